Background: an optimization exercise with open tools, aiming at small area. Do not read the settings as production practice. RTL that was checked went through simulation tests only; none was proved equivalent to the original. Order is by start time. A run may have started before the one above it ended, and the first run may already hold edits. Not every run is shown, and edits may drop behaviour that the tests do not exercise. For runs 8 to 11 and 16, only the layout was checked, not whether the RTL still works. The clock port is modelled as an ideal driver; clocking choices that lean on that would not hold on a real chip. Power and IR drop assume default switching activity.

==> design/flow/design.v <==
module pwm_timer (
    input  wire        clk,
    input  wire        rst,           
    input  wire [17:0] cfg_per,       
    input  wire        cfg_edge,      
    input  wire        cfg_dbl,       
    input  wire [10:0] cfg_dt_rise,   
    input  wire [10:0] cfg_dt_fall,   
    input  wire        run,           
    input  wire        wr_en,         
    input  wire [2:0]  wr_sel,        
    input  wire [17:0] wr_data,
    input  wire        commit,        
    input  wire [1:0]  ovr,           
    output wire [2:0]  gh,            
    output wire [2:0]  gl,            
    output wire        bnd,           
    output wire        commit_pend,   
    output wire        f_miss,        
    output wire        f_safe         
);
    reg  [17:0] cnt;
    reg         down;             
    reg         run_d;
    reg         turned;           
    wire [17:0] half = {1'b0, cfg_per[17:1]};
    wire at_valley = !down && (cnt == 18'd0);
    wire at_peak   = !cfg_edge && cfg_dbl && down && (cnt == half - 18'd1) && !turned;
    assign bnd = run && (at_valley || at_peak);
    always @(posedge clk) begin
        if (rst || !run) begin
            cnt    <= 18'd0;
            down   <= 1'b0;
            turned <= 1'b0;
        end else if (cfg_edge) begin
            down   <= 1'b0;
            turned <= 1'b0;
            if (cnt == cfg_per - 18'd1)
                cnt <= 18'd0;
            else
                cnt <= cnt + 18'd1;
        end else if (!down) begin
            turned <= 1'b0;
            if (cnt == half - 18'd1)
                down <= 1'b1;             
            else
                cnt <= cnt + 18'd1;
        end else begin
            turned <= 1'b1;
            if (cnt == 18'd0) begin
                down   <= 1'b0;           
                turned <= 1'b0;
            end else
                cnt <= cnt - 18'd1;
        end
    end
    reg  [17:0] sh_a [0:2];
    reg  [17:0] sh_b [0:2];
    reg  [17:0] ac_a [0:2];
    reg  [17:0] ac_b [0:2];
    reg         commit_bit;
    wire load = bnd && (commit_bit || commit);
    assign commit_pend = commit_bit;
    integer i;
    always @(posedge clk) begin
        if (rst) begin
            commit_bit <= 1'b0;
            for (i = 0; i < 3; i = i + 1) begin
                sh_a[i] <= 18'd0;
                sh_b[i] <= 18'd0;
                ac_a[i] <= 18'd0;
                ac_b[i] <= 18'd0;
            end
        end else begin
            if (load) begin
                for (i = 0; i < 3; i = i + 1) begin
                    ac_a[i] <= sh_a[i];
                    ac_b[i] <= sh_b[i];
                end
                commit_bit <= 1'b0;
            end else if (commit) begin
                commit_bit <= 1'b1;
            end
            if (wr_en) begin
                case (wr_sel)
                    3'd0: sh_a[0] <= wr_data;
                    3'd1: sh_a[1] <= wr_data;
                    3'd2: sh_a[2] <= wr_data;
                    3'd3: sh_b[0] <= wr_data;
                    3'd4: sh_b[1] <= wr_data;
                    3'd5: sh_b[2] <= wr_data;
                    default: ;
                endcase
            end
        end
    end
    reg  [2:0]  req;
    reg  [17:0] c_a, c_b, c_use;
    always @(*) begin
        for (i = 0; i < 3; i = i + 1) begin
            c_a = load ? sh_a[i] : ac_a[i];
            c_b = load ? sh_b[i] : ac_b[i];
            c_use = (cfg_dbl && down) ? c_b : c_a;
            if (cfg_edge)
                req[i] = (cnt < c_a);
            else
                req[i] = (cnt >= c_use);
        end
    end
    localparam [1:0] Q_NONE = 2'd0;
    localparam [1:0] Q_HIGH = 2'd1;
    localparam [1:0] Q_LOW  = 2'd2;
    reg  [1:0]  q_d  [0:2];       
    reg  [10:0] wait_cnt [0:2];
    reg  [2:0]  gh_r, gl_r;
    reg  [1:0]  q    [0:2];
    always @(*) begin
        for (i = 0; i < 3; i = i + 1) begin
            if (!run || ovr == 2'd1)
                q[i] = Q_NONE;
            else if (ovr == 2'd2)
                q[i] = Q_LOW;
            else if (ovr == 2'd3)
                q[i] = Q_HIGH;
            else
                q[i] = req[i] ? Q_HIGH : Q_LOW;
        end
    end
    always @(posedge clk) begin
        if (rst) begin
            gh_r <= 3'b000;
            gl_r <= 3'b000;
            for (i = 0; i < 3; i = i + 1) begin
                q_d[i]      <= Q_NONE;
                wait_cnt[i] <= 11'd0;
            end
        end else begin
            for (i = 0; i < 3; i = i + 1) begin
                q_d[i] <= q[i];
                if (q[i] != q_d[i]) begin
                    wait_cnt[i] <= (q[i] == Q_HIGH) ? cfg_dt_rise :
                                   (q[i] == Q_LOW)  ? cfg_dt_fall : 11'd0;
                    gh_r[i] <= (q[i] == Q_HIGH) && (cfg_dt_rise == 11'd0);
                    gl_r[i] <= (q[i] == Q_LOW)  && (cfg_dt_fall == 11'd0);
                end else begin
                    if (wait_cnt[i] != 11'd0)
                        wait_cnt[i] <= wait_cnt[i] - 11'd1;
                    gh_r[i] <= (q[i] == Q_HIGH) && (wait_cnt[i] <= 11'd1);
                    gl_r[i] <= (q[i] == Q_LOW)  && (wait_cnt[i] <= 11'd1);
                end
            end
        end
    end
    assign gh = gh_r;
    assign gl = gl_r;
    reg [2:0] miss_cnt;
    reg       missed_once;
    reg       f_miss_r;
    reg       f_safe_r;
    wire       run_start = run && !run_d;
    wire [2:0] miss_base = run_start ? 3'd0 : miss_cnt;
    wire       once_base = run_start ? 1'b0 : missed_once;
    wire       safe_base = run_start ? 1'b0 : f_safe_r;
    wire       missed    = bnd && (ovr == 2'd0) && !(commit_bit || commit);
    wire       updated   = bnd && (ovr == 2'd0) &&  (commit_bit || commit);
    always @(posedge clk) begin
        if (rst) begin
            run_d       <= 1'b0;
            miss_cnt    <= 3'd0;
            missed_once <= 1'b0;
            f_miss_r    <= 1'b0;
            f_safe_r    <= 1'b0;
        end else begin
            run_d       <= run;
            f_miss_r    <= missed && !once_base;
            missed_once <= once_base || missed;
            f_safe_r    <= safe_base || (missed && miss_base >= 3'd3);
            if (updated)
                miss_cnt <= 3'd0;
            else if (missed && miss_base != 3'd4)
                miss_cnt <= miss_base + 3'd1;
            else
                miss_cnt <= miss_base;
        end
    end
    assign f_miss = f_miss_r;
    assign f_safe = f_safe_r;
endmodule
==> design/flow/run.sh <==
#!/bin/bash
# synth_recipe.tcl (not shown) runs the flow's synth.tcl, then flattens the netlist and writes it again
# the make line also repeats each setting of config.mk as NAME=value (left out here)
make -C /OpenROAD-flow-scripts/flow DESIGN_CONFIG=/design/flow/config.mk WORK_HOME=/design/flow/orfs CLKGATE_MAP_FILE= SYNTH_SCRIPT=/design/flow/synth_recipe.tcl finish
==> design/flow/config.mk <==
export PLATFORM = sky130hd
export DESIGN_NAME = pwm_timer
export DESIGN_NICKNAME = pwm_timer
export VERILOG_FILES = /design/flow/design.v
export SDC_FILE = /design/flow/constraint.sdc
export NUM_CORES = 4
export LEC_CHECK = 0
export CAP_MARGIN = 20
export CORE_MARGIN = 2
export CORE_UTILIZATION = 40
export SLEW_MARGIN = 20
==> design/flow/constraint.sdc <==
create_clock -name core_clock -period 10.0 [get_ports {clk}]
set_input_delay 2.0000 -clock core_clock [delete_from_list [all_inputs] [get_ports {clk}]]
set_output_delay 2.0000 -clock core_clock [all_outputs]
set_load 0.01 [all_outputs]
==> notes.md, run 1 <==
----------------------------------------------------
[Die]
  Die area ... about 43000 um2
  Horizontal die dimension ... between 200 and 250 um
  Top-Level Pins ... 80
  Core footprint ... around 40000 um2
  Initial Utilization ... 0.403
  Row Count ... 74
  Vert. Die Dim ... 206 um

[Clocking]
  Clock latency (worst-skew pair) ... around 0.55 ns
  Number of H-tree levels ... 2
  Clk pin slew, worst setup/hold paths ... approximately 0.060 ns
  Number of buffers inserted to repair setup after CTS ... 0
  Inserted Clock Buffers ... 35
  Count of hold buffers inserted by post-cts repair ... 0
  Buffer depth of the longest clock path ... 3
  CTS tree ... done
  Clock Tree Root ... sky130_fd_sc_hd__clkbuf_16
  Number of clock sinks ... between 200 and 300
  Post-cts gate resize count ... 0

[Layout]
  N_diodes ... 0
  Area of combinational cells with multiple inputs ... 9980 um2
  Most frequent cells in the layout ... 300 x sky130_fd_sc_hd__nand2_1, 289 x sky130_fd_sc_hd__dfxtp_1, 198 x sky130_fd_sc_hd__nor2_1
  Fin util ... 0.462
  Nets@finish ... ~2200
  Fin cells ... around 2600
  Share of cells above drive strength 1 ... 0.0882
  Most common cell after layout, fill and taps aside ... sky130_fd_sc_hd__nand2_1
  Area of all placed cells without fillers ... 18800 um2
  Sequential cell area in the final layout ... between 5000 and 6000 um2
  Layout Area Growth over Synthesis ... 14.6%
  Fillcell total ... ~4000

[Place]
  Port Buf Inserts ... around 80
  Worst-case setup slack after placement ... ~0.88 ns
  Detailed placement HPWL ... ~34000 um
  Final Wtd Congestion ... approximately 0.88
  Cell count after placement ... 2489
  Placed standard-cell area ... ~18000 um2

[Timing]
  Tightest hold margin ... around 0.45 ns
  Post-layout min period ... about 8.6 ns
  RSZ-0062 raised after global routing ... no
  # setup viols final ... 0
  Hold Violations, Final ... 0
  Number of pins with negative max-slew slack in the final report ... 0
  Final worst-path cycle share ... 0.860
  Relative slew slack ... 0.253
  Maximum achievable frequency ... 116 MHz
  Fin Clk Skew ... around 0.037 ns
  Slew @ Worst Pin ... between 1 and 1.5 ns
  Post-route setup TNS ... 0 ns
  Setup ws final ... roughly 1.4 ns

[Yosys]
  Post-synthesis sequential element count ... a little under 300
  Synth Area per Inst ... slightly above 8 um2
  Instance count of the mapped netlist ... roughly 2000
  Number of enable-type register cells in the synthesized netlist ... 0
  Fraction of registers with async set or reset after synthesis ... 0
  Post-synthesis instance area ... 16400 um2
  Number of different library cells in the post-synthesis netlist ... 71
  Portion of synthesized cell area occupied by the leading cell type ... 0.353
  Library cell with the largest summed area after synthesis ... sky130_fd_sc_hd__dfxtp_1
  Biggest area contributors in the synthesized netlist ... sky130_fd_sc_hd__dfxtp_1 35%, sky130_fd_sc_hd__ha_1 9.0%, sky130_fd_sc_hd__mux2i_1 7.5%, sky130_fd_sc_hd__nand2_1 6.9%, sky130_fd_sc_hd__a21oi_1 5.4%
  Seq/Total Area, Yosys ... 0.353
  Most common flop cell mapped by yosys ... sky130_fd_sc_hd__dfxtp_1
  Yosys synthesis warning count ... 8

[Drt]
  Antenna viol nets, final ... 0
  Average vias per placed instance ... between 5 and 6
  Vias after detailed routing ... roughly 14000
  DRC violation total after the first TritonRoute iteration ... roughly 1100
  Remaining design rule violation count ... 0
  DR pass1 iterations ... 6
  DRT Wirelength ... between 40000 and 50000 um
  Detailed-route wire length per cell ... 19.1 um

[Worst setup path]
  Critical path data required time ... 10.45 ns
  Flop-to-flop setup slack ... 2.63 ns
  Maximum fanout along the worst path ... 27
  Critical path class ... in2reg
  Setup crit start kind ... input pin
  Worst Setup End Kind ... register
  Critical Path AT ... between 9 and 10 ns

[Global routing]
  Remaining Overflow, GRT ... 0
  Number of global-route vias before repair ... 14100
  Initial antenna violation count ... 0
  Pin count of the biggest net entering global routing ... ~100
  GRT Resource Usage Total ... 0.232
  First-pass GRT wire length ... between 70000 and 80000 um

[Power and ir drop]
  Total power per unit cell area ... approximately 170 nW/um2
  Total power of the final layout ... between 3 and 4 mW
  Static power due to leakage ... approximately 7.1 nW
  Worst voltage drop across the vdd grid ... roughly 0.13 mV

[Job]
  Max-Cap Viols ... 0

[Min path]
  Path class of the lowest-slack min-delay path ... reg2reg

[Status]
  Run status ... no timing/DRC/antenna violations

----------------------------------------------------
[path summary, 6_finish.rpt]
check	start	endpoint	cells past startpoint
setup / recovery	cfg_per[2]	gh_r[0]	24
hold / removal	sh_a[0][8]	sh_a[0][8]	2
setup reg to reg	cnt[0]	gh_r[0]	22
hold reg to reg	sh_a[0][8]	sh_a[0][8]	2
[worst max-delay path, stage by stage]
cell and delay, ns:
sky130_fd_sc_hd__clkdlybuf4s50_1 0.51, sky130_fd_sc_hd__inv_1 0.12, sky130_fd_sc_hd__ha_1 0.26, sky130_fd_sc_hd__nor3b_1 0.27, sky130_fd_sc_hd__o21ai_0 0.14, sky130_fd_sc_hd__a2111oi_0 0.42, sky130_fd_sc_hd__nand3_1 0.18, sky130_fd_sc_hd__nor4_1 0.39
sky130_fd_sc_hd__a31o_4 0.46, sky130_fd_sc_hd__buf_12 0.27, sky130_fd_sc_hd__buf_4 0.37, sky130_fd_sc_hd__a21oi_1 0.12, sky130_fd_sc_hd__ha_1 0.30, sky130_fd_sc_hd__nor2b_1 0.04, sky130_fd_sc_hd__o21ai_0 0.21, sky130_fd_sc_hd__nand4_1 0.13
sky130_fd_sc_hd__a2111oi_0 0.36, sky130_fd_sc_hd__o221ai_1 0.22, sky130_fd_sc_hd__o311a_1 0.28, sky130_fd_sc_hd__nor4_1 0.21, sky130_fd_sc_hd__a211o_1 0.47, sky130_fd_sc_hd__o22a_1 0.70, sky130_fd_sc_hd__mux2_2 0.41, sky130_fd_sc_hd__nor3_1 0.17
[report_power, final]
part | switching, mW | internal [mW] | total, mW
logic | 0.332 | 0.253 | 0.585
clock network | 0.510 | 0.770 | 1.28
registers | 0.0469 | 1.20 | 1.25
total | 0.888 | 2.23 | 3.12
[cell usage after synthesis, drive strengths merged (6+ instances only)]
master,n
a211o,6
a211oi,17
a21o,17
a21oi,176
a2bb2oi,10
a31oi,6
a32o,11
and2,8
and3,22
buf,28
clkbuf,97
dfxtp,289
ha,118
inv,35
mux2,62
mux2i,122
nand2,301
nand2b,17
nand3,44
nand4,19
nor2,199
nor2b,15
nor3,50
nor4,29
o211ai,13
o21a,7
o21ai,46
o22ai,13
o31ai,6
or2,12
or3,21
or4,6
xnor2,49
xor2,27
[layout make-up]
class / count / area share
clock buffers: 52 / 0.0554
clock inverters: 9 / 0.00553
inverters: 35 / 0.00700
multi-input cells: 1520 / 0.531
flip-flops and latches: 289 / 0.308
well taps: 532 / 0.0354
repair buffers: 113 / 0.0572
[sequential cells by signal (all words and copies together), names as in the netlist]
| name | flops |
|---|---|
| ac_a | 54 |
| gh_r | 3 |
| turned | 1 |
| missed_once | 1 |
| sh_a | 54 |
| run_d | 1 |
| wait_cnt | 33 |
| gl_r | 3 |
| miss_cnt | 3 |
| cnt | 18 |
| f_safe_r | 1 |
| sh_b | 54 |
| down | 1 |
| q_d | 6 |
| ac_b | 54 |
| commit_bit | 1 |
| f_miss_r | 1 |
[logic make-up after synthesis]
logic type      share of synthesized area
fa+ha+maj                          0.0901
xor+xnor                           0.0420
compound gates                      0.145
buf+inv                            0.0392
flops                               0.353
simple gates                        0.213
mux                                 0.117
[per-layer routing]
| layer | vias up | track usage | share of wire | wire length, um |
|---|---|---|---|---|
| met3 | 96 | 0.0416 | 0.055 | 2680 |
| li1 | 7036 | - | - | - |
| met1 | 6855 | 0.310 | 0.46 | 22300 |
| met4 | 0 | 0.0786 | 0.031 | 1500 |
| met2 | 425 | 0.378 | 0.46 | 22200 |
| met5 | - | 0 | 0 | 0 |
==> run 2: changes to the inputs <==
==> design/flow/design.v (replaced) <==
module pwm_timer (
    input  wire        clk,
    input  wire        rst,           
    input  wire [17:0] cfg_per,       
    input  wire        cfg_edge,      
    input  wire        cfg_dbl,       
    input  wire [10:0] cfg_dt_rise,   
    input  wire [10:0] cfg_dt_fall,   
    input  wire        run,           
    input  wire        wr_en,         
    input  wire [2:0]  wr_sel,        
    input  wire [17:0] wr_data,
    input  wire        commit,        
    input  wire [1:0]  ovr,           
    output wire [2:0]  gh,            
    output wire [2:0]  gl,            
    output wire        bnd,           
    output wire        commit_pend,   
    output wire        f_miss,        
    output wire        f_safe         
);
    genvar gi, gb;
    reg  [17:0] r;
    reg         down;
    reg         pk;
    reg         vly;
    wire        idle = pk & ~down;
    wire        s_e  = cfg_edge;
    wire        s_c  = ~cfg_edge & ~down;
    wire [18:0] t;
    wire [17:0] nxn;             
    wire [17:0] eq;              
    wire [17:0] r_d;
    wire        term;
    wire        clr;
    assign t[0] = 1'b1;
    generate
        for (gi = 0; gi < 18; gi = gi + 1) begin : g_ctr
            wire y, lim;
            if (gi % 2 == 0) begin : g_even
                g_xor2  u_y  (.a(r[gi]), .b(down), .y(y));
                g_nand2 u_t  (.a(t[gi]), .b(y), .y(t[gi+1]));
                g_xnor2 u_nx (.a(r[gi]), .b(t[gi]), .y(nxn[gi]));
            end else begin : g_odd
                g_xnor2 u_y  (.a(r[gi]), .b(down), .y(y));
                g_nor2  u_t  (.a(t[gi]), .b(y), .y(t[gi+1]));
                g_xor2  u_nx (.a(r[gi]), .b(t[gi]), .y(nxn[gi]));
            end
            if (gi < 17) begin : g_lim
                g_a22o  u_l (.a1(s_e), .a2(cfg_per[gi]), .b1(s_c), .b2(cfg_per[gi+1]), .y(lim));
            end else begin : g_lim17
                g_and2  u_l (.a(s_e), .b(cfg_per[gi]), .y(lim));
            end
            g_xor2  u_eq (.a(nxn[gi]), .b(lim), .y(eq[gi]));
            g_nor2  u_d  (.a(clr), .b(nxn[gi]), .y(r_d[gi]));
        end
    endgenerate
    assign term = &eq;
    assign clr  = rst | ~run | (cfg_edge & term);
    assign bnd = run & (vly | (pk & down & cfg_dbl));
    always @(posedge clk) begin
        r    <= r_d;
        down <= ~rst & run & (down ^ (~cfg_edge & term));
        pk   <= rst | ~run | (~cfg_edge & ~down & term);
        vly  <= clr | (down & term);
    end
    reg  [17:0] sh [0:5];
    reg  [17:0] ac [0:5];
    reg         commit_bit;
    reg         z;
    wire        load = bnd & (commit_bit | commit);
    wire [17:0] wd   = wr_data & {18{~rst}};
    assign commit_pend = commit_bit;
    integer i;
    always @(posedge clk) begin
        for (i = 0; i < 6; i = i + 1)
            if (rst || (wr_en && wr_sel == i))
                sh[i] <= wd;
        for (i = 0; i < 6; i = i + 1)
            if (load)
                ac[i] <= sh[i];
        commit_bit <= !rst && !load && (commit || commit_bit);
        z          <= rst || (z && !load);
    end
    wire        dd   = cfg_dbl & down;
    wire        s_a  = ~dd;
    wire        s_ab = dd & ~load;
    wire        s_sb = dd & load;
    wire        dn   = ~down;
    wire [2:0]  req;
    generate
        for (gi = 0; gi < 3; gi = gi + 1) begin : g_cmp
            wire [18:0] c;
            wire [17:0] xn;
            assign c[0] = dn;
            for (gb = 0; gb < 18; gb = gb + 1) begin : g_bit
                g_a222oi u_x (.a1(ac[gi][gb]), .a2(s_a), .b1(ac[gi+3][gb]), .b2(s_ab),
                              .c1(sh[gi+3][gb]), .c2(s_sb), .y(xn[gb]));
                g_maj3   u_c (.a(r[gb]), .b(xn[gb]), .c(c[gb]), .y(c[gb+1]));
            end
            wire hit = (load & ~down) ? ~|sh[gi] :
                       (z & ~load)    ? 1'b1 : c[18];
            assign req[gi] = cfg_edge ^ hit;
        end
    endgenerate
    reg  [2:0]  qh_d, ql_d;
    reg  [10:0] nw [0:2];
    wire        o_h = run & (ovr == 2'd3);
    wire        o_l = run & (ovr == 2'd2);
    wire        o_n = run & (ovr == 2'd0);
    wire [2:0]  qh  = {3{o_h}} | ({3{o_n}} &  req);
    wire [2:0]  ql  = {3{o_l}} | ({3{o_n}} & ~req);
    wire [2:0]  wz;
    wire [10:0] nw_d [0:2];
    generate
        for (gi = 0; gi < 3; gi = gi + 1) begin : g_dt
            wire chg = (qh[gi] ^ qh_d[gi]) | (ql[gi] ^ ql_d[gi]);
            wire s_r = chg & qh[gi];
            wire s_f = chg & ql[gi];
            wire s_w = ~chg & ~wz[gi];
            wire [11:0] b;
            wire [10:0] dec;
            assign b[1]   = nw[gi][0];
            assign dec[0] = nw[gi][0];
            g_xnor2 u_d1 (.a(nw[gi][1]), .b(b[1]), .y(dec[1]));
            for (gb = 1; gb < 11; gb = gb + 2) begin : g_pair
                g_nand2 u_bn (.a(b[gb]), .b(nw[gi][gb]), .y(b[gb+1]));
                g_and3  u_b  (.a(b[gb]), .b(nw[gi][gb]), .c(nw[gi][gb+1]), .y(b[gb+2]));
                g_xor2  u_d0 (.a(nw[gi][gb+1]), .b(b[gb+1]), .y(dec[gb+1]));
                if (gb + 2 < 11) begin : g_d1
                    g_xnor2 u_d1 (.a(nw[gi][gb+2]), .b(b[gb+2]), .y(dec[gb+2]));
                end
            end
            assign wz[gi] = b[11];
            for (gb = 0; gb < 11; gb = gb + 1) begin : g_ld
                g_a222oi u_w (.a1(cfg_dt_rise[gb]), .a2(s_r), .b1(cfg_dt_fall[gb]), .b2(s_f),
                              .c1(dec[gb]), .c2(s_w), .y(nw_d[gi][gb]));
            end
        end
    endgenerate
    always @(posedge clk) begin
        for (i = 0; i < 3; i = i + 1)
            nw[i] <= nw_d[i];
        qh_d <= qh & {3{~rst}};
        ql_d <= ql & {3{~rst}};
    end
    assign gh = qh_d & wz;
    assign gl = ql_d & wz;
    reg [2:0] miss_cnt;
    reg       missed_once;
    reg       f_miss_r;
    reg       f_safe_r;
    wire       run_start = run && idle;
    wire [2:0] miss_base = run_start ? 3'd0 : miss_cnt;
    wire       once_base = run_start ? 1'b0 : missed_once;
    wire       safe_base = run_start ? 1'b0 : f_safe_r;
    wire       missed    = bnd && (ovr == 2'd0) && !(commit_bit || commit);
    wire       updated   = bnd && (ovr == 2'd0) &&  (commit_bit || commit);
    always @(posedge clk) begin
        if (rst) begin
            miss_cnt    <= 3'd0;
            missed_once <= 1'b0;
            f_miss_r    <= 1'b0;
            f_safe_r    <= 1'b0;
        end else begin
            f_miss_r    <= missed && !once_base;
            missed_once <= once_base || missed;
            f_safe_r    <= safe_base || (missed && miss_base >= 3'd3);
            if (updated)
                miss_cnt <= 3'd0;
            else if (missed && miss_base != 3'd4)
                miss_cnt <= miss_base + 3'd1;
            else
                miss_cnt <= miss_base;
        end
    end
    assign f_miss = f_miss_r;
    assign f_safe = f_safe_r;
endmodule
module g_xor2 (input wire a, input wire b, output wire y);
    assign y = a ^ b;
endmodule
module g_xnor2 (input wire a, input wire b, output wire y);
    assign y = ~(a ^ b);
endmodule
module g_nand2 (input wire a, input wire b, output wire y);
    assign y = ~(a & b);
endmodule
module g_nor2 (input wire a, input wire b, output wire y);
    assign y = ~(a | b);
endmodule
module g_and2 (input wire a, input wire b, output wire y);
    assign y = a & b;
endmodule
module g_and3 (input wire a, input wire b, input wire c, output wire y);
    assign y = a & b & c;
endmodule
module g_a22o (input wire a1, input wire a2, input wire b1, input wire b2, output wire y);
    assign y = (a1 & a2) | (b1 & b2);
endmodule
module g_a222oi (input wire a1, input wire a2, input wire b1, input wire b2,
                 input wire c1, input wire c2, output wire y);
    assign y = ~((a1 & a2) | (b1 & b2) | (c1 & c2));
endmodule
module g_maj3 (input wire a, input wire b, input wire c, output wire y);
    assign y = (a & b) | (a & c) | (b & c);
endmodule
--- a/design/flow/config.mk
+++ b/design/flow/config.mk
@@ -9,3 +9,4 @@
 export CORE_MARGIN = 2
 export CORE_UTILIZATION = 40
 export SLEW_MARGIN = 20
+export SYNTH_HIERARCHICAL = 1
==> notes.md, run 2 <==
----------------------------------------------------
[Status]
  Run status ... no timing/DRC/antenna violations

[Timing]
  Post-layout min period ... 9.70 ns (+1.10 ns)
  # setup viols final ... 0 (unchanged)
  Slew @ Worst Pin ... 1.05 ns (-0.0689 ns)
  Hold Violations, Final ... 0 (unchanged)
  Fin Clk Skew ... 0.00699 ns (-0.0303 ns)
  Relative slew slack ... 0.299 (+0.0460)
  Final worst-path cycle share ... 0.970 (+0.110)
  Maximum achievable frequency ... 103 MHz (-11%)
  Post-route setup TNS ... 0 ns (unchanged)
  Number of pins with negative max-slew slack in the final report ... 0 (unchanged)
  RSZ-0062 raised after global routing ... no

[Worst setup path]
  Critical path data required time ... 10.40 ns (-0.05 ns)
  Worst Setup End Kind ... register
  R2r startpoint ... down
  Maximum fanout along the worst path ... 11 (-59%)
  Setup crit start kind ... input pin
  Critical path class ... in2reg
  Endpoint of the worst register-to-register path ... nw[0][9]
  Flop-to-flop setup slack ... 1.57 ns (-1.06 ns)
  Critical Path AT ... 10.10 ns (+1.05 ns)
  Reg2Reg Depth ... 27 (+23%)

[Layout]
  N_diodes ... 0 (unchanged)
  Largest registers ... ac (108), sh (108), nw (33)
  Fillcell total ... 2541 (-36%)
  Most frequent cells in the layout ... 216 x sky130_fd_sc_hd__edfxtp_1, 87 x sky130_fd_sc_hd__a222oi_1, 78 x sky130_fd_sc_hd__clkdlybuf4s50_1
  Nets@finish ... 1002 (-54%)
  Share of cells above drive strength 1 ... 0.167 (+0.0788)
  Most common cell after layout, fill and taps aside ... sky130_fd_sc_hd__edfxtp_1
  Fin util ... 0.491 (+0.0287)
  Layout Area Growth over Synthesis ... 21.7%

[Drt]
  DRT Wirelength ... 29000 um (-41%)
  Detailed-route wire length per cell ... 21.6 um (+13%)
  Remaining design rule violation count ... 0 (unchanged)
  DRC violation total after the first TritonRoute iteration ... 1039 (-5.7%)
  Vias after detailed routing ... 7644 (-47%)
  DR pass1 iterations ... 8 (+2)
  Average vias per placed instance ... 5.70 (+0.78%)
  Antenna viol nets, final ... 0 (unchanged)

[Yosys]
  Most numerous cell in the Yosys netlist ... sky130_fd_sc_hd__edfxtp_1
  Synth Area per Inst ... 14.7 um2 (+77%)
  Seq/Total Area, Yosys ... 0.662 (+0.309)
  Post-synthesis sequential element count ... 284 (-1.7%)
  Most common flop cell mapped by yosys ... sky130_fd_sc_hd__edfxtp_1
  List of most frequent post-synthesis cells ... 216 x sky130_fd_sc_hd__edfxtp_1, 87 x sky130_fd_sc_hd__a222oi_1, 68 x sky130_fd_sc_hd__dfxtp_1, 54 x sky130_fd_sc_hd__maj3_2, 51 x sky130_fd_sc_hd__xor2_1
  Portion of synthesized cell area occupied by the leading cell type ... 0.547 (+0.194)
  Library cell with the largest summed area after synthesis ... sky130_fd_sc_hd__edfxtp_1
  Post-synthesis instance area ... 11900 um2 (-28%)
  Number of enable-type register cells in the synthesized netlist ... 216 (+216)
  Number of different library cells in the post-synthesis netlist ... 63 (-11%)
  Biggest area contributors in the synthesized netlist ... sky130_fd_sc_hd__edfxtp_1 55%, sky130_fd_sc_hd__dfxtp_1 11%, sky130_fd_sc_hd__a222oi_1 7.3%, sky130_fd_sc_hd__maj3_2 5.1%, sky130_fd_sc_hd__xor2_1 3.8%
  Fraction of registers with async set or reset after synthesis ... 0 (unchanged)
  Yosys synthesis warning count ... 13 (+5)
  Instance count of the mapped netlist ... 804 (-59%)

[Job]
  Max-Cap Viols ... 0 (unchanged)

[Min path]
  Worst Min Path Start ... sh[1][13]
  Cells on Worst Hold Path ... 0 (-2)
  Path class of the lowest-slack min-delay path ... reg2reg
  Hold EP ... ac[1][13]

[Clocking]
  Number of clock sinks ... 284 (-1.7%)
  Inserted Clock Buffers ... 29 (-17%)
  Clock latency (worst-skew pair) ... 0.56 ns (about the same)
  CTS tree ... done
  Clk pin slew, worst setup/hold paths ... 0.06 ns (about the same)
  Buffer depth of the longest clock path ... 3 (unchanged)
  Number of H-tree levels ... 1 (-1)
  Clock Tree Root ... sky130_fd_sc_hd__clkbuf_16
  Number of buffers inserted to repair setup after CTS ... 0 (unchanged)

[Power and ir drop]
  Static power due to leakage ... 4.84 nW (-32%)
  Total power per unit cell area ... 203 nW/um2 (+23%)
  Switching share of total power ... 0.247 (-0.0383)
  Register share of total power ... 0.508 (+0.106)
  Total power of the final layout ... 2.93 mW (-5.9%)
  Fraction of power consumed by combinational cells ... 0.131 (-0.057)
  Internal cell power ... 2.21 mW (-0.82%)
  Worst voltage drop across the vdd grid ... 0.141 mV (+11%)
  Clk pwr share ... 0.361 (-0.050)
  Sw power ... 724 uW (-19%)

[Die]
  Horizontal die dimension ... 176 um (-15%)
  Core footprint ... 29400 um2 (-28%)
  Die area ... 31000 um2 (-27%)
  Top-Level Pins ... 80 (unchanged)
  Row Count ... 63 (-15%)
  Vert. Die Dim ... 176 um (-15%)
  Initial Utilization ... 0.403 (about the same)

[Place]
  Port Buf Inserts ... 79 (unchanged)
  Final Wtd Congestion ... 0.790 (-11%)
  Detailed placement HPWL ... 19400 um (-43%)

[Global routing]
  Pin count of the biggest net entering global routing ... 69 (-34%)
  Initial antenna violation count ... 0 (unchanged)
  Remaining Overflow, GRT ... 0 (unchanged)
  First-pass GRT wire length ... 44800 um (-42%)
  GRT Resource Usage Total ... 0.188 (-0.0447)
  Number of global-route vias before repair ... 7546 (-46%)

----------------------------------------------------
==> run 2: cell types whose count changed after synthesis, moves of 59 or more <==
cell and delta:
sky130_fd_sc_hd__nor2_1 -152, sky130_fd_sc_hd__mux2i_1 -117, sky130_fd_sc_hd__mux2_2 -59, sky130_fd_sc_hd__a222oi_1 +87
sky130_fd_sc_hd__clkbuf_1 -88, sky130_fd_sc_hd__ha_1 -115, sky130_fd_sc_hd__dfxtp_1 -221, sky130_fd_sc_hd__edfxtp_1 +216
sky130_fd_sc_hd__a21oi_1 -170, sky130_fd_sc_hd__nand2_1 -262
==> run 2: logic make-up (layout without fill, tap and decap cells) <==
group | Yosys count | count (layout) | synth area share
flip-flops | 284 | 284 | 0.662
AND/OR/NAND/NOR | 190 | 190 | 0.0842
AO/OA/AOI/OAI | 156 | 156 | 0.119
XOR/XNOR | 86 | 86 | 0.0635
adder cells (fa/ha/maj) | 57 | 57 | 0.0545
buffers and inverters | 20 | 167 | 0.00644
multiplexers | 10 | 10 | 0.0106
other | 1 | 2 | 0.000316
==> run 2: layer usage <==
metal	vias up	track usage	wire length [um]
met3	46	0.0220	1750
met5	-	0	0
li1	3535	-	-
met2	267	0.310	14000
met1	3796	0.265	12600
met4	0	0.0475	619
==> run 2: per-module statistics from Yosys (local to each module, per instance) <==
module	flip-flops and latches	cells inside
g_nand2	0	1
g_nor2	0	1
g_a22o	0	1
g_xor2	0	1
pwm_timer	284	497
g_and2	0	1
g_a222oi	0	1
g_and3	0	1
g_xnor2	0	1
g_maj3	0	1
==> run 2: area by class of cell <==
cell class	instances	area, um2	share of cell area
inverter	9	37.5	0.00260
multi-input combinational	501	4090	0.283
clock inverter	17	161	0.0112
sequential	284	7850	0.544
tap	390	488	0.0338
timing repair buffer	104	1030	0.0715
clock buffer	37	776	0.0538
==> run 2: how the worst max path moves through the flow <==
| stage | from | end | depth (start not counted) | slack [ns] |
|---|---|---|---|---|
| CTS | run | nw[2][6] | 27 | 0.28 |
| floorplan | cfg_dbl | nw[2][10] | 26 | -1.24 |
| finish | run | nw[0][9] | 27 | 0.30 |
| global route | run | nw[0][9] | 27 | 0.03 |
| detailed placement | cfg_dbl | nw[2][2] | 27 | -0.26 |
| global placement | run | nw[0][8] | 27 | -0.22 |
==> run 2: worst max-delay path, cell delays in order <==
cell and delay (ns):
sky130_fd_sc_hd__clkdlybuf4s50_1 0.53, sky130_fd_sc_hd__clkinvlp_4 0.14, sky130_fd_sc_hd__nor4_4 0.31, sky130_fd_sc_hd__buf_4 0.17
sky130_fd_sc_hd__a222oi_1 0.08, sky130_fd_sc_hd__maj3_2 0.31, sky130_fd_sc_hd__maj3_2 0.29, sky130_fd_sc_hd__maj3_2 0.31
sky130_fd_sc_hd__maj3_2 0.32, sky130_fd_sc_hd__maj3_2 0.31, sky130_fd_sc_hd__maj3_2 0.33, sky130_fd_sc_hd__maj3_2 0.30
sky130_fd_sc_hd__maj3_2 0.29, sky130_fd_sc_hd__maj3_2 0.30, sky130_fd_sc_hd__maj3_2 0.30, sky130_fd_sc_hd__maj3_2 0.30
sky130_fd_sc_hd__maj3_2 0.30, sky130_fd_sc_hd__maj3_2 0.29, sky130_fd_sc_hd__maj3_2 0.29, sky130_fd_sc_hd__maj3_2 0.29
sky130_fd_sc_hd__maj3_2 0.29, sky130_fd_sc_hd__maj3_2 0.30, sky130_fd_sc_hd__maj3_2 0.34, sky130_fd_sc_hd__a211oi_4 0.43
sky130_fd_sc_hd__mux2_4 0.28, sky130_fd_sc_hd__nor3b_4 0.51, sky130_fd_sc_hd__a222oi_1 0.19
==> run 2: metrics by stage <==
step | worst slack (ns) | hold WS (ns) | area [um2] | instances
4_1_cts | 0.278 | 0.449 | 14400 | 1342
6_report | 0.296 | 0.448 | 14400 | 1342
5_1_grt | 0.0321 | 0.453 | 14400 | 1342
3_5_place_dp | -0.261 | 0.435 | 13500 | 1288
3_3_place_gp | -0.221 | 0.429 | 13500 | 1287
2_1_floorplan | -1.24 | 0.427 | 12000 | 805
==> run 2: timing repair <==
item	4_1_cts	5_1_grt
gates resized for setup	0	1
endpoints found under the setup margin	0	3
hold buffers	0	0
==> run 2: power by group through the flow <==
stage                     Sequential (mW)  Clock [mW]  Combinational (mW)
after floorplan                      1.49           0               0.265
after global placement               1.51           0               0.369
after detailed placement             1.51           0               0.378
after CTS                            1.49        1.08               0.382
after global routing                 1.51        1.12               0.417
final                                1.49        1.06               0.383
==> run 3: changes to the inputs <==
--- a/design/flow/config.mk
+++ b/design/flow/config.mk
@@ -8,5 +8,6 @@
 export CAP_MARGIN = 20
 export CORE_MARGIN = 2
 export CORE_UTILIZATION = 40
+export CTS_BUF_LIST = sky130_fd_sc_hd__clkbuf_4 sky130_fd_sc_hd__clkbuf_8
 export SLEW_MARGIN = 20
 export SYNTH_HIERARCHICAL = 1
==> notes.md, run 3 <==
----------------------------------------------------
[Drt]
  Antenna viol nets, final ... 0 (unchanged)
  DR pass1 iterations ... 9 (+1)
  Average vias per placed instance ... 5.68 (-0.20%)
  Vias after detailed routing ... 7788 (+1.9%)
  Detailed-route wire length per cell ... 21.3 um (-1.3%)
  DRC violation total after the first TritonRoute iteration ... 1018 (-2.0%)
  DRT Wirelength ... 29200 um (+0.75%)
  Remaining design rule violation count ... 0 (unchanged)

[Layout]
  Largest registers ... ac (108), sh (108), nw (33)
  Area of combinational cells with multiple inputs ... 4090 um2 (unchanged)
  Fillcell total ... 2541 (unchanged)
  N_diodes ... 0 (unchanged)
  Share of cells above drive strength 1 ... 0.192 (+0.0248)
  Sequential cell area in the final layout ... 7850 um2 (unchanged)
  Most common cell after layout, fill and taps aside ... sky130_fd_sc_hd__edfxtp_1
  Most frequent cells in the layout ... 216 x sky130_fd_sc_hd__edfxtp_1, 87 x sky130_fd_sc_hd__a222oi_1, 78 x sky130_fd_sc_hd__clkdlybuf4s50_1
  Layout Area Growth over Synthesis ... 21.6% (about the same)
  Area of all placed cells without fillers ... 14400 um2 (about the same)
  Nets@finish ... 1019 (+1.7%)

[Timing]
  Slew @ Worst Pin ... 1.04 ns (-0.00721 ns)
  Final worst-path cycle share ... 0.976 (+0.00511)
  # setup viols final ... 0 (unchanged)
  RSZ-0062 raised after global routing ... no
  Maximum achievable frequency ... 103 MHz (-0.52%)
  Hold Violations, Final ... 0 (unchanged)
  Number of pins with negative max-slew slack in the final report ... 0 (unchanged)
  Tightest hold margin ... 0.442 ns (-0.00630 ns)
  Relative slew slack ... 0.304 (+0.00481)
  Fin Clk Skew ... 0.0307 ns (+0.0237 ns)
  Post-layout min period ... 9.76 ns (+0.0511 ns)

[Global routing]
  Initial antenna violation count ... 0 (unchanged)
  Global Route met3 Usage ... 0.0306 (+0.00861)
  Number of global-route vias before repair ... 7778 (+3.1%)
  GRT Resource Usage Total ... 0.190 (+0.00289)
  Met2 global-route usage ... 0.307 (-0.00229)
  First-pass GRT wire length ... 45200 um (+1.0%)
  Pin count of the biggest net entering global routing ... 69 (unchanged)
  Remaining Overflow, GRT ... 0 (unchanged)
  Global-route met1 utilization ... 0.267 (+0.00162)
  Peak-usage layer in the global routing report ... met2

[Status]
  Run status ... no timing/DRC/antenna violations

[Yosys]
  Biggest area contributors in the synthesized netlist ... sky130_fd_sc_hd__edfxtp_1 55%, sky130_fd_sc_hd__dfxtp_1 11%, sky130_fd_sc_hd__a222oi_1 7.3%, sky130_fd_sc_hd__maj3_2 5.1%, sky130_fd_sc_hd__xor2_1 3.8%
  List of most frequent post-synthesis cells ... 216 x sky130_fd_sc_hd__edfxtp_1, 87 x sky130_fd_sc_hd__a222oi_1, 68 x sky130_fd_sc_hd__dfxtp_1, 54 x sky130_fd_sc_hd__maj3_2, 51 x sky130_fd_sc_hd__xor2_1
  Seq/Total Area, Yosys ... 0.662 (unchanged)
  Synth Area per Inst ... 14.7 um2 (unchanged)
  Most numerous cell in the Yosys netlist ... sky130_fd_sc_hd__edfxtp_1
  Library cell with the largest summed area after synthesis ... sky130_fd_sc_hd__edfxtp_1
  Post-synthesis sequential element count ... 284 (unchanged)
  Most common flop cell mapped by yosys ... sky130_fd_sc_hd__edfxtp_1
  Fraction of registers with async set or reset after synthesis ... 0 (unchanged)
  Post-synthesis instance area ... 11900 um2 (unchanged)
  Instance count of the mapped netlist ... 804 (unchanged)
  Number of different library cells in the post-synthesis netlist ... 63 (unchanged)
  Portion of synthesized cell area occupied by the leading cell type ... 0.547 (unchanged)
  Yosys synthesis warning count ... 13 (unchanged)
  Number of enable-type register cells in the synthesized netlist ... 216 (unchanged)

[Worst setup path]
  Maximum fanout along the worst path ... 11 (unchanged)
  Setup crit start kind ... input pin
  Flop-to-flop setup slack ... 1.55 ns (-0.02 ns)
  Reg2Reg Depth ... 27 (unchanged)
  Critical path class ... in2reg
  Worst Setup End Kind ... register
  Critical path data required time ... 10.38 ns (-0.02 ns)
  Critical Path AT ... 10.13 ns (+0.03 ns)

[Clocking]
  Count of hold buffers inserted by post-cts repair ... 0 (unchanged)
  Clock Tree Root ... sky130_fd_sc_hd__clkbuf_8
  Inserted Clock Buffers ... 46 (+59%)
  Clk pin slew, worst setup/hold paths ... 0.06 ns (about the same)
  Number of H-tree levels ... 2 (+1)
  Number of clock sinks ... 284 (unchanged)
  Buffer depth of the longest clock path ... 3 (unchanged)
  Clock latency (worst-skew pair) ... 0.56 ns (about the same)
  CTS tree ... done

[Die]
  Vert. Die Dim ... 176 um (unchanged)
  Initial Utilization ... 0.403 (unchanged)
  Row Count ... 63 (unchanged)
  Horizontal die dimension ... 176 um (unchanged)
  Die area ... 31000 um2 (unchanged)
  Core footprint ... 29400 um2 (unchanged)
  Top-Level Pins ... 80 (unchanged)

[Power and ir drop]
  Total power per unit cell area ... 199 nW/um2 (-2.0%)
  Worst voltage drop across the vdd grid ... 0.101 mV (-29%)
  Static power due to leakage ... 4.88 nW (+0.81%)
  Total power of the final layout ... 2.87 mW (-2.0%)

[Place]
  Port Buf Inserts ... 79 (unchanged)
  Final Wtd Congestion ... 0.790 (unchanged)
  Placed standard-cell area ... 13500 um2 (unchanged)
  Detailed placement HPWL ... 19400 um (unchanged)

[Min path]
  Cells on Worst Hold Path ... 0 (unchanged)
  Path class of the lowest-slack min-delay path ... reg2reg

[Job]
  Max-Cap Viols ... 0 (unchanged)

----------------------------------------------------
[run 3: cell counts after synthesis]
Identical to the previous run, type by type.
[run 3: final cells by class]
type,instances,area share
sequential,284,0.544
tap,390,0.0338
clock buffer,70,0.0581
timing repair buffer,104,0.0715
clock inverter,12,0.00625
inverter,9,0.00260
multi-input combinational,501,0.283
[run 3: routing by layer]
layer	vias up	wire, um
met1	3862	13000
met3	41	1690
met5	-	0
met4	0	556
li1	3576	-
met2	309	13900
[run 3: critical path, stage by stage]
cell and delay [ns]:
sky130_fd_sc_hd__clkdlybuf4s50_1 0.53, sky130_fd_sc_hd__clkinvlp_4 0.14, sky130_fd_sc_hd__nor4_4 0.31, sky130_fd_sc_hd__buf_4 0.17, sky130_fd_sc_hd__a222oi_1 0.09, sky130_fd_sc_hd__maj3_2 0.31
sky130_fd_sc_hd__maj3_2 0.29, sky130_fd_sc_hd__maj3_2 0.31, sky130_fd_sc_hd__maj3_2 0.32, sky130_fd_sc_hd__maj3_2 0.31, sky130_fd_sc_hd__maj3_2 0.33, sky130_fd_sc_hd__maj3_2 0.30
sky130_fd_sc_hd__maj3_2 0.29, sky130_fd_sc_hd__maj3_2 0.30, sky130_fd_sc_hd__maj3_2 0.30, sky130_fd_sc_hd__maj3_2 0.30, sky130_fd_sc_hd__maj3_2 0.30, sky130_fd_sc_hd__maj3_2 0.29
sky130_fd_sc_hd__maj3_2 0.29, sky130_fd_sc_hd__maj3_2 0.29, sky130_fd_sc_hd__maj3_2 0.29, sky130_fd_sc_hd__maj3_2 0.30, sky130_fd_sc_hd__maj3_2 0.34, sky130_fd_sc_hd__a211oi_4 0.43
sky130_fd_sc_hd__mux2_4 0.28, sky130_fd_sc_hd__nor3b_4 0.50, sky130_fd_sc_hd__a222oi_1 0.19
[run 3: worst paths after layout]
path | from | to
setup / recovery | run | nw[0][9]
hold / removal | sh[2][1] | ac[2][1]
setup reg to reg | down | nw[0][9]
hold reg to reg | sh[2][1] | ac[2][1]
[run 3: per-module statistics from Yosys (local to each module, per instance)]
module / flip-flops and latches / cells inside
g_a222oi: 0 / 1
g_a22o: 0 / 1
g_and2: 0 / 1
g_and3: 0 / 1
g_maj3: 0 / 1
g_nand2: 0 / 1
g_nor2: 0 / 1
g_xnor2: 0 / 1
g_xor2: 0 / 1
pwm_timer: 284 / 497
[run 3: cell families after synthesis]
logic type | count (synthesis) | synth area share
buffers and inverters | 20 | 0.00644
flip-flops | 284 | 0.662
XOR/XNOR | 86 | 0.0635
AO/OA/AOI/OAI | 156 | 0.119
other | 1 | 0.000316
AND/OR/NAND/NOR | 190 | 0.0842
adder cells (fa/ha/maj) | 57 | 0.0545
multiplexers | 10 | 0.0106
[run 3: power breakdown]
group / internal (mW) / switching (mW) / total, mW
combinational: 0.190 / 0.193 / 0.383
sequential: 1.42 / 0.0755 / 1.49
clock: 0.560 / 0.439 / 0.999
total: 2.17 / 0.707 / 2.87
[run 3: timing repair]
item                                    4_1_cts  5_1_grt
endpoints found under the setup margin        0        7
gates resized for setup                       0        1
setup buffers                                 0        0
[run 3: through the flow]
stage | worst slack, ns | setup TNS [ns] | util | instances
floorplan | -1.24 | -44.07 | - | 805
global placement | -0.221 | -5.05 | 0.458 | 1287
detailed placement | -0.261 | -6.53 | 0.459 | 1288
CTS | 0.282 | 0 | 0.490 | 1370
global route | 0.0149 | 0 | 0.490 | 1370
finish | 0.245 | 0 | 0.490 | 1370
==> run 4: changes to the inputs <==
--- a/design/flow/config.mk
+++ b/design/flow/config.mk
@@ -8,6 +8,7 @@
 export CAP_MARGIN = 20
 export CORE_MARGIN = 2
 export CORE_UTILIZATION = 40
-export CTS_BUF_LIST = sky130_fd_sc_hd__clkbuf_4 sky130_fd_sc_hd__clkbuf_8
+export CTS_CLUSTER_DIAMETER = 100
+export CTS_CLUSTER_SIZE = 30
 export SLEW_MARGIN = 20
 export SYNTH_HIERARCHICAL = 1
==> notes.md, run 4 <==
----------------------------------------------------
[Drt]
  Wire length on met2 ... 13800 um (-0.86%)
  Routed wl met3 ... 1480 um (-12%)
  M1 WL ... 12500 um (-3.8%)
  DRC violation total after the first TritonRoute iteration ... 972 (-4.5%)
  DRT Wirelength ... 28300 um (-3.1%)
  Remaining design rule violation count ... 0 (unchanged)
  Vias after detailed routing ... 7500 (-3.7%)
  Average vias per placed instance ... 5.72 (+0.64%)
  Antenna viol nets, final ... 0 (unchanged)
  Detailed-route wire length per cell ... 21.6 um (+1.3%)
  Uppermost layer routed ... met4
  DR pass1 iterations ... 9 (unchanged)

[Yosys]
  Post-synthesis instance area ... 11900 um2 (unchanged)
  Library cell with the largest summed area after synthesis ... sky130_fd_sc_hd__edfxtp_1
  Portion of synthesized cell area occupied by the leading cell type ... 0.547 (unchanged)
  Most numerous cell in the Yosys netlist ... sky130_fd_sc_hd__edfxtp_1
  Seq/Total Area, Yosys ... 0.662 (unchanged)
  Instance count of the mapped netlist ... 804 (unchanged)
  List of most frequent post-synthesis cells ... 216 x sky130_fd_sc_hd__edfxtp_1, 87 x sky130_fd_sc_hd__a222oi_1, 68 x sky130_fd_sc_hd__dfxtp_1, 54 x sky130_fd_sc_hd__maj3_2, 51 x sky130_fd_sc_hd__xor2_1
  Most common flop cell mapped by yosys ... sky130_fd_sc_hd__edfxtp_1
  Biggest area contributors in the synthesized netlist ... sky130_fd_sc_hd__edfxtp_1 55%, sky130_fd_sc_hd__dfxtp_1 11%, sky130_fd_sc_hd__a222oi_1 7.3%, sky130_fd_sc_hd__maj3_2 5.1%, sky130_fd_sc_hd__xor2_1 3.8%
  Synth Area per Inst ... 14.7 um2 (unchanged)
  Yosys synthesis warning count ... 13 (unchanged)
  Number of enable-type register cells in the synthesized netlist ... 216 (unchanged)
  Number of different library cells in the post-synthesis netlist ... 63 (unchanged)
  Post-synthesis sequential element count ... 284 (unchanged)
  Fraction of registers with async set or reset after synthesis ... 0 (unchanged)

[Worst setup path]
  Most numerous cell on the critical path ... sky130_fd_sc_hd__maj3_2
  R2r startpoint ... down
  Critical path data required time ... 10.38 ns (about the same)
  Maximum fanout along the worst path ... 11 (unchanged)
  Critical Path AT ... 10.13 ns (about the same)
  Slowest cell on the critical path ... sky130_fd_sc_hd__clkdlybuf4s50_1
  Longest individual stage delay on the worst path ... 0.53 ns (about the same)
  Kind of cell adding the most delay to the critical path ... adder cells
  Flop-to-flop setup slack ... 1.57 ns (+0.02 ns)
  Setup crit start kind ... input pin
  Sum of buffers and inverters on the critical path ... 4 (+1)
  Worst Setup End Kind ... register
  Endpoint of the worst register-to-register path ... nw[0][9]
  Reg2Reg Depth ... 28 (+3.7%)
  Critical path class ... in2reg

[Timing]
  Number of pins with negative max-slew slack in the final report ... 0 (unchanged)
  Tightest hold margin ... 0.457 ns (+0.0150 ns)
  Maximum achievable frequency ... 103 MHz (about the same)
  Fin Clk Skew ... 0.0212 ns (-0.00948 ns)
  Final worst-path cycle share ... 0.975 (about the same)
  Post-layout min period ... 9.75 ns (-0.00925 ns)
  RSZ-0062 raised after global routing ... no
  Slew @ Worst Pin ... 1.02 ns (-0.0229 ns)
  # setup viols final ... 0 (unchanged)
  Hold Violations, Final ... 0 (unchanged)
  Relative slew slack ... 0.319 (+0.0152)

[Layout]
  Nets@finish ... 987 (-3.1%)
  Fin util ... 0.472 (-0.0181)
  Most common cell after layout, fill and taps aside ... sky130_fd_sc_hd__edfxtp_1
  Share of cells above drive strength 1 ... 0.140 (-0.0518)
  Fin cells ... 1311 (-4.3%)
  Largest registers ... ac (108), sh (108), nw (33)
  N_diodes ... 0 (unchanged)
  Most frequent cells in the layout ... 216 x sky130_fd_sc_hd__edfxtp_1, 87 x sky130_fd_sc_hd__a222oi_1, 78 x sky130_fd_sc_hd__clkdlybuf4s50_1
  Layout Area Growth over Synthesis ... 17.1%
  Area of all placed cells without fillers ... 13900 um2 (-3.7%)

[Min path]
  Hold EP ... ac[1][7]
  Cells on Worst Hold Path ... 0 (unchanged)
  Worst Min Path Start ... sh[1][7]
  Path class of the lowest-slack min-delay path ... reg2reg

[Die]
  Horizontal die dimension ... 176 um (unchanged)
  Row Count ... 63 (unchanged)
  Die area ... 31000 um2 (unchanged)
  Vert. Die Dim ... 176 um (unchanged)
  Initial Utilization ... 0.403 (unchanged)
  Top-Level Pins ... 80 (unchanged)
  Core footprint ... 29400 um2 (unchanged)

[Clocking]
  CTS tree ... done
  Clock latency (worst-skew pair) ... 0.50 ns (-0.06 ns)
  Clock Tree Root ... sky130_fd_sc_hd__clkbuf_16
  Clk pin slew, worst setup/hold paths ... 0.11 ns (+0.05 ns)
  Number of H-tree levels ... 1 (-1)
  Inserted Clock Buffers ... 13 (-72%)
  Buffer depth of the longest clock path ... 3 (unchanged)
  Number of clock sinks ... 284 (unchanged)

[Power and ir drop]
  Total power per unit cell area ... 179 nW/um2 (-10%)
  Worst voltage drop across the vdd grid ... 0.119 mV (+18%)
  Static power due to leakage ... 4.58 nW (-6.2%)

[Place]
  Final Wtd Congestion ... 0.790 (unchanged)
  Cell count after placement ... 1288 (unchanged)
  Placed standard-cell area ... 13500 um2 (unchanged)
  Detailed placement HPWL ... 19400 um (unchanged)
  Port Buf Inserts ... 79 (unchanged)

[Status]
  Run status ... no timing/DRC/antenna violations

[Global routing]
  Remaining Overflow, GRT ... 0 (unchanged)
  Number of global-route vias before repair ... 7409 (-4.7%)
  Initial antenna violation count ... 0 (unchanged)
  First-pass GRT wire length ... 43800 um (-3.1%)
  Pin count of the biggest net entering global routing ... 69 (unchanged)
  GRT Resource Usage Total ... 0.183 (-0.00720)

[Job]
  Max-Cap Viols ... 0 (unchanged)

----------------------------------------------------
-- run 4: metal layers --
layer	global-route usage	up-vias
met5	0	-
met4	0.0393	0
met3	0.0164	27
met2	0.305	236
met1	0.264	3744
li1	-	3493
-- run 4: modules after synthesis (local to each module, per instance) --
module,copies in the design,cells inside
g_xnor2,32,1
g_a222oi,87,1
g_nor2,26,1
pwm_timer,1,497
g_and3,15,1
g_maj3,54,1
g_and2,1,1
g_a22o,17,1
g_xor2,51,1
g_nand2,24,1
-- run 4: cell families after synthesis --
kind of cell               after synthesis  share of synthesized area
AOI/OAI and AO/OA                      156                      0.119
buffers and inverters                   20                    0.00644
DFF                                    284                      0.662
and+or+nand+nor                        190                     0.0842
muxes                                   10                     0.0106
xor gates and xnor gates                86                     0.0635
other                                    1                   0.000316
adders and majority gates               57                     0.0545
-- run 4: how the worst max path moves through the flow --
stage                        from   endpoint  depth (start not counted)  slack, ns
final                         run   nw[0][9]                         28       0.25
after CTS                     run   nw[2][2]                         27       0.22
after floorplan           cfg_dbl  nw[2][10]                         26      -1.24
after detailed placement  cfg_dbl   nw[2][2]                         27      -0.26
after global routing          run   nw[0][9]                         28       0.03
after global placement        run   nw[0][8]                         27      -0.22
-- run 4: cell type report --
cell class	instances	area (um2)
tap	390	488
inverter	9	37.5
timing repair buffer	105	1050
clock buffer	20	352
fill	2577	15500
multi-input combinational	501	4090
clock inverter	2	25.0
sequential	284	7850
-- run 4: report_power, final --
| group | switching [mW] | internal [mW] | total [mW] |
|---|---|---|---|
| Clock | 0.352 | 0.254 | 0.606 |
| Sequential | 0.0756 | 1.41 | 1.49 |
| Combinational | 0.193 | 0.195 | 0.388 |
-- run 4: what timing repair did --
| action | 4_1_cts | 5_1_grt |
|---|---|---|
| hold buffers | 0 | 0 |
| setup buffers | 0 | 1 |
| endpoints found under the setup margin | 0 | 13 |
| resized for setup | 0 | 1 |
-- run 4: per-stage QoR --
| step | total power, mW | setup slack [ns] | TNS, ns |
|---|---|---|---|
| finish | 2.48 | 0.254 | 0 |
| floorplan | 1.76 | -1.24 | -44.07 |
| detailed placement | 1.89 | -0.261 | -6.53 |
| global placement | 1.88 | -0.221 | -5.05 |
| global route | 2.59 | 0.0254 | 0 |
| CTS | 2.49 | 0.224 | 0 |
==> run 5: changes to the inputs <==
==> design/flow/flow/run.sh (new file) <==
#!/bin/bash
# Layout: the standard ORFS flow (standard.sh, standard synthesis
# unchanged) with two changes to how the layout is made:
#  - the port buffers are the smallest buffer, sky130_fd_sc_hd__buf_1
#    (every input and output port still gets its own buffer);
#  - after global routing, repair_timing recovers area/power on paths with
#    positive slack by downsizing cells (RECOVER_POWER).
# make's full output goes to flow_make.log here; each ORFS step keeps its
# own log under orfs/logs/.
set -euo pipefail
export BUFFER_PORTS_ARGS="-buffer_cell sky130_fd_sc_hd__buf_1"
export RECOVER_POWER=100
bash standard.sh > flow_make.log 2>&1
==> design/flow/standard.sh (new file) <==
#!/bin/bash
# synth_recipe.tcl (not shown) runs the flow's synth.tcl, then flattens the netlist and writes it again
# the make line also repeats each setting of config.mk as NAME=value (left out here)
make -C /OpenROAD-flow-scripts/flow DESIGN_CONFIG=/design/flow/config.mk WORK_HOME=/design/flow/orfs CLKGATE_MAP_FILE= SYNTH_SCRIPT=/design/flow/synth_recipe.tcl "${@:-finish}"
removed: design/flow/run.sh
==> notes.md, run 5 <==
----------------------------------------------------
[Layout]
  Sequential cell area in the final layout ... 7850 um2 (unchanged)
  Share of cells above drive strength 1 ... 0.124 (-0.0164)
  Fin util ... 0.451 (-0.0217)
  Most common cell after layout, fill and taps aside ... sky130_fd_sc_hd__edfxtp_1
  Area of all placed cells without fillers ... 13300 um2 (-4.6%)
  Layout Area Growth over Synthesis ... 11.8%
  Fillcell total ... 2618 (+1.6%)
  Nets@finish ... 980 (-0.71%)
  N_diodes ... 0 (unchanged)
  Fin cells ... 1304 (-0.53%)
  Area of combinational cells with multiple inputs ... 4060 um2 (-0.58%)
  Largest registers ... ac (108), sh (108), nw (33)
  Most frequent cells in the layout ... 216 x sky130_fd_sc_hd__edfxtp_1, 87 x sky130_fd_sc_hd__a222oi_1, 77 x sky130_fd_sc_hd__buf_1

[Place]
  Placed standard-cell area ... 12900 um2 (-4.3%)
  Cell count after placement ... 1282 (-0.47%)
  Detailed placement HPWL ... 19200 um (-0.95%)
  Final Wtd Congestion ... 0.825 (+4.4%)
  Worst-case setup slack after placement ... 0.0524 ns (+0.313 ns)
  Port Buf Inserts ... 79 (unchanged)

[Min path]
  Path class of the lowest-slack min-delay path ... reg2reg

[Status]
  Run status ... finished with violations
  Layout check fault list ... max-capacitance violations, max-slew violations

[Job]
  Max-Cap Viols ... 4 (+4)

[Clocking]
  Number of buffers inserted to repair setup after CTS ... 0 (unchanged)
  Clk pin slew, worst setup/hold paths ... 0.11 ns (about the same)
  Number of clock sinks ... 284 (unchanged)
  CTS tree ... done
  Buffer depth of the longest clock path ... 3 (unchanged)
  Count of hold buffers inserted by post-cts repair ... 0 (unchanged)
  Inserted Clock Buffers ... 13 (unchanged)
  Post-cts gate resize count ... 0 (unchanged)
  Clock Tree Root ... sky130_fd_sc_hd__clkbuf_16
  Number of H-tree levels ... 1 (unchanged)
  Clock latency (worst-skew pair) ... 0.50 ns (about the same)

[Die]
  Die area ... 31000 um2 (unchanged)
  Vert. Die Dim ... 176 um (unchanged)
  Core footprint ... 29400 um2 (unchanged)
  Horizontal die dimension ... 176 um (unchanged)
  Initial Utilization ... 0.403 (unchanged)
  Row Count ... 63 (unchanged)
  Top-Level Pins ... 80 (unchanged)

[Drt]
  Antenna viol nets, final ... 0 (unchanged)
  Average vias per placed instance ... 5.71 (-0.27%)
  Remaining design rule violation count ... 0 (unchanged)
  Detailed-route wire length per cell ... 21.7 um (+0.47%)
  DRC violation total after the first TritonRoute iteration ... 973 (+0.10%)
  DR pass1 iterations ... 11 (+2)
  Vias after detailed routing ... 7440 (-0.80%)
  DRT Wirelength ... 28300 um (about the same)

[Power and ir drop]
  Worst voltage drop across the vdd grid ... 0.101 mV (-15%)
  Total power per unit cell area ... 185 nW/um2 (+3.7%)
  Total power of the final layout ... 2.46 mW (-1.0%)
  Static power due to leakage ... 4.28 nW (-6.4%)

[Yosys]
  Portion of synthesized cell area occupied by the leading cell type ... 0.547 (unchanged)
  Synth Area per Inst ... 14.7 um2 (unchanged)
  Number of different library cells in the post-synthesis netlist ... 63 (unchanged)
  Library cell with the largest summed area after synthesis ... sky130_fd_sc_hd__edfxtp_1
  Post-synthesis instance area ... 11900 um2 (unchanged)
  Most common flop cell mapped by yosys ... sky130_fd_sc_hd__edfxtp_1
  List of most frequent post-synthesis cells ... 216 x sky130_fd_sc_hd__edfxtp_1, 87 x sky130_fd_sc_hd__a222oi_1, 68 x sky130_fd_sc_hd__dfxtp_1, 54 x sky130_fd_sc_hd__maj3_2, 51 x sky130_fd_sc_hd__xor2_1
  Post-synthesis sequential element count ... 284 (unchanged)
  Instance count of the mapped netlist ... 804 (unchanged)
  Number of enable-type register cells in the synthesized netlist ... 216 (unchanged)
  Yosys synthesis warning count ... 13 (unchanged)
  Most numerous cell in the Yosys netlist ... sky130_fd_sc_hd__edfxtp_1
  Fraction of registers with async set or reset after synthesis ... 0 (unchanged)
  Biggest area contributors in the synthesized netlist ... sky130_fd_sc_hd__edfxtp_1 55%, sky130_fd_sc_hd__dfxtp_1 11%, sky130_fd_sc_hd__a222oi_1 7.3%, sky130_fd_sc_hd__maj3_2 5.1%, sky130_fd_sc_hd__xor2_1 3.8%
  Seq/Total Area, Yosys ... 0.662 (unchanged)

[Global routing]
  Initial antenna violation count ... 0 (unchanged)
  Remaining Overflow, GRT ... 0 (unchanged)
  GRT Resource Usage Total ... 0.182 (-0.00101)
  Number of global-route vias before repair ... 7307 (-1.4%)
  Pin count of the biggest net entering global routing ... 80 (+16%)
  First-pass GRT wire length ... 43200 um (-1.4%)

[Worst setup path]
  Kind of cell adding the most delay to the critical path ... adder cells
  Maximum fanout along the worst path ... 11 (unchanged)
  Sum of buffers and inverters on the critical path ... 2 (-2)
  Slowest cell on the critical path ... sky130_fd_sc_hd__nor3b_2
  Critical path class ... in2reg
  Setup crit start kind ... input pin
  Critical Path AT ... 9.98 ns (-0.15 ns)
  Longest individual stage delay on the worst path ... 0.64 ns (+0.11 ns)
  Worst Setup End Kind ... register
  Most numerous cell on the critical path ... sky130_fd_sc_hd__maj3_2
  Critical path data required time ... 10.33 ns (-0.05 ns)

[Timing]
  Maximum achievable frequency ... 104 MHz (+1.0%)
  Final worst-path cycle share ... 0.965 (-0.00997)
  Post-layout min period ... 9.65 ns (-0.0997 ns)
  Relative slew slack ... -1.82 (-2.14)
  Setup ws final ... 0.354 ns (+0.0997 ns)
  Tightest hold margin ... 0.456 ns (-0.000145 ns)
  Hold Violations, Final ... 0 (unchanged)
  Fin Clk Skew ... 0.0187 ns (-0.00243 ns)
  # setup viols final ... 0 (unchanged)
  RSZ-0062 raised after global routing ... no
  Post-route setup TNS ... 0 ns (unchanged)
  Number of pins with negative max-slew slack in the final report ... 172 (+172)
  Slew @ Worst Pin ... 4.24 ns (+3.22 ns)

----------------------------------------------------
[run 5: changes by cell type in the layout (fill, tap and decap cells not counted), sizes merged]
cell	previous run	this run
buf	27	91
clkbuf	20	26
clkinvlp	1	2
clkdlybuf4s50	78	0
[run 5: Yosys stat by module (local to each module, per instance)]
module / cells / times used / flops+latches / cell area [um2]
g_xor2: 1 / 51 / 0 / 8.76
g_and3: 1 / 15 / 0 / 6.26
g_a22o: 1 / 17 / 0 / 8.76
g_nor2: 1 / 26 / 0 / 3.75
g_nand2: 1 / 24 / 0 / 3.75
g_xnor2: 1 / 32 / 0 / 8.76
pwm_timer: 497 / 1 / 284 / 9210
g_a222oi: 1 / 87 / 0 / 10.0
g_and2: 1 / 1 / 0 / 6.26
g_maj3: 1 / 54 / 0 / 11.3
[run 5: cells by family (layout without fill, tap and decap cells)]
kind of cell             Yosys count  after routing  share of synthesized area
adder cells (fa/ha/maj)           57             57                     0.0545
flip-flops                       284            284                      0.662
other                              1              2                   0.000316
AND/OR/NAND/NOR                  190            190                     0.0842
XOR/XNOR                          86             86                     0.0635
multiplexers                      10             10                     0.0106
buffers and inverters             20            129                    0.00644
AO/OA/AOI/OAI                    156            156                      0.119
[run 5: worst paths after layout]
kind	slack, ns	start	cells after the start	end
max	0.35	cfg_dbl	27	nw[2][2]
min reg2reg	0.46	sh[2][3]	0	ac[2][3]
min	0.46	sh[2][3]	0	ac[2][3]
max reg2reg	0.95	down	24	nw[2][2]
[run 5: layout make-up]
class	instances	area share
Clock buffer	19	0.0279
Clock inverter	3	0.00189
Inverter	9	0.00264
Multi-Input combinational cell	501	0.307
Sequential cell	284	0.592
Tap cell	390	0.0368
Timing Repair Buffer	98	0.0319
[run 5: per-layer routing]
layer  global-route usage  wire (um)
met1                0.255      12500
met2                0.298      13500
met3               0.0278       1660
met4               0.0486        580
met5                    0          0
[run 5: power breakdown]
group / internal, mW / switching, mW
Sequential: 1.41 / 0.0749
Combinational: 0.160 / 0.186
Clock: 0.266 / 0.354
==> run 6: changes to the inputs <==
==> design/flow/flow/run.sh (replaced) <==
#!/bin/bash
# Layout: the standard ORFS flow (standard.sh, standard synthesis
# unchanged) with one change to how the layout is made: the port buffers
# are the smallest buffer, sky130_fd_sc_hd__buf_1 (every input and output
# port still gets its own buffer, and repair_design still sizes it for its
# load). make's full output goes to flow_make.log here; each ORFS step keeps
# its own log under orfs/logs/.
set -euo pipefail
export BUFFER_PORTS_ARGS="-buffer_cell sky130_fd_sc_hd__buf_1"
bash standard.sh > flow_make.log 2>&1
==> notes.md, run 6 <==
----------------------------------------------------
[Yosys]
  Yosys synthesis warning count ... 13 (unchanged)
  Fraction of registers with async set or reset after synthesis ... 0 (unchanged)
  Most numerous cell in the Yosys netlist ... sky130_fd_sc_hd__edfxtp_1
  List of most frequent post-synthesis cells ... 216 x sky130_fd_sc_hd__edfxtp_1, 87 x sky130_fd_sc_hd__a222oi_1, 68 x sky130_fd_sc_hd__dfxtp_1, 54 x sky130_fd_sc_hd__maj3_2, 51 x sky130_fd_sc_hd__xor2_1
  Most common flop cell mapped by yosys ... sky130_fd_sc_hd__edfxtp_1
  Seq/Total Area, Yosys ... 0.662 (unchanged)
  Library cell with the largest summed area after synthesis ... sky130_fd_sc_hd__edfxtp_1
  Biggest area contributors in the synthesized netlist ... sky130_fd_sc_hd__edfxtp_1 55%, sky130_fd_sc_hd__dfxtp_1 11%, sky130_fd_sc_hd__a222oi_1 7.3%, sky130_fd_sc_hd__maj3_2 5.1%, sky130_fd_sc_hd__xor2_1 3.8%
  Number of different library cells in the post-synthesis netlist ... 63 (unchanged)
  Instance count of the mapped netlist ... 804 (unchanged)
  Synth Area per Inst ... 14.7 um2 (unchanged)
  Portion of synthesized cell area occupied by the leading cell type ... 0.547 (unchanged)
  Post-synthesis instance area ... 11900 um2 (unchanged)
  Number of enable-type register cells in the synthesized netlist ... 216 (unchanged)
  Post-synthesis sequential element count ... 284 (unchanged)

[Timing]
  Slew @ Worst Pin ... 1.04 ns (-3.19 ns)
  Post-layout min period ... 9.53 ns (-0.112 ns)
  Tightest hold margin ... 0.457 ns (+0.000185 ns)
  Post-route setup TNS ... 0 ns (unchanged)
  Setup ws final ... 0.466 ns (+0.112 ns)
  Final worst-path cycle share ... 0.953 (-0.0112)
  Relative slew slack ... 0.303 (+2.13)
  Maximum achievable frequency ... 105 MHz (+1.2%)
  RSZ-0062 raised after global routing ... no
  # setup viols final ... 0 (unchanged)
  Fin Clk Skew ... 0.0197 ns (+0.000945 ns)
  Number of pins with negative max-slew slack in the final report ... 0 (-100%)
  Hold Violations, Final ... 0 (unchanged)

[Min path]
  Path class of the lowest-slack min-delay path ... reg2reg
  Worst Min Path Start ... sh[0][10]

[Layout]
  Layout Area Growth over Synthesis ... 12.1%
  Share of cells above drive strength 1 ... 0.140 (+0.0164)
  Largest registers ... ac (108), sh (108), nw (33)
  N_diodes ... 0 (unchanged)
  Area of all placed cells without fillers ... 13300 um2 (+0.33%)
  Nets@finish ... 980 (unchanged)
  Fin util ... 0.452 (+0.00149)
  Most common cell after layout, fill and taps aside ... sky130_fd_sc_hd__edfxtp_1
  Fin cells ... 1304 (unchanged)
  Most frequent cells in the layout ... 216 x sky130_fd_sc_hd__edfxtp_1, 87 x sky130_fd_sc_hd__a222oi_1, 77 x sky130_fd_sc_hd__buf_1

[Power and ir drop]
  Worst voltage drop across the vdd grid ... 0.100 mV (-0.42%)
  Total power of the final layout ... 2.46 mW (about the same)
  Clk pwr share ... 0.253 (about the same)
  Fraction of power consumed by combinational cells ... 0.142 (about the same)
  Total power per unit cell area ... 185 nW/um2 (-0.32%)
  Internal cell power ... 1.84 mW (about the same)
  Sw power ... 616 uW (+0.18%)
  Static power due to leakage ... 4.32 nW (+0.78%)
  Switching share of total power ... 0.251 (+0.000428)
  Register share of total power ... 0.605 (-0.002)

[Die]
  Die area ... 31000 um2 (unchanged)
  Vert. Die Dim ... 176 um (unchanged)
  Row Count ... 63 (unchanged)
  Initial Utilization ... 0.403 (unchanged)
  Top-Level Pins ... 80 (unchanged)
  Core footprint ... 29400 um2 (unchanged)
  Horizontal die dimension ... 176 um (unchanged)

[Place]
  Final Wtd Congestion ... 0.825 (unchanged)
  Placed standard-cell area ... 12900 um2 (unchanged)
  Cell count after placement ... 1282 (unchanged)
  Detailed placement HPWL ... 19200 um (unchanged)
  Worst-case setup slack after placement ... 0.0524 ns (unchanged)
  Port Buf Inserts ... 79 (unchanged)

[Drt]
  DR pass1 iterations ... 14 (+3)
  Remaining design rule violation count ... 0 (unchanged)
  Vias after detailed routing ... 7493 (+0.71%)
  Antenna viol nets, final ... 0 (unchanged)
  DRC violation total after the first TritonRoute iteration ... 932 (-4.2%)
  Average vias per placed instance ... 5.75 (+0.71%)
  DRT Wirelength ... 28300 um (about the same)
  Detailed-route wire length per cell ... 21.7 um (about the same)

[Worst setup path]
  R2r startpoint ... down
  Critical path class ... in2reg
  Kind of cell adding the most delay to the critical path ... adder cells
  Worst Setup End Kind ... register
  Flop-to-flop setup slack ... 1.71 ns (+0.76 ns)
  Setup crit start kind ... input pin
  Critical Path AT ... 9.86 ns (-0.12 ns)
  Maximum fanout along the worst path ... 11 (unchanged)
  Sum of buffers and inverters on the critical path ... 2 (unchanged)
  Slowest cell on the critical path ... sky130_fd_sc_hd__nor3b_2
  Critical path origin ... cfg_dbl
  Longest individual stage delay on the worst path ... 0.63 ns (about the same)
  Critical path data required time ... 10.33 ns (about the same)
  Most numerous cell on the critical path ... sky130_fd_sc_hd__maj3_2

[Clocking]
  Number of H-tree levels ... 1 (unchanged)
  Number of buffers inserted to repair setup after CTS ... 0 (unchanged)
  Inserted Clock Buffers ... 13 (unchanged)
  Number of clock sinks ... 284 (unchanged)
  Buffer depth of the longest clock path ... 3 (unchanged)
  Count of hold buffers inserted by post-cts repair ... 0 (unchanged)
  Clock Tree Root ... sky130_fd_sc_hd__clkbuf_16
  Post-cts gate resize count ... 0 (unchanged)
  Clk pin slew, worst setup/hold paths ... 0.11 ns (about the same)
  CTS tree ... done
  Clock latency (worst-skew pair) ... 0.50 ns (about the same)

[Global routing]
  Remaining Overflow, GRT ... 0 (unchanged)
  First-pass GRT wire length ... 43200 um (unchanged)
  Initial antenna violation count ... 0 (unchanged)
  Number of global-route vias before repair ... 7307 (unchanged)
  GRT Resource Usage Total ... 0.182 (unchanged)
  Pin count of the biggest net entering global routing ... 80 (unchanged)

[Job]
  Max-Cap Viols ... 0 (-4)

[Status]
  Run status ... no timing/DRC/antenna violations

----------------------------------------------------
[run 6: cell counts after synthesis]
Identical to the previous run, type by type.
[run 6: cells by family after synthesis]
family / synth area share
XOR/XNOR: 0.0635
multiplexers: 0.0106
adder cells (fa/ha/maj): 0.0545
buffers and inverters: 0.00644
flip-flops: 0.662
AND/OR/NAND/NOR: 0.0842
other: 0.000316
AO/OA/AOI/OAI: 0.119
[run 6: worst paths after layout]
path,cells past startpoint,to
worst min register to register,0,ac[0][10]
worst max-delay path,27,nw[2][2]
worst max register to register,26,nw[2][2]
worst min-delay path,0,ac[0][10]
[run 6: per-layer routing]
layer | GRT usage | part of all wire | vias up
li1 | - | - | 3465
met2 | 0.298 | 0.48 | 249
met3 | 0.0278 | 0.064 | 36
met1 | 0.255 | 0.44 | 3743
met4 | 0.0486 | 0.023 | 0
met5 | 0 | 0 | -
[run 6: cell type report]
class | count | area, um2
Tap cell | 390 | 488
Clock buffer | 19 | 369
Inverter | 9 | 37.5
Clock inverter | 3 | 25.0
Fill cell | 2605 | 16100
Sequential cell | 284 | 7850
Multi-Input combinational cell | 501 | 4090
Timing Repair Buffer | 98 | 442
[run 6: power by group through the flow]
stage / Clock (mW) / Combinational, mW / Sequential, mW
2_1_floorplan: 0 / 0.265 / 1.49
3_3_place_gp: 0 / 0.340 / 1.51
5_1_grt: 0.677 / 0.383 / 1.50
4_1_cts: 0.636 / 0.348 / 1.49
3_5_place_dp: 0 / 0.346 / 1.51
6_report: 0.620 / 0.349 / 1.49
[run 6: per-module statistics from Yosys (local to each module, per instance), a selection]
| module | cell area, um2 | cells inside | times used |
|---|---|---|---|
| g_and3 | 6.26 | 1 | 15 |
| g_and2 | 6.26 | 1 | 1 |
| g_a22o | 8.76 | 1 | 17 |
| g_nor2 | 3.75 | 1 | 26 |
| g_xor2 | 8.76 | 1 | 51 |
| g_maj3 | 11.3 | 1 | 54 |
==> run 7: changes to the inputs <==
==> design/flow/flow/run.sh (replaced) <==
#!/bin/bash
# Layout: the standard ORFS flow (standard.sh, standard synthesis
# unchanged) with two changes to how the layout is made:
#  - the port buffers are the smallest buffer, sky130_fd_sc_hd__buf_1
#    (every input and output port still gets its own buffer, and
#    repair_design still sizes it for its load);
#  - after floorplan, flow/downsize.tcl gives each combinational cell its
#    smallest variant; the later repair steps size up where needed.
# make's full output goes to flow_make.log here; each ORFS step keeps its
# own log under orfs/logs/.
set -euo pipefail
export BUFFER_PORTS_ARGS="-buffer_cell sky130_fd_sc_hd__buf_1"
export POST_FLOORPLAN_TCL="$(pwd)/flow/downsize.tcl"
bash standard.sh > flow_make.log 2>&1
==> design/flow/flow/downsize.tcl (new file) <==
# Run after floorplan (POST_FLOORPLAN_TCL): give every combinational cell
# the smallest-area variant of its own function (same cell family, same
# pins). Synthesis sizes cells blindly; the later ORFS steps (repair_design
# after placement, repair_timing after CTS and global routing) size up again
# wherever slew, capacitance or timing need it. Registers, tap cells and
# tie cells are left alone.
set n 0
foreach inst [get_cells *] {
  set master [get_property $inst ref_name]
  if {![regexp {^(sky130_fd_sc_hd__[a-z0-9]+)_([0-9]+)$} $master -> base sz]} { continue }
  if {[regexp {__(df|edf|sdf|dl|sdl|tap|conb|fill|decap|clk|probe|lpflow)} $base]} { continue }
  set best $master
  set best_area [get_property [get_lib_cells */$master] area]
  foreach lc [get_lib_cells */${base}_*] {
    set name [get_property $lc name]
    if {![regexp "^${base}_\[0-9\]+\$" $name]} { continue }
    if {[lsearch -exact $::env(DONT_USE_CELLS) $name] >= 0} { continue }
    set a [get_property $lc area]
    if {$a < $best_area} { set best $name; set best_area $a }
  }
  if {$best ne $master} {
    replace_cell $inst $best
    incr n
  }
}
puts "downsize.tcl: resized $n instances to their smallest variant"
==> notes.md, run 7 <==
----------------------------------------------------
[Place]
  Port Buf Inserts ... 79 (unchanged)
  Final Wtd Congestion ... 0.789 (-4.4%)
  Detailed placement HPWL ... 18700 um (-2.8%)
  Placed standard-cell area ... 12800 um2 (-0.83%)

[Worst setup path]
  Longest individual stage delay on the worst path ... 0.35 ns (-0.28 ns)
  Maximum fanout along the worst path ... 11 (unchanged)
  Setup crit start kind ... input pin
  Most numerous cell on the critical path ... sky130_fd_sc_hd__maj3_1
  Kind of cell adding the most delay to the critical path ... adder cells
  Critical path data required time ... 10.35 ns (+0.02 ns)
  Critical path class ... in2reg
  Slowest cell on the critical path ... sky130_fd_sc_hd__maj3_1
  Worst Setup End Kind ... register
  Sum of buffers and inverters on the critical path ... 5 (+3)
  Critical Path AT ... 10.12 ns (+0.26 ns)

[Layout]
  Most frequent cells in the layout ... 216 x sky130_fd_sc_hd__edfxtp_1, 87 x sky130_fd_sc_hd__a222oi_1, 75 x sky130_fd_sc_hd__buf_1
  Layout Area Growth over Synthesis ... 12.3%
  Nets@finish ... 1001 (+2.1%)
  N_diodes ... 0 (unchanged)
  Area of all placed cells without fillers ... 13300 um2 (+0.17%)
  Largest registers ... ac (108), sh (108), nw (33)
  Most common cell after layout, fill and taps aside ... sky130_fd_sc_hd__edfxtp_1
  Share of cells above drive strength 1 ... 0.107 (-0.0330)
  Sequential cell area in the final layout ... 7850 um2 (unchanged)
  Fillcell total ... 2653 (+1.8%)
  Area of combinational cells with multiple inputs ... 3930 um2 (-3.7%)

[Yosys]
  Post-synthesis sequential element count ... 284 (unchanged)
  Number of different library cells in the post-synthesis netlist ... 63 (unchanged)
  Most numerous cell in the Yosys netlist ... sky130_fd_sc_hd__edfxtp_1
  Most common flop cell mapped by yosys ... sky130_fd_sc_hd__edfxtp_1
  List of most frequent post-synthesis cells ... 216 x sky130_fd_sc_hd__edfxtp_1, 87 x sky130_fd_sc_hd__a222oi_1, 68 x sky130_fd_sc_hd__dfxtp_1, 54 x sky130_fd_sc_hd__maj3_2, 51 x sky130_fd_sc_hd__xor2_1
  Number of enable-type register cells in the synthesized netlist ... 216 (unchanged)
  Instance count of the mapped netlist ... 804 (unchanged)
  Synth Area per Inst ... 14.7 um2 (unchanged)
  Post-synthesis instance area ... 11900 um2 (unchanged)
  Library cell with the largest summed area after synthesis ... sky130_fd_sc_hd__edfxtp_1
  Biggest area contributors in the synthesized netlist ... sky130_fd_sc_hd__edfxtp_1 55%, sky130_fd_sc_hd__dfxtp_1 11%, sky130_fd_sc_hd__a222oi_1 7.3%, sky130_fd_sc_hd__maj3_2 5.1%, sky130_fd_sc_hd__xor2_1 3.8%
  Yosys synthesis warning count ... 13 (unchanged)
  Seq/Total Area, Yosys ... 0.662 (unchanged)
  Fraction of registers with async set or reset after synthesis ... 0 (unchanged)
  Portion of synthesized cell area occupied by the leading cell type ... 0.547 (unchanged)

[Die]
  Row Count ... 63 (unchanged)
  Die area ... 31000 um2 (unchanged)
  Core footprint ... 29400 um2 (unchanged)
  Vert. Die Dim ... 176 um (unchanged)
  Initial Utilization ... 0.403 (unchanged)
  Top-Level Pins ... 80 (unchanged)
  Horizontal die dimension ... 176 um (unchanged)

[Power and ir drop]
  Total power per unit cell area ... 186 nW/um2 (+0.62%)
  Sw power ... 617 uW (+0.26%)
  Clk pwr share ... 0.256 (+0.003)
  Worst voltage drop across the vdd grid ... 0.0903 mV (-9.9%)
  Fraction of power consumed by combinational cells ... 0.143 (about the same)
  Static power due to leakage ... 4.34 nW (+0.62%)
  Switching share of total power ... 0.249 (-0.00132)
  Register share of total power ... 0.600 (-0.005)
  Internal cell power ... 1.86 mW (+0.97%)

[Job]
  Max-Cap Viols ... 0 (unchanged)

[Clocking]
  CTS tree ... done
  Number of clock sinks ... 284 (unchanged)
  Buffer depth of the longest clock path ... 3 (unchanged)
  Number of H-tree levels ... 1 (unchanged)
  Count of hold buffers inserted by post-cts repair ... 0 (unchanged)
  Inserted Clock Buffers ... 13 (unchanged)
  Clock latency (worst-skew pair) ... 0.50 ns (about the same)
  Clock Tree Root ... sky130_fd_sc_hd__clkbuf_16
  Clk pin slew, worst setup/hold paths ... 0.11 ns (about the same)

[Timing]
  Final worst-path cycle share ... 0.977 (+0.0232)
  Number of pins with negative max-slew slack in the final report ... 0 (unchanged)
  Slew @ Worst Pin ... 1.06 ns (+0.0195 ns)
  Fin Clk Skew ... 0.0202 ns (+0.000515 ns)
  # setup viols final ... 0 (unchanged)
  Post-layout min period ... 9.77 ns (+0.232 ns)
  Maximum achievable frequency ... 102 MHz (-2.4%)
  Tightest hold margin ... 0.453 ns (-0.00360 ns)
  Hold Violations, Final ... 0 (unchanged)
  Post-route setup TNS ... 0 ns (unchanged)
  Relative slew slack ... 0.290 (-0.0130)

[Global routing]
  Remaining Overflow, GRT ... 0 (unchanged)
  Pin count of the biggest net entering global routing ... 82 (+2.5%)
  First-pass GRT wire length ... 43300 um (about the same)
  Number of global-route vias before repair ... 7451 (+2.0%)
  GRT Resource Usage Total ... 0.181 (-0.00163)
  Initial antenna violation count ... 0 (unchanged)

[Drt]
  Antenna viol nets, final ... 0 (unchanged)
  Vias after detailed routing ... 7544 (+0.68%)
  DR pass1 iterations ... 9 (-5)
  DRT Wirelength ... 28200 um (-0.25%)
  Detailed-route wire length per cell ... 21.3 um (-1.8%)
  DRC violation total after the first TritonRoute iteration ... 912 (-2.1%)
  Average vias per placed instance ... 5.70 (-0.84%)
  Remaining design rule violation count ... 0 (unchanged)

[Min path]
  Path class of the lowest-slack min-delay path ... reg2reg

[Status]
  Run status ... no timing/DRC/antenna violations

----------------------------------------------------
==> run 7: cell counts after synthesis <==
Identical to the previous run, type by type.
==> run 7: path summary, 6_finish.rpt <==
kind,start,depth (start not counted),slack (ns),to
setup reg to reg,down,29,1.43,nw[2][6]
hold reg to reg,sh[4][6],0,0.45,ac[4][6]
hold / removal,sh[4][6],0,0.45,ac[4][6]
setup / recovery,cfg_dbl,30,0.23,nw[2][6]
==> run 7: power by group through the flow <==
stage	clock network, mW	logic, mW	registers (mW)
floorplan	0	0.265	1.49
detailed placement	0	0.345	1.51
CTS	0.651	0.352	1.49
global placement	0	0.337	1.51
finish	0.634	0.355	1.49
global route	0.687	0.390	1.50
==> run 7: logic make-up (layout without fill, tap and decap cells) <==
kind of cell / count (synthesis) / in the layout / share of synthesized area
simple gates: 190 / 190 / 0.0842
flops: 284 / 284 / 0.662
mux: 10 / 10 / 0.0106
other cells: 1 / 2 / 0.000316
compound gates: 156 / 157 / 0.119
fa+ha+maj: 57 / 57 / 0.0545
buf+inv: 20 / 148 / 0.00644
xor+xnor: 86 / 86 / 0.0635
==> run 7: Yosys stat by module, one instance, submodules excluded <==
module | copies in the design | area [um2]
g_maj3 | 54 | 11.3
pwm_timer | 1 | 9210
g_and3 | 15 | 6.26
g_xnor2 | 32 | 8.76
g_nor2 | 26 | 3.75
g_nand2 | 24 | 3.75
g_and2 | 1 | 6.26
g_a22o | 17 | 8.76
g_a222oi | 87 | 10.0
g_xor2 | 51 | 8.76
==> run 7: area by class of cell <==
class | count | area share
Sequential cell | 284 | 0.589
Multi-Input combinational cell | 502 | 0.295
Timing Repair Buffer | 118 | 0.0466
Tap cell | 390 | 0.0366
Clock buffer | 18 | 0.0258
Clock inverter | 3 | 0.00338
Inverter | 9 | 0.00282
==> run 7: worst reg2reg max path, delay by kind of cell, from the launching register on <==
| family | cells | cell delay (ns) |
|---|---|---|
| DFF | 1 | 0.42 |
| buffers and inverters | 4 | 0.67 |
| muxes | 1 | 0.34 |
| and+or+nand+nor | 3 | 0.55 |
| AOI/OAI and AO/OA | 3 | 0.40 |
| adders and majority gates | 18 | 6.06 |
==> run 7: what timing repair did <==
item | in CTS | in global routing
gates resized for setup | 12 | 27
hold endpoints to repair | 0 | 0
pin swaps | 1 | 10
setup buffers | 1 | 2
endpoints found under the setup margin | 33 | 34
gates cloned | 1 | 1
==> run 7: stage by stage <==
step           utilization  power, mW  cells  setup WS [ns]
2_1_floorplan            -       1.76    805          -1.24
3_3_place_gp         0.435       1.84   1299         -0.881
3_5_place_dp         0.435       1.86   1299         -0.659
4_1_cts              0.450       2.49   1322         0.0195
5_1_grt              0.453       2.58   1324       -0.00662
6_report             0.453       2.48   1324          0.234
==> run 7: metal layers <==
metal  track usage  wire length (um)  vias to the layer above  share of wire
met5             0                 0                        -              0
met4        0.0368               418                        0          0.015
met3        0.0189              1440                       24          0.051
met2         0.298             13600                      222           0.48
met1         0.260             12800                     3776           0.45
li1              -                 -                     3522              -
==> run 8: changes to the inputs <==
--- a/design/flow/design.v
+++ b/design/flow/design.v
@@ -146,33 +146,26 @@
     end
     assign gh = qh_d & wz;
     assign gl = ql_d & wz;
-    reg [2:0] miss_cnt;
+    reg [1:0] miss_cnt;
     reg       missed_once;
     reg       f_miss_r;
     reg       f_safe_r;
     wire       run_start = run && idle;
-    wire [2:0] miss_base = run_start ? 3'd0 : miss_cnt;
-    wire       once_base = run_start ? 1'b0 : missed_once;
-    wire       safe_base = run_start ? 1'b0 : f_safe_r;
     wire       missed    = bnd && (ovr == 2'd0) && !(commit_bit || commit);
     wire       updated   = bnd && (ovr == 2'd0) &&  (commit_bit || commit);
     always @(posedge clk) begin
-        if (rst) begin
-            miss_cnt    <= 3'd0;
+        if (rst || !run) begin
+            miss_cnt    <= 2'd0;
             missed_once <= 1'b0;
-            f_miss_r    <= 1'b0;
-            f_safe_r    <= 1'b0;
         end else begin
-            f_miss_r    <= missed && !once_base;
-            missed_once <= once_base || missed;
-            f_safe_r    <= safe_base || (missed && miss_base >= 3'd3);
+            missed_once <= missed_once || missed;
             if (updated)
-                miss_cnt <= 3'd0;
-            else if (missed && miss_base != 3'd4)
-                miss_cnt <= miss_base + 3'd1;
-            else
-                miss_cnt <= miss_base;
-        end
+                miss_cnt <= 2'd0;
+            else if (missed)
+                miss_cnt <= {miss_cnt[1] | miss_cnt[0], miss_cnt[1] | ~miss_cnt[0]};
+        end
+        f_miss_r <= !rst && missed && !missed_once;
+        f_safe_r <= !rst && ((f_safe_r && !run_start) || (missed && miss_cnt == 2'd3));
     end
     assign f_miss = f_miss_r;
     assign f_safe = f_safe_r;
--- a/design/flow/config.mk
+++ b/design/flow/config.mk
@@ -10,5 +10,6 @@
 export CORE_UTILIZATION = 40
 export CTS_CLUSTER_DIAMETER = 100
 export CTS_CLUSTER_SIZE = 30
+export GPL_TIMING_DRIVEN = 0
 export SLEW_MARGIN = 20
 export SYNTH_HIERARCHICAL = 1
==> notes.md, run 8 <==
----------------------------------------------------
[Status]
  Run status ... finished with violations
  Layout check fault list ... negative setup slack

[Power and ir drop]
  Total power of the final layout ... 2.42 mW (-2.3%)
  Static power due to leakage ... 4.44 nW (+2.3%)
  Clk pwr share ... 0.248 (-0.008)
  Register share of total power ... 0.614 (+0.014)
  Total power per unit cell area ... 178 nW/um2 (-4.3%)
  Worst voltage drop across the vdd grid ... 0.171 mV (+89%)
  Internal cell power ... 1.82 mW (-2.1%)
  Switching share of total power ... 0.248 (-0.00130)
  Sw power ... 600 uW (-2.8%)
  Fraction of power consumed by combinational cells ... 0.138 (-0.005)

[Drt]
  DR pass1 iterations ... 7 (-2)
  DRT Wirelength ... 28900 um (+2.7%)
  Vias after detailed routing ... 7551 (+0.093%)
  Remaining design rule violation count ... 0 (unchanged)
  Antenna viol nets, final ... 0 (unchanged)
  Detailed-route wire length per cell ... 22.0 um (+3.3%)
  DRC violation total after the first TritonRoute iteration ... 951 (+4.3%)
  Average vias per placed instance ... 5.74 (+0.70%)

[Die]
  Die area ... 30500 um2 (-1.6%)
  Row Count ... 62 (-1.6%)
  Vert. Die Dim ... 175 um (-0.82%)
  Initial Utilization ... 0.406 (+0.00294)
  Top-Level Pins ... 80 (unchanged)
  Horizontal die dimension ... 175 um (-0.82%)
  Core footprint ... 28700 um2 (-2.4%)

[Timing]
  Final worst-path cycle share ... 1.00 (+0.0282)
  Hold Violations, Final ... 0 (unchanged)
  RSZ-0062 raised after global routing ... yes
  Relative slew slack ... 0.288 (-0.00290)
  Number of pins with negative max-slew slack in the final report ... 0 (unchanged)
  Post-layout min period ... 10.05 ns (+0.282 ns)
  Maximum achievable frequency ... 99.5 MHz (-2.8%)
  Fin Clk Skew ... 0.0281 ns (+0.00785 ns)
  Setup ws final ... -0.0477 ns (-0.282 ns)
  Slew @ Worst Pin ... 1.07 ns (+0.00434 ns)
  # setup viols final ... 5 (+5)
  Post-route setup TNS ... -0.181 ns (-0.181 ns)

[Yosys]
  Most common flop cell mapped by yosys ... sky130_fd_sc_hd__edfxtp_1
  Seq/Total Area, Yosys ... 0.671 (+0.00951)
  Biggest area contributors in the synthesized netlist ... sky130_fd_sc_hd__edfxtp_1 56%, sky130_fd_sc_hd__dfxtp_1 12%, sky130_fd_sc_hd__a222oi_1 7.5%, sky130_fd_sc_hd__maj3_2 5.2%, sky130_fd_sc_hd__xor2_1 3.8%
  Portion of synthesized cell area occupied by the leading cell type ... 0.556 (+0.00928)
  Synth Area per Inst ... 14.8 um2 (+0.58%)
  Instance count of the mapped netlist ... 786 (-2.2%)
  Library cell with the largest summed area after synthesis ... sky130_fd_sc_hd__edfxtp_1
  List of most frequent post-synthesis cells ... 216 x sky130_fd_sc_hd__edfxtp_1, 87 x sky130_fd_sc_hd__a222oi_1, 67 x sky130_fd_sc_hd__dfxtp_1, 54 x sky130_fd_sc_hd__maj3_2
  Post-synthesis instance area ... 11700 um2 (-1.7%)
  Number of enable-type register cells in the synthesized netlist ... 216 (unchanged)
  Number of different library cells in the post-synthesis netlist ... 55 (-13%)
  Fraction of registers with async set or reset after synthesis ... 0 (unchanged)
  Post-synthesis sequential element count ... 283 (-0.35%)
  Yosys synthesis warning count ... 13 (unchanged)
  Most numerous cell in the Yosys netlist ... sky130_fd_sc_hd__edfxtp_1

[Worst setup path]
  Longest individual stage delay on the worst path ... 0.57 ns (+0.22 ns)
  Critical path class ... in2reg
  Setup crit start kind ... input pin
  Flop-to-flop setup slack ... 0.55 ns (-0.88 ns)
  Slowest cell on the critical path ... sky130_fd_sc_hd__or4_4
  R2r startpoint ... down
  Most numerous cell on the critical path ... sky130_fd_sc_hd__maj3_2
  Critical Path AT ... 10.44 ns (+0.32 ns)
  Reg2Reg Depth ... 29 (unchanged)
  Worst Setup End Kind ... register
  Maximum fanout along the worst path ... 5 (-6)
  Endpoint of the worst register-to-register path ... nw[1][10]
  Critical path data required time ... 10.40 ns (+0.05 ns)

[Place]
  Cell count after placement ... 1257 (-3.2%)
  Placed standard-cell area ... 12500 um2 (-2.2%)
  Detailed placement HPWL ... 18100 um (-3.1%)
  Port Buf Inserts ... 78 (-1.3%)
  Final Wtd Congestion ... 0.801 (+1.5%)

[Layout]
  Fin cells ... 1316 (-0.60%)
  Fin util ... 0.474 (+0.0207)
  N_diodes ... 0 (unchanged)
  Largest registers ... ac (108), sh (108), nw (33)
  Layout Area Growth over Synthesis ... 16.6%
  Area of all placed cells without fillers ... 13600 um2 (+2.1%)
  Most common cell after layout, fill and taps aside ... sky130_fd_sc_hd__edfxtp_1
  Most frequent cells in the layout ... 216 x sky130_fd_sc_hd__edfxtp_1, 87 x sky130_fd_sc_hd__a222oi_1, 80 x sky130_fd_sc_hd__buf_1
  Share of cells above drive strength 1 ... 0.168 (+0.0614)
  Nets@finish ... 996 (-0.50%)

[Clocking]
  Clock Tree Root ... sky130_fd_sc_hd__clkbuf_16
  CTS tree ... done
  Count of hold buffers inserted by post-cts repair ... 0 (unchanged)
  Number of clock sinks ... 283 (-0.35%)
  Inserted Clock Buffers ... 13 (unchanged)
  Number of H-tree levels ... 1 (unchanged)
  Clk pin slew, worst setup/hold paths ... 0.11 ns (about the same)
  Clock latency (worst-skew pair) ... 0.49 ns (about the same)
  Buffer depth of the longest clock path ... 3 (unchanged)

[Global routing]
  Global Route met3 Usage ... 0.0242 (+0.00520)
  Pin count of the biggest net entering global routing ... 58 (-29%)
  Met2 global-route usage ... 0.309 (+0.0108)
  GRT Resource Usage Total ... 0.186 (+0.00499)
  Peak-usage layer in the global routing report ... met2
  Number of global-route vias before repair ... 7439 (-0.16%)
  Initial antenna violation count ... 0 (unchanged)
  Global-route met1 utilization ... 0.266 (+0.00610)
  First-pass GRT wire length ... 43800 um (+1.2%)
  Remaining Overflow, GRT ... 0 (unchanged)

[Min path]
  Hold EP ... f_miss_r
  Path class of the lowest-slack min-delay path ... reg2reg
  Worst Min Path Start ... missed_once
  Cells on Worst Hold Path ... 1 (+1)

[Job]
  Max-Cap Viols ... 0 (unchanged)

----------------------------------------------------
[run 8: changes by cell type in the layout (fill, tap and decap cells not counted), sizes merged, moves of 4 or more]
cell / change
buf: +6
clkbuf: +5
nor2: +5
a211oi: -4
and4b: +4
mux2: -4
[run 8: area by class of cell]
type                            count  area [um2]
Tap cell                          384         480
Sequential cell                   283        7830
Clock buffer                       18         344
Clock inverter                      3        21.3
Inverter                            7        30.0
Fill cell                        2583       15100
Multi-Input combinational cell    489        4020
Buffer                             11        41.3
Timing Repair Buffer              121         826
[run 8: repair_timing]
item                       CTS  global route
gates resized for setup     99            13
setup buffers               20            13
gates cloned                 7             1
pin swaps                   70            76
setup endpoints to repair   39            33
[run 8: cells by family (layout without fill, tap and decap cells)]
kind of cell,after synthesis,in the layout,synth area share
muxes,3,3,0.00258
and+or+nand+nor,194,197,0.0890
adders and majority gates,54,54,0.0522
other,1,2,0.000322
buffers and inverters,19,160,0.00676
DFF,283,283,0.671
AOI/OAI and AO/OA,149,150,0.115
xor gates and xnor gates,83,83,0.0624
[run 8: worst max-delay path by stage]
| stage | start | endpoint | slack, ns | cells past startpoint |
|---|---|---|---|---|
| final | cfg_dbl | nw[1][10] | -0.05 | 33 |
| after global routing | cfg_dbl | nw[1][10] | -0.25 | 33 |
| after CTS | cfg_dbl | nw[1][10] | -0.13 | 34 |
| after detailed placement | cfg_dbl | nw[1][9] | -3.42 | 33 |
| after global placement | run | nw[2][1] | -8.66 | 32 |
| after floorplan | cfg_dbl | nw[1][0] | -3.10 | 30 |
[run 8: metal layers]
layer | up-vias | part of all wire
met4 | 0 | 0.011
met1 | 3758 | 0.44
li1 | 3490 | -
met5 | - | 0
met2 | 285 | 0.48
met3 | 18 | 0.072
[run 8: modules after synthesis, one instance, submodules excluded]
module	times used	cell area (um2)	flip-flops and latches	cells
pwm_timer	1	9020	283	479
g_and2	1	6.26	0	1
g_a222oi	87	10.0	0	1
g_xor2	51	8.76	0	1
g_maj3	54	11.3	0	1
g_and3	15	6.26	0	1
g_a22o	17	8.76	0	1
g_xnor2	32	8.76	0	1
g_nor2	26	3.75	0	1
g_nand2	24	3.75	0	1
[run 8: critical path: cells and delay by family]
family,cells,cell delay [ns]
AOI/OAI and AO/OA,5,0.92
adders and majority gates,18,5.60
buffers and inverters,4,0.50
and+or+nand+nor,6,1.41
[run 8: metrics by stage]
step                setup WS, ns  hold slack [ns]
floorplan                  -3.10            0.397
global placement           -8.66            0.406
detailed placement         -3.42            0.413
CTS                       -0.134            0.433
global route              -0.254            0.449
finish                   -0.0477            0.430
[run 8: power by group through the flow]
stage | logic [mW] | registers (mW) | clock network, mW
after global placement | 0.288 | 1.51 | 0
after floorplan | 0.231 | 1.49 | 0
final | 0.334 | 1.48 | 0.601
after CTS | 0.324 | 1.48 | 0.619
after global routing | 0.366 | 1.50 | 0.653
after detailed placement | 0.298 | 1.51 | 0
==> run 9: changes to the inputs <==
==> design/flow/flow/run.sh (replaced) <==
#!/bin/bash
# Layout: the standard ORFS flow (standard.sh, standard synthesis
# unchanged) with these changes to how the layout is made:
#  - the port buffers are the smallest buffer, sky130_fd_sc_hd__buf_1
#    (every input and output port still gets its own buffer);
#  - after floorplan, flow/downsize.tcl gives each combinational cell its
#    smallest variant;
#  - before CTS, flow/pre_cts.tcl does the same to the buffers placement
#    added and reruns repair_design; CTS's repair_timing sizes up again
#    where timing needs it.
# make's full output goes to flow_make.log here; each ORFS step keeps its
# own log under orfs/logs/.
set -euo pipefail
export BUFFER_PORTS_ARGS="-buffer_cell sky130_fd_sc_hd__buf_1"
export POST_FLOORPLAN_TCL="$(pwd)/flow/downsize.tcl"
export PRE_CTS_TCL="$(pwd)/flow/pre_cts.tcl"
bash standard.sh > flow_make.log 2>&1
==> design/flow/flow/pre_cts.tcl (new file) <==
# Run before CTS (PRE_CTS_TCL): give every combinational cell and buffer the
# smallest-area variant of its own function, then let repair_design fix
# slew, capacitance and fanout again; CTS's repair_timing then sizes up
# what timing needs.
set n 0
foreach inst [get_cells *] {
  set master [get_property $inst ref_name]
  if {![regexp {^(sky130_fd_sc_hd__[a-z0-9]+)_([0-9]+)$} $master -> base sz]} { continue }
  if {[regexp {__(df|edf|sdf|dl|sdl|tap|conb|fill|decap|clk|probe|lpflow)} $base]} { continue }
  set best $master
  set best_area [get_property [get_lib_cells */$master] area]
  foreach lc [get_lib_cells */${base}_*] {
    set name [get_property $lc name]
    if {![regexp "^${base}_\[0-9\]+\$" $name]} { continue }
    if {[lsearch -exact $::env(DONT_USE_CELLS) $name] >= 0} { continue }
    set a [get_property $lc area]
    if {$a < $best_area} { set best $name; set best_area $a }
  }
  if {$best ne $master} {
    replace_cell $inst $best
    incr n
  }
}
puts "pre_cts.tcl: resized $n instances to their smallest variant"
estimate_parasitics -placement
repair_design
--- a/design/flow/config.mk
+++ b/design/flow/config.mk
@@ -10,6 +10,5 @@
 export CORE_UTILIZATION = 40
 export CTS_CLUSTER_DIAMETER = 100
 export CTS_CLUSTER_SIZE = 30
-export GPL_TIMING_DRIVEN = 0
 export SLEW_MARGIN = 20
 export SYNTH_HIERARCHICAL = 1
==> notes.md, run 9 <==
----------------------------------------------------
[Status]
  Run status ... no timing/DRC/antenna violations

[Die]
  Core footprint ... 28700 um2 (unchanged)
  Horizontal die dimension ... 175 um (unchanged)
  Row Count ... 62 (unchanged)
  Initial Utilization ... 0.406 (unchanged)
  Die area ... 30500 um2 (unchanged)
  Top-Level Pins ... 80 (unchanged)
  Vert. Die Dim ... 175 um (unchanged)

[Clocking]
  Inserted Clock Buffers ... 13 (unchanged)
  CTS tree ... done
  Number of clock sinks ... 283 (unchanged)
  Clk pin slew, worst setup/hold paths ... 0.12 ns (about the same)
  Clock latency (worst-skew pair) ... 0.49 ns (about the same)

[Layout]
  Fin util ... 0.459 (-0.0146)
  Area of combinational cells with multiple inputs ... 3850 um2 (-4.3%)
  Area of all placed cells without fillers ... 13200 um2 (-3.1%)
  Sequential cell area in the final layout ... 7830 um2 (about the same)
  Fillcell total ... 2643 (+2.3%)
  Nets@finish ... 992 (-0.40%)
  Most frequent cells in the layout ... 216 x sky130_fd_sc_hd__edfxtp_1, 100 x sky130_fd_sc_hd__buf_1, 87 x sky130_fd_sc_hd__a222oi_1
  Fin cells ... 1313 (-0.23%)
  Share of cells above drive strength 1 ... 0.131 (-0.0370)
  Largest registers ... ac (108), sh (108), nw (33)
  Layout Area Growth over Synthesis ... 13.0%
  Most common cell after layout, fill and taps aside ... sky130_fd_sc_hd__edfxtp_1

[Worst setup path]
  Critical Path AT ... 10.18 ns (-0.26 ns)
  Critical path class ... in2reg
  Setup crit start kind ... input pin
  Worst Setup End Kind ... register
  Longest individual stage delay on the worst path ... 0.59 ns (+0.02 ns)
  Flop-to-flop setup slack ... 0.74 ns (+0.19 ns)
  Critical path data required time ... 10.38 ns (-0.02 ns)
  Most numerous cell on the critical path ... sky130_fd_sc_hd__maj3_2
  Maximum fanout along the worst path ... 6 (+1)
  Slowest cell on the critical path ... sky130_fd_sc_hd__or4_4

[Global routing]
  GRT Resource Usage Total ... 0.181 (-0.00514)
  Pin count of the biggest net entering global routing ... 60 (+3.4%)
  Number of global-route vias before repair ... 7330 (-1.5%)
  First-pass GRT wire length ... 42900 um (-2.0%)
  Remaining Overflow, GRT ... 0 (unchanged)
  Initial antenna violation count ... 1 (+1)

[Yosys]
  Number of different library cells in the post-synthesis netlist ... 55 (unchanged)
  Number of enable-type register cells in the synthesized netlist ... 216 (unchanged)
  Post-synthesis sequential element count ... 283 (unchanged)
  Most common flop cell mapped by yosys ... sky130_fd_sc_hd__edfxtp_1
  Most numerous cell in the Yosys netlist ... sky130_fd_sc_hd__edfxtp_1
  Portion of synthesized cell area occupied by the leading cell type ... 0.556 (unchanged)
  Biggest area contributors in the synthesized netlist ... sky130_fd_sc_hd__edfxtp_1 56%, sky130_fd_sc_hd__dfxtp_1 12%, sky130_fd_sc_hd__a222oi_1 7.5%, sky130_fd_sc_hd__maj3_2 5.2%, sky130_fd_sc_hd__xor2_1 3.8%
  List of most frequent post-synthesis cells ... 216 x sky130_fd_sc_hd__edfxtp_1, 87 x sky130_fd_sc_hd__a222oi_1, 67 x sky130_fd_sc_hd__dfxtp_1, 54 x sky130_fd_sc_hd__maj3_2
  Post-synthesis instance area ... 11700 um2 (unchanged)
  Instance count of the mapped netlist ... 786 (unchanged)
  Yosys synthesis warning count ... 13 (unchanged)
  Synth Area per Inst ... 14.8 um2 (unchanged)
  Seq/Total Area, Yosys ... 0.671 (unchanged)
  Library cell with the largest summed area after synthesis ... sky130_fd_sc_hd__edfxtp_1
  Fraction of registers with async set or reset after synthesis ... 0 (unchanged)

[Drt]
  Wire length on met2 ... 13000 um (-5.6%)
  Detailed-route wire length per cell ... 21.4 um (-2.6%)
  Vias after detailed routing ... 7568 (+0.23%)
  DR pass1 iterations ... 12 (+5)
  Average vias per placed instance ... 5.76 (+0.45%)
  DRT Wirelength ... 28100 um (-2.8%)
  Antenna viol nets, final ... 0 (unchanged)
  M1 WL ... 12900 um (+1.0%)
  Remaining design rule violation count ... 0 (unchanged)
  Uppermost layer routed ... met5
  DRC violation total after the first TritonRoute iteration ... 1048 (+10%)
  Routed wl met3 ... 1950 um (-5.9%)

[Timing]
  Maximum achievable frequency ... 102 MHz (+2.6%)
  Tightest hold margin ... 0.441 ns (+0.0113 ns)
  Fin Clk Skew ... 0.0186 ns (-0.00944 ns)
  RSZ-0062 raised after global routing ... yes
  Post-route setup TNS ... 0 ns (+0.181 ns)
  Relative slew slack ... 0.280 (-0.00719)
  Setup ws final ... 0.209 ns (+0.257 ns)
  # setup viols final ... 0 (-5)
  Post-layout min period ... 9.79 ns (-0.257 ns)
  Final worst-path cycle share ... 0.979 (-0.0257)
  Hold Violations, Final ... 0 (unchanged)
  Slew @ Worst Pin ... 1.08 ns (+0.0108 ns)
  Number of pins with negative max-slew slack in the final report ... 0 (unchanged)

[Place]
  Cell count after placement ... 1282 (+2.0%)
  Detailed placement HPWL ... 18600 um (+2.5%)
  Worst-case setup slack after placement ... -1.33 ns (+2.10 ns)
  Final Wtd Congestion ... 0.790 (-1.3%)
  Port Buf Inserts ... 79 (+1.3%)
  Placed standard-cell area ... 12600 um2 (+0.87%)

[Power and ir drop]
  Static power due to leakage ... 4.27 nW (-3.8%)
  Total power of the final layout ... 2.42 mW (about the same)
  Total power per unit cell area ... 183 nW/um2 (+3.1%)
  Worst voltage drop across the vdd grid ... 0.159 mV (-6.7%)

[Min path]
  Path class of the lowest-slack min-delay path ... reg2reg

[Job]
  Max-Cap Viols ... 0 (unchanged)

----------------------------------------------------
[run 9: cell counts after synthesis]
Identical to the previous run, type by type.
[run 9: kinds of logic (layout without fill, tap and decap cells)]
group / Yosys count / count (layout) / share of synthesized area
flops: 283 / 283 / 0.671
buf+inv: 19 / 158 / 0.00676
mux: 3 / 3 / 0.00258
compound gates: 149 / 149 / 0.115
xor+xnor: 83 / 83 / 0.0624
simple gates: 194 / 196 / 0.0890
other cells: 1 / 3 / 0.000322
fa+ha+maj: 54 / 54 / 0.0522
[run 9: path summary, 6_finish.rpt]
| path | startpoint | to | cells after the start |
|---|---|---|---|
| worst max register to register | down | nw[0][2] | 28 |
| worst min-delay path | sh[1][1] | ac[1][1] | 0 |
| worst max-delay path | commit | nw[0][2] | 30 |
| worst min register to register | sh[1][1] | ac[1][1] | 0 |
[run 9: layout make-up]
| type | count | share of cell area |
|---|---|---|
| Sequential cell | 283 | 0.594 |
| Multi-Input combinational cell | 487 | 0.292 |
| Timing Repair Buffer | 130 | 0.0459 |
| Tap cell | 384 | 0.0365 |
| Clock buffer | 18 | 0.0261 |
| Clock inverter | 3 | 0.00285 |
| Inverter | 7 | 0.00228 |
| Antenna cell | 1 | 0.000190 |
[run 9: routing by layer]
| layer | GRT usage | vias up |
|---|---|---|
| met1 | 0.264 | 3778 |
| li1 | - | 3485 |
| met5 | 0 | - |
| met3 | 0.0287 | 20 |
| met4 | 0.0333 | 2 |
| met2 | 0.288 | 283 |
[run 9: modules after synthesis, one instance, submodules excluded]
module     cells  times used  area (um2)  flip-flops and latches
g_xor2         1          51        8.76                       0
g_nor2         1          26        3.75                       0
pwm_timer    479           1        9020                     283
g_nand2        1          24        3.75                       0
g_and3         1          15        6.26                       0
g_a222oi       1          87        10.0                       0
g_a22o         1          17        8.76                       0
g_xnor2        1          32        8.76                       0
g_maj3         1          54        11.3                       0
g_and2         1           1        6.26                       0
[run 9: critical path, delay by kind of cell]
family | cells | cell delay [ns]
adder cells (fa/ha/maj) | 18 | 5.66
AO/OA/AOI/OAI | 4 | 0.74
buffers and inverters | 2 | 0.20
AND/OR/NAND/NOR | 6 | 1.57
[run 9: timing repair]
item,CTS,global route
setup buffers,3,3
setup endpoints to repair,39,34
cloned,3,0
hold buffers,0,0
pin swaps,37,50
gates resized for setup,78,26
[run 9: power breakdown]
group / internal [mW] / switching [mW]
Combinational: 0.149 / 0.169
Sequential: 1.41 / 0.0751
Clock: 0.263 / 0.353
==> run 10: changes to the inputs <==
--- a/design/flow/config.mk
+++ b/design/flow/config.mk
@@ -7,8 +7,8 @@
 export LEC_CHECK = 0
 export CAP_MARGIN = 20
 export CORE_MARGIN = 2
-export CORE_UTILIZATION = 40
-export CTS_CLUSTER_DIAMETER = 100
-export CTS_CLUSTER_SIZE = 30
+export CORE_UTILIZATION = 60
+export CTS_CLUSTER_DIAMETER = 90
+export CTS_CLUSTER_SIZE = 36
 export SLEW_MARGIN = 20
 export SYNTH_HIERARCHICAL = 1
==> notes.md, run 10 <==
----------------------------------------------------
[Status]
  Run status ... no timing/DRC/antenna violations

[Worst setup path]
  Flop-to-flop setup slack ... 0.76 ns (+0.02 ns)
  Worst Setup End Kind ... register
  Maximum fanout along the worst path ... 6 (unchanged)
  R2r startpoint ... down
  Critical path data required time ... 10.39 ns (about the same)
  Endpoint of the worst register-to-register path ... nw[1][8]
  Critical Path AT ... 10.20 ns (+0.02 ns)
  Reg2Reg Depth ... 28 (unchanged)
  Critical path class ... in2reg
  Slowest cell on the critical path ... sky130_fd_sc_hd__or4_4
  Most numerous cell on the critical path ... sky130_fd_sc_hd__maj3_2
  Setup crit start kind ... input pin
  Longest individual stage delay on the worst path ... 0.52 ns (-0.07 ns)

[Yosys]
  Number of different library cells in the post-synthesis netlist ... 55 (unchanged)
  Library cell with the largest summed area after synthesis ... sky130_fd_sc_hd__edfxtp_1
  List of most frequent post-synthesis cells ... 216 x sky130_fd_sc_hd__edfxtp_1, 87 x sky130_fd_sc_hd__a222oi_1, 67 x sky130_fd_sc_hd__dfxtp_1, 54 x sky130_fd_sc_hd__maj3_2
  Yosys synthesis warning count ... 13 (unchanged)
  Biggest area contributors in the synthesized netlist ... sky130_fd_sc_hd__edfxtp_1 56%, sky130_fd_sc_hd__dfxtp_1 12%, sky130_fd_sc_hd__a222oi_1 7.5%, sky130_fd_sc_hd__maj3_2 5.2%, sky130_fd_sc_hd__xor2_1 3.8%
  Most numerous cell in the Yosys netlist ... sky130_fd_sc_hd__edfxtp_1
  Post-synthesis instance area ... 11700 um2 (unchanged)
  Instance count of the mapped netlist ... 786 (unchanged)
  Post-synthesis sequential element count ... 283 (unchanged)
  Synth Area per Inst ... 14.8 um2 (unchanged)
  Most common flop cell mapped by yosys ... sky130_fd_sc_hd__edfxtp_1
  Fraction of registers with async set or reset after synthesis ... 0 (unchanged)
  Portion of synthesized cell area occupied by the leading cell type ... 0.556 (unchanged)
  Number of enable-type register cells in the synthesized netlist ... 216 (unchanged)
  Seq/Total Area, Yosys ... 0.671 (unchanged)

[Place]
  Placed standard-cell area ... 12400 um2 (-1.4%)
  Worst-case setup slack after placement ... -1.36 ns (-0.0339 ns)
  Port Buf Inserts ... 79 (unchanged)
  Detailed placement HPWL ... 18700 um (+0.95%)
  Cell count after placement ... 1155 (-9.9%)
  Final Wtd Congestion ... 0.914 (+16%)

[Timing]
  Fin Clk Skew ... 0.0135 ns (-0.00515 ns)
  Post-layout min period ... 9.81 ns (+0.0165 ns)
  Hold Violations, Final ... 0 (unchanged)
  Final worst-path cycle share ... 0.981 (+0.00165)
  Relative slew slack ... 0.273 (-0.00721)
  Number of pins with negative max-slew slack in the final report ... 0 (unchanged)
  RSZ-0062 raised after global routing ... yes
  # setup viols final ... 0 (unchanged)
  Setup ws final ... 0.192 ns (-0.0165 ns)
  Slew @ Worst Pin ... 1.09 ns (+0.0108 ns)
  Maximum achievable frequency ... 102 MHz (-0.17%)

[Min path]
  Path class of the lowest-slack min-delay path ... reg2reg
  Worst Min Path Start ... sh[5][9]
  Cells on Worst Hold Path ... 0 (unchanged)
  Hold EP ... ac[5][9]

[Drt]
  Detailed-route wire length per cell ... 23.8 um (+11%)
  Remaining design rule violation count ... 0 (unchanged)
  Antenna viol nets, final ... 0 (unchanged)
  DRC violation total after the first TritonRoute iteration ... 1302 (+24%)
  Average vias per placed instance ... 6.47 (+12%)
  Vias after detailed routing ... 7739 (+2.3%)
  DRT Wirelength ... 28500 um (+1.3%)
  DR pass1 iterations ... 11 (-1)

[Clocking]
  Clock latency (worst-skew pair) ... 0.49 ns (about the same)
  Inserted Clock Buffers ... 12 (-1)
  Count of hold buffers inserted by post-cts repair ... 0 (unchanged)
  Clk pin slew, worst setup/hold paths ... 0.12 ns (about the same)
  Number of clock sinks ... 283 (unchanged)
  CTS tree ... done

[Power and ir drop]
  Switching share of total power ... 0.252 (+0.00475)
  Fraction of power consumed by combinational cells ... 0.138 (+0.007)
  Register share of total power ... 0.613 (about the same)
  Worst voltage drop across the vdd grid ... 0.147 mV (-7.7%)
  Total power of the final layout ... 2.43 mW (+0.38%)
  Clk pwr share ... 0.249 (-0.006)
  Static power due to leakage ... 4.32 nW (+0.97%)
  Sw power ... 611 uW (+2.3%)
  Total power per unit cell area ... 185 nW/um2 (+0.67%)
  Internal cell power ... 1.82 mW (-0.26%)

[Layout]
  Layout Area Growth over Synthesis ... 12.7%
  Fin cells ... 1196 (-8.9%)
  Fillcell total ... 1366 (-48%)
  Area of combinational cells with multiple inputs ... 3880 um2 (+0.72%)
  Most common cell after layout, fill and taps aside ... sky130_fd_sc_hd__edfxtp_1
  Sequential cell area in the final layout ... 7830 um2 (unchanged)
  Most frequent cells in the layout ... 216 x sky130_fd_sc_hd__edfxtp_1, 103 x sky130_fd_sc_hd__buf_1, 87 x sky130_fd_sc_hd__a222oi_1
  N_diodes ... 0 (-1)
  Share of cells above drive strength 1 ... 0.144 (+0.0128)
  Nets@finish ... 1001 (+0.91%)
  Largest registers ... ac (108), sh (108), nw (33)
  Area of all placed cells without fillers ... 13100 um2 (-0.29%)
  Fin util ... 0.695 (+0.236)

[Global routing]
  Initial antenna violation count ... 0 (-1)
  Number of global-route vias before repair ... 7302 (-0.38%)
  First-pass GRT wire length ... 41600 um (-3.0%)
  Pin count of the biggest net entering global routing ... 38 (-37%)
  Remaining Overflow, GRT ... 0 (unchanged)
  GRT Resource Usage Total ... 0.270 (+0.0890)

[Job]
  Max-Cap Viols ... 0 (unchanged)

[Die]
  Vert. Die Dim ... 143 um (-18%)
  Horizontal die dimension ... 143 um (-18%)
  Row Count ... 50 (-19%)
  Core footprint ... 18900 um2 (-34%)
  Top-Level Pins ... 80 (unchanged)
  Initial Utilization ... 0.617 (+0.211)
  Die area ... 20600 um2 (-33%)

----------------------------------------------------
-- run 10: cell count changes in the layout (fill, tap and decap cells not counted), sizes merged --
cell    before  now
buf        119  134
clkbuf      29   21
clkinv       0    3
bufinv       1    0
diode        1    0
inv          8    7
-- run 10: logic make-up after synthesis --
group,share of synthesized area
compound gates,0.115
xor+xnor,0.0624
fa+ha+maj,0.0522
buf+inv,0.00676
flops,0.671
mux,0.00258
other cells,0.000322
simple gates,0.0890
-- run 10: worst max-delay path: cells and delay by family --
kind / cells / cell delay, ns
fa+ha+maj: 18 / 5.66
simple gates: 6 / 1.59
compound gates: 4 / 0.74
buf+inv: 2 / 0.19
-- run 10: how the worst max path moves through the flow --
stage	start	to	slack [ns]	depth (start not counted)
after detailed placement	cfg_dbl	nw[2][0]	-1.36	32
after global routing	commit	nw[1][8]	-0.05	30
after global placement	cfg_dbl	nw[2][10]	-1.20	32
after floorplan	cfg_dbl	nw[1][0]	-3.10	30
final	commit	nw[1][8]	0.19	30
after CTS	cfg_dbl	nw[2][0]	-0.43	32
-- run 10: power groups by stage --
stage | combinational [mW] | sequential, mW | clock (mW)
4_1_cts | 0.319 | 1.49 | 0.618
6_report | 0.334 | 1.49 | 0.605
2_1_floorplan | 0.231 | 1.49 | 0
3_5_place_dp | 0.313 | 1.51 | 0
3_3_place_gp | 0.296 | 1.50 | 0
5_1_grt | 0.364 | 1.50 | 0.654
-- run 10: cell type report --
class / instances / area share
repair buffers: 140 / 0.0526
clock inverters: 4 / 0.00410
multi-input cells: 487 / 0.295
inverters: 7 / 0.00229
well taps: 260 / 0.0248
clock buffers: 15 / 0.0253
flip-flops and latches: 283 / 0.596
-- run 10: timing repair --
action	in CTS	in global routing
gates resized for setup	40	81
setup buffers	13	4
endpoints found under the setup margin	37	37
cloned	1	2
pin swaps	17	47
-- run 10: per-layer routing --
metal	vias up	wire length (um)	track usage	part of all wire
met5	-	0	0	0
met4	0	648	0.0738	0.023
met3	39	2410	0.0363	0.085
met2	380	13100	0.418	0.46
met1	3819	12300	0.405	0.43
li1	3501	-	-	-
-- run 10: through the flow --
step	hold slack (ns)	TNS, ns
2_1_floorplan	0.397	-114.86
3_3_place_gp	0.405	-34.09
3_5_place_dp	0.433	-38.83
4_1_cts	0.451	-12.31
5_1_grt	0.469	-0.127
6_report	0.458	0
-- run 10: modules after synthesis (local to each module, per instance) --
module     copies in the design  cells inside
pwm_timer                     1           479
g_nor2                       26             1
g_a222oi                     87             1
g_a22o                       17             1
g_xnor2                      32             1
g_and2                        1             1
g_xor2                       51             1
g_nand2                      24             1
g_and3                       15             1
g_maj3                       54             1
==> run 11: changes to the inputs <==
--- a/design/flow/config.mk
+++ b/design/flow/config.mk
@@ -7,8 +7,9 @@
 export LEC_CHECK = 0
 export CAP_MARGIN = 20
 export CORE_MARGIN = 2
-export CORE_UTILIZATION = 60
-export CTS_CLUSTER_DIAMETER = 90
-export CTS_CLUSTER_SIZE = 36
+export CORE_UTILIZATION = 40
+export CTS_BUF_LIST = sky130_fd_sc_hd__clkbuf_8
+export CTS_CLUSTER_DIAMETER = 60
+export CTS_CLUSTER_SIZE = 16
 export SLEW_MARGIN = 20
 export SYNTH_HIERARCHICAL = 1
==> notes.md, run 11 <==
----------------------------------------------------
[Worst setup path]
  Flop-to-flop setup slack ... 0.64 ns (-0.12 ns)
  Endpoint of the worst register-to-register path ... nw[1][2]
  Maximum fanout along the worst path ... 6 (unchanged)
  Critical path class ... in2reg
  R2r startpoint ... down
  Kind of cell adding the most delay to the critical path ... adder cells
  Most numerous cell on the critical path ... sky130_fd_sc_hd__maj3_2
  Longest individual stage delay on the worst path ... 0.56 ns (+0.04 ns)
  Critical Path AT ... 10.26 ns (+0.06 ns)
  Reg2Reg Depth ... 29 (+3.6%)
  Critical path data required time ... 10.47 ns (+0.08 ns)
  Slowest cell on the critical path ... sky130_fd_sc_hd__or4_4
  Setup crit start kind ... input pin
  Sum of buffers and inverters on the critical path ... 3 (+1)
  Worst Setup End Kind ... register

[Clocking]
  Clock latency (worst-skew pair) ... 0.58 ns (+0.09 ns)
  Inserted Clock Buffers ... 27 (+15)
  Clk pin slew, worst setup/hold paths ... 0.09 ns (-0.03 ns)
  CTS tree ... done
  Number of clock sinks ... 283 (unchanged)

[Yosys]
  Fraction of the mapped netlist area in simple logic gates ... 0.0890 (unchanged)
  Number of different library cells in the post-synthesis netlist ... 55 (unchanged)
  Post-synthesis instance area ... 11700 um2 (unchanged)
  Largest family of logic cells by synthesized area ... compound AO/OA/AOI/OAI gates
  Adder-Cell Fraction of Synth Area ... 0.0522 (unchanged)
  Yosys synthesis warning count ... 13 (unchanged)
  Number of enable-type register cells in the synthesized netlist ... 216 (unchanged)
  Portion of synthesized cell area occupied by the leading cell type ... 0.556 (unchanged)
  Synthesized-area fraction occupied by ao, oa, aoi and oai cells ... 0.115 (unchanged)
  Most common flop cell mapped by yosys ... sky130_fd_sc_hd__edfxtp_1
  Post-synthesis sequential element count ... 283 (unchanged)
  Seq/Total Area, Yosys ... 0.671 (unchanged)
  Post-synthesis mux area share ... 0.00258 (unchanged)
  Parity-gate share of the synthesized area counting xor and xnor cells ... 0.0624 (unchanged)
  List of most frequent post-synthesis cells ... 216 x sky130_fd_sc_hd__edfxtp_1, 87 x sky130_fd_sc_hd__a222oi_1, 67 x sky130_fd_sc_hd__dfxtp_1, 54 x sky130_fd_sc_hd__maj3_2
  Biggest area contributors in the synthesized netlist ... sky130_fd_sc_hd__edfxtp_1 56%, sky130_fd_sc_hd__dfxtp_1 12%, sky130_fd_sc_hd__a222oi_1 7.5%, sky130_fd_sc_hd__maj3_2 5.2%, sky130_fd_sc_hd__xor2_1 3.8%
  Synth Area per Inst ... 14.8 um2 (unchanged)
  Library cell with the largest summed area after synthesis ... sky130_fd_sc_hd__edfxtp_1
  Fraction of registers with async set or reset after synthesis ... 0 (unchanged)
  Instance count of the mapped netlist ... 786 (unchanged)
  Most numerous cell in the Yosys netlist ... sky130_fd_sc_hd__edfxtp_1

[Global routing]
  Remaining Overflow, GRT ... 0 (unchanged)
  Global Route met3 Usage ... 0.0387 (+0.00241)
  First-pass GRT wire length ... 43500 um (+4.4%)
  Global-route met1 utilization ... 0.263 (-0.142)
  Met2 global-route usage ... 0.289 (-0.129)
  Peak-usage layer in the global routing report ... met2
  GRT Resource Usage Total ... 0.183 (-0.0863)
  Initial antenna violation count ... 1 (+1)
  Pin count of the biggest net entering global routing ... 60 (+58%)
  Number of global-route vias before repair ... 7459 (+2.2%)

[Layout]
  Nets@finish ... 1008 (+0.70%)
  Most common cell after layout, fill and taps aside ... sky130_fd_sc_hd__edfxtp_1
  Share of cells above drive strength 1 ... 0.156 (+0.0116)
  Sequential cell area in the final layout ... 7830 um2 (unchanged)
  Layout Area Growth over Synthesis ... 15.3%
  Fillcell total ... 2620 (+92%)
  Area of all placed cells without fillers ... 13400 um2 (+2.3%)
  Most frequent cells in the layout ... 216 x sky130_fd_sc_hd__edfxtp_1, 100 x sky130_fd_sc_hd__buf_1, 87 x sky130_fd_sc_hd__a222oi_1
  Largest registers ... ac (108), sh (108), nw (33)
  Area of combinational cells with multiple inputs ... 3860 um2 (-0.42%)

[Timing]
  Post-layout min period ... 9.79 ns (-0.0175 ns)
  Tightest hold margin ... 0.444 ns (-0.0142 ns)
  Fin Clk Skew ... 0.0292 ns (+0.0158 ns)
  Hold Violations, Final ... 0 (unchanged)
  Relative slew slack ... 0.275 (+0.00206)
  Number of pins with negative max-slew slack in the final report ... 0 (unchanged)
  Maximum achievable frequency ... 102 MHz (+0.18%)
  RSZ-0062 raised after global routing ... yes
  Final worst-path cycle share ... 0.979 (-0.00175)
  Slew @ Worst Pin ... 1.09 ns (-0.00309 ns)
  # setup viols final ... 0 (unchanged)

[Drt]
  DR pass1 iterations ... 9 (-2)
  Vias after detailed routing ... 7681 (-0.75%)
  Average vias per placed instance ... 5.73 (-11%)
  DRT Wirelength ... 28700 um (+0.57%)
  Remaining design rule violation count ... 0 (unchanged)
  DRC violation total after the first TritonRoute iteration ... 946 (-27%)
  Antenna viol nets, final ... 0 (unchanged)
  Detailed-route wire length per cell ... 21.4 um (-10%)

[Die]
  Top-Level Pins ... 80 (unchanged)
  Die area ... 30500 um2 (+48%)
  Horizontal die dimension ... 175 um (+22%)
  Row Count ... 62 (+24%)
  Vert. Die Dim ... 175 um (+22%)
  Core footprint ... 28700 um2 (+52%)
  Initial Utilization ... 0.406 (-0.211)

[Power and ir drop]
  Static power due to leakage ... 4.42 nW (+2.3%)
  Total power per unit cell area ... 194 nW/um2 (+5.0%)
  Worst voltage drop across the vdd grid ... 0.149 mV (+1.8%)

[Place]
  Port Buf Inserts ... 79 (unchanged)
  Final Wtd Congestion ... 0.790 (-14%)
  Detailed placement HPWL ... 18600 um (-0.94%)
  Placed standard-cell area ... 12600 um2 (+1.4%)

[Min path]
  Cells on Worst Hold Path ... 0 (unchanged)
  Path class of the lowest-slack min-delay path ... reg2reg
  Worst Min Path Start ... sh[1][1]
  Hold EP ... ac[1][1]

[Job]
  Max-Cap Viols ... 0 (unchanged)

[Status]
  Run status ... no timing/DRC/antenna violations

----------------------------------------------------
[run 11: cell counts after synthesis]
No cell type changed its count.
[run 11: power breakdown]
group          leakage, nW  total, mW  internal [mW]  switching (mW)
Clock                0.319      0.802          0.376           0.426
Sequential            2.62       1.48           1.41          0.0751
Combinational         1.48      0.320          0.151           0.170
[run 11: per-stage QoR]
stage | instances | utilization | TNS [ns] | power [mW] | setup slack, ns
global placement | 1282 | 0.440 | -41.83 | 1.81 | -1.27
detailed placement | 1282 | 0.440 | -44.84 | 1.82 | -1.33
CTS | 1336 | 0.463 | 0 | 2.62 | 0.00584
floorplan | 787 | - | -114.86 | 1.72 | -3.10
finish | 1341 | 0.468 | 0 | 2.61 | 0.210
global route | 1340 | 0.468 | -0.304 | 2.71 | -0.0623
[run 11: cell families (layout without fill, tap and decap cells)]
logic type	after synthesis	after routing
compound gates	149	149
xor+xnor	83	83
fa+ha+maj	54	54
buf+inv	19	186
flops	283	283
mux	3	3
other cells	1	3
simple gates	194	196
[run 11: worst max path at each step]
stage / depth (start not counted) / slack [ns] / endpoint / from
after floorplan: 30 / -3.10 / nw[1][0] / cfg_dbl
after detailed placement: 32 / -1.33 / nw[1][1] / cfg_dbl
after global routing: 34 / -0.06 / nw[2][2] / cfg_dbl
after global placement: 32 / -1.27 / nw[1][0] / cfg_dbl
after CTS: 34 / 0.006 / nw[2][2] / cfg_dbl
final: 32 / 0.21 / nw[1][2] / cfg_dbl
[run 11: routing by layer]
layer,share of wire,vias up,wire length (um)
met3,0.083,36,2380
met4,0.013,2,359
li1,-,3533,-
met1,0.45,3794,12800
met5,0.00045,-,13
met2,0.46,316,13100
[run 11: timing repair]
item	4_1_cts	5_1_grt
gates resized for setup	66	37
endpoints found under the setup margin	39	34
setup buffers	3	5
pin swaps	29	41
hold buffers	0	0
gates cloned	3	0
[run 11: final cells by class]
cell class / count / area share
Multi-Input combinational cell: 487 / 0.287
Tap cell: 384 / 0.0358
Sequential cell: 283 / 0.582
Clock buffer: 29 / 0.0297
Inverter: 7 / 0.00223
Timing Repair Buffer: 132 / 0.0459
Clock inverter: 18 / 0.0166
Antenna cell: 1 / 0.000186
[run 11: modules after synthesis (local to each module, per instance)]
module,area [um2],cells inside,flops+latches
g_nor2,3.75,1,0
g_and3,6.26,1,0
g_maj3,11.3,1,0
g_a222oi,10.0,1,0
g_xnor2,8.76,1,0
pwm_timer,9020,479,283
g_nand2,3.75,1,0
g_a22o,8.76,1,0
g_and2,6.26,1,0
g_xor2,8.76,1,0
==> run 12: changes to the inputs <==
--- a/design/flow/design.v
+++ b/design/flow/design.v
@@ -82,12 +82,16 @@
         commit_bit <= !rst && !load && (commit || commit_bit);
         z          <= rst || (z && !load);
     end
+    wire        cm   = commit_bit | commit;
     wire        dd   = cfg_dbl & down;
+    wire        lp   = pk & dd & cm;
     wire        s_a  = ~dd;
-    wire        s_ab = dd & ~load;
-    wire        s_sb = dd & load;
+    wire        s_ab = dd & ~lp;
     wire        dn   = ~down;
-    wire [2:0]  req;
+    wire        lv   = load & ~down;     
+    wire        nlv  = ~lv;
+    wire        zl   = z & ~load;
+    wire [2:0]  hit;
     generate
         for (gi = 0; gi < 3; gi = gi + 1) begin : g_cmp
             wire [18:0] c;
@@ -95,12 +99,11 @@
             assign c[0] = dn;
             for (gb = 0; gb < 18; gb = gb + 1) begin : g_bit
                 g_a222oi u_x (.a1(ac[gi][gb]), .a2(s_a), .b1(ac[gi+3][gb]), .b2(s_ab),
-                              .c1(sh[gi+3][gb]), .c2(s_sb), .y(xn[gb]));
+                              .c1(sh[gi+3][gb]), .c2(lp), .y(xn[gb]));
                 g_maj3   u_c (.a(r[gb]), .b(xn[gb]), .c(c[gb]), .y(c[gb+1]));
             end
-            wire hit = (load & ~down) ? ~|sh[gi] :
-                       (z & ~load)    ? 1'b1 : c[18];
-            assign req[gi] = cfg_edge ^ hit;
+            wire hx = lv ? ~|sh[gi] : zl;
+            g_a21o u_h (.a1(c[18]), .a2(nlv), .b1(hx), .y(hit[gi]));
         end
     endgenerate
     reg  [2:0]  qh_d, ql_d;
@@ -108,16 +111,26 @@
     wire        o_h = run & (ovr == 2'd3);
     wire        o_l = run & (ovr == 2'd2);
     wire        o_n = run & (ovr == 2'd0);
-    wire [2:0]  qh  = {3{o_h}} | ({3{o_n}} &  req);
-    wire [2:0]  ql  = {3{o_l}} | ({3{o_n}} & ~req);
+    wire        qh1 = o_h | (o_n & ~cfg_edge);
+    wire        ql1 = o_l | (o_n &  cfg_edge);
+    wire        qh0 = o_h | (o_n &  cfg_edge);
+    wire        ql0 = o_l | (o_n & ~cfg_edge);
+    wire [2:0]  qh, ql;
     wire [2:0]  wz;
     wire [10:0] nw_d [0:2];
     generate
         for (gi = 0; gi < 3; gi = gi + 1) begin : g_dt
-            wire chg = (qh[gi] ^ qh_d[gi]) | (ql[gi] ^ ql_d[gi]);
-            wire s_r = chg & qh[gi];
-            wire s_f = chg & ql[gi];
-            wire s_w = ~chg & ~wz[gi];
+            wire nh   = ~qh_d[gi] | ql_d[gi];       
+            wire nl   =  qh_d[gi] | ~ql_d[gi];      
+            wire nn   =  qh_d[gi] | ql_d[gi];       
+            wire chg1 = qh1 ? nh : ql1 ? nl : nn;
+            wire chg0 = qh0 ? nh : ql0 ? nl : nn;
+            wire s_r, s_f, s_w;
+            g_mux2i u_sr (.a(~(qh0 & nh)), .b(~(qh1 & nh)), .s(hit[gi]), .y(s_r));
+            g_mux2i u_sf (.a(~(ql0 & nl)), .b(~(ql1 & nl)), .s(hit[gi]), .y(s_f));
+            g_mux2i u_sw (.a(chg0 | wz[gi]), .b(chg1 | wz[gi]), .s(hit[gi]), .y(s_w));
+            assign qh[gi] = hit[gi] ? qh1 : qh0;
+            assign ql[gi] = hit[gi] ? ql1 : ql0;
             wire [11:0] b;
             wire [10:0] dec;
             assign b[1]   = nw[gi][0];
@@ -195,6 +208,12 @@
                  input wire c1, input wire c2, output wire y);
     assign y = ~((a1 & a2) | (b1 & b2) | (c1 & c2));
 endmodule
+module g_mux2i (input wire a, input wire b, input wire s, output wire y);
+    assign y = ~(s ? b : a);
+endmodule
+module g_a21o (input wire a1, input wire a2, input wire b1, output wire y);
+    assign y = (a1 & a2) | b1;
+endmodule
 module g_maj3 (input wire a, input wire b, input wire c, output wire y);
     assign y = (a & b) | (a & c) | (b & c);
 endmodule
--- a/design/flow/flow/run.sh
+++ b/design/flow/flow/run.sh
@@ -14,4 +14,5 @@
 export BUFFER_PORTS_ARGS="-buffer_cell sky130_fd_sc_hd__buf_1"
 export POST_FLOORPLAN_TCL="$(pwd)/flow/downsize.tcl"
 export PRE_CTS_TCL="$(pwd)/flow/pre_cts.tcl"
+export CTS_ARGS="-sink_clustering_enable -repair_clock_nets -sink_clustering_size 30 -sink_clustering_max_diameter 100 -dont_use_dummy_load"
 bash standard.sh > flow_make.log 2>&1
--- a/design/flow/config.mk
+++ b/design/flow/config.mk
@@ -8,8 +8,7 @@
 export CAP_MARGIN = 20
 export CORE_MARGIN = 2
 export CORE_UTILIZATION = 40
-export CTS_BUF_LIST = sky130_fd_sc_hd__clkbuf_8
-export CTS_CLUSTER_DIAMETER = 60
-export CTS_CLUSTER_SIZE = 16
+export CTS_CLUSTER_DIAMETER = 100
+export CTS_CLUSTER_SIZE = 30
 export SLEW_MARGIN = 20
 export SYNTH_HIERARCHICAL = 1
==> notes.md, run 12 <==
----------------------------------------------------
[Status]
  Run status ... no timing/DRC/antenna violations

[Yosys]
  Number of enable-type register cells in the synthesized netlist ... 216 (unchanged)
  Number of different library cells in the post-synthesis netlist ... 41 (-25%)
  Post-synthesis sequential element count ... 283 (unchanged)
  Synth Area per Inst ... 15.0 um2 (+1.0%)
  Yosys synthesis warning count ... 13 (unchanged)
  Most common flop cell mapped by yosys ... sky130_fd_sc_hd__edfxtp_1
  Instance count of the mapped netlist ... 775 (-1.4%)
  Biggest area contributors in the synthesized netlist ... sky130_fd_sc_hd__edfxtp_1 56%, sky130_fd_sc_hd__dfxtp_1 12%, sky130_fd_sc_hd__a222oi_1 7.5%, sky130_fd_sc_hd__maj3_2 5.2%, sky130_fd_sc_hd__xor2_1 3.8%
  Portion of synthesized cell area occupied by the leading cell type ... 0.558 (+0.00204)
  Post-synthesis instance area ... 11600 um2 (-0.36%)
  Most numerous cell in the Yosys netlist ... sky130_fd_sc_hd__edfxtp_1
  Seq/Total Area, Yosys ... 0.674 (+0.00246)
  Library cell with the largest summed area after synthesis ... sky130_fd_sc_hd__edfxtp_1
  List of most frequent post-synthesis cells ... 216 x sky130_fd_sc_hd__edfxtp_1, 87 x sky130_fd_sc_hd__a222oi_1, 67 x sky130_fd_sc_hd__dfxtp_1, 54 x sky130_fd_sc_hd__maj3_2, 51 x sky130_fd_sc_hd__xor2_1
  Fraction of registers with async set or reset after synthesis ... 0 (unchanged)

[Layout]
  Share of cells above drive strength 1 ... 0.0776 (-0.0783)
  Area of all placed cells without fillers ... 13000 um2 (-3.5%)
  N_diodes ... 0 (-1)
  Fillcell total ... 2585 (-1.3%)
  Area of combinational cells with multiple inputs ... 3720 um2 (-3.6%)
  Fin cells ... 1286 (-4.1%)
  Layout Area Growth over Synthesis ... 11.6%
  Largest registers ... ac (108), sh (108), nw (33)
  Sequential cell area in the final layout ... 7830 um2 (unchanged)
  Most frequent cells in the layout ... 216 x sky130_fd_sc_hd__edfxtp_1, 87 x sky130_fd_sc_hd__a222oi_1, 85 x sky130_fd_sc_hd__buf_1
  Nets@finish ... 974 (-3.4%)
  Most common cell after layout, fill and taps aside ... sky130_fd_sc_hd__edfxtp_1

[Drt]
  Antenna viol nets, final ... 0 (unchanged)
  DRT Wirelength ... 27900 um (-2.7%)
  Average vias per placed instance ... 5.66 (-1.2%)
  DR pass1 iterations ... 10 (+1)
  Remaining design rule violation count ... 0 (unchanged)
  Vias after detailed routing ... 7279 (-5.2%)
  Detailed-route wire length per cell ... 21.7 um (+1.5%)
  DRC violation total after the first TritonRoute iteration ... 1086 (+15%)

[Place]
  Port Buf Inserts ... 79 (unchanged)
  Placed standard-cell area ... 12600 um2 (-0.32%)
  Cell count after placement ... 1265 (-1.3%)
  Detailed placement HPWL ... 18700 um (+0.96%)
  Final Wtd Congestion ... 0.792 (+0.29%)

[Job]
  Max-Cap Viols ... 0 (unchanged)

[Timing]
  Hold Violations, Final ... 0 (unchanged)
  Post-route setup TNS ... 0 ns (unchanged)
  Slew @ Worst Pin ... 1.12 ns (+0.0280 ns)
  # setup viols final ... 0 (unchanged)
  Maximum achievable frequency ... 103 MHz (+0.44%)
  Final worst-path cycle share ... 0.975 (-0.00433)
  Post-layout min period ... 9.75 ns (-0.0433 ns)
  RSZ-0062 raised after global routing ... no
  Tightest hold margin ... 0.446 ns (+0.00207 ns)
  Relative slew slack ... 0.256 (-0.0187)
  Number of pins with negative max-slew slack in the final report ... 0 (unchanged)
  Fin Clk Skew ... 0.0190 ns (-0.0102 ns)

[Clocking]
  Inserted Clock Buffers ... 13 (-52%)
  Clock latency (worst-skew pair) ... 0.49 ns (-0.09 ns)
  Clk pin slew, worst setup/hold paths ... 0.11 ns (+0.02 ns)
  Number of clock sinks ... 283 (unchanged)
  CTS tree ... done
  Count of hold buffers inserted by post-cts repair ... 0 (unchanged)

[Worst setup path]
  Maximum fanout along the worst path ... 15 (+9)
  Critical path class ... in2reg
  Critical Path AT ... 10.10 ns (-0.16 ns)
  Critical path data required time ... 10.35 ns (-0.12 ns)
  Worst Setup End Kind ... register
  Setup crit start kind ... input pin

[Die]
  Vert. Die Dim ... 174 um (-0.18%)
  Initial Utilization ... 0.406 (about the same)
  Horizontal die dimension ... 174 um (-0.18%)
  Die area ... 30400 um2 (-0.36%)
  Core footprint ... 28600 um2 (-0.27%)
  Row Count ... 62 (unchanged)
  Top-Level Pins ... 80 (unchanged)

[Min path]
  Path class of the lowest-slack min-delay path ... reg2reg

[Global routing]
  Number of global-route vias before repair ... 7059 (-5.4%)
  GRT Resource Usage Total ... 0.177 (-0.00603)
  Initial antenna violation count ... 0 (-1)
  Remaining Overflow, GRT ... 0 (unchanged)
  Pin count of the biggest net entering global routing ... 53 (-12%)
  First-pass GRT wire length ... 41400 um (-4.6%)

[Power and ir drop]
  Total power per unit cell area ... 183 nW/um2 (-5.5%)
  Worst voltage drop across the vdd grid ... 0.0900 mV (-40%)
  Static power due to leakage ... 4.22 nW (-4.3%)
  Total power of the final layout ... 2.37 mW (-8.9%)

----------------------------------------------------
==> run 12: worst max-delay path: stages <==
cell                       delay (ns)
sky130_fd_sc_hd__clkbuf_4        0.14
sky130_fd_sc_hd__nand2_2         0.08
sky130_fd_sc_hd__clkbuf_4        0.19
sky130_fd_sc_hd__buf_8           0.17
sky130_fd_sc_hd__a222oi_1        0.12
sky130_fd_sc_hd__maj3_1          0.35
sky130_fd_sc_hd__maj3_1          0.39
sky130_fd_sc_hd__maj3_1          0.37
sky130_fd_sc_hd__maj3_1          0.36
sky130_fd_sc_hd__maj3_1          0.36
sky130_fd_sc_hd__maj3_2          0.34
sky130_fd_sc_hd__maj3_1          0.37
sky130_fd_sc_hd__maj3_1          0.37
sky130_fd_sc_hd__maj3_2          0.32
sky130_fd_sc_hd__maj3_2          0.32
sky130_fd_sc_hd__maj3_1          0.36
sky130_fd_sc_hd__maj3_2          0.33
sky130_fd_sc_hd__maj3_1          0.37
sky130_fd_sc_hd__maj3_1          0.36
sky130_fd_sc_hd__maj3_1          0.37
sky130_fd_sc_hd__maj3_1          0.37
sky130_fd_sc_hd__maj3_1          0.37
sky130_fd_sc_hd__maj3_1          0.36
sky130_fd_sc_hd__a21o_1          0.24
sky130_fd_sc_hd__buf_4           0.16
sky130_fd_sc_hd__mux2i_1         0.23
sky130_fd_sc_hd__buf_2           0.24
sky130_fd_sc_hd__a222oi_1        0.08
==> run 12: final cells by class <==
| type | count | area share |
|---|---|---|
| clock buffers | 13 | 0.0251 |
| inverters | 5 | 0.00145 |
| multi-input cells | 482 | 0.287 |
| flip-flops and latches | 283 | 0.604 |
| well taps | 384 | 0.0370 |
| repair buffers | 119 | 0.0459 |
==> run 12: cell families after synthesis <==
family / after synthesis / share of synthesized area
xor gates and xnor gates: 89 / 0.0671
DFF: 283 / 0.674
buffers and inverters: 11 / 0.00366
adders and majority gates: 54 / 0.0523
and+or+nand+nor: 183 / 0.0806
AOI/OAI and AO/OA: 137 / 0.107
muxes: 17 / 0.0146
other: 1 / 0.000323
==> run 12: per-layer routing <==
layer | vias to the layer above | track usage | wire length [um]
met2 | 249 | 0.287 | 13000
met5 | - | 0 | 0
li1 | 3399 | - | -
met4 | 0 | 0.0340 | 437
met1 | 3608 | 0.256 | 12600
met3 | 23 | 0.0258 | 1890
==> run 12: final timing paths <==
path / startpoint / endpoint / slack, ns / depth (start not counted)
setup / recovery: cfg_dbl / nw[0][10] / 0.25 / 28
setup reg to reg: down / nw[0][10] / 1.14 / 25
hold / removal: missed_once / f_miss_r / 0.45 / 1
hold reg to reg: missed_once / f_miss_r / 0.45 / 1
==> run 12: Yosys stat by module, one instance, submodules excluded, excerpt <==
module	cells	cell area, um2
g_a222oi	1	10.0
g_nor2	1	3.75
g_a21o	1	7.51
g_a22o	1	8.76
g_and2	1	6.26
g_maj3	1	11.3
g_and3	1	6.26
pwm_timer	456	8860
==> run 12: power breakdown <==
part | switching [mW] | internal (mW)
Sequential | 0.0778 | 1.41
Combinational | 0.168 | 0.152
Clock | 0.330 | 0.236
==> run 12: stage by stage <==
stage	util	setup WS (ns)
3_3_place_gp	0.440	-0.469
2_1_floorplan	-	0.0100
5_1_grt	0.453	0.00745
4_1_cts	0.449	0.0132
3_5_place_dp	0.440	-0.508
6_report	0.453	0.253
==> run 12: what timing repair did <==
| item | 4_1_cts | 5_1_grt |
|---|---|---|
| gates cloned | 0 | 3 |
| setup buffers | 0 | 3 |
| pin swaps | 0 | 7 |
| setup endpoints to repair | 39 | 33 |
| gates resized for setup | 33 | 34 |
| hold endpoints to repair | 0 | 0 |
==> run 13: changes to the inputs <==
--- a/design/flow/flow/run.sh
+++ b/design/flow/flow/run.sh
@@ -14,5 +14,4 @@
 export BUFFER_PORTS_ARGS="-buffer_cell sky130_fd_sc_hd__buf_1"
 export POST_FLOORPLAN_TCL="$(pwd)/flow/downsize.tcl"
 export PRE_CTS_TCL="$(pwd)/flow/pre_cts.tcl"
-export CTS_ARGS="-sink_clustering_enable -repair_clock_nets -sink_clustering_size 30 -sink_clustering_max_diameter 100 -dont_use_dummy_load"
 bash standard.sh > flow_make.log 2>&1
==> notes.md, run 13 <==
----------------------------------------------------
[Layout]
  Sequential cell area in the final layout ... 7830 um2 (unchanged)
  Fillcell total ... 2584 (-0.039%)
  Nets@finish ... 975 (+0.10%)
  Area of combinational cells with multiple inputs ... 3720 um2 (+0.10%)
  Most frequent cells in the layout ... 216 x sky130_fd_sc_hd__edfxtp_1, 87 x sky130_fd_sc_hd__a222oi_1, 86 x sky130_fd_sc_hd__buf_1
  Share of cells above drive strength 1 ... 0.0812 (+0.00362)
  N_diodes ... 0 (unchanged)
  Largest registers ... ac (108), sh (108), nw (33)
  Most common cell after layout, fill and taps aside ... sky130_fd_sc_hd__edfxtp_1
  Layout Area Growth over Synthesis ... 12.1%
  Fin util ... 0.455 (+0.00197)

[Power and ir drop]
  Total power per unit cell area ... 185 nW/um2 (+1.2%)
  Register share of total power ... 0.617 (-0.010)
  Sw power ... 593 uW (+2.9%)
  Fraction of power consumed by combinational cells ... 0.134 (about the same)
  Clk pwr share ... 0.250 (+0.012)
  Static power due to leakage ... 4.25 nW (+0.58%)
  Worst voltage drop across the vdd grid ... 0.0959 mV (+6.6%)
  Internal cell power ... 1.82 mW (+1.2%)
  Switching share of total power ... 0.246 (+0.00309)

[Yosys]
  Yosys synthesis warning count ... 13 (unchanged)
  Library cell with the largest summed area after synthesis ... sky130_fd_sc_hd__edfxtp_1
  Synth Area per Inst ... 15.0 um2 (unchanged)
  Number of different library cells in the post-synthesis netlist ... 41 (unchanged)
  Portion of synthesized cell area occupied by the leading cell type ... 0.558 (unchanged)
  Most numerous cell in the Yosys netlist ... sky130_fd_sc_hd__edfxtp_1
  Biggest area contributors in the synthesized netlist ... sky130_fd_sc_hd__edfxtp_1 56%, sky130_fd_sc_hd__dfxtp_1 12%, sky130_fd_sc_hd__a222oi_1 7.5%, sky130_fd_sc_hd__maj3_2 5.2%, sky130_fd_sc_hd__xor2_1 3.8%
  Fraction of registers with async set or reset after synthesis ... 0 (unchanged)
  Instance count of the mapped netlist ... 775 (unchanged)
  Post-synthesis instance area ... 11600 um2 (unchanged)
  Post-synthesis sequential element count ... 283 (unchanged)
  Most common flop cell mapped by yosys ... sky130_fd_sc_hd__edfxtp_1
  List of most frequent post-synthesis cells ... 216 x sky130_fd_sc_hd__edfxtp_1, 87 x sky130_fd_sc_hd__a222oi_1, 67 x sky130_fd_sc_hd__dfxtp_1, 54 x sky130_fd_sc_hd__maj3_2, 51 x sky130_fd_sc_hd__xor2_1
  Seq/Total Area, Yosys ... 0.674 (unchanged)
  Number of enable-type register cells in the synthesized netlist ... 216 (unchanged)

[Die]
  Horizontal die dimension ... 174 um (unchanged)
  Vert. Die Dim ... 174 um (unchanged)
  Top-Level Pins ... 80 (unchanged)
  Die area ... 30400 um2 (unchanged)
  Initial Utilization ... 0.406 (unchanged)
  Core footprint ... 28600 um2 (unchanged)
  Row Count ... 62 (unchanged)

[Clocking]
  CTS tree ... done
  Clock latency (worst-skew pair) ... 0.49 ns (about the same)
  Inserted Clock Buffers ... 13 (unchanged)
  Number of clock sinks ... 283 (unchanged)
  Count of hold buffers inserted by post-cts repair ... 0 (unchanged)
  Clk pin slew, worst setup/hold paths ... 0.11 ns (about the same)

[Worst setup path]
  Critical Path AT ... 10.12 ns (+0.02 ns)
  Setup crit start kind ... input pin
  Flop-to-flop setup slack ... 1.17 ns (+0.03 ns)
  Critical path class ... in2reg
  Longest individual stage delay on the worst path ... 0.39 ns (about the same)
  Most numerous cell on the critical path ... sky130_fd_sc_hd__maj3_1
  Critical path data required time ... 10.39 ns (+0.04 ns)
  Maximum fanout along the worst path ... 7 (-8)
  Worst Setup End Kind ... register
  Slowest cell on the critical path ... sky130_fd_sc_hd__maj3_1

[Global routing]
  Initial antenna violation count ... 0 (unchanged)
  GRT Resource Usage Total ... 0.178 (+0.000427)
  Pin count of the biggest net entering global routing ... 53 (unchanged)
  Number of global-route vias before repair ... 7083 (+0.34%)
  Remaining Overflow, GRT ... 0 (unchanged)
  First-pass GRT wire length ... 41600 um (+0.28%)

[Timing]
  Maximum achievable frequency ... 103 MHz (+0.16%)
  Fin Clk Skew ... 0.0135 ns (-0.00556 ns)
  Hold Violations, Final ... 0 (unchanged)
  Relative slew slack ... 0.245 (-0.0112)
  Setup ws final ... 0.268 ns (+0.0151 ns)
  Final worst-path cycle share ... 0.973 (-0.00151)
  Number of pins with negative max-slew slack in the final report ... 0 (unchanged)
  Post-layout min period ... 9.73 ns (-0.0151 ns)
  Slew @ Worst Pin ... 1.13 ns (+0.0167 ns)
  # setup viols final ... 0 (unchanged)

[Drt]
  DRC violation total after the first TritonRoute iteration ... 954 (-12%)
  DRT Wirelength ... 28000 um (+0.52%)
  Detailed-route wire length per cell ... 21.7 um (-0.18%)
  Remaining design rule violation count ... 0 (unchanged)
  DR pass1 iterations ... 6 (-4)
  Vias after detailed routing ... 7273 (-0.082%)
  Antenna viol nets, final ... 0 (unchanged)
  Average vias per placed instance ... 5.62 (-0.78%)

[Min path]
  Path class of the lowest-slack min-delay path ... reg2reg

[Status]
  Run status ... no timing/DRC/antenna violations

[Job]
  Max-Cap Viols ... 0 (unchanged)

[Place]
  Port Buf Inserts ... 79 (unchanged)
  Worst-case setup slack after placement ... -0.508 ns (unchanged)
  Detailed placement HPWL ... 18700 um (unchanged)
  Final Wtd Congestion ... 0.792 (unchanged)

----------------------------------------------------
-- run 13: changes by cell type in the layout (fill, tap and decap cells not counted) --
cell | previous run | this run
sky130_fd_sc_hd__buf_6 | 1 | 2
sky130_fd_sc_hd__buf_2 | 9 | 11
sky130_fd_sc_hd__clkbuf_4 | 4 | 2
sky130_fd_sc_hd__mux2i_1 | 16 | 15
sky130_fd_sc_hd__buf_4 | 11 | 9
sky130_fd_sc_hd__clkinv_4 | 0 | 1
sky130_fd_sc_hd__clkbuf_1 | 0 | 5
sky130_fd_sc_hd__clkbuf_2 | 5 | 6
sky130_fd_sc_hd__inv_8 | 0 | 1
sky130_fd_sc_hd__buf_1 | 85 | 86
sky130_fd_sc_hd__mux2i_2 | 0 | 1
sky130_fd_sc_hd__clkbuf_8 | 0 | 1
-- run 13: worst paths after layout --
kind	start	endpoint	cells after the start
setup / recovery	commit	nw[0][3]	29
hold / removal	missed_once	f_miss_r	1
setup reg to reg	down	nw[0][3]	25
hold reg to reg	missed_once	f_miss_r	1
-- run 13: critical path: cells and delay by family --
family / cells / cell delay, ns
adder cells (fa/ha/maj): 18 / 6.42
buffers and inverters: 4 / 0.64
AND/OR/NAND/NOR: 3 / 0.34
AO/OA/AOI/OAI: 3 / 0.57
multiplexers: 1 / 0.14
-- run 13: final cells by class --
class,instances,share of cell area
flip-flops and latches,283,0.601
multi-input cells,482,0.286
repair buffers,120,0.0457
well taps,384,0.0369
clock buffers,19,0.0275
clock inverters,2,0.00154
inverters,5,0.00144
-- run 13: kinds of logic (layout without fill, tap and decap cells) --
group | after synthesis | in the layout | share of synthesized area
XOR/XNOR | 89 | 89 | 0.0671
buffers and inverters | 11 | 146 | 0.00366
flip-flops | 283 | 283 | 0.674
adder cells (fa/ha/maj) | 54 | 54 | 0.0523
AO/OA/AOI/OAI | 137 | 137 | 0.107
AND/OR/NAND/NOR | 183 | 183 | 0.0806
multiplexers | 17 | 17 | 0.0146
other | 1 | 2 | 0.000323
-- run 13: repair_timing --
action / 4_1_cts / 5_1_grt
resized for setup: 33 / 34
setup buffers: 0 / 2
gates cloned: 0 / 4
setup endpoints to repair: 39 / 33
pin swaps: 2 / 8
-- run 13: layer usage --
metal,global-route usage,share of wire
met3,0.0247,0.059
met5,0,0
met1,0.258,0.46
met4,0.0340,0.016
met2,0.287,0.47
-- run 13: Yosys stat by module, one instance, submodules excluded, a selection --
module     flip-flops and latches  copies in the design  area (um2)
pwm_timer                     283                     1        8860
g_maj3                          0                    54        11.3
g_a222oi                        0                    87        10.0
g_xor2                          0                    51        8.76
g_xnor2                         0                    32        8.76
g_a22o                          0                    17        8.76
g_a21o                          0                     3        7.51
g_and3                          0                    15        6.26
g_and2                          0                     1        6.26
g_nor2                          0                    26        3.75
g_nand2                         0                    24        3.75
-- run 13: power by group through the flow --
stage          combinational, mW  clock [mW]  sequential (mW)
2_1_floorplan              0.244           0             1.49
3_3_place_gp               0.313           0             1.51
3_5_place_dp               0.318           0             1.52
4_1_cts                    0.315       0.619             1.49
5_1_grt                    0.354       0.657             1.50
6_report                   0.322       0.603             1.49
-- run 13: metrics by stage --
stage	TNS [ns]	std cells	area [um2]	power [mW]	hold slack, ns
floorplan	0	776	11800	1.74	0.398
global placement	-14.21	1265	12600	1.82	0.426
detailed placement	-17.00	1265	12600	1.83	0.427
CTS	0	1289	12900	2.42	0.452
global route	-0.00575	1295	13000	2.52	0.452
finish	0	1295	13000	2.41	0.446
==> run 14: changes to the inputs <==
--- a/design/flow/flow/run.sh
+++ b/design/flow/flow/run.sh
@@ -14,4 +14,5 @@
 export BUFFER_PORTS_ARGS="-buffer_cell sky130_fd_sc_hd__buf_1"
 export POST_FLOORPLAN_TCL="$(pwd)/flow/downsize.tcl"
 export PRE_CTS_TCL="$(pwd)/flow/pre_cts.tcl"
+export CTS_ARGS="-sink_clustering_enable -repair_clock_nets -sink_clustering_size 30 -sink_clustering_max_diameter 100 -dont_use_dummy_load"
 bash standard.sh > flow_make.log 2>&1
--- a/design/flow/config.mk
+++ b/design/flow/config.mk
@@ -5,10 +5,10 @@
 export SDC_FILE = /design/flow/constraint.sdc
 export NUM_CORES = 4
 export LEC_CHECK = 0
-export CAP_MARGIN = 20
+export CAP_MARGIN = 5
 export CORE_MARGIN = 2
 export CORE_UTILIZATION = 40
 export CTS_CLUSTER_DIAMETER = 100
 export CTS_CLUSTER_SIZE = 30
-export SLEW_MARGIN = 20
+export SLEW_MARGIN = 5
 export SYNTH_HIERARCHICAL = 1
==> notes.md, run 14 <==
----------------------------------------------------
[Yosys]
  Instance count of the mapped netlist ... 775 (unchanged)
  Number of different library cells in the post-synthesis netlist ... 41 (unchanged)
  Synth Area per Inst ... 15.0 um2 (unchanged)
  Post-synthesis sequential element count ... 283 (unchanged)
  Biggest area contributors in the synthesized netlist ... sky130_fd_sc_hd__edfxtp_1 56%, sky130_fd_sc_hd__dfxtp_1 12%, sky130_fd_sc_hd__a222oi_1 7.5%, sky130_fd_sc_hd__maj3_2 5.2%, sky130_fd_sc_hd__xor2_1 3.8%
  Fraction of registers with async set or reset after synthesis ... 0 (unchanged)
  Most common flop cell mapped by yosys ... sky130_fd_sc_hd__edfxtp_1
  Most numerous cell in the Yosys netlist ... sky130_fd_sc_hd__edfxtp_1
  Number of enable-type register cells in the synthesized netlist ... 216 (unchanged)
  Yosys synthesis warning count ... 13 (unchanged)
  List of most frequent post-synthesis cells ... 216 x sky130_fd_sc_hd__edfxtp_1, 87 x sky130_fd_sc_hd__a222oi_1, 67 x sky130_fd_sc_hd__dfxtp_1, 54 x sky130_fd_sc_hd__maj3_2, 51 x sky130_fd_sc_hd__xor2_1
  Portion of synthesized cell area occupied by the leading cell type ... 0.558 (unchanged)
  Seq/Total Area, Yosys ... 0.674 (unchanged)
  Library cell with the largest summed area after synthesis ... sky130_fd_sc_hd__edfxtp_1
  Post-synthesis instance area ... 11600 um2 (unchanged)

[Place]
  Detailed placement HPWL ... 18700 um (unchanged)
  Placed standard-cell area ... 12600 um2 (unchanged)
  Final Wtd Congestion ... 0.792 (unchanged)
  Port Buf Inserts ... 79 (unchanged)
  Worst-case setup slack after placement ... -0.508 ns (unchanged)

[Global routing]
  Pin count of the biggest net entering global routing ... 53 (unchanged)
  Initial antenna violation count ... 0 (unchanged)
  GRT Resource Usage Total ... 0.177 (-0.000427)
  Number of global-route vias before repair ... 7059 (-0.34%)
  Remaining Overflow, GRT ... 0 (unchanged)
  First-pass GRT wire length ... 41400 um (-0.28%)

[Layout]
  Most frequent cells in the layout ... 216 x sky130_fd_sc_hd__edfxtp_1, 87 x sky130_fd_sc_hd__a222oi_1, 87 x sky130_fd_sc_hd__buf_1
  N_diodes ... 0 (unchanged)
  Fin util ... 0.453 (-0.00205)
  Area of all placed cells without fillers ... 13000 um2 (-0.45%)
  Largest registers ... ac (108), sh (108), nw (33)
  Nets@finish ... 974 (-0.10%)
  Most common cell after layout, fill and taps aside ... sky130_fd_sc_hd__edfxtp_1
  Layout Area Growth over Synthesis ... 11.6%
  Share of cells above drive strength 1 ... 0.0754 (-0.00584)

[Timing]
  Relative slew slack ... 0.136 (-0.109)
  Slew @ Worst Pin ... 1.30 ns (+0.164 ns)
  Setup ws final ... 0.255 ns (-0.0130 ns)
  # setup viols final ... 0 (unchanged)
  Number of pins with negative max-slew slack in the final report ... 0 (unchanged)
  Maximum achievable frequency ... 103 MHz (-0.13%)
  Post-layout min period ... 9.74 ns (+0.0130 ns)
  Final worst-path cycle share ... 0.974 (+0.00130)
  Hold Violations, Final ... 0 (unchanged)
  Fin Clk Skew ... 0.0181 ns (+0.00463 ns)
  RSZ-0062 raised after global routing ... no

[Power and ir drop]
  Total power per unit cell area ... 183 nW/um2 (-1.2%)
  Sw power ... 575 uW (-3.0%)
  Fraction of power consumed by combinational cells ... 0.134 (about the same)
  Static power due to leakage ... 4.22 nW (-0.70%)
  Internal cell power ... 1.80 mW (-1.2%)
  Register share of total power ... 0.627 (+0.010)
  Switching share of total power ... 0.242 (-0.00338)
  Clk pwr share ... 0.238 (-0.012)
  Worst voltage drop across the vdd grid ... 0.0902 mV (-6.0%)

[Drt]
  DRC violation total after the first TritonRoute iteration ... 1086 (+14%)
  DRT Wirelength ... 27700 um (-1.0%)
  DR pass1 iterations ... 9 (+3)
  Vias after detailed routing ... 7252 (-0.29%)
  Detailed-route wire length per cell ... 21.6 um (-0.36%)
  Antenna viol nets, final ... 0 (unchanged)
  Remaining design rule violation count ... 0 (unchanged)
  Average vias per placed instance ... 5.64 (+0.41%)

[Worst setup path]
  Critical path data required time ... 10.35 ns (-0.04 ns)
  Critical path class ... in2reg
  Critical Path AT ... 10.10 ns (-0.02 ns)
  Worst Setup End Kind ... register
  Setup crit start kind ... input pin
  Maximum fanout along the worst path ... 15 (+8)

[Clocking]
  Inserted Clock Buffers ... 13 (unchanged)
  Count of hold buffers inserted by post-cts repair ... 0 (unchanged)
  Number of clock sinks ... 283 (unchanged)
  CTS tree ... done
  Clk pin slew, worst setup/hold paths ... 0.11 ns (about the same)
  Clock latency (worst-skew pair) ... 0.48 ns (about the same)

[Die]
  Core footprint ... 28600 um2 (unchanged)
  Horizontal die dimension ... 174 um (unchanged)
  Row Count ... 62 (unchanged)
  Top-Level Pins ... 80 (unchanged)
  Die area ... 30400 um2 (unchanged)
  Vert. Die Dim ... 174 um (unchanged)
  Initial Utilization ... 0.406 (unchanged)

[Status]
  Run status ... no timing/DRC/antenna violations

[Job]
  Max-Cap Viols ... 0 (unchanged)

[Min path]
  Path class of the lowest-slack min-delay path ... reg2reg

----------------------------------------------------
-- run 14: cell counts after synthesis --
No cell type changed its count.
-- run 14: what timing repair did --
action                     in CTS  in global routing
pin swaps                       0                  7
setup endpoints to repair      39                 33
resized for setup              33                 34
setup buffers                   0                  3
gates cloned                    0                  3
-- run 14: power by group through the flow --
stage,Clock (mW),Combinational [mW],Sequential [mW]
floorplan,0,0.244,1.49
global placement,0,0.313,1.51
detailed placement,0,0.318,1.52
CTS,0.583,0.315,1.49
global route,0.618,0.352,1.50
finish,0.566,0.319,1.49
-- run 14: routing by layer --
layer  track usage  wire length (um)
met1         0.256             12400
met2         0.287             13000
met3        0.0258              1870
met4        0.0340               437
met5             0                 0
-- run 14: cells by family after synthesis --
group	count (synthesis)	synth area share
simple gates	183	0.0806
mux	17	0.0146
flops	283	0.674
compound gates	137	0.107
other cells	1	0.000323
fa+ha+maj	54	0.0523
xor+xnor	89	0.0671
buf+inv	11	0.00366
-- run 14: worst paths after layout --
check	startpoint	end	slack, ns	cells past startpoint
setup reg to reg	down	nw[0][10]	1.15	25
hold / removal	missed_once	f_miss_r	0.45	1
setup / recovery	cfg_dbl	nw[0][10]	0.26	28
hold reg to reg	missed_once	f_miss_r	0.45	1
-- run 14: worst max-delay path, stage by stage --
cell	delay, ns
sky130_fd_sc_hd__clkbuf_4	0.14
sky130_fd_sc_hd__nand2_2	0.08
sky130_fd_sc_hd__clkbuf_4	0.19
sky130_fd_sc_hd__buf_8	0.17
sky130_fd_sc_hd__a222oi_1	0.12
sky130_fd_sc_hd__maj3_1	0.35
sky130_fd_sc_hd__maj3_1	0.39
sky130_fd_sc_hd__maj3_1	0.37
sky130_fd_sc_hd__maj3_1	0.36
sky130_fd_sc_hd__maj3_1	0.36
sky130_fd_sc_hd__maj3_2	0.34
sky130_fd_sc_hd__maj3_1	0.37
sky130_fd_sc_hd__maj3_1	0.37
sky130_fd_sc_hd__maj3_2	0.32
sky130_fd_sc_hd__maj3_2	0.32
sky130_fd_sc_hd__maj3_1	0.36
sky130_fd_sc_hd__maj3_2	0.33
sky130_fd_sc_hd__maj3_1	0.37
sky130_fd_sc_hd__maj3_1	0.36
sky130_fd_sc_hd__maj3_1	0.37
sky130_fd_sc_hd__maj3_1	0.37
sky130_fd_sc_hd__maj3_1	0.37
sky130_fd_sc_hd__maj3_1	0.36
sky130_fd_sc_hd__a21o_1	0.24
sky130_fd_sc_hd__buf_4	0.15
sky130_fd_sc_hd__mux2i_1	0.24
sky130_fd_sc_hd__buf_2	0.24
sky130_fd_sc_hd__a222oi_1	0.08
-- run 14: area by class of cell --
class	count	area, um2
Fill cell	2587	15700
Sequential cell	283	7830
Multi-Input combinational cell	482	3720
Timing Repair Buffer	119	593
Tap cell	384	480
Clock buffer	13	325
Inverter	5	18.8
-- run 14: stage by stage --
step	total power, mW	hold WS (ns)	TNS, ns	instances
2_1_floorplan	1.74	0.398	0	776
3_3_place_gp	1.82	0.426	-14.21	1265
3_5_place_dp	1.83	0.427	-17.00	1265
4_1_cts	2.39	0.451	0	1281
5_1_grt	2.47	0.452	0	1286
6_report	2.37	0.446	0	1286
-- run 14: modules after synthesis (local to each module, per instance), a selection --
| module | flops+latches | cell area (um2) | cells |
|---|---|---|---|
| g_and3 | 0 | 6.26 | 1 |
| g_nand2 | 0 | 3.75 | 1 |
| g_nor2 | 0 | 3.75 | 1 |
| g_a22o | 0 | 8.76 | 1 |
| g_maj3 | 0 | 11.3 | 1 |
| pwm_timer | 283 | 8860 | 456 |
| g_xor2 | 0 | 8.76 | 1 |
| g_a222oi | 0 | 10.0 | 1 |
| g_and2 | 0 | 6.26 | 1 |
| g_xnor2 | 0 | 8.76 | 1 |
==> run 15: changes to the inputs <==
--- a/design/flow/flow/run.sh
+++ b/design/flow/flow/run.sh
@@ -14,5 +14,5 @@
 export BUFFER_PORTS_ARGS="-buffer_cell sky130_fd_sc_hd__buf_1"
 export POST_FLOORPLAN_TCL="$(pwd)/flow/downsize.tcl"
 export PRE_CTS_TCL="$(pwd)/flow/pre_cts.tcl"
-export CTS_ARGS="-sink_clustering_enable -repair_clock_nets -sink_clustering_size 30 -sink_clustering_max_diameter 100 -dont_use_dummy_load"
+export CTS_ARGS="-sink_clustering_enable -repair_clock_nets -sink_clustering_size 30 -sink_clustering_max_diameter 100 -dont_use_dummy_load -root_buf sky130_fd_sc_hd__clkbuf_8 -tree_buf sky130_fd_sc_hd__clkbuf_8 -sink_clustering_buffer sky130_fd_sc_hd__clkbuf_16"
 bash standard.sh > flow_make.log 2>&1
--- a/design/flow/config.mk
+++ b/design/flow/config.mk
@@ -5,10 +5,11 @@
 export SDC_FILE = /design/flow/constraint.sdc
 export NUM_CORES = 4
 export LEC_CHECK = 0
-export CAP_MARGIN = 5
+export CAP_MARGIN = 20
 export CORE_MARGIN = 2
 export CORE_UTILIZATION = 40
 export CTS_CLUSTER_DIAMETER = 100
 export CTS_CLUSTER_SIZE = 30
-export SLEW_MARGIN = 5
+export PLACE_DENSITY = 0.75
+export SLEW_MARGIN = 20
 export SYNTH_HIERARCHICAL = 1
==> notes.md, run 15 <==
----------------------------------------------------
[Status]
  Run status ... no timing/DRC/antenna violations

[Timing]
  Final worst-path cycle share ... 0.978 (+0.00356)
  Post-layout min period ... 9.78 ns (+0.0356 ns)
  Maximum achievable frequency ... 102 MHz (-0.36%)
  Slew @ Worst Pin ... 1.15 ns (-0.149 ns)
  Hold Violations, Final ... 0 (unchanged)
  Number of pins with negative max-slew slack in the final report ... 0 (unchanged)
  Fin Clk Skew ... 0.0520 ns (+0.0339 ns)
  Relative slew slack ... 0.235 (+0.0991)
  # setup viols final ... 0 (unchanged)

[Place]
  Final Wtd Congestion ... 0.825 (+4.1%)
  Port Buf Inserts ... 79 (unchanged)
  Cell count after placement ... 1262 (-0.24%)
  Detailed placement HPWL ... 18400 um (-1.7%)
  Placed standard-cell area ... 12500 um2 (-0.48%)

[Die]
  Vert. Die Dim ... 174 um (unchanged)
  Horizontal die dimension ... 174 um (unchanged)
  Row Count ... 62 (unchanged)
  Top-Level Pins ... 80 (unchanged)
  Die area ... 30400 um2 (unchanged)
  Initial Utilization ... 0.406 (unchanged)
  Core footprint ... 28600 um2 (unchanged)

[Drt]
  Vias after detailed routing ... 7422 (+2.3%)
  M1 WL ... 11500 um (-7.6%)
  Antenna viol nets, final ... 0 (unchanged)
  Detailed-route wire length per cell ... 21.2 um (-1.5%)
  Routed wl met3 ... 2010 um (+7.4%)
  DR pass1 iterations ... 9 (unchanged)
  Uppermost layer routed ... met4
  Wire length on met2 ... 13400 um (+3.0%)
  DRC violation total after the first TritonRoute iteration ... 1046 (-3.7%)
  Average vias per placed instance ... 5.78 (+2.5%)
  DRT Wirelength ... 27300 um (-1.7%)
  Remaining design rule violation count ... 0 (unchanged)

[Yosys]
  Library cell with the largest summed area after synthesis ... sky130_fd_sc_hd__edfxtp_1
  Yosys synthesis warning count ... 13 (unchanged)
  Most numerous cell in the Yosys netlist ... sky130_fd_sc_hd__edfxtp_1
  Most common flop cell mapped by yosys ... sky130_fd_sc_hd__edfxtp_1
  Number of different library cells in the post-synthesis netlist ... 41 (unchanged)
  Fraction of registers with async set or reset after synthesis ... 0 (unchanged)
  Biggest area contributors in the synthesized netlist ... sky130_fd_sc_hd__edfxtp_1 56%, sky130_fd_sc_hd__dfxtp_1 12%, sky130_fd_sc_hd__a222oi_1 7.5%, sky130_fd_sc_hd__maj3_2 5.2%, sky130_fd_sc_hd__xor2_1 3.8%
  Seq/Total Area, Yosys ... 0.674 (unchanged)
  Instance count of the mapped netlist ... 775 (unchanged)
  Synth Area per Inst ... 15.0 um2 (unchanged)
  List of most frequent post-synthesis cells ... 216 x sky130_fd_sc_hd__edfxtp_1, 87 x sky130_fd_sc_hd__a222oi_1, 67 x sky130_fd_sc_hd__dfxtp_1, 54 x sky130_fd_sc_hd__maj3_2, 51 x sky130_fd_sc_hd__xor2_1
  Portion of synthesized cell area occupied by the leading cell type ... 0.558 (unchanged)
  Post-synthesis sequential element count ... 283 (unchanged)
  Number of enable-type register cells in the synthesized netlist ... 216 (unchanged)
  Post-synthesis instance area ... 11600 um2 (unchanged)

[Min path]
  Worst Min Path Start ... sh[5][13]
  Hold EP ... ac[5][13]
  Path class of the lowest-slack min-delay path ... reg2reg
  Cells on Worst Hold Path ... 0 (-1)

[Worst setup path]
  Critical path data required time ... 10.41 ns (+0.06 ns)
  Longest individual stage delay on the worst path ... 0.38 ns (about the same)
  Critical Path AT ... 10.19 ns (+0.09 ns)
  Reg2Reg Depth ... 25 (unchanged)
  Critical path class ... in2reg
  Flop-to-flop setup slack ... 1.16 ns (about the same)
  Endpoint of the worst register-to-register path ... nw[1][9]
  Maximum fanout along the worst path ... 6 (-9)
  R2r startpoint ... down
  Worst Setup End Kind ... register
  Slowest cell on the critical path ... sky130_fd_sc_hd__maj3_1
  Most numerous cell on the critical path ... sky130_fd_sc_hd__maj3_1
  Setup crit start kind ... input pin

[Layout]
  Fin cells ... 1284 (-0.16%)
  Area of all placed cells without fillers ... 12900 um2 (-0.13%)
  Most frequent cells in the layout ... 216 x sky130_fd_sc_hd__edfxtp_1, 89 x sky130_fd_sc_hd__buf_1, 87 x sky130_fd_sc_hd__a222oi_1
  Most common cell after layout, fill and taps aside ... sky130_fd_sc_hd__edfxtp_1
  Layout Area Growth over Synthesis ... 11.5%
  Sequential cell area in the final layout ... 7830 um2 (unchanged)
  Area of combinational cells with multiple inputs ... 3800 um2 (+2.1%)
  Largest registers ... ac (108), sh (108), nw (33)
  Share of cells above drive strength 1 ... 0.0822 (+0.00683)
  Nets@finish ... 972 (-0.21%)
  Fillcell total ... 2542 (-1.7%)
  N_diodes ... 0 (unchanged)

[Global routing]
  GRT Resource Usage Total ... 0.176 (-0.00162)
  Remaining Overflow, GRT ... 0 (unchanged)
  First-pass GRT wire length ... 41300 um (-0.32%)
  Pin count of the biggest net entering global routing ... 41 (-23%)
  Initial antenna violation count ... 0 (unchanged)
  Number of global-route vias before repair ... 7256 (+2.8%)

[Power and ir drop]
  Total power per unit cell area ... 182 nW/um2 (-0.61%)
  Total power of the final layout ... 2.36 mW (-0.73%)
  Worst voltage drop across the vdd grid ... 0.104 mV (+15%)
  Static power due to leakage ... 4.17 nW (-1.1%)

[Job]
  Max-Cap Viols ... 0 (unchanged)

[Clocking]
  CTS tree ... done
  Clk pin slew, worst setup/hold paths ... 0.11 ns (about the same)
  Inserted Clock Buffers ... 13 (unchanged)
  Number of clock sinks ... 283 (unchanged)
  Clock latency (worst-skew pair) ... 0.56 ns (+0.08 ns)

----------------------------------------------------
-- run 15: cell count changes in the layout (fill, tap and decap cells not counted), moves of 2 or more --
cell	previous run	this run
sky130_fd_sc_hd__maj3_2	12	17
sky130_fd_sc_hd__mux2i_4	1	5
sky130_fd_sc_hd__clkbuf_4	4	0
sky130_fd_sc_hd__clkbuf_16	13	10
sky130_fd_sc_hd__mux2i_2	0	3
sky130_fd_sc_hd__buf_4	11	9
sky130_fd_sc_hd__clkbuf_2	3	6
sky130_fd_sc_hd__mux2i_1	16	10
sky130_fd_sc_hd__maj3_1	42	37
sky130_fd_sc_hd__buf_1	87	89
sky130_fd_sc_hd__clkbuf_8	0	3
-- run 15: critical path: cells and delay by family --
kind	cells	cell delay (ns)
mux	1	0.17
fa+ha+maj	18	6.36
simple gates	3	0.39
buf+inv	4	0.62
compound gates	3	0.63
-- run 15: layout make-up --
type	instances	share of cell area
multi-input combinational	483	0.293
inverter	5	0.00145
timing repair buffer	116	0.0413
tap	384	0.0371
sequential	283	0.604
clock buffer	13	0.0225
-- run 15: report_power, final --
| group | leakage [nW] | switching (mW) | internal (mW) | total (mW) |
|---|---|---|---|---|
| Clock | 0.145 | 0.331 | 0.209 | 0.539 |
| Sequential | 2.62 | 0.0786 | 1.41 | 1.49 |
| Combinational | 1.41 | 0.173 | 0.154 | 0.327 |
| Total | 4.17 | 0.582 | 1.77 | 2.36 |
-- run 15: logic make-up (layout without fill, tap and decap cells) --
kind of cell / after synthesis / in the layout / synth area share
AND/OR/NAND/NOR: 183 / 183 / 0.0806
buffers and inverters: 11 / 134 / 0.00366
multiplexers: 17 / 18 / 0.0146
flip-flops: 283 / 283 / 0.674
adder cells (fa/ha/maj): 54 / 54 / 0.0523
XOR/XNOR: 89 / 89 / 0.0671
AO/OA/AOI/OAI: 137 / 137 / 0.107
other: 1 / 2 / 0.000323
-- run 15: per-module statistics from Yosys (local to each module, per instance) --
module     flip-flops and latches  times used  cell area [um2]  cells inside
g_a22o                          0          17             8.76             1
g_xnor2                         0          32             8.76             1
g_a21o                          0           3             7.51             1
g_a222oi                        0          87             10.0             1
g_nor2                          0          26             3.75             1
g_and2                          0           1             6.26             1
g_xor2                          0          51             8.76             1
g_maj3                          0          54             11.3             1
g_mux2i                         0           9             10.0             1
g_nand2                         0          24             3.75             1
pwm_timer                     283           1             8860           456
g_and3                          0          15             6.26             1
-- run 15: what timing repair did --
action / in CTS / in global routing
hold buffers: 0 / 0
endpoints found under the setup margin: 39 / 36
setup buffers: 2 / 1
cloned: 1 / 2
pin swaps: 7 / 11
gates resized for setup: 34 / 29
-- run 15: metrics by stage --
stage	setup TNS [ns]	setup slack, ns	hold WS (ns)	utilization
finish	0	0.220	0.428	0.452
global route	-0.0183	-0.0183	0.433	0.452
CTS	0	0.00831	0.413	0.449
detailed placement	-33.61	-0.981	0.433	0.437
global placement	-26.21	-0.826	0.427	0.437
floorplan	0	0.0100	0.398	-
-- run 15: worst max path at each step --
stage                     startpoint         to  slack, ns  cells past startpoint
after floorplan              cfg_dbl  nw[0][10]       0.01                     24
after global placement       cfg_dbl   nw[0][7]      -0.83                     25
after detailed placement     cfg_dbl   nw[0][4]      -0.98                     25
after CTS                     commit   nw[0][4]      0.008                     29
after global routing          commit   nw[1][9]      -0.02                     29
final                         commit   nw[1][9]       0.22                     29
-- run 15: routing by layer --
layer	track usage	vias to the layer above
met1	0.238	3710
met5	0	-
met3	0.0273	26
li1	-	3385
met2	0.301	301
met4	0.0347	0
==> run 16: changes to the inputs <==
--- a/design/flow/design.v
+++ b/design/flow/design.v
@@ -69,6 +69,14 @@
     reg         commit_bit;
     reg         z;
     wire        load = bnd & (commit_bit | commit);
+    wire [5:0]  load_k;
+    wire        cm_l = commit_bit | commit;
+    genvar gk;
+    generate
+        for (gk = 0; gk < 6; gk = gk + 1) begin : g_load
+            g_and2 u_l (.a(bnd), .b(cm_l), .y(load_k[gk]));
+        end
+    endgenerate
     wire [17:0] wd   = wr_data & {18{~rst}};
     assign commit_pend = commit_bit;
     integer i;
@@ -77,7 +85,7 @@
             if (rst || (wr_en && wr_sel == i))
                 sh[i] <= wd;
         for (i = 0; i < 6; i = i + 1)
-            if (load)
+            if (load_k[i])
                 ac[i] <= sh[i];
         commit_bit <= !rst && !load && (commit || commit_bit);
         z          <= rst || (z && !load);
@@ -85,8 +93,7 @@
     wire        cm   = commit_bit | commit;
     wire        dd   = cfg_dbl & down;
     wire        lp   = pk & dd & cm;
-    wire        s_a  = ~dd;
-    wire        s_ab = dd & ~lp;
+    wire        pk_cm = pk & cm;
     wire        dn   = ~down;
     wire        lv   = load & ~down;     
     wire        nlv  = ~lv;
@@ -97,9 +104,13 @@
             wire [18:0] c;
             wire [17:0] xn;
             assign c[0] = dn;
+            wire s_a, s_ab, s_sb;
+            g_nand2 u_sa  (.a(cfg_dbl), .b(down), .y(s_a));
+            g_and3  u_ssb (.a(pk_cm), .b(cfg_dbl), .c(down), .y(s_sb));
+            g_nor2  u_sab (.a(s_a), .b(s_sb), .y(s_ab));
             for (gb = 0; gb < 18; gb = gb + 1) begin : g_bit
                 g_a222oi u_x (.a1(ac[gi][gb]), .a2(s_a), .b1(ac[gi+3][gb]), .b2(s_ab),
-                              .c1(sh[gi+3][gb]), .c2(lp), .y(xn[gb]));
+                              .c1(sh[gi+3][gb]), .c2(s_sb), .y(xn[gb]));
                 g_maj3   u_c (.a(r[gb]), .b(xn[gb]), .c(c[gb]), .y(c[gb+1]));
             end
             wire hx = lv ? ~|sh[gi] : zl;
--- a/design/flow/config.mk
+++ b/design/flow/config.mk
@@ -10,6 +10,5 @@
 export CORE_UTILIZATION = 40
 export CTS_CLUSTER_DIAMETER = 100
 export CTS_CLUSTER_SIZE = 30
-export PLACE_DENSITY = 0.75
 export SLEW_MARGIN = 20
 export SYNTH_HIERARCHICAL = 1
==> notes.md, run 16 <==
----------------------------------------------------
[Status]
  Run status ... no timing/DRC/antenna violations

[Yosys]
  Synth Area per Inst ... 14.8 um2 (-0.94%)
  Portion of synthesized cell area occupied by the leading cell type ... 0.557 (-0.00186)
  Most common flop cell mapped by yosys ... sky130_fd_sc_hd__edfxtp_1
  Number of enable-type register cells in the synthesized netlist ... 216 (unchanged)
  List of most frequent post-synthesis cells ... 216 x sky130_fd_sc_hd__edfxtp_1, 87 x sky130_fd_sc_hd__a222oi_1, 67 x sky130_fd_sc_hd__dfxtp_1, 54 x sky130_fd_sc_hd__maj3_2, 51 x sky130_fd_sc_hd__xor2_1
  Synthesized-area fraction occupied by ao, oa, aoi and oai cells ... 0.107 (-0.000572)
  Library cell with the largest summed area after synthesis ... sky130_fd_sc_hd__edfxtp_1
  Post-synthesis sequential element count ... 283 (unchanged)
  Fraction of the mapped netlist area in simple logic gates ... 0.0842 (+0.00360)
  Seq/Total Area, Yosys ... 0.672 (-0.00224)
  Adder-Cell Fraction of Synth Area ... 0.0522 (-0.000174)
  Largest family of logic cells by synthesized area ... compound AO/OA/AOI/OAI gates
  Instance count of the mapped netlist ... 785 (+1.3%)
  Yosys synthesis warning count ... 13 (unchanged)
  Post-synthesis instance area ... 11700 um2 (+0.33%)
  Post-synthesis mux area share ... 0.0146 (-0.0000488)
  Number of different library cells in the post-synthesis netlist ... 39 (-4.9%)
  Most numerous cell in the Yosys netlist ... sky130_fd_sc_hd__edfxtp_1
  Fraction of registers with async set or reset after synthesis ... 0 (unchanged)
  Biggest area contributors in the synthesized netlist ... sky130_fd_sc_hd__edfxtp_1 56%, sky130_fd_sc_hd__dfxtp_1 12%, sky130_fd_sc_hd__a222oi_1 7.5%, sky130_fd_sc_hd__maj3_2 5.2%, sky130_fd_sc_hd__xor2_1 3.8%
  Parity-gate share of the synthesized area counting xor and xnor cells ... 0.0669 (-0.000223)

[Place]
  Port Buf Inserts ... 79 (unchanged)
  Worst-case setup slack after placement ... -0.924 ns (+0.0578 ns)
  Cell count after placement ... 1282 (+1.6%)
  Detailed placement HPWL ... 19400 um (+5.4%)
  Final Wtd Congestion ... 0.784 (-5.0%)

[Power and ir drop]
  Register share of total power ... 0.630 (-0.002)
  Static power due to leakage ... 4.22 nW (+1.3%)
  Internal cell power ... 1.78 mW (+0.16%)
  Sw power ... 578 uW (-0.63%)
  Clk pwr share ... 0.232 (+0.003)
  Total power per unit cell area ... 181 nW/um2 (-0.60%)
  Worst voltage drop across the vdd grid ... 0.106 mV (+1.6%)
  Total power of the final layout ... 2.36 mW (about the same)
  Fraction of power consumed by combinational cells ... 0.138 (about the same)
  Switching share of total power ... 0.246 (-0.00147)

[Die]
  Initial Utilization ... 0.406 (about the same)
  Horizontal die dimension ... 175 um (+0.16%)
  Row Count ... 62 (unchanged)
  Top-Level Pins ... 80 (unchanged)
  Die area ... 30500 um2 (+0.33%)
  Core footprint ... 28700 um2 (+0.27%)
  Vert. Die Dim ... 175 um (+0.16%)

[Drt]
  DRC violation total after the first TritonRoute iteration ... 1054 (+0.76%)
  Average vias per placed instance ... 5.59 (-3.4%)
  Detailed-route wire length per cell ... 20.8 um (-2.2%)
  Vias after detailed routing ... 7272 (-2.0%)
  DRT Wirelength ... 27100 um (-0.81%)
  Antenna viol nets, final ... 0 (unchanged)
  DR pass1 iterations ... 9 (unchanged)
  Remaining design rule violation count ... 0 (unchanged)

[Worst setup path]
  Maximum fanout along the worst path ... 6 (unchanged)
  Critical path class ... in2reg
  Longest individual stage delay on the worst path ... 0.38 ns (about the same)
  Slowest cell on the critical path ... sky130_fd_sc_hd__maj3_1
  Critical path data required time ... 10.44 ns (+0.03 ns)
  Flop-to-flop setup slack ... 1.44 ns (+0.28 ns)
  Worst Setup End Kind ... register
  R2r startpoint ... down
  Setup crit start kind ... input pin
  Critical Path AT ... 10.18 ns (about the same)
  Endpoint of the worst register-to-register path ... nw[0][5]
  Critical path origin ... commit
  Reg2Reg Depth ... 24 (-4.0%)
  Most numerous cell on the critical path ... sky130_fd_sc_hd__maj3_1

[Timing]
  Relative slew slack ... 0.359 (+0.123)
  Slew @ Worst Pin ... 0.962 ns (-0.185 ns)
  Number of pins with negative max-slew slack in the final report ... 0 (unchanged)
  # setup viols final ... 0 (unchanged)
  Tightest hold margin ... 0.422 ns (-0.00551 ns)
  Fin Clk Skew ... 0.0371 ns (-0.0150 ns)
  Post-route setup TNS ... 0 ns (unchanged)
  RSZ-0062 raised after global routing ... no
  Setup ws final ... 0.266 ns (+0.0463 ns)
  Post-layout min period ... 9.73 ns (-0.0463 ns)
  Final worst-path cycle share ... 0.973 (-0.00463)
  Hold Violations, Final ... 0 (unchanged)
  Maximum achievable frequency ... 103 MHz (+0.48%)

[Layout]
  Most frequent cells in the layout ... 216 x sky130_fd_sc_hd__edfxtp_1, 94 x sky130_fd_sc_hd__buf_1, 87 x sky130_fd_sc_hd__a222oi_1
  N_diodes ... 0 (unchanged)
  Most common cell after layout, fill and taps aside ... sky130_fd_sc_hd__edfxtp_1
  Layout Area Growth over Synthesis ... 11.7%
  Share of cells above drive strength 1 ... 0.0806 (-0.00161)
  Nets@finish ... 990 (+1.9%)
  Fin cells ... 1302 (+1.4%)
  Largest registers ... ac (108), sh (108), nw (33)

[Clocking]
  Clock latency (worst-skew pair) ... 0.55 ns (about the same)
  Clk pin slew, worst setup/hold paths ... 0.11 ns (about the same)
  Count of hold buffers inserted by post-cts repair ... 0 (unchanged)
  Number of clock sinks ... 283 (unchanged)
  Inserted Clock Buffers ... 13 (unchanged)
  CTS tree ... done

[Min path]
  Worst Min Path Start ... sh[1][7]
  Hold EP ... ac[1][7]
  Path class of the lowest-slack min-delay path ... reg2reg
  Cells on Worst Hold Path ... 0 (unchanged)

[Job]
  Max-Cap Viols ... 0 (unchanged)

[Global routing]
  Remaining Overflow, GRT ... 0 (unchanged)
  Initial antenna violation count ... 0 (unchanged)
  Pin count of the biggest net entering global routing ... 31 (-24%)
  GRT Resource Usage Total ... 0.171 (-0.00487)
  First-pass GRT wire length ... 40600 um (-1.8%)
  Number of global-route vias before repair ... 7131 (-1.7%)

----------------------------------------------------
-- run 16: changes by cell type in the layout (fill, tap and decap cells not counted), sizes merged, moves of 2 or more --
cell    change
buf         +6
nor3        +2
clkbuf      +2
and3        +3
and2        +7
nand2       +2
nor4b       -2
-- run 16: stage by stage --
stage,area (um2),util
floorplan,11700,-
global placement,12600,0.440
detailed placement,12600,0.440
CTS,12800,0.447
global route,13000,0.454
finish,13000,0.454
-- run 16: how the worst max path moves through the flow --
stage                    end  depth (start not counted)  slack (ns)
floorplan           nw[0][0]                         27       0.005
global placement    nw[0][6]                         28       -0.77
detailed placement  nw[0][2]                         28       -0.92
CTS                 nw[1][0]                         29        0.01
global route        nw[1][9]                         30       0.003
finish              nw[2][2]                         29        0.27
-- run 16: routing by layer --
layer,routed length [um],part of all wire,track usage
met4,310,0.011,0.0333
met3,1300,0.048,0.0176
met5,0,0,0
met2,12700,0.47,0.284
met1,12700,0.47,0.245
-- run 16: worst max-delay path, delay by kind of cell --
kind,cells,cell delay [ns]
AO/OA/AOI/OAI,3,0.66
buffers and inverters,3,0.30
AND/OR/NAND/NOR,4,0.57
multiplexers,1,0.21
adder cells (fa/ha/maj),18,6.42
-- run 16: what timing repair did --
action	4_1_cts	5_1_grt
pin swaps	3	9
gates cloned	0	5
endpoints found under the setup margin	33	35
resized for setup	20	46
setup buffers	0	3
-- run 16: modules after synthesis, one instance, submodules excluded, a selection --
module	flip-flops and latches	cells inside
g_nand2	0	1
g_maj3	0	1
g_and2	0	1
g_a22o	0	1
g_a222oi	0	1
g_xor2	0	1
g_nor2	0	1
g_xnor2	0	1
g_mux2i	0	1
pwm_timer	283	451
g_a21o	0	1
-- run 16: layout make-up --
| class | instances | area, um2 |
|---|---|---|
| fillers | 2615 | 15700 |
| flip-flops and latches | 283 | 7830 |
| multi-input cells | 494 | 3850 |
| repair buffers | 123 | 559 |
| well taps | 384 | 480 |
| clock buffers | 13 | 292 |
| inverters | 5 | 18.8 |
-- run 16: power by group through the flow --
stage          combinational, mW  sequential, mW  clock, mW
2_1_floorplan              0.229            1.49          0
6_report                   0.324            1.49      0.546
4_1_cts                    0.306            1.49      0.565
3_5_place_dp               0.308            1.51          0
5_1_grt                    0.358            1.50      0.597
3_3_place_gp               0.300            1.51          0
-- run 16: cells by family (layout without fill, tap and decap cells) --
family,after synthesis,in the layout
XOR/XNOR,89,89
adder cells (fa/ha/maj),54,54
AO/OA/AOI/OAI,137,137
multiplexers,17,18
buffers and inverters,10,141
AND/OR/NAND/NOR,194,194
flip-flops,283,283
other,1,2
==> run 17: changes to the inputs <==
--- a/design/flow/design.v
+++ b/design/flow/design.v
@@ -69,14 +69,6 @@
     reg         commit_bit;
     reg         z;
     wire        load = bnd & (commit_bit | commit);
-    wire [5:0]  load_k;
-    wire        cm_l = commit_bit | commit;
-    genvar gk;
-    generate
-        for (gk = 0; gk < 6; gk = gk + 1) begin : g_load
-            g_and2 u_l (.a(bnd), .b(cm_l), .y(load_k[gk]));
-        end
-    endgenerate
     wire [17:0] wd   = wr_data & {18{~rst}};
     assign commit_pend = commit_bit;
     integer i;
@@ -85,7 +77,7 @@
             if (rst || (wr_en && wr_sel == i))
                 sh[i] <= wd;
         for (i = 0; i < 6; i = i + 1)
-            if (load_k[i])
+            if (load)
                 ac[i] <= sh[i];
         commit_bit <= !rst && !load && (commit || commit_bit);
         z          <= rst || (z && !load);
@@ -93,7 +85,8 @@
     wire        cm   = commit_bit | commit;
     wire        dd   = cfg_dbl & down;
     wire        lp   = pk & dd & cm;
-    wire        pk_cm = pk & cm;
+    wire        s_a  = ~dd;
+    wire        s_ab = dd & ~lp;
     wire        dn   = ~down;
     wire        lv   = load & ~down;     
     wire        nlv  = ~lv;
@@ -104,13 +97,9 @@
             wire [18:0] c;
             wire [17:0] xn;
             assign c[0] = dn;
-            wire s_a, s_ab, s_sb;
-            g_nand2 u_sa  (.a(cfg_dbl), .b(down), .y(s_a));
-            g_and3  u_ssb (.a(pk_cm), .b(cfg_dbl), .c(down), .y(s_sb));
-            g_nor2  u_sab (.a(s_a), .b(s_sb), .y(s_ab));
             for (gb = 0; gb < 18; gb = gb + 1) begin : g_bit
                 g_a222oi u_x (.a1(ac[gi][gb]), .a2(s_a), .b1(ac[gi+3][gb]), .b2(s_ab),
-                              .c1(sh[gi+3][gb]), .c2(s_sb), .y(xn[gb]));
+                              .c1(sh[gi+3][gb]), .c2(lp), .y(xn[gb]));
                 g_maj3   u_c (.a(r[gb]), .b(xn[gb]), .c(c[gb]), .y(c[gb+1]));
             end
             wire hx = lv ? ~|sh[gi] : zl;
==> notes.md, run 17 <==
----------------------------------------------------
[Global routing]
  Remaining Overflow, GRT ... 0 (unchanged)
  Initial antenna violation count ... 0 (unchanged)
  Global-route met1 utilization ... 0.256 (+0.0112)
  Pin count of the biggest net entering global routing ... 53 (+71%)
  Peak-usage layer in the global routing report ... met2
  GRT Resource Usage Total ... 0.177 (+0.00645)
  First-pass GRT wire length ... 41400 um (+2.1%)
  Number of global-route vias before repair ... 7059 (-1.0%)
  Global Route met3 Usage ... 0.0258 (+0.00819)
  Met2 global-route usage ... 0.287 (+0.00261)

[Place]
  Port Buf Inserts ... 79 (unchanged)
  Detailed placement HPWL ... 18700 um (-3.5%)
  Final Wtd Congestion ... 0.792 (+1.1%)

[Job]
  Max-Cap Viols ... 0 (unchanged)

[Timing]
  RSZ-0062 raised after global routing ... no
  # setup viols final ... 0 (unchanged)
  Relative slew slack ... 0.241 (-0.117)
  Hold Violations, Final ... 0 (unchanged)
  Slew @ Worst Pin ... 1.14 ns (+0.176 ns)
  Fin Clk Skew ... 0.0197 ns (-0.0173 ns)
  Tightest hold margin ... 0.445 ns (+0.0228 ns)
  Number of pins with negative max-slew slack in the final report ... 0 (unchanged)
  Post-layout min period ... 9.71 ns (-0.0250 ns)
  Final worst-path cycle share ... 0.971 (-0.00250)
  Maximum achievable frequency ... 103 MHz (+0.26%)
  Post-route setup TNS ... 0 ns (unchanged)

[Drt]
  Average vias per placed instance ... 5.68 (+1.7%)
  Remaining design rule violation count ... 0 (unchanged)
  DRT Wirelength ... 27800 um (+2.6%)
  Vias after detailed routing ... 7300 (+0.39%)
  DRC violation total after the first TritonRoute iteration ... 929 (-12%)
  Antenna viol nets, final ... 0 (unchanged)
  DR pass1 iterations ... 8 (-1)
  Detailed-route wire length per cell ... 21.6 um (+4.0%)

[Yosys]
  Portion of synthesized cell area occupied by the leading cell type ... 0.558 (+0.00186)
  Biggest area contributors in the synthesized netlist ... sky130_fd_sc_hd__edfxtp_1 56%, sky130_fd_sc_hd__dfxtp_1 12%, sky130_fd_sc_hd__a222oi_1 7.5%, sky130_fd_sc_hd__maj3_2 5.2%, sky130_fd_sc_hd__xor2_1 3.8%
  Adder-Cell Fraction of Synth Area ... 0.0523 (+0.000174)
  Library cell with the largest summed area after synthesis ... sky130_fd_sc_hd__edfxtp_1
  Synthesized-area fraction occupied by ao, oa, aoi and oai cells ... 0.107 (+0.000572)
  Instance count of the mapped netlist ... 775 (-1.3%)
  Fraction of the mapped netlist area in simple logic gates ... 0.0806 (-0.00360)
  Most numerous cell in the Yosys netlist ... sky130_fd_sc_hd__edfxtp_1
  Most common flop cell mapped by yosys ... sky130_fd_sc_hd__edfxtp_1
  Number of enable-type register cells in the synthesized netlist ... 216 (unchanged)
  Synth Area per Inst ... 15.0 um2 (+0.95%)
  Fraction of registers with async set or reset after synthesis ... 0 (unchanged)
  Post-synthesis mux area share ... 0.0146 (+0.0000488)
  Yosys synthesis warning count ... 13 (unchanged)
  Post-synthesis instance area ... 11600 um2 (-0.33%)
  Number of different library cells in the post-synthesis netlist ... 41 (+5.1%)
  Seq/Total Area, Yosys ... 0.674 (+0.00224)
  Parity-gate share of the synthesized area counting xor and xnor cells ... 0.0671 (+0.000223)
  Post-synthesis sequential element count ... 283 (unchanged)
  List of most frequent post-synthesis cells ... 216 x sky130_fd_sc_hd__edfxtp_1, 87 x sky130_fd_sc_hd__a222oi_1, 67 x sky130_fd_sc_hd__dfxtp_1, 54 x sky130_fd_sc_hd__maj3_2, 51 x sky130_fd_sc_hd__xor2_1
  Largest family of logic cells by synthesized area ... compound AO/OA/AOI/OAI gates

[Worst setup path]
  Critical Path AT ... 10.14 ns (-0.04 ns)
  Maximum fanout along the worst path ... 15 (+9)
  Flop-to-flop setup slack ... 1.14 ns (-0.30 ns)
  Critical path class ... in2reg
  Endpoint of the worst register-to-register path ... nw[0][3]
  Reg2Reg Depth ... 24 (unchanged)
  Setup crit start kind ... input pin
  Critical path data required time ... 10.43 ns (about the same)
  Worst Setup End Kind ... register
  R2r startpoint ... down

[Die]
  Horizontal die dimension ... 174 um (-0.16%)
  Die area ... 30400 um2 (-0.33%)
  Core footprint ... 28600 um2 (-0.27%)
  Top-Level Pins ... 80 (unchanged)
  Row Count ... 62 (unchanged)
  Vert. Die Dim ... 174 um (-0.16%)
  Initial Utilization ... 0.406 (about the same)

[Power and ir drop]
  Total power per unit cell area ... 181 nW/um2 (+0.18%)
  Total power of the final layout ... 2.34 mW (-0.57%)
  Worst voltage drop across the vdd grid ... 0.0897 mV (-15%)
  Static power due to leakage ... 4.20 nW (-0.68%)

[Layout]
  Layout Area Growth over Synthesis ... 11.3%
  Fillcell total ... 2595 (-0.76%)
  Share of cells above drive strength 1 ... 0.0744 (-0.00625)
  Sequential cell area in the final layout ... 7830 um2 (unchanged)
  Area of combinational cells with multiple inputs ... 3720 um2 (-3.3%)
  Most frequent cells in the layout ... 216 x sky130_fd_sc_hd__edfxtp_1, 87 x sky130_fd_sc_hd__a222oi_1, 85 x sky130_fd_sc_hd__buf_1
  Most common cell after layout, fill and taps aside ... sky130_fd_sc_hd__edfxtp_1
  N_diodes ... 0 (unchanged)
  Nets@finish ... 973 (-1.7%)
  Largest registers ... ac (108), sh (108), nw (33)

[Min path]
  Cells on Worst Hold Path ... 1 (+1)
  Path class of the lowest-slack min-delay path ... reg2reg
  Worst Min Path Start ... missed_once
  Hold EP ... f_miss_r

[Clocking]
  Count of hold buffers inserted by post-cts repair ... 0 (unchanged)
  Number of clock sinks ... 283 (unchanged)
  Inserted Clock Buffers ... 13 (unchanged)
  Clock latency (worst-skew pair) ... 0.53 ns (-0.02 ns)
  CTS tree ... done
  Clk pin slew, worst setup/hold paths ... 0.11 ns (about the same)

[Status]
  Run status ... no timing/DRC/antenna violations

----------------------------------------------------
==> run 17: cell families after synthesis <==
group           count (synthesis)
xor+xnor                       89
flops                         283
other cells                     1
simple gates                  183
buf+inv                        11
compound gates                137
fa+ha+maj                      54
mux                            17
==> run 17: cell type report <==
cell class	count	share of cell area
well taps	384	0.0372
multi-input cells	482	0.288
inverters	5	0.00145
repair buffers	118	0.0455
flip-flops and latches	283	0.605
clock buffers	13	0.0226
==> run 17: worst max-delay path: stages <==
cell	delay, ns
sky130_fd_sc_hd__clkbuf_4	0.14
sky130_fd_sc_hd__nand2_2	0.08
sky130_fd_sc_hd__clkbuf_4	0.19
sky130_fd_sc_hd__buf_8	0.17
sky130_fd_sc_hd__a222oi_1	0.12
sky130_fd_sc_hd__maj3_1	0.35
sky130_fd_sc_hd__maj3_1	0.39
sky130_fd_sc_hd__maj3_1	0.37
sky130_fd_sc_hd__maj3_1	0.36
sky130_fd_sc_hd__maj3_1	0.36
sky130_fd_sc_hd__maj3_2	0.34
sky130_fd_sc_hd__maj3_1	0.37
sky130_fd_sc_hd__maj3_1	0.36
sky130_fd_sc_hd__maj3_1	0.37
sky130_fd_sc_hd__maj3_2	0.33
sky130_fd_sc_hd__maj3_1	0.36
sky130_fd_sc_hd__maj3_2	0.33
sky130_fd_sc_hd__maj3_1	0.37
sky130_fd_sc_hd__maj3_1	0.36
sky130_fd_sc_hd__maj3_1	0.37
sky130_fd_sc_hd__maj3_1	0.37
sky130_fd_sc_hd__maj3_1	0.37
sky130_fd_sc_hd__maj3_1	0.36
sky130_fd_sc_hd__a21o_1	0.24
sky130_fd_sc_hd__mux2i_2	0.18
sky130_fd_sc_hd__buf_4	0.17
sky130_fd_sc_hd__a222oi_1	0.33
==> run 17: worst max-delay path by stage <==
stage	slack, ns	depth (start not counted)	from	end
finish	0.29	27	cfg_dbl	nw[0][3]
global route	0.001	27	cfg_dbl	nw[2][10]
CTS	0.005	28	commit	nw[0][8]
detailed placement	-0.51	27	cfg_dbl	nw[0][3]
global placement	-0.47	28	commit	nw[0][8]
floorplan	0.01	24	cfg_dbl	nw[0][10]
==> run 17: Yosys stat by module, one instance, submodules excluded, excerpt <==
module / cells inside / flip-flops and latches / times used / cell area, um2
g_and2: 1 / 0 / 1 / 6.26
g_a21o: 1 / 0 / 3 / 7.51
g_maj3: 1 / 0 / 54 / 11.3
g_a22o: 1 / 0 / 17 / 8.76
g_xor2: 1 / 0 / 51 / 8.76
g_and3: 1 / 0 / 15 / 6.26
g_xnor2: 1 / 0 / 32 / 8.76
g_nand2: 1 / 0 / 24 / 3.75
==> run 17: timing repair <==
item                                   CTS  global route
gates resized for setup                 30            34
pin swaps                                0             8
endpoints found under the hold margin    0             0
cloned                                   0             2
setup buffers                            0             3
setup endpoints to repair               39            33
==> run 17: layer usage <==
metal  up-vias  wire, um
met5         -         0
met4         0       437
met3        23      1890
met2       252     12900
met1      3631     12500
li1       3394         -
==> run 17: per-stage QoR <==
stage	setup WS (ns)	std cells	utilization	instance area, um2
finish	0.291	1285	0.452	12900
global route	0.000977	1285	0.452	12900
CTS	0.00480	1281	0.448	12800
detailed placement	-0.508	1265	0.440	12600
global placement	-0.469	1265	0.440	12600
floorplan	0.0100	776	-	11800
==> run 17: where the power goes <==
| part | switching [mW] | total [mW] | internal (mW) |
|---|---|---|---|
| clock | 0.327 | 0.535 | 0.209 |
| sequential | 0.0779 | 1.49 | 1.41 |
| combinational | 0.167 | 0.318 | 0.151 |
==> run 18: changes to the inputs <==
--- a/design/flow/flow/run.sh
+++ b/design/flow/flow/run.sh
@@ -14,5 +14,5 @@
 export BUFFER_PORTS_ARGS="-buffer_cell sky130_fd_sc_hd__buf_1"
 export POST_FLOORPLAN_TCL="$(pwd)/flow/downsize.tcl"
 export PRE_CTS_TCL="$(pwd)/flow/pre_cts.tcl"
-export CTS_ARGS="-sink_clustering_enable -repair_clock_nets -sink_clustering_size 30 -sink_clustering_max_diameter 100 -dont_use_dummy_load -root_buf sky130_fd_sc_hd__clkbuf_8 -tree_buf sky130_fd_sc_hd__clkbuf_8 -sink_clustering_buffer sky130_fd_sc_hd__clkbuf_16"
+export CTS_ARGS="-sink_clustering_enable -repair_clock_nets -sink_clustering_size 32 -sink_clustering_max_diameter 140 -dont_use_dummy_load -root_buf sky130_fd_sc_hd__clkbuf_8 -tree_buf sky130_fd_sc_hd__clkbuf_8 -sink_clustering_buffer sky130_fd_sc_hd__clkbuf_16"
 bash standard.sh > flow_make.log 2>&1
==> notes.md, run 18 <==
----------------------------------------------------
[Status]
  Run status ... no timing/DRC/antenna violations

[Worst setup path]
  Flop-to-flop setup slack ... 1.09 ns (-0.05 ns)
  R2r startpoint ... down
  Critical path origin ... commit
  Critical path data required time ... 10.42 ns (about the same)
  Most numerous cell on the critical path ... sky130_fd_sc_hd__maj3_1
  Worst Setup End Kind ... register
  Endpoint of the worst register-to-register path ... nw[0][3]
  Critical path class ... in2reg
  Longest individual stage delay on the worst path ... 0.39 ns (about the same)
  Reg2Reg Depth ... 24 (unchanged)
  Critical Path AT ... 10.14 ns (about the same)
  Maximum fanout along the worst path ... 7 (-8)
  Slowest cell on the critical path ... sky130_fd_sc_hd__maj3_1
  Setup crit start kind ... input pin

[Place]
  Final Wtd Congestion ... 0.792 (unchanged)
  Placed standard-cell area ... 12600 um2 (unchanged)
  Detailed placement HPWL ... 18700 um (unchanged)
  Cell count after placement ... 1265 (unchanged)
  Port Buf Inserts ... 79 (unchanged)

[Layout]
  Most common cell after layout, fill and taps aside ... sky130_fd_sc_hd__edfxtp_1
  Most frequent cells in the layout ... 216 x sky130_fd_sc_hd__edfxtp_1, 87 x sky130_fd_sc_hd__a222oi_1, 85 x sky130_fd_sc_hd__buf_1
  Fin cells ... 1284 (-0.078%)
  Share of cells above drive strength 1 ... 0.0733 (-0.00103)
  Fillcell total ... 2592 (-0.12%)
  Largest registers ... ac (108), sh (108), nw (33)
  Area of all placed cells without fillers ... 12900 um2 (-0.21%)
  Fin util ... 0.451 (-0.000962)
  Nets@finish ... 972 (-0.10%)
  N_diodes ... 0 (unchanged)
  Layout Area Growth over Synthesis ... 11.1%

[Die]
  Row Count ... 62 (unchanged)
  Die area ... 30400 um2 (unchanged)
  Horizontal die dimension ... 174 um (unchanged)
  Core footprint ... 28600 um2 (unchanged)
  Initial Utilization ... 0.406 (unchanged)
  Vert. Die Dim ... 174 um (unchanged)
  Top-Level Pins ... 80 (unchanged)

[Power and ir drop]
  Static power due to leakage ... 4.18 nW (-0.30%)
  Fraction of power consumed by combinational cells ... 0.137 (about the same)
  Internal cell power ... 1.75 mW (-0.96%)
  Register share of total power ... 0.640 (+0.004)
  Total power per unit cell area ... 180 nW/um2 (-0.55%)
  Sw power ... 571 uW (-0.16%)
  Switching share of total power ... 0.245 (+0.00149)
  Clk pwr share ... 0.223 (-0.006)
  Worst voltage drop across the vdd grid ... 0.102 mV (+13%)
  Total power of the final layout ... 2.32 mW (-0.77%)

[Yosys]
  Library cell with the largest summed area after synthesis ... sky130_fd_sc_hd__edfxtp_1
  Most numerous cell in the Yosys netlist ... sky130_fd_sc_hd__edfxtp_1
  Biggest area contributors in the synthesized netlist ... sky130_fd_sc_hd__edfxtp_1 56%, sky130_fd_sc_hd__dfxtp_1 12%, sky130_fd_sc_hd__a222oi_1 7.5%, sky130_fd_sc_hd__maj3_2 5.2%, sky130_fd_sc_hd__xor2_1 3.8%
  Instance count of the mapped netlist ... 775 (unchanged)
  Post-synthesis instance area ... 11600 um2 (unchanged)
  Number of different library cells in the post-synthesis netlist ... 41 (unchanged)
  Post-synthesis sequential element count ... 283 (unchanged)
  List of most frequent post-synthesis cells ... 216 x sky130_fd_sc_hd__edfxtp_1, 87 x sky130_fd_sc_hd__a222oi_1, 67 x sky130_fd_sc_hd__dfxtp_1, 54 x sky130_fd_sc_hd__maj3_2, 51 x sky130_fd_sc_hd__xor2_1
  Synth Area per Inst ... 15.0 um2 (unchanged)
  Number of enable-type register cells in the synthesized netlist ... 216 (unchanged)
  Yosys synthesis warning count ... 13 (unchanged)
  Portion of synthesized cell area occupied by the leading cell type ... 0.558 (unchanged)
  Fraction of registers with async set or reset after synthesis ... 0 (unchanged)
  Most common flop cell mapped by yosys ... sky130_fd_sc_hd__edfxtp_1
  Seq/Total Area, Yosys ... 0.674 (unchanged)

[Timing]
  Post-layout min period ... 9.72 ns (+0.0150 ns)
  Maximum achievable frequency ... 103 MHz (-0.15%)
  Slew @ Worst Pin ... 1.15 ns (+0.0145 ns)
  RSZ-0062 raised after global routing ... no
  Fin Clk Skew ... 0.0542 ns (+0.0344 ns)
  Post-route setup TNS ... 0 ns (unchanged)
  # setup viols final ... 0 (unchanged)
  Number of pins with negative max-slew slack in the final report ... 0 (unchanged)
  Hold Violations, Final ... 0 (unchanged)
  Final worst-path cycle share ... 0.972 (+0.00150)
  Relative slew slack ... 0.232 (-0.00967)

[Clocking]
  CTS tree ... done
  Number of clock sinks ... 283 (unchanged)
  Inserted Clock Buffers ... 12 (-1)
  Count of hold buffers inserted by post-cts repair ... 0 (unchanged)
  Clk pin slew, worst setup/hold paths ... 0.12 ns (about the same)
  Clock latency (worst-skew pair) ... 0.54 ns (about the same)

[Drt]
  DR pass1 iterations ... 10 (+2)
  Vias after detailed routing ... 7227 (-1.0%)
  Detailed-route wire length per cell ... 21.6 um (+0.11%)
  DRC violation total after the first TritonRoute iteration ... 1028 (+11%)
  DRT Wirelength ... 27800 um (about the same)
  Antenna viol nets, final ... 0 (unchanged)
  Average vias per placed instance ... 5.63 (-0.92%)
  Remaining design rule violation count ... 0 (unchanged)

[Min path]
  Worst Min Path Start ... sh[1][10]
  Hold EP ... ac[1][10]
  Path class of the lowest-slack min-delay path ... reg2reg
  Cells on Worst Hold Path ... 0 (-1)

[Global routing]
  Number of global-route vias before repair ... 7098 (+0.55%)
  Remaining Overflow, GRT ... 0 (unchanged)
  First-pass GRT wire length ... 41600 um (+0.40%)
  Pin count of the biggest net entering global routing ... 53 (unchanged)
  GRT Resource Usage Total ... 0.178 (+0.00107)
  Initial antenna violation count ... 0 (unchanged)

[Job]
  Max-Cap Viols ... 0 (unchanged)

----------------------------------------------------
[run 18: kinds of logic after synthesis]
logic type / share of synthesized area
xor gates and xnor gates: 0.0671
other: 0.000323
adders and majority gates: 0.0523
buffers and inverters: 0.00366
muxes: 0.0146
and+or+nand+nor: 0.0806
DFF: 0.674
AOI/OAI and AO/OA: 0.107
[run 18: what timing repair did]
action | in CTS | in global routing
gates resized for setup | 30 | 32
pin swaps | 0 | 7
setup endpoints to repair | 39 | 33
setup buffers | 0 | 3
gates cloned | 0 | 2
[run 18: routing by layer]
layer | GRT usage | wire [um] | part of all wire | vias to the layer above
met4 | 0.0424 | 581 | 0.021 | 0
met2 | 0.286 | 12800 | 0.46 | 243
met5 | 0 | 0 | 0 | -
met3 | 0.0245 | 1630 | 0.059 | 28
met1 | 0.257 | 12700 | 0.46 | 3565
li1 | - | - | - | 3391
[run 18: layout make-up]
class,count,area (um2),area share
sequential,283,7830,0.607
multi-input combinational,482,3720,0.288
timing repair buffer,118,586,0.0454
tap,384,480,0.0372
clock buffer,12,267,0.0207
inverter,5,18.8,0.00145
[run 18: worst max path at each step]
stage                      to  slack [ns]  cells past startpoint
CTS                  nw[0][3]       0.006                     28
detailed placement   nw[0][3]       -0.51                     27
finish               nw[0][3]        0.28                     27
floorplan           nw[0][10]        0.01                     24
global route        nw[2][10]       0.008                     27
global placement     nw[0][8]       -0.47                     28
[run 18: power groups by stage]
stage                     combinational (mW)  sequential, mW  clock (mW)
after global routing                   0.350            1.50       0.568
after CTS                              0.314            1.49       0.535
final                                  0.318            1.49       0.518
after floorplan                        0.244            1.49           0
after detailed placement               0.318            1.52           0
after global placement                 0.313            1.51           0
[run 18: critical path, delay by kind of cell]
family	cells	cell delay (ns)
fa+ha+maj	18	6.49
compound gates	3	0.67
buf+inv	3	0.52
simple gates	2	0.26
mux	1	0.18
[run 18: per-stage QoR]
step	hold slack [ns]	worst slack, ns
global placement	0.426	-0.469
finish	0.441	0.276
detailed placement	0.427	-0.508
CTS	0.445	0.00623
global route	0.450	0.00808
floorplan	0.398	0.0100
[run 18: Yosys stat by module, one instance, submodules excluded, a selection]
module	times used	cells inside	flip-flops and latches
g_xnor2	32	1	0
g_a21o	3	1	0
g_mux2i	9	1	0
g_and2	1	1	0
g_a222oi	87	1	0
g_xor2	51	1	0
g_nor2	26	1	0
pwm_timer	1	456	283
g_a22o	17	1	0
==> run 19: changes to the inputs <==
--- a/design/flow/design.v
+++ b/design/flow/design.v
@@ -161,7 +161,6 @@
     assign gl = ql_d & wz;
     reg [1:0] miss_cnt;
     reg       missed_once;
-    reg       f_miss_r;
     reg       f_safe_r;
     wire       run_start = run && idle;
     wire       missed    = bnd && (ovr == 2'd0) && !(commit_bit || commit);
@@ -171,16 +170,15 @@
             miss_cnt    <= 2'd0;
             missed_once <= 1'b0;
         end else begin
-            missed_once <= missed_once || missed;
+            missed_once <= missed_once || (miss_cnt != 2'd0);
             if (updated)
                 miss_cnt <= 2'd0;
             else if (missed)
                 miss_cnt <= {miss_cnt[1] | miss_cnt[0], miss_cnt[1] | ~miss_cnt[0]};
         end
-        f_miss_r <= !rst && missed && !missed_once;
         f_safe_r <= !rst && ((f_safe_r && !run_start) || (missed && miss_cnt == 2'd3));
     end
-    assign f_miss = f_miss_r;
+    assign f_miss = !missed_once && (miss_cnt == 2'd1);
     assign f_safe = f_safe_r;
 endmodule
 module g_xor2 (input wire a, input wire b, output wire y);
--- a/design/flow/flow/run.sh
+++ b/design/flow/flow/run.sh
@@ -14,5 +14,5 @@
 export BUFFER_PORTS_ARGS="-buffer_cell sky130_fd_sc_hd__buf_1"
 export POST_FLOORPLAN_TCL="$(pwd)/flow/downsize.tcl"
 export PRE_CTS_TCL="$(pwd)/flow/pre_cts.tcl"
-export CTS_ARGS="-sink_clustering_enable -repair_clock_nets -sink_clustering_size 32 -sink_clustering_max_diameter 140 -dont_use_dummy_load -root_buf sky130_fd_sc_hd__clkbuf_8 -tree_buf sky130_fd_sc_hd__clkbuf_8 -sink_clustering_buffer sky130_fd_sc_hd__clkbuf_16"
+export CTS_ARGS="-sink_clustering_enable -repair_clock_nets -sink_clustering_size 30 -sink_clustering_max_diameter 100 -dont_use_dummy_load -root_buf sky130_fd_sc_hd__clkbuf_8 -tree_buf sky130_fd_sc_hd__clkbuf_8 -sink_clustering_buffer sky130_fd_sc_hd__clkbuf_16"
 bash standard.sh > flow_make.log 2>&1
==> notes.md, run 19 <==
----------------------------------------------------
[Clocking]
  CTS tree ... done
  Number of clock sinks ... 282 (-0.35%)
  Number of buffers inserted to repair setup after CTS ... 0 (unchanged)
  Clk pin slew, worst setup/hold paths ... 0.11 ns (about the same)
  Inserted Clock Buffers ... 13 (+1)
  Count of hold buffers inserted by post-cts repair ... 0 (unchanged)
  Clock latency (worst-skew pair) ... 0.55 ns (about the same)

[Global routing]
  Initial antenna violation count ... 0 (unchanged)
  GRT Resource Usage Total ... 0.179 (+0.000748)
  Number of global-route vias before repair ... 7110 (+0.17%)
  Remaining Overflow, GRT ... 0 (unchanged)
  Pin count of the biggest net entering global routing ... 37 (-30%)
  First-pass GRT wire length ... 41400 um (-0.50%)

[Timing]
  Hold Violations, Final ... 0 (unchanged)
  Setup ws final ... 0.274 ns (-0.00205 ns)
  Final worst-path cycle share ... 0.973 (about the same)
  Maximum achievable frequency ... 103 MHz (about the same)
  Post-route setup TNS ... 0 ns (unchanged)
  Number of pins with negative max-slew slack in the final report ... 0 (unchanged)
  Fin Clk Skew ... 0.0614 ns (+0.00720 ns)
  Post-layout min period ... 9.73 ns (+0.00205 ns)
  Relative slew slack ... 0.292 (+0.0601)
  RSZ-0062 raised after global routing ... no
  Slew @ Worst Pin ... 1.06 ns (-0.0902 ns)
  # setup viols final ... 0 (unchanged)
  Tightest hold margin ... 0.412 ns (-0.0288 ns)

[Place]
  Final Wtd Congestion ... 0.790 (-0.29%)
  Worst-case setup slack after placement ... -0.536 ns (-0.0279 ns)
  Detailed placement HPWL ... 18700 um (-0.42%)
  Port Buf Inserts ... 79 (unchanged)

[Yosys]
  Post-synthesis instance area ... 11600 um2 (-0.50%)
  Seq/Total Area, Yosys ... 0.675 (+0.00162)
  List of most frequent post-synthesis cells ... 216 x sky130_fd_sc_hd__edfxtp_1, 87 x sky130_fd_sc_hd__a222oi_1, 66 x sky130_fd_sc_hd__dfxtp_1, 54 x sky130_fd_sc_hd__maj3_2, 51 x sky130_fd_sc_hd__xor2_1
  Fraction of registers with async set or reset after synthesis ... 0 (unchanged)
  Number of enable-type register cells in the synthesized netlist ... 216 (unchanged)
  Library cell with the largest summed area after synthesis ... sky130_fd_sc_hd__edfxtp_1
  Yosys synthesis warning count ... 13 (unchanged)
  Post-synthesis sequential element count ... 282 (-0.35%)
  Portion of synthesized cell area occupied by the leading cell type ... 0.561 (+0.00278)
  Most numerous cell in the Yosys netlist ... sky130_fd_sc_hd__edfxtp_1
  Instance count of the mapped netlist ... 771 (-0.52%)
  Biggest area contributors in the synthesized netlist ... sky130_fd_sc_hd__edfxtp_1 56%, sky130_fd_sc_hd__dfxtp_1 11%, sky130_fd_sc_hd__a222oi_1 7.5%, sky130_fd_sc_hd__maj3_2 5.3%, sky130_fd_sc_hd__xor2_1 3.9%
  Synth Area per Inst ... 15.0 um2 (about the same)
  Most common flop cell mapped by yosys ... sky130_fd_sc_hd__edfxtp_1
  Number of different library cells in the post-synthesis netlist ... 38 (-7.3%)

[Status]
  Run status ... no timing/DRC/antenna violations

[Drt]
  DR pass1 iterations ... 9 (-1)
  DRT Wirelength ... 27900 um (+0.52%)
  Detailed-route wire length per cell ... 21.9 um (+1.2%)
  DRC violation total after the first TritonRoute iteration ... 919 (-11%)
  Vias after detailed routing ... 7283 (+0.77%)
  Antenna viol nets, final ... 0 (unchanged)
  Remaining design rule violation count ... 0 (unchanged)
  Average vias per placed instance ... 5.71 (+1.5%)

[Worst setup path]
  Sum of buffers and inverters on the critical path ... 3 (unchanged)
  Longest individual stage delay on the worst path ... 0.38 ns (about the same)
  Worst Setup End Kind ... register
  Slowest cell on the critical path ... sky130_fd_sc_hd__maj3_1
  Critical path data required time ... 10.40 ns (-0.02 ns)
  Critical Path AT ... 10.12 ns (-0.02 ns)
  Maximum fanout along the worst path ... 5 (-2)
  Critical path class ... in2reg
  Kind of cell adding the most delay to the critical path ... adder cells
  Most numerous cell on the critical path ... sky130_fd_sc_hd__maj3_1
  Setup crit start kind ... input pin

[Power and ir drop]
  Fraction of power consumed by combinational cells ... 0.136 (about the same)
  Total power of the final layout ... 2.35 mW (+0.96%)
  Total power per unit cell area ... 183 nW/um2 (+1.5%)
  Internal cell power ... 1.76 mW (+0.60%)
  Worst voltage drop across the vdd grid ... 0.136 mV (+34%)
  Switching share of total power ... 0.248 (+0.00270)
  Clk pwr share ... 0.232 (+0.009)
  Static power due to leakage ... 4.14 nW (-1.1%)
  Sw power ... 582 uW (+2.1%)
  Register share of total power ... 0.632 (-0.008)

[Die]
  Die area ... 30300 um2 (-0.48%)
  Core footprint ... 28500 um2 (-0.27%)
  Horizontal die dimension ... 174 um (-0.24%)
  Vert. Die Dim ... 174 um (-0.24%)
  Initial Utilization ... 0.405 (-0.000913)
  Row Count ... 62 (unchanged)
  Top-Level Pins ... 80 (unchanged)

[Layout]
  Share of cells above drive strength 1 ... 0.0662 (-0.00712)
  Area of combinational cells with multiple inputs ... 3710 um2 (-0.37%)
  Sequential cell area in the final layout ... 7810 um2 (-0.26%)
  Layout Area Growth over Synthesis ... 11.0% (about the same)
  Most frequent cells in the layout ... 216 x sky130_fd_sc_hd__edfxtp_1, 87 x sky130_fd_sc_hd__a222oi_1, 85 x sky130_fd_sc_hd__buf_1
  Nets@finish ... 963 (-0.93%)
  N_diodes ... 0 (unchanged)
  Fillcell total ... 2631 (+1.5%)
  Most common cell after layout, fill and taps aside ... sky130_fd_sc_hd__edfxtp_1
  Largest registers ... ac (108), sh (108), nw (33)

[Job]
  Max-Cap Viols ... 0 (unchanged)

[Min path]
  Path class of the lowest-slack min-delay path ... reg2reg

----------------------------------------------------
run 19: through the flow:
step,utilization,std cells,area [um2]
final,0.449,1275,12800
after global routing,0.449,1275,12800
after CTS,0.447,1273,12800
after detailed placement,0.439,1259,12500
after global placement,0.439,1259,12500
after floorplan,-,772,11700
run 19: final timing paths:
kind / startpoint / to / slack [ns] / cells past startpoint
setup / recovery: cfg_dbl / nw[2][5] / 0.27 / 28
hold / removal: sh[0][15] / ac[0][15] / 0.41 / 0
setup reg to reg: down / nw[2][5] / 1.15 / 24
hold reg to reg: sh[0][15] / ac[0][15] / 0.41 / 0
run 19: metal layers:
metal,GRT usage,wire [um],part of all wire,vias to the layer above
met5,0,0,0,-
li1,-,-,-,3359
met4,0.0343,300,0.011,0
met1,0.247,12400,0.44,3662
met3,0.0241,1770,0.063,17
met2,0.305,13400,0.48,245
run 19: modules after synthesis (local to each module, per instance), a selection:
| module | cells | area (um2) |
|---|---|---|
| g_and2 | 1 | 6.26 |
| pwm_timer | 452 | 8800 |
| g_a222oi | 1 | 10.0 |
| g_and3 | 1 | 6.26 |
| g_maj3 | 1 | 11.3 |
| g_nor2 | 1 | 3.75 |
| g_a21o | 1 | 7.51 |
run 19: cell families after synthesis:
family	count (synthesis)	synth area share
other cells	1	0.000324
xor+xnor	89	0.0674
compound gates	137	0.108
mux	16	0.0139
fa+ha+maj	54	0.0526
buf+inv	10	0.00336
flops	282	0.675
simple gates	182	0.0791
run 19: what timing repair did:
item / CTS / global route
resized for setup: 29 / 27
pin swaps: 0 / 10
cloned: 0 / 2
endpoints found under the setup margin: 39 / 33
run 19: worst register-to-register path, stage by stage, from the launching register on:
cell and delay (ns):
sky130_fd_sc_hd__dfxtp_1 0.36, sky130_fd_sc_hd__clkbuf_2 0.54, sky130_fd_sc_hd__inv_1 0.32, sky130_fd_sc_hd__maj3_1 0.42, sky130_fd_sc_hd__maj3_1 0.36, sky130_fd_sc_hd__maj3_1 0.36, sky130_fd_sc_hd__maj3_1 0.36, sky130_fd_sc_hd__maj3_1 0.36
sky130_fd_sc_hd__maj3_1 0.37, sky130_fd_sc_hd__maj3_1 0.36, sky130_fd_sc_hd__maj3_1 0.36, sky130_fd_sc_hd__maj3_1 0.36, sky130_fd_sc_hd__maj3_1 0.37, sky130_fd_sc_hd__maj3_2 0.34, sky130_fd_sc_hd__maj3_1 0.38, sky130_fd_sc_hd__maj3_1 0.37
sky130_fd_sc_hd__maj3_1 0.36, sky130_fd_sc_hd__maj3_1 0.37, sky130_fd_sc_hd__maj3_2 0.32, sky130_fd_sc_hd__maj3_2 0.31, sky130_fd_sc_hd__maj3_1 0.36, sky130_fd_sc_hd__a21o_1 0.27, sky130_fd_sc_hd__mux2i_4 0.23, sky130_fd_sc_hd__buf_2 0.19
sky130_fd_sc_hd__a222oi_1 0.35
run 19: layout make-up:
| cell class | instances | share of cell area |
|---|---|---|
| Inverter | 5 | 0.00146 |
| Tap cell | 384 | 0.0375 |
| Clock buffer | 13 | 0.0227 |
| Timing Repair Buffer | 111 | 0.0406 |
| Multi-Input combinational cell | 480 | 0.289 |
| Sequential cell | 282 | 0.609 |
run 19: power by group through the flow:
| stage | Clock [mW] | Sequential (mW) | Combinational [mW] |
|---|---|---|---|
| CTS | 0.558 | 1.48 | 0.316 |
| global route | 0.598 | 1.50 | 0.352 |
| global placement | 0 | 1.50 | 0.316 |
| finish | 0.545 | 1.48 | 0.319 |
| detailed placement | 0 | 1.51 | 0.322 |
| floorplan | 0 | 1.49 | 0.243 |
==> run 20: changes to the inputs <==
==> design/flow/flow/run.sh (replaced) <==
#!/bin/bash
# Layout: the standard ORFS flow (standard.sh; the standard synthesis
# runs unchanged) with these changes to how the layout is made:
#  - the port buffers are the smallest buffer, sky130_fd_sc_hd__buf_1
#    (every input and output port still gets its own buffer, and
#    repair_design still sizes it for its load);
#  - after floorplan, flow/downsize.tcl gives each combinational cell the
#    smallest variant of its function;
#  - before CTS, flow/pre_cts.tcl does the same to the buffers placement
#    added and reruns repair_design; CTS's repair_timing sizes cells up
#    again where timing needs it;
#  - CTS clusters up to 32 flip-flops per clkbuf_16 leaf buffer, uses
#    clkbuf_8 above the leaves and inserts no dummy loads.
# make's full output goes to flow_make.log here; each ORFS step keeps its
# own log under orfs/logs/.
set -euo pipefail
export BUFFER_PORTS_ARGS="-buffer_cell sky130_fd_sc_hd__buf_1"
export POST_FLOORPLAN_TCL="$(pwd)/flow/downsize.tcl"
export PRE_CTS_TCL="$(pwd)/flow/pre_cts.tcl"
export CTS_ARGS="-sink_clustering_enable -repair_clock_nets -sink_clustering_size 32 -sink_clustering_max_diameter 140 -dont_use_dummy_load -root_buf sky130_fd_sc_hd__clkbuf_8 -tree_buf sky130_fd_sc_hd__clkbuf_8 -sink_clustering_buffer sky130_fd_sc_hd__clkbuf_16"
bash standard.sh > flow_make.log 2>&1
--- a/design/flow/config.mk
+++ b/design/flow/config.mk
@@ -8,7 +8,5 @@
 export CAP_MARGIN = 20
 export CORE_MARGIN = 2
 export CORE_UTILIZATION = 40
-export CTS_CLUSTER_DIAMETER = 100
-export CTS_CLUSTER_SIZE = 30
 export SLEW_MARGIN = 20
 export SYNTH_HIERARCHICAL = 1
==> notes.md, run 20 <==
----------------------------------------------------
[Yosys]
  Fraction of registers with async set or reset after synthesis ... 0 (unchanged)
  Library cell with the largest summed area after synthesis ... sky130_fd_sc_hd__edfxtp_1
  Number of different library cells in the post-synthesis netlist ... 38 (unchanged)
  Most common flop cell mapped by yosys ... sky130_fd_sc_hd__edfxtp_1
  Yosys synthesis warning count ... 13 (unchanged)
  List of most frequent post-synthesis cells ... 216 x sky130_fd_sc_hd__edfxtp_1, 87 x sky130_fd_sc_hd__a222oi_1, 66 x sky130_fd_sc_hd__dfxtp_1, 54 x sky130_fd_sc_hd__maj3_2, 51 x sky130_fd_sc_hd__xor2_1
  Instance count of the mapped netlist ... 771 (unchanged)
  Most numerous cell in the Yosys netlist ... sky130_fd_sc_hd__edfxtp_1
  Seq/Total Area, Yosys ... 0.675 (unchanged)
  Synth Area per Inst ... 15.0 um2 (unchanged)
  Number of enable-type register cells in the synthesized netlist ... 216 (unchanged)
  Portion of synthesized cell area occupied by the leading cell type ... 0.561 (unchanged)
  Post-synthesis sequential element count ... 282 (unchanged)
  Biggest area contributors in the synthesized netlist ... sky130_fd_sc_hd__edfxtp_1 56%, sky130_fd_sc_hd__dfxtp_1 11%, sky130_fd_sc_hd__a222oi_1 7.5%, sky130_fd_sc_hd__maj3_2 5.3%, sky130_fd_sc_hd__xor2_1 3.9%
  Post-synthesis instance area ... 11600 um2 (unchanged)

[Clocking]
  Count of hold buffers inserted by post-cts repair ... 0 (unchanged)
  Clk pin slew, worst setup/hold paths ... 0.12 ns (about the same)
  Clock latency (worst-skew pair) ... 0.54 ns (about the same)
  CTS tree ... done
  Number of clock sinks ... 282 (unchanged)
  Inserted Clock Buffers ... 12 (-1)

[Place]
  Port Buf Inserts ... 79 (unchanged)
  Final Wtd Congestion ... 0.790 (unchanged)
  Cell count after placement ... 1259 (unchanged)
  Detailed placement HPWL ... 18700 um (unchanged)

[Die]
  Row Count ... 62 (unchanged)
  Die area ... 30300 um2 (unchanged)
  Core footprint ... 28500 um2 (unchanged)
  Top-Level Pins ... 80 (unchanged)
  Vert. Die Dim ... 174 um (unchanged)
  Horizontal die dimension ... 174 um (unchanged)
  Initial Utilization ... 0.405 (unchanged)

[Layout]
  Most frequent cells in the layout ... 216 x sky130_fd_sc_hd__edfxtp_1, 87 x sky130_fd_sc_hd__a222oi_1, 85 x sky130_fd_sc_hd__buf_1
  Largest registers ... ac (108), sh (108), nw (33)
  Nets@finish ... 962 (-0.10%)
  Most common cell after layout, fill and taps aside ... sky130_fd_sc_hd__edfxtp_1
  Share of cells above drive strength 1 ... 0.0629 (-0.00330)
  N_diodes ... 0 (unchanged)
  Fin cells ... 1274 (-0.078%)
  Layout Area Growth over Synthesis ... 10.6%

[Timing]
  Fin Clk Skew ... 0.0208 ns (-0.0406 ns)
  Maximum achievable frequency ... 103 MHz (-0.28%)
  Number of pins with negative max-slew slack in the final report ... 0 (unchanged)
  Hold Violations, Final ... 0 (unchanged)
  Post-layout min period ... 9.75 ns (+0.0274 ns)
  Relative slew slack ... 0.311 (+0.0197)
  Final worst-path cycle share ... 0.975 (+0.00274)
  RSZ-0062 raised after global routing ... no
  Post-route setup TNS ... 0 ns (unchanged)
  Slew @ Worst Pin ... 1.03 ns (-0.0295 ns)
  Tightest hold margin ... 0.453 ns (+0.0411 ns)
  # setup viols final ... 0 (unchanged)

[Global routing]
  Initial antenna violation count ... 0 (unchanged)
  Number of global-route vias before repair ... 7101 (-0.13%)
  Pin count of the biggest net entering global routing ... 37 (unchanged)
  First-pass GRT wire length ... 41400 um (+0.13%)
  GRT Resource Usage Total ... 0.179 (about the same)
  Remaining Overflow, GRT ... 0 (unchanged)

[Drt]
  Remaining design rule violation count ... 0 (unchanged)
  DRT Wirelength ... 27800 um (-0.35%)
  Antenna viol nets, final ... 0 (unchanged)
  Average vias per placed instance ... 5.72 (+0.19%)
  DR pass1 iterations ... 8 (-1)
  DRC violation total after the first TritonRoute iteration ... 897 (-2.4%)
  Detailed-route wire length per cell ... 21.8 um (-0.28%)
  Vias after detailed routing ... 7291 (+0.11%)

[Worst setup path]
  Critical Path AT ... 10.17 ns (+0.05 ns)
  Critical path class ... in2reg
  Slowest cell on the critical path ... sky130_fd_sc_hd__maj3_1
  Setup crit start kind ... input pin
  Maximum fanout along the worst path ... 5 (unchanged)
  Longest individual stage delay on the worst path ... 0.40 ns (+0.02 ns)
  Most numerous cell on the critical path ... sky130_fd_sc_hd__maj3_1
  Worst Setup End Kind ... register
  Critical path data required time ... 10.42 ns (+0.02 ns)

[Power and ir drop]
  Static power due to leakage ... 4.12 nW (-0.46%)
  Total power of the final layout ... 2.32 mW (-0.93%)
  Worst voltage drop across the vdd grid ... 0.117 mV (-14%)
  Total power per unit cell area ... 182 nW/um2 (-0.60%)

[Job]
  Max-Cap Viols ... 0 (unchanged)

[Min path]
  Path class of the lowest-slack min-delay path ... reg2reg

[Status]
  Run status ... no timing/DRC/antenna violations

----------------------------------------------------
run 20: cell count changes in the layout (fill, tap and decap cells not counted), sizes merged:
cell / before / now
clkdlybuf4s15: 2 / 1
run 20: layout make-up:
class | instances | area, um2
clock buffers | 12 | 267
fillers | 2637 | 15800
inverters | 5 | 18.8
multi-input cells | 480 | 3700
flip-flops and latches | 282 | 7810
well taps | 384 | 480
repair buffers | 111 | 514
run 20: cell families (layout without fill, tap and decap cells):
family	after synthesis	after routing	synth area share
AO/OA/AOI/OAI	137	137	0.108
XOR/XNOR	89	89	0.0674
adder cells (fa/ha/maj)	54	54	0.0526
buffers and inverters	10	128	0.00336
flip-flops	282	282	0.675
multiplexers	16	16	0.0139
other	1	2	0.000324
AND/OR/NAND/NOR	182	182	0.0791
run 20: critical path: cells and delay by family:
family | cells | cell delay [ns]
buf+inv | 3 | 0.41
fa+ha+maj | 18 | 6.55
simple gates | 3 | 0.35
compound gates | 3 | 0.69
mux | 1 | 0.16
run 20: modules after synthesis, one instance, submodules excluded, excerpt:
module     times used  cells  cell area (um2)  flops+latches
g_a21o              3      1             7.51              0
g_a222oi           87      1             10.0              0
g_and3             15      1             6.26              0
pwm_timer           1    452             8800            282
g_nand2            24      1             3.75              0
g_xor2             51      1             8.76              0
g_mux2i             9      1             10.0              0
run 20: through the flow:
step	cell area (um2)	util	setup slack, ns
4_1_cts	12700	0.446	0.0174
5_1_grt	12800	0.448	0.0233
2_1_floorplan	11700	-	0.0111
3_3_place_gp	12500	0.439	-0.466
6_report	12800	0.448	0.247
3_5_place_dp	12500	0.439	-0.536
run 20: routing by layer:
metal	routed length, um	track usage
met5	0	0
met2	13500	0.305
met3	1760	0.0245
met1	12300	0.247
met4	306	0.0336
run 20: path summary, 6_finish.rpt:
path / start / end / slack, ns / cells past startpoint
worst max-delay path: commit / nw[0][0] / 0.25 / 28
worst max register to register: down / nw[0][0] / 1.10 / 24
worst min register to register: sh[3][12] / ac[3][12] / 0.45 / 0
worst min-delay path: sh[3][12] / ac[3][12] / 0.45 / 0
run 20: repair_timing:
action,CTS,global route
gates resized for setup,27,26
hold endpoints to repair,0,0
setup endpoints to repair,39,33
pin swaps,0,10
setup buffers,0,0
gates cloned,0,2
run 20: where the power goes:
group          internal (mW)  leakage (nW)  total, mW  switching [mW]
Clock                  0.192         0.132      0.525           0.333
Sequential              1.41          2.61       1.48          0.0760
Combinational          0.148          1.38      0.317           0.169
Total                   1.75          4.12       2.32           0.578
==> run 21: changes to the inputs <==
--- a/design/flow/design.v
+++ b/design/flow/design.v
@@ -27,23 +27,27 @@
     wire        idle = pk & ~down;
     wire        s_e  = cfg_edge;
     wire        s_c  = ~cfg_edge & ~down;
-    wire [18:0] t;
+    wire [17:0] t;
     wire [17:0] nxn;             
     wire [17:0] eq;              
     wire [17:0] r_d;
     wire        term;
     wire        clr;
-    assign t[0] = 1'b1;
     generate
         for (gi = 0; gi < 18; gi = gi + 1) begin : g_ctr
             wire y, lim;
-            if (gi % 2 == 0) begin : g_even
+            if (gi == 0) begin : g_first
+                g_xnor2 u_t  (.a(r[gi]), .b(down), .y(t[gi+1]));
+                assign nxn[gi] = r[gi];
+            end else if (gi % 2 == 0) begin : g_even
                 g_xor2  u_y  (.a(r[gi]), .b(down), .y(y));
                 g_nand2 u_t  (.a(t[gi]), .b(y), .y(t[gi+1]));
                 g_xnor2 u_nx (.a(r[gi]), .b(t[gi]), .y(nxn[gi]));
-            end else begin : g_odd
+            end else if (gi < 17) begin : g_odd
                 g_xnor2 u_y  (.a(r[gi]), .b(down), .y(y));
                 g_nor2  u_t  (.a(t[gi]), .b(y), .y(t[gi+1]));
+                g_xor2  u_nx (.a(r[gi]), .b(t[gi]), .y(nxn[gi]));
+            end else begin : g_last
                 g_xor2  u_nx (.a(r[gi]), .b(t[gi]), .y(nxn[gi]));
             end
             if (gi < 17) begin : g_lim
==> notes.md, run 21 <==
----------------------------------------------------
[Yosys]
  Synth Area per Inst ... 15.0 um2 (+0.25%)
  Fraction of registers with async set or reset after synthesis ... 0 (unchanged)
  Biggest area contributors in the synthesized netlist ... sky130_fd_sc_hd__edfxtp_1 56%, sky130_fd_sc_hd__dfxtp_1 11%, sky130_fd_sc_hd__a222oi_1 7.5%, sky130_fd_sc_hd__maj3_2 5.3%, sky130_fd_sc_hd__xor2_1 3.8%
  List of most frequent post-synthesis cells ... 216 x sky130_fd_sc_hd__edfxtp_1, 87 x sky130_fd_sc_hd__a222oi_1, 66 x sky130_fd_sc_hd__dfxtp_1, 54 x sky130_fd_sc_hd__maj3_2, 50 x sky130_fd_sc_hd__xor2_1
  Post-synthesis sequential element count ... 282 (unchanged)
  Most common flop cell mapped by yosys ... sky130_fd_sc_hd__edfxtp_1
  Instance count of the mapped netlist ... 768 (-0.39%)
  Post-synthesis instance area ... 11500 um2 (-0.14%)
  Most numerous cell in the Yosys netlist ... sky130_fd_sc_hd__edfxtp_1
  Library cell with the largest summed area after synthesis ... sky130_fd_sc_hd__edfxtp_1
  Portion of synthesized cell area occupied by the leading cell type ... 0.562 (+0.000791)
  Number of different library cells in the post-synthesis netlist ... 37 (-2.6%)
  Number of enable-type register cells in the synthesized netlist ... 216 (unchanged)
  Yosys synthesis warning count ... 13 (unchanged)
  Seq/Total Area, Yosys ... 0.676 (+0.000952)

[Global routing]
  Pin count of the biggest net entering global routing ... 66 (+78%)
  Initial antenna violation count ... 0 (unchanged)
  Number of global-route vias before repair ... 7046 (-0.77%)
  GRT Resource Usage Total ... 0.179 (about the same)
  First-pass GRT wire length ... 41700 um (+0.58%)
  Remaining Overflow, GRT ... 0 (unchanged)

[Worst setup path]
  Kind of cell adding the most delay to the critical path ... adder cells
  Endpoint of the worst register-to-register path ... nw[2][2]
  Sum of buffers and inverters on the critical path ... 3 (unchanged)
  Setup crit start kind ... input pin
  Worst Setup End Kind ... register
  Critical Path AT ... 10.14 ns (-0.03 ns)
  Critical path data required time ... 10.42 ns (about the same)
  R2r startpoint ... down
  Reg2Reg Depth ... 24 (unchanged)
  Slowest cell on the critical path ... sky130_fd_sc_hd__maj3_1
  Most numerous cell on the critical path ... sky130_fd_sc_hd__maj3_1
  Longest individual stage delay on the worst path ... 0.39 ns (about the same)
  Maximum fanout along the worst path ... 7 (+2)
  Flop-to-flop setup slack ... 1.26 ns (+0.16 ns)
  Critical path class ... in2reg

[Clocking]
  Inserted Clock Buffers ... 12 (unchanged)
  Clk pin slew, worst setup/hold paths ... 0.12 ns (about the same)
  Number of buffers inserted to repair setup after CTS ... 0 (unchanged)
  Clock latency (worst-skew pair) ... 0.53 ns (about the same)
  CTS tree ... done
  Number of clock sinks ... 282 (unchanged)

[Power and ir drop]
  Worst voltage drop across the vdd grid ... 0.116 mV (-0.49%)
  Total power of the final layout ... 2.32 mW (-0.21%)
  Total power per unit cell area ... 181 nW/um2 (-0.38%)
  Static power due to leakage ... 4.14 nW (+0.47%)

[Timing]
  Relative slew slack ... 0.286 (-0.0253)
  Post-layout min period ... 9.73 ns (-0.0259 ns)
  Maximum achievable frequency ... 103 MHz (+0.27%)
  Number of pins with negative max-slew slack in the final report ... 0 (unchanged)
  Hold Violations, Final ... 0 (unchanged)
  Final worst-path cycle share ... 0.973 (-0.00259)
  Slew @ Worst Pin ... 1.07 ns (+0.0380 ns)
  RSZ-0062 raised after global routing ... no
  Fin Clk Skew ... 0.0428 ns (+0.0220 ns)
  # setup viols final ... 0 (unchanged)

[Drt]
  M1 WL ... 12800 um (+4.1%)
  Vias after detailed routing ... 7154 (-1.9%)
  DRC violation total after the first TritonRoute iteration ... 854 (-4.8%)
  Antenna viol nets, final ... 0 (unchanged)
  Routed wl met3 ... 1370 um (-23%)
  Uppermost layer routed ... met4
  Detailed-route wire length per cell ... 21.8 um (-0.34%)
  Average vias per placed instance ... 5.62 (-1.8%)
  DR pass1 iterations ... 9 (+1)
  DRT Wirelength ... 27700 um (-0.42%)
  Wire length on met2 ... 13100 um (-3.0%)
  Remaining design rule violation count ... 0 (unchanged)

[Min path]
  Path class of the lowest-slack min-delay path ... reg2reg
  Cells on Worst Hold Path ... 0 (unchanged)
  Worst Min Path Start ... sh[2][11]
  Hold EP ... ac[2][11]

[Place]
  Detailed placement HPWL ... 18800 um (+0.58%)
  Port Buf Inserts ... 79 (unchanged)
  Final Wtd Congestion ... 0.770 (-2.5%)

[Die]
  Horizontal die dimension ... 174 um (about the same)
  Initial Utilization ... 0.404 (-0.000570)
  Die area ... 30200 um2 (-0.14%)
  Core footprint ... 28500 um2 (unchanged)
  Vert. Die Dim ... 174 um (about the same)
  Top-Level Pins ... 80 (unchanged)
  Row Count ... 62 (unchanged)

[Layout]
  Fillcell total ... 2656 (+0.72%)
  Most frequent cells in the layout ... 216 x sky130_fd_sc_hd__edfxtp_1, 87 x sky130_fd_sc_hd__a222oi_1, 84 x sky130_fd_sc_hd__buf_1
  Sequential cell area in the final layout ... 7810 um2 (unchanged)
  Nets@finish ... 961 (-0.10%)
  N_diodes ... 0 (unchanged)
  Most common cell after layout, fill and taps aside ... sky130_fd_sc_hd__edfxtp_1
  Share of cells above drive strength 1 ... 0.0821 (+0.0192)
  Fin util ... 0.449 (+0.000789)
  Area of combinational cells with multiple inputs ... 3710 um2 (+0.34%)
  Layout Area Growth over Synthesis ... 10.9%
  Largest registers ... ac (108), sh (108), nw (33)

[Status]
  Run status ... no timing/DRC/antenna violations

[Job]
  Max-Cap Viols ... 0 (unchanged)

----------------------------------------------------
## run 21: changes by cell type after synthesis
cell and delta:
sky130_fd_sc_hd__nand2_1 -1, sky130_fd_sc_hd__xor2_1 -1, sky130_fd_sc_hd__conb_1 -1
## run 21: Yosys stat by module (local to each module, per instance)
module	copies in the design	cell area [um2]	flip-flops and latches	cells
g_xnor2	32	8.76	0	1
g_a21o	3	7.51	0	1
g_nor2	26	3.75	0	1
g_nand2	23	3.75	0	1
g_and2	1	6.26	0	1
g_and3	15	6.26	0	1
pwm_timer	1	8800	282	451
g_mux2i	9	10.0	0	1
g_maj3	54	11.3	0	1
g_a22o	17	8.76	0	1
g_a222oi	87	10.0	0	1
g_xor2	50	8.76	0	1
## run 21: area by class of cell
type,count,share of cell area
Inverter,5,0.00147
Multi-Input combinational cell,476,0.290
Sequential cell,282,0.610
Timing Repair Buffer,114,0.0409
Clock buffer,12,0.0208
Tap cell,384,0.0375
## run 21: timing repair
item / CTS / global route
gates cloned: 0 / 3
gates resized for setup: 28 / 35
pin swaps: 6 / 10
endpoints found under the setup margin: 39 / 33
hold buffers: 0 / 0
## run 21: kinds of logic (layout without fill, tap and decap cells)
kind of cell               after synthesis  in the layout  share of synthesized area
and+or+nand+nor                        181            181                     0.0789
DFF                                    282            282                      0.676
xor gates and xnor gates                88             88                     0.0668
muxes                                   16             16                     0.0139
buffers and inverters                   10            131                    0.00336
adders and majority gates               54             54                     0.0527
AOI/OAI and AO/OA                      137            137                      0.108
## run 21: worst max path at each step
stage,depth (start not counted),from,endpoint,slack (ns)
finish,28,commit,nw[2][2],0.27
CTS,28,commit,nw[2][2],0.004
global route,28,commit,nw[2][4],0.006
detailed placement,26,cfg_dbl,nw[1][10],-0.68
floorplan,24,cfg_dbl,nw[0][10],0.01
global placement,26,cfg_dbl,nw[1][10],-0.56
## run 21: per-layer routing
layer / track usage / vias up
met2: 0.290 / 203
li1: - / 3355
met3: 0.0182 / 27
met1: 0.264 / 3569
met5: 0 / -
met4: 0.0354 / 0
## run 21: power breakdown
group	internal (mW)	leakage, nW	switching [mW]
registers	1.41	2.61	0.0758
clock network	0.192	0.132	0.328
logic	0.153	1.39	0.164
total	1.75	4.14	0.568
## run 21: worst reg2reg max path, cell delays in order (launching register included)
cell and delay, ns:
sky130_fd_sc_hd__dfxtp_1 0.35, sky130_fd_sc_hd__clkbuf_2 0.58, sky130_fd_sc_hd__inv_1 0.35, sky130_fd_sc_hd__maj3_1 0.43
sky130_fd_sc_hd__maj3_1 0.36, sky130_fd_sc_hd__maj3_1 0.36, sky130_fd_sc_hd__maj3_1 0.36, sky130_fd_sc_hd__maj3_1 0.36
sky130_fd_sc_hd__maj3_2 0.33, sky130_fd_sc_hd__maj3_1 0.36, sky130_fd_sc_hd__maj3_1 0.37, sky130_fd_sc_hd__maj3_1 0.37
sky130_fd_sc_hd__maj3_2 0.33, sky130_fd_sc_hd__maj3_1 0.37, sky130_fd_sc_hd__maj3_1 0.39, sky130_fd_sc_hd__maj3_2 0.33
sky130_fd_sc_hd__maj3_1 0.36, sky130_fd_sc_hd__maj3_1 0.37, sky130_fd_sc_hd__maj3_2 0.32, sky130_fd_sc_hd__maj3_1 0.36
sky130_fd_sc_hd__maj3_2 0.33, sky130_fd_sc_hd__a21o_4 0.24, sky130_fd_sc_hd__mux2i_4 0.20, sky130_fd_sc_hd__buf_2 0.18
sky130_fd_sc_hd__a222oi_1 0.28
## run 21: stage by stage
stage                     setup WS, ns  setup TNS [ns]  cell area [um2]  std cells  hold WS (ns)
after detailed placement        -0.684          -22.63            12500       1256         0.433
after CTS                      0.00438               0            12700       1270         0.425
after global routing           0.00562               0            12800       1273         0.445
after global placement          -0.559          -17.72            12500       1256         0.426
after floorplan                 0.0110               0            11700        768         0.417
final                            0.273               0            12800       1273         0.417
==> run 22: changes to the inputs <==
--- a/design/flow/flow/pre_cts.tcl
+++ b/design/flow/flow/pre_cts.tcl
@@ -1,7 +1,9 @@
 # Run before CTS (PRE_CTS_TCL): give every combinational cell and buffer the
 # smallest-area variant of its own function, then let repair_design fix
 # slew, capacitance and fanout again; CTS's repair_timing then sizes up
-# what timing needs.
+# what timing needs. The platform's don't-use cells are set first, as
+# cts.tcl only sets them after this hook runs.
+set_dont_use $::env(DONT_USE_CELLS)
 set n 0
 foreach inst [get_cells *] {
   set master [get_property $inst ref_name]
==> notes.md, run 22 <==
----------------------------------------------------
[Status]
  Run status ... no timing/DRC/antenna violations

[Yosys]
  Instance count of the mapped netlist ... 768 (unchanged)
  Yosys synthesis warning count ... 13 (unchanged)
  Fraction of registers with async set or reset after synthesis ... 0 (unchanged)
  Post-synthesis sequential element count ... 282 (unchanged)
  Number of enable-type register cells in the synthesized netlist ... 216 (unchanged)
  Most numerous cell in the Yosys netlist ... sky130_fd_sc_hd__edfxtp_1
  Number of different library cells in the post-synthesis netlist ... 37 (unchanged)
  Seq/Total Area, Yosys ... 0.676 (unchanged)
  List of most frequent post-synthesis cells ... 216 x sky130_fd_sc_hd__edfxtp_1, 87 x sky130_fd_sc_hd__a222oi_1, 66 x sky130_fd_sc_hd__dfxtp_1, 54 x sky130_fd_sc_hd__maj3_2, 50 x sky130_fd_sc_hd__xor2_1
  Most common flop cell mapped by yosys ... sky130_fd_sc_hd__edfxtp_1
  Biggest area contributors in the synthesized netlist ... sky130_fd_sc_hd__edfxtp_1 56%, sky130_fd_sc_hd__dfxtp_1 11%, sky130_fd_sc_hd__a222oi_1 7.5%, sky130_fd_sc_hd__maj3_2 5.3%, sky130_fd_sc_hd__xor2_1 3.8%
  Library cell with the largest summed area after synthesis ... sky130_fd_sc_hd__edfxtp_1
  Post-synthesis instance area ... 11500 um2 (unchanged)
  Synth Area per Inst ... 15.0 um2 (unchanged)
  Portion of synthesized cell area occupied by the leading cell type ... 0.562 (unchanged)

[Timing]
  Slew @ Worst Pin ... 1.07 ns (unchanged)
  Maximum achievable frequency ... 103 MHz (unchanged)
  Tightest hold margin ... 0.417 ns (unchanged)
  RSZ-0062 raised after global routing ... no
  Fin Clk Skew ... 0.0428 ns (unchanged)
  Relative slew slack ... 0.286 (unchanged)
  Post-layout min period ... 9.73 ns (unchanged)
  Hold Violations, Final ... 0 (unchanged)
  Final worst-path cycle share ... 0.973 (unchanged)
  Number of pins with negative max-slew slack in the final report ... 0 (unchanged)
  # setup viols final ... 0 (unchanged)

[Die]
  Die area ... 30200 um2 (unchanged)
  Core footprint ... 28500 um2 (unchanged)
  Row Count ... 62 (unchanged)
  Vert. Die Dim ... 174 um (unchanged)
  Top-Level Pins ... 80 (unchanged)
  Initial Utilization ... 0.404 (unchanged)
  Horizontal die dimension ... 174 um (unchanged)

[Power and ir drop]
  Static power due to leakage ... 4.14 nW (unchanged)
  Register share of total power ... 0.639 (about the same)
  Sw power ... 568 uW (unchanged)
  Worst voltage drop across the vdd grid ... 0.116 mV (unchanged)
  Total power per unit cell area ... 181 nW/um2 (unchanged)
  Switching share of total power ... 0.245 (unchanged)
  Total power of the final layout ... 2.32 mW (unchanged)
  Clk pwr share ... 0.224 (about the same)
  Fraction of power consumed by combinational cells ... 0.137 (about the same)
  Internal cell power ... 1.75 mW (unchanged)

[Worst setup path]
  Setup crit start kind ... input pin
  Critical path class ... in2reg
  Maximum fanout along the worst path ... 7 (unchanged)
  Critical path data required time ... 10.42 ns (about the same)
  Critical Path AT ... 10.14 ns (about the same)
  Worst Setup End Kind ... register

[Global routing]
  First-pass GRT wire length ... 41700 um (unchanged)
  Number of global-route vias before repair ... 7046 (unchanged)
  Met2 global-route usage ... 0.290 (unchanged)
  Peak-usage layer in the global routing report ... met2
  GRT Resource Usage Total ... 0.179 (unchanged)
  Remaining Overflow, GRT ... 0 (unchanged)
  Pin count of the biggest net entering global routing ... 66 (unchanged)
  Initial antenna violation count ... 0 (unchanged)
  Global-route met1 utilization ... 0.264 (unchanged)
  Global Route met3 Usage ... 0.0182 (unchanged)

[Clocking]
  Number of clock sinks ... 282 (unchanged)
  Clock latency (worst-skew pair) ... 0.53 ns (about the same)
  Inserted Clock Buffers ... 12 (unchanged)
  Number of buffers inserted to repair setup after CTS ... 0 (unchanged)
  CTS tree ... done
  Clk pin slew, worst setup/hold paths ... 0.12 ns (about the same)

[Place]
  Cell count after placement ... 1256 (unchanged)
  Detailed placement HPWL ... 18800 um (unchanged)
  Port Buf Inserts ... 79 (unchanged)
  Final Wtd Congestion ... 0.770 (unchanged)

[Drt]
  Vias after detailed routing ... 7154 (unchanged)
  DRC violation total after the first TritonRoute iteration ... 854 (unchanged)
  Detailed-route wire length per cell ... 21.8 um (unchanged)
  Antenna viol nets, final ... 0 (unchanged)
  Average vias per placed instance ... 5.62 (unchanged)
  Remaining design rule violation count ... 0 (unchanged)
  DRT Wirelength ... 27700 um (unchanged)
  DR pass1 iterations ... 9 (unchanged)

[Layout]
  N_diodes ... 0 (unchanged)
  Most frequent cells in the layout ... 216 x sky130_fd_sc_hd__edfxtp_1, 87 x sky130_fd_sc_hd__a222oi_1, 84 x sky130_fd_sc_hd__buf_1
  Nets@finish ... 961 (unchanged)
  Largest registers ... ac (108), sh (108), nw (33)
  Share of cells above drive strength 1 ... 0.0821 (unchanged)
  Fin cells ... 1273 (unchanged)
  Fillcell total ... 2656 (unchanged)
  Layout Area Growth over Synthesis ... 10.9% (unchanged)
  Most common cell after layout, fill and taps aside ... sky130_fd_sc_hd__edfxtp_1
  Fin util ... 0.449 (unchanged)

[Min path]
  Path class of the lowest-slack min-delay path ... reg2reg

[Job]
  Max-Cap Viols ... 0 (unchanged)

----------------------------------------------------
[run 22: cell counts after synthesis]
Identical to the previous run, type by type.
[run 22: metrics by stage]
| step | setup TNS [ns] | instance area, um2 | worst slack (ns) |
|---|---|---|---|
| after floorplan | 0 | 11700 | 0.0110 |
| after global placement | -17.72 | 12500 | -0.559 |
| after detailed placement | -22.63 | 12500 | -0.684 |
| after CTS | 0 | 12700 | 0.00438 |
| after global routing | 0 | 12800 | 0.00562 |
| final | 0 | 12800 | 0.273 |
[run 22: what timing repair did]
item / in CTS / in global routing
pin swaps: 6 / 10
gates resized for setup: 28 / 35
cloned: 0 / 3
hold buffers: 0 / 0
endpoints found under the setup margin: 39 / 33
[run 22: kinds of logic after synthesis]
| family | count (synthesis) | synth area share |
|---|---|---|
| muxes | 16 | 0.0139 |
| buffers and inverters | 10 | 0.00336 |
| and+or+nand+nor | 181 | 0.0789 |
| adders and majority gates | 54 | 0.0527 |
| xor gates and xnor gates | 88 | 0.0668 |
| AOI/OAI and AO/OA | 137 | 0.108 |
| DFF | 282 | 0.676 |
[run 22: power by group through the flow]
stage / clock (mW) / sequential, mW / combinational [mW]
final: 0.520 / 1.48 / 0.318
after global routing: 0.572 / 1.50 / 0.352
after CTS: 0.536 / 1.48 / 0.307
after detailed placement: 0 / 1.51 / 0.307
after global placement: 0 / 1.51 / 0.303
after floorplan: 0 / 1.49 / 0.243
[run 22: layout make-up]
type	count	area, um2	area share
Clock buffer	12	267	0.0208
Sequential cell	282	7810	0.610
Multi-Input combinational cell	476	3710	0.290
Tap cell	384	480	0.0375
Inverter	5	18.8	0.00147
Timing Repair Buffer	114	524	0.0409
[run 22: final timing paths]
kind	from	endpoint	slack [ns]	cells after the start
worst max-delay path	commit	nw[2][2]	0.27	28
worst min-delay path	sh[2][11]	ac[2][11]	0.42	0
worst max register to register	down	nw[2][2]	1.26	24
worst min register to register	sh[2][11]	ac[2][11]	0.42	0
[run 22: worst max-delay path: stages]
cell and delay (ns):
sky130_fd_sc_hd__buf_1 0.13, sky130_fd_sc_hd__nor2_2 0.19, sky130_fd_sc_hd__nor3b_4 0.09, sky130_fd_sc_hd__buf_4 0.17, sky130_fd_sc_hd__nor2_4 0.16, sky130_fd_sc_hd__a222oi_1 0.10, sky130_fd_sc_hd__maj3_1 0.35, sky130_fd_sc_hd__maj3_1 0.36
sky130_fd_sc_hd__maj3_1 0.36, sky130_fd_sc_hd__maj3_1 0.36, sky130_fd_sc_hd__maj3_1 0.36, sky130_fd_sc_hd__maj3_2 0.33, sky130_fd_sc_hd__maj3_1 0.36, sky130_fd_sc_hd__maj3_1 0.37, sky130_fd_sc_hd__maj3_1 0.37, sky130_fd_sc_hd__maj3_2 0.33
sky130_fd_sc_hd__maj3_1 0.37, sky130_fd_sc_hd__maj3_1 0.39, sky130_fd_sc_hd__maj3_2 0.33, sky130_fd_sc_hd__maj3_1 0.36, sky130_fd_sc_hd__maj3_1 0.37, sky130_fd_sc_hd__maj3_2 0.32, sky130_fd_sc_hd__maj3_1 0.36, sky130_fd_sc_hd__maj3_2 0.33
sky130_fd_sc_hd__a21o_4 0.24, sky130_fd_sc_hd__mux2i_4 0.20, sky130_fd_sc_hd__buf_2 0.18, sky130_fd_sc_hd__a222oi_1 0.28
[run 22: layer usage]
metal	part of all wire	up-vias
met5	0	-
met2	0.47	203
li1	-	3355
met1	0.46	3569
met3	0.049	27
met4	0.017	0
[run 22: modules after synthesis (local to each module, per instance), a selection]
| module | flip-flops and latches | cell area, um2 | copies in the design | cells inside |
|---|---|---|---|---|
| g_nand2 | 0 | 3.75 | 23 | 1 |
| g_and3 | 0 | 6.26 | 15 | 1 |
| g_a222oi | 0 | 10.0 | 87 | 1 |
| g_a22o | 0 | 8.76 | 17 | 1 |
| g_a21o | 0 | 7.51 | 3 | 1 |
| g_and2 | 0 | 6.26 | 1 | 1 |
| g_mux2i | 0 | 10.0 | 9 | 1 |
==> run 23: changes to the inputs <==
--- a/design/flow/design.v
+++ b/design/flow/design.v
@@ -27,27 +27,23 @@
     wire        idle = pk & ~down;
     wire        s_e  = cfg_edge;
     wire        s_c  = ~cfg_edge & ~down;
-    wire [17:0] t;
+    wire [18:0] t;
     wire [17:0] nxn;             
     wire [17:0] eq;              
     wire [17:0] r_d;
     wire        term;
     wire        clr;
+    assign t[0] = 1'b1;
     generate
         for (gi = 0; gi < 18; gi = gi + 1) begin : g_ctr
             wire y, lim;
-            if (gi == 0) begin : g_first
-                g_xnor2 u_t  (.a(r[gi]), .b(down), .y(t[gi+1]));
-                assign nxn[gi] = r[gi];
-            end else if (gi % 2 == 0) begin : g_even
+            if (gi % 2 == 0) begin : g_even
                 g_xor2  u_y  (.a(r[gi]), .b(down), .y(y));
                 g_nand2 u_t  (.a(t[gi]), .b(y), .y(t[gi+1]));
                 g_xnor2 u_nx (.a(r[gi]), .b(t[gi]), .y(nxn[gi]));
-            end else if (gi < 17) begin : g_odd
+            end else begin : g_odd
                 g_xnor2 u_y  (.a(r[gi]), .b(down), .y(y));
                 g_nor2  u_t  (.a(t[gi]), .b(y), .y(t[gi+1]));
-                g_xor2  u_nx (.a(r[gi]), .b(t[gi]), .y(nxn[gi]));
-            end else begin : g_last
                 g_xor2  u_nx (.a(r[gi]), .b(t[gi]), .y(nxn[gi]));
             end
             if (gi < 17) begin : g_lim
==> notes.md, run 23 <==
----------------------------------------------------
[Clocking]
  Clk pin slew, worst setup/hold paths ... 0.12 ns (about the same)
  Number of buffers inserted to repair setup after CTS ... 0 (unchanged)
  Clock latency (worst-skew pair) ... 0.54 ns (about the same)
  Number of clock sinks ... 282 (unchanged)
  Inserted Clock Buffers ... 12 (unchanged)
  CTS tree ... done

[Worst setup path]
  Critical path data required time ... 10.42 ns (about the same)
  Worst Setup End Kind ... register
  Setup crit start kind ... input pin
  Maximum fanout along the worst path ... 5 (-2)
  Critical Path AT ... 10.17 ns (+0.03 ns)
  Critical path class ... in2reg

[Die]
  Die area ... 30300 um2 (+0.14%)
  Horizontal die dimension ... 174 um (about the same)
  Vert. Die Dim ... 174 um (about the same)
  Top-Level Pins ... 80 (unchanged)
  Row Count ... 62 (unchanged)
  Initial Utilization ... 0.405 (+0.000570)
  Core footprint ... 28500 um2 (unchanged)

[Place]
  Detailed placement HPWL ... 18700 um (-0.58%)
  Worst-case setup slack after placement ... -0.536 ns (+0.148 ns)
  Port Buf Inserts ... 79 (unchanged)
  Final Wtd Congestion ... 0.790 (+2.6%)
  Placed standard-cell area ... 12500 um2 (+0.42%)

[Global routing]
  Pin count of the biggest net entering global routing ... 37 (-44%)
  First-pass GRT wire length ... 41400 um (-0.58%)
  Initial antenna violation count ... 0 (unchanged)
  GRT Resource Usage Total ... 0.179 (about the same)
  Remaining Overflow, GRT ... 0 (unchanged)
  Number of global-route vias before repair ... 7101 (+0.78%)

[Power and ir drop]
  Total power per unit cell area ... 182 nW/um2 (+0.38%)
  Static power due to leakage ... 4.12 nW (-0.46%)
  Worst voltage drop across the vdd grid ... 0.117 mV (+0.49%)
  Total power of the final layout ... 2.32 mW (+0.21%)

[Yosys]
  Post-synthesis sequential element count ... 282 (unchanged)
  Number of different library cells in the post-synthesis netlist ... 38 (+2.7%)
  Library cell with the largest summed area after synthesis ... sky130_fd_sc_hd__edfxtp_1
  Number of enable-type register cells in the synthesized netlist ... 216 (unchanged)
  Instance count of the mapped netlist ... 771 (+0.39%)
  Most numerous cell in the Yosys netlist ... sky130_fd_sc_hd__edfxtp_1
  Synth Area per Inst ... 15.0 um2 (-0.25%)
  Most common flop cell mapped by yosys ... sky130_fd_sc_hd__edfxtp_1
  Portion of synthesized cell area occupied by the leading cell type ... 0.561 (-0.000791)
  Yosys synthesis warning count ... 13 (unchanged)
  Biggest area contributors in the synthesized netlist ... sky130_fd_sc_hd__edfxtp_1 56%, sky130_fd_sc_hd__dfxtp_1 11%, sky130_fd_sc_hd__a222oi_1 7.5%, sky130_fd_sc_hd__maj3_2 5.3%, sky130_fd_sc_hd__xor2_1 3.9%
  Post-synthesis instance area ... 11600 um2 (+0.14%)
  Fraction of registers with async set or reset after synthesis ... 0 (unchanged)
  Seq/Total Area, Yosys ... 0.675 (-0.000952)
  List of most frequent post-synthesis cells ... 216 x sky130_fd_sc_hd__edfxtp_1, 87 x sky130_fd_sc_hd__a222oi_1, 66 x sky130_fd_sc_hd__dfxtp_1, 54 x sky130_fd_sc_hd__maj3_2, 51 x sky130_fd_sc_hd__xor2_1

[Drt]
  Remaining design rule violation count ... 0 (unchanged)
  Average vias per placed instance ... 5.72 (+1.8%)
  Detailed-route wire length per cell ... 21.8 um (+0.34%)
  Antenna viol nets, final ... 0 (unchanged)
  DRC violation total after the first TritonRoute iteration ... 897 (+5.0%)
  DRT Wirelength ... 27800 um (+0.42%)
  Vias after detailed routing ... 7291 (+1.9%)
  DR pass1 iterations ... 8 (-1)

[Timing]
  Maximum achievable frequency ... 103 MHz (-0.27%)
  Final worst-path cycle share ... 0.975 (+0.00259)
  Slew @ Worst Pin ... 1.03 ns (-0.0380 ns)
  Hold Violations, Final ... 0 (unchanged)
  Post-layout min period ... 9.75 ns (+0.0259 ns)
  Setup ws final ... 0.247 ns (-0.0259 ns)
  RSZ-0062 raised after global routing ... no
  # setup viols final ... 0 (unchanged)
  Relative slew slack ... 0.311 (+0.0253)
  Number of pins with negative max-slew slack in the final report ... 0 (unchanged)
  Fin Clk Skew ... 0.0208 ns (-0.0220 ns)

[Status]
  Run status ... no timing/DRC/antenna violations

[Job]
  Max-Cap Viols ... 0 (unchanged)

[Layout]
  Area of all placed cells without fillers ... 12800 um2 (-0.18%)
  Most frequent cells in the layout ... 216 x sky130_fd_sc_hd__edfxtp_1, 87 x sky130_fd_sc_hd__a222oi_1, 85 x sky130_fd_sc_hd__buf_1
  Most common cell after layout, fill and taps aside ... sky130_fd_sc_hd__edfxtp_1
  Share of cells above drive strength 1 ... 0.0629 (-0.0192)
  Largest registers ... ac (108), sh (108), nw (33)
  Fin util ... 0.448 (-0.000789)
  Layout Area Growth over Synthesis ... 10.6%
  Nets@finish ... 962 (+0.10%)
  N_diodes ... 0 (unchanged)

[Min path]
  Path class of the lowest-slack min-delay path ... reg2reg

----------------------------------------------------
==> run 23: cell count changes after synthesis <==
cell                      before  now
sky130_fd_sc_hd__conb_1        0    1
sky130_fd_sc_hd__xor2_1       50   51
sky130_fd_sc_hd__nand2_1      40   41
==> run 23: Yosys stat by module (local to each module, per instance), excerpt <==
| module | flops+latches | times used | area (um2) | cells inside |
|---|---|---|---|---|
| g_nor2 | 0 | 26 | 3.75 | 1 |
| g_maj3 | 0 | 54 | 11.3 | 1 |
| g_and2 | 0 | 1 | 6.26 | 1 |
| g_and3 | 0 | 15 | 6.26 | 1 |
| pwm_timer | 282 | 1 | 8800 | 452 |
| g_xnor2 | 0 | 32 | 8.76 | 1 |
| g_a22o | 0 | 17 | 8.76 | 1 |
==> run 23: cell type report <==
type	instances	area [um2]
flip-flops and latches	282	7810
inverters	5	18.8
multi-input cells	480	3700
fillers	2637	15800
clock buffers	12	267
well taps	384	480
repair buffers	111	514
==> run 23: cells by family (layout without fill, tap and decap cells) <==
group / after synthesis / count (layout) / share of synthesized area
other cells: 1 / 2 / 0.000324
buf+inv: 10 / 128 / 0.00336
compound gates: 137 / 137 / 0.108
flops: 282 / 282 / 0.675
xor+xnor: 89 / 89 / 0.0674
simple gates: 182 / 182 / 0.0791
fa+ha+maj: 54 / 54 / 0.0526
mux: 16 / 16 / 0.0139
==> run 23: worst max-delay path: stages <==
cell,delay [ns]
sky130_fd_sc_hd__buf_1,0.11
sky130_fd_sc_hd__nor2_4,0.14
sky130_fd_sc_hd__nor3b_4,0.08
sky130_fd_sc_hd__buf_1,0.13
sky130_fd_sc_hd__nor2_4,0.13
sky130_fd_sc_hd__a222oi_1,0.09
sky130_fd_sc_hd__maj3_1,0.35
sky130_fd_sc_hd__maj3_1,0.36
sky130_fd_sc_hd__maj3_1,0.37
sky130_fd_sc_hd__maj3_1,0.36
sky130_fd_sc_hd__maj3_1,0.36
sky130_fd_sc_hd__maj3_1,0.37
sky130_fd_sc_hd__maj3_1,0.36
sky130_fd_sc_hd__maj3_1,0.36
sky130_fd_sc_hd__maj3_1,0.36
sky130_fd_sc_hd__maj3_1,0.36
sky130_fd_sc_hd__maj3_1,0.40
sky130_fd_sc_hd__maj3_2,0.34
sky130_fd_sc_hd__maj3_1,0.37
sky130_fd_sc_hd__maj3_1,0.36
sky130_fd_sc_hd__maj3_1,0.36
sky130_fd_sc_hd__maj3_1,0.37
sky130_fd_sc_hd__maj3_1,0.37
sky130_fd_sc_hd__maj3_1,0.37
sky130_fd_sc_hd__a21o_4,0.25
sky130_fd_sc_hd__mux2i_2,0.16
sky130_fd_sc_hd__buf_2,0.17
sky130_fd_sc_hd__a222oi_1,0.35
==> run 23: through the flow <==
step                instances  setup TNS (ns)  hold slack (ns)
global placement         1259          -14.97            0.427
finish                   1274               0            0.453
floorplan                 772               0            0.417
detailed placement       1259          -17.45            0.430
global route             1274               0            0.466
CTS                      1272               0            0.458
==> run 23: per-layer routing <==
layer | track usage | up-vias | wire (um)
met1 | 0.247 | 3690 | 12300
met4 | 0.0336 | 0 | 306
li1 | - | 3352 | -
met3 | 0.0245 | 19 | 1760
met5 | 0 | - | 0
met2 | 0.305 | 230 | 13500
==> run 23: final timing paths <==
kind / startpoint / end / slack, ns / cells after the start
min: sh[3][12] / ac[3][12] / 0.45 / 0
max reg2reg: down / nw[0][0] / 1.10 / 24
min reg2reg: sh[3][12] / ac[3][12] / 0.45 / 0
max: commit / nw[0][0] / 0.25 / 28
==> run 23: report_power, final <==
group	switching (mW)	total (mW)	leakage (nW)	internal, mW
registers	0.0760	1.48	2.61	1.41
clock network	0.333	0.525	0.132	0.192
logic	0.169	0.317	1.38	0.148
==> run 23: repair_timing <==
action,in CTS,in global routing
endpoints found under the setup margin,39,33
pin swaps,0,10
cloned,0,2
hold buffers,0,0
gates resized for setup,27,26
hold endpoints to repair,0,0
==> run 24: changes to the inputs <==
--- a/design/flow/flow/run.sh
+++ b/design/flow/flow/run.sh
@@ -17,5 +17,6 @@
 export BUFFER_PORTS_ARGS="-buffer_cell sky130_fd_sc_hd__buf_1"
 export POST_FLOORPLAN_TCL="$(pwd)/flow/downsize.tcl"
 export PRE_CTS_TCL="$(pwd)/flow/pre_cts.tcl"
+export POST_CTS_TCL="$(pwd)/flow/post_cts.tcl"
 export CTS_ARGS="-sink_clustering_enable -repair_clock_nets -sink_clustering_size 32 -sink_clustering_max_diameter 140 -dont_use_dummy_load -root_buf sky130_fd_sc_hd__clkbuf_8 -tree_buf sky130_fd_sc_hd__clkbuf_8 -sink_clustering_buffer sky130_fd_sc_hd__clkbuf_16"
 bash standard.sh > flow_make.log 2>&1
==> design/flow/flow/post_cts.tcl (new file) <==
# Run after CTS (POST_CTS_TCL): recover area on paths with positive slack
# (repair_timing -recover_power downsizes cells there), then repair_design
# fixes any slew or capacitance that downsizing broke, repair_timing checks
# setup and hold again, and detailed placement legalizes the new sizes.
set_dont_use $::env(DONT_USE_CELLS)
estimate_parasitics -placement
repair_timing -recover_power 100
repair_design
repair_timing -setup_margin 0 -hold_margin 0
detailed_placement
check_placement -verbose
==> notes.md, run 24 <==
----------------------------------------------------
[Drt]
  Vias after detailed routing ... 7314 (+0.32%)
  DR pass1 iterations ... 10 (+2)
  Average vias per placed instance ... 5.73 (+0.16%)
  DRC violation total after the first TritonRoute iteration ... 956 (+6.6%)
  Antenna viol nets, final ... 0 (unchanged)
  Detailed-route wire length per cell ... 21.9 um (+0.16%)
  DRT Wirelength ... 27900 um (+0.31%)
  Remaining design rule violation count ... 0 (unchanged)

[Power and ir drop]
  Total power per unit cell area ... 182 nW/um2 (about the same)
  Static power due to leakage ... 4.12 nW (about the same)
  Worst voltage drop across the vdd grid ... 0.117 mV (about the same)

[Layout]
  N_diodes ... 0 (unchanged)
  Layout Area Growth over Synthesis ... 10.7% (about the same)
  Share of cells above drive strength 1 ... 0.0650 (+0.00210)
  Nets@finish ... 964 (+0.21%)
  Most common cell after layout, fill and taps aside ... sky130_fd_sc_hd__edfxtp_1
  Largest registers ... ac (108), sh (108), nw (33)
  Area of all placed cells without fillers ... 12800 um2 (about the same)
  Fin cells ... 1276 (+0.16%)
  Most frequent cells in the layout ... 216 x sky130_fd_sc_hd__edfxtp_1, 87 x sky130_fd_sc_hd__a222oi_1, 85 x sky130_fd_sc_hd__buf_1

[Min path]
  Cells on Worst Hold Path ... 0 (unchanged)
  Path class of the lowest-slack min-delay path ... reg2reg
  Worst Min Path Start ... sh[4][11]
  Hold EP ... ac[4][11]

[Yosys]
  Yosys synthesis warning count ... 13 (unchanged)
  Number of different library cells in the post-synthesis netlist ... 38 (unchanged)
  Instance count of the mapped netlist ... 771 (unchanged)
  Most numerous cell in the Yosys netlist ... sky130_fd_sc_hd__edfxtp_1
  Fraction of registers with async set or reset after synthesis ... 0 (unchanged)
  Library cell with the largest summed area after synthesis ... sky130_fd_sc_hd__edfxtp_1
  Portion of synthesized cell area occupied by the leading cell type ... 0.561 (unchanged)
  Biggest area contributors in the synthesized netlist ... sky130_fd_sc_hd__edfxtp_1 56%, sky130_fd_sc_hd__dfxtp_1 11%, sky130_fd_sc_hd__a222oi_1 7.5%, sky130_fd_sc_hd__maj3_2 5.3%, sky130_fd_sc_hd__xor2_1 3.9%
  Most common flop cell mapped by yosys ... sky130_fd_sc_hd__edfxtp_1
  Number of enable-type register cells in the synthesized netlist ... 216 (unchanged)
  Synth Area per Inst ... 15.0 um2 (unchanged)
  Post-synthesis instance area ... 11600 um2 (unchanged)
  Post-synthesis sequential element count ... 282 (unchanged)
  List of most frequent post-synthesis cells ... 216 x sky130_fd_sc_hd__edfxtp_1, 87 x sky130_fd_sc_hd__a222oi_1, 66 x sky130_fd_sc_hd__dfxtp_1, 54 x sky130_fd_sc_hd__maj3_2, 51 x sky130_fd_sc_hd__xor2_1
  Seq/Total Area, Yosys ... 0.675 (unchanged)

[Worst setup path]
  Endpoint of the worst register-to-register path ... nw[0][0]
  Kind of cell adding the most delay to the critical path ... adder cells
  Most numerous cell on the critical path ... sky130_fd_sc_hd__maj3_1
  Slowest cell on the critical path ... sky130_fd_sc_hd__maj3_1
  Flop-to-flop setup slack ... 1.12 ns (+0.02 ns)
  R2r startpoint ... down
  Longest individual stage delay on the worst path ... 0.37 ns (-0.03 ns)
  Worst Setup End Kind ... register
  Setup crit start kind ... input pin
  Critical path data required time ... 10.42 ns (about the same)
  Critical path class ... in2reg
  Critical Path AT ... 10.15 ns (-0.02 ns)
  Sum of buffers and inverters on the critical path ... 3 (unchanged)
  Maximum fanout along the worst path ... 6 (+1)
  Reg2Reg Depth ... 24 (unchanged)

[Die]
  Initial Utilization ... 0.405 (unchanged)
  Top-Level Pins ... 80 (unchanged)
  Horizontal die dimension ... 174 um (unchanged)
  Vert. Die Dim ... 174 um (unchanged)
  Die area ... 30300 um2 (unchanged)
  Row Count ... 62 (unchanged)
  Core footprint ... 28500 um2 (unchanged)

[Place]
  Cell count after placement ... 1259 (unchanged)
  Final Wtd Congestion ... 0.790 (unchanged)
  Port Buf Inserts ... 79 (unchanged)
  Detailed placement HPWL ... 18700 um (unchanged)
  Placed standard-cell area ... 12500 um2 (unchanged)

[Timing]
  Final worst-path cycle share ... 0.974 (-0.00167)
  Relative slew slack ... 0.303 (-0.00869)
  Post-layout min period ... 9.74 ns (-0.0167 ns)
  Hold Violations, Final ... 0 (unchanged)
  Fin Clk Skew ... 0.0172 ns (-0.00360 ns)
  RSZ-0062 raised after global routing ... no
  Tightest hold margin ... 0.452 ns (-0.00140 ns)
  Number of pins with negative max-slew slack in the final report ... 0 (unchanged)
  Slew @ Worst Pin ... 1.05 ns (+0.0130 ns)
  # setup viols final ... 0 (unchanged)
  Maximum achievable frequency ... 103 MHz (+0.17%)

[Global routing]
  Remaining Overflow, GRT ... 0 (unchanged)
  Initial antenna violation count ... 0 (unchanged)
  Number of global-route vias before repair ... 7100 (-0.014%)
  GRT Resource Usage Total ... 0.179 (+0.000285)
  Pin count of the biggest net entering global routing ... 37 (unchanged)
  First-pass GRT wire length ... 41500 um (+0.22%)

[Status]
  Run status ... no timing/DRC/antenna violations

[Clocking]
  CTS tree ... done
  Clock latency (worst-skew pair) ... 0.53 ns (about the same)
  Clk pin slew, worst setup/hold paths ... 0.12 ns (about the same)
  Number of clock sinks ... 282 (unchanged)

[Job]
  Max-Cap Viols ... 0 (unchanged)

----------------------------------------------------
-- run 24: worst register-to-register path, cell delays in order (launching register included) --
cell	delay, ns
sky130_fd_sc_hd__dfxtp_1	0.37
sky130_fd_sc_hd__clkbuf_2	0.54
sky130_fd_sc_hd__inv_1	0.32
sky130_fd_sc_hd__maj3_1	0.43
sky130_fd_sc_hd__maj3_1	0.36
sky130_fd_sc_hd__maj3_1	0.37
sky130_fd_sc_hd__maj3_1	0.36
sky130_fd_sc_hd__maj3_1	0.36
sky130_fd_sc_hd__maj3_1	0.37
sky130_fd_sc_hd__maj3_1	0.36
sky130_fd_sc_hd__maj3_1	0.36
sky130_fd_sc_hd__maj3_1	0.36
sky130_fd_sc_hd__maj3_1	0.36
sky130_fd_sc_hd__maj3_1	0.40
sky130_fd_sc_hd__maj3_2	0.34
sky130_fd_sc_hd__maj3_1	0.37
sky130_fd_sc_hd__maj3_1	0.36
sky130_fd_sc_hd__maj3_1	0.36
sky130_fd_sc_hd__maj3_1	0.37
sky130_fd_sc_hd__maj3_1	0.37
sky130_fd_sc_hd__maj3_1	0.37
sky130_fd_sc_hd__a21o_4	0.26
sky130_fd_sc_hd__mux2i_2	0.16
sky130_fd_sc_hd__buf_2	0.17
sky130_fd_sc_hd__a222oi_1	0.33
-- run 24: cell type report --
| cell class | count | area [um2] |
|---|---|---|
| fillers | 2638 | 15800 |
| flip-flops and latches | 282 | 7810 |
| multi-input cells | 480 | 3700 |
| repair buffers | 113 | 524 |
| well taps | 384 | 480 |
| clock buffers | 12 | 267 |
| inverters | 5 | 18.8 |
-- run 24: where the power goes --
part	total, mW	internal (mW)	switching (mW)
Sequential	1.48	1.41	0.0762
Clock	0.525	0.192	0.333
Combinational	0.318	0.148	0.170
-- run 24: worst max-delay path by stage --
stage / startpoint / endpoint / slack (ns) / cells past startpoint
after floorplan: cfg_dbl / nw[0][10] / 0.01 / 24
after detailed placement: commit / nw[1][8] / -0.54 / 28
after global routing: commit / nw[0][5] / 0.02 / 28
after global placement: commit / nw[1][2] / -0.47 / 28
final: commit / nw[2][5] / 0.26 / 28
-- run 24: cells by family (layout without fill, tap and decap cells) --
group           count (synthesis)  count (layout)  share of synthesized area
flops                         282             282                      0.675
simple gates                  182             182                     0.0791
compound gates                137             137                      0.108
xor+xnor                       89              89                     0.0674
fa+ha+maj                      54              54                     0.0526
mux                            16              16                     0.0139
buf+inv                        10             130                    0.00336
other cells                     1               2                   0.000324
-- run 24: through the flow --
step	setup TNS [ns]	total power, mW	worst slack [ns]	utilization
floorplan	0	1.73	0.0111	-
global placement	-14.97	1.82	-0.466	0.439
finish	0	2.33	0.263	0.448
detailed placement	-17.45	1.83	-0.536	0.439
global route	0	2.43	0.0233	0.448
-- run 24: per-module statistics from Yosys (local to each module, per instance) --
module,flip-flops and latches,area (um2)
pwm_timer,282,8800
g_a22o,0,8.76
g_xor2,0,8.76
g_nand2,0,3.75
g_xnor2,0,8.76
g_mux2i,0,10.0
g_a222oi,0,10.0
g_nor2,0,3.75
g_and2,0,6.26
g_and3,0,6.26
g_a21o,0,7.51
g_maj3,0,11.3
-- run 24: per-layer routing --
layer | track usage | wire [um] | up-vias
met5 | 0 | 0 | -
met4 | 0.0336 | 325 | 0
met3 | 0.0245 | 1640 | 21
met2 | 0.305 | 13500 | 225
met1 | 0.248 | 12400 | 3716
li1 | - | - | 3352

[afterwards: timing with drivers on the ports]
The flow's constraints put no driver on any port. The routed layouts listed below were extracted and timed again, unchanged, in two steps. Step 1 assumes that a clkbuf_16 drives the clock port and a buf_2 every other input. Step 2 also shifts input and output timing later by t, the mid clock arrival at the registers, as if the neighbouring blocks saw the same clock. a / b / c = ideal / step 1 / step 2; a / b = the first two.
run | t (ns) | setup slack, ns | clock arrival spread, ns
run 1 | 0.583 | 1.397 / 1.430 / 0.847 | 0.039 / 0.039
run 2 | 0.599 | 0.296 / 0.317 / -0.282 | 0.010 / 0.010
run 3 | 0.589 | 0.245 / 0.267 / -0.322 | 0.031 / 0.031
run 4 | 0.532 | 0.254 / 0.273 / -0.259 | 0.026 / 0.025
run 5 | 0.536 | 0.354 / 0.365 / -0.171 | 0.022 / 0.022
run 6 | 0.540 | 0.466 / 0.478 / -0.061 | 0.021 / 0.021
run 7 | 0.545 | 0.234 / 0.266 / -0.279 | 0.020 / 0.020
run 8 | 0.526 | -0.048 / -0.045 / -0.571 | 0.028 / 0.028
run 9 | 0.526 | 0.209 / 0.203 / -0.323 | 0.019 / 0.019
run 10 | 0.536 | 0.192 / 0.217 / -0.320 | 0.017 / 0.017
run 11 | 0.608 | 0.210 / 0.202 / -0.406 | 0.030 / 0.030
run 12 | 0.526 | 0.253 / 0.282 / -0.243 | 0.019 / 0.019
run 13 | 0.529 | 0.268 / 0.289 / -0.240 | 0.017 / 0.018
run 14 | 0.525 | 0.255 / 0.284 / -0.241 | 0.019 / 0.018
run 15 | 0.578 | 0.220 / 0.243 / -0.334 | 0.053 / 0.053
run 16 | 0.575 | 0.266 / 0.288 / -0.286 | 0.037 / 0.037
run 17 | 0.568 | 0.291 / 0.316 / -0.252 | 0.021 / 0.022
run 18 | 0.560 | 0.276 / 0.289 / -0.271 | 0.055 / 0.056
run 19 | 0.569 | 0.274 / 0.301 / -0.268 | 0.062 / 0.061
run 20 | 0.572 | 0.247 / 0.275 / -0.297 | 0.026 / 0.026
run 21 | 0.558 | 0.273 / 0.297 / -0.262 | 0.043 / 0.043
run 22 | 0.558 | 0.273 / 0.297 / -0.262 | 0.043 / 0.043
run 23 | 0.572 | 0.247 / 0.275 / -0.297 | 0.026 / 0.026
run 24 | 0.573 | 0.263 / 0.292 / -0.282 | 0.021 / 0.021
The setup slack of run 11, which loses most, moves by -0.008 ns with the drivers and by -0.616 ns with both steps.
